Background: an optimization exercise with open tools, aiming at small area, a short achievable clock period and few clock cycles. Do not read the settings as production practice.
Only simulation tests tie the RTL to the original design; equivalence was not proved.
Order is by start time. A run may have started before the one above it ended, and the first run may already hold edits.
The series may have gaps, and a smaller design here may also do less where the tests do not look.
Power and IR drop assume default switching activity.

File: flow/design.v
module fj_xu (
    input  wire        clk,
    input  wire        rst,           
    input  wire        in_valid,
    output wire        in_ready,
    input  wire [31:0] in_insn,
    input  wire [31:0] in_va,
    input  wire [31:0] in_vb,
    output reg         out_valid,
    output reg         out_ill,       
    output reg         out_wr,        
    output reg  [31:0] out_value,     
    output reg  [7:0]  out_flags      
);
    localparam F_SAT_ADD = 0;
    localparam F_SAT_MUL = 1;
    localparam F_SAT_ACC = 2;
    localparam F_DIV0    = 4;
    localparam F_OVF     = 6;
    localparam [31:0] I32_MAX = 32'h7FFF_FFFF;
    localparam [31:0] I32_MIN = 32'h8000_0000;
    localparam [47:0] A48_MAX = 48'h7FFF_FFFF_FFFF;
    localparam [47:0] A48_MIN = 48'h8000_0000_0000;
    reg [47:0] acc [0:3];
    reg [7:0]  sf;
    wire [5:0]  op    = in_insn[31:26];
    wire [4:0]  f_d   = in_insn[25:21];
    wire [4:0]  f_a   = in_insn[20:16];
    wire [4:0]  f_b   = in_insn[15:11];
    wire [5:0]  fx    = in_insn[10:5];
    wire [4:0]  lit   = in_insn[4:0];
    wire [15:0] imm   = in_insn[15:0];
    wire [1:0]  n     = lit[1:0];
    wire signed [31:0] sa = in_va;
    wire signed [31:0] sb = in_vb;
    wire signed [31:0] simm = {{16{imm[15]}}, imm};
    wire signed [63:0] prod = sa * sb;
    function [32:0] sat32;           
        input signed [63:0] x;
        begin
            if (x > $signed({32'd0, I32_MAX}))
                sat32 = {1'b1, I32_MAX};
            else if (x < -64'sd2147483648)
                sat32 = {1'b1, I32_MIN};
            else
                sat32 = {1'b0, x[31:0]};
        end
    endfunction
    function [48:0] sat48;           
        input signed [63:0] x;
        begin
            if (x > $signed({16'd0, A48_MAX}))
                sat48 = {1'b1, A48_MAX};
            else if (x < $signed({16'hFFFF, A48_MIN}))
                sat48 = {1'b1, A48_MIN};
            else
                sat48 = {1'b0, x[47:0]};
        end
    endfunction
    function signed [63:0] rnd;
        input signed [63:0] x;
        input [5:0]         sh;
        begin
            if (sh == 6'd0)
                rnd = x;
            else
                rnd = (x + (64'sd1 <<< (sh - 6'd1))) >>> sh;
        end
    endfunction
    wire signed [63:0] sa64 = {{32{sa[31]}}, sa};
    wire signed [63:0] sb64 = {{32{sb[31]}}, sb};
    wire signed [47:0] acc_n = acc[n];
    wire signed [63:0] acc64 = {{16{acc_n[47]}}, acc_n};
    reg        ill;           
    reg        wr;            
    reg [31:0] res;
    reg [7:0]  flg;
    reg        acc_we;
    reg [47:0] acc_nv;
    reg [7:0]  sf_clr;
    reg        is_div;        
    reg [32:0] s33;
    reg [48:0] s49;
    reg signed [63:0] t64;
    always @* begin
        ill    = 1'b0;
        wr     = 1'b0;
        res    = 32'd0;
        flg    = 8'd0;
        acc_we = 1'b0;
        acc_nv = acc_n;
        sf_clr = 8'd0;
        is_div = 1'b0;
        s33    = 33'd0;
        s49    = 49'd0;
        t64    = 64'sd0;
        case (op)
        6'h01: begin
            wr = 1'b1;
            case (fx)
            6'h0B, 6'h0C, 6'h0D: ill = (f_b != 5'd0);
            6'h1F:               ill = (f_a != 5'd0) || (f_b != 5'd0) || (lit != 5'd0);
            default:             ill = (lit != 5'd0);
            endcase
            case (fx)
            6'h00: res = in_va + in_vb;
            6'h01: res = in_va - in_vb;
            6'h02: begin
                s33 = sat32(sa64 + sb64);
                res = s33[31:0];
                flg[F_OVF] = s33[32];
            end
            6'h03: begin
                s33 = sat32(sa64 - sb64);
                res = s33[31:0];
                flg[F_OVF] = s33[32];
            end
            6'h04: res = in_va & in_vb;
            6'h05: res = in_va | in_vb;
            6'h06: res = in_va ^ in_vb;
            6'h07: res = in_va & ~in_vb;
            6'h08: res = in_va << in_vb[4:0];
            6'h09: res = in_va >> in_vb[4:0];
            6'h0A: res = sa >>> in_vb[4:0];
            6'h0B: res = in_va << lit;
            6'h0C: res = in_va >> lit;
            6'h0D: res = sa >>> lit;
            6'h10: begin
                res = prod[31:0];
                s33 = sat32(prod);
                flg[F_OVF] = s33[32];
            end
            6'h11: res = prod[63:32];
            6'h12: is_div = 1'b1;
            6'h14: res = {31'd0, sa < sb};
            6'h15: res = {31'd0, in_va < in_vb};
            6'h16: res = {31'd0, in_va == in_vb};
            6'h17: res = (sa < sb) ? in_va : in_vb;
            6'h18: res = (sa < sb) ? in_vb : in_va;
            6'h1F: res = {24'd0, sf};
            default: ill = 1'b1;         
            endcase
        end
        6'h02: begin
            wr = 1'b1;
            case (fx)
            6'h00, 6'h01, 6'h04, 6'h07: ill = (lit != 5'd0);
            6'h02, 6'h03:               ill = (lit != 5'd0) || (f_b != 5'd0);
            6'h05, 6'h06:               ill = (f_b != 5'd0);
            6'h08, 6'h09:               ill = (lit > 5'd28) || (f_b != 5'd0);
            default:                    ill = 1'b1;
            endcase
            case (fx)
            6'h00: begin                                  
                s33 = sat32(sa64 + sb64);
                res = s33[31:0];
                flg[F_SAT_ADD] = s33[32];
            end
            6'h01: begin                                  
                s33 = sat32(sa64 - sb64);
                res = s33[31:0];
                flg[F_SAT_ADD] = s33[32];
            end
            6'h02: begin                                  
                s33 = sat32(-sa64);
                res = s33[31:0];
                flg[F_SAT_ADD] = s33[32];
            end
            6'h03: begin                                  
                s33 = sat32(sa64 < 0 ? -sa64 : sa64);
                res = s33[31:0];
                flg[F_SAT_ADD] = s33[32];
            end
            6'h04: begin                                  
                s33 = sat32(rnd(prod, 6'd28));
                res = s33[31:0];
                flg[F_SAT_MUL] = s33[32];
            end
            6'h05: begin                                  
                s33 = sat32(sa64 <<< lit);
                res = s33[31:0];
                flg[F_SAT_MUL] = s33[32];
            end
            6'h06: begin                                  
                t64 = rnd(sa64, {1'b0, lit});
                res = t64[31:0];
            end
            6'h07: is_div = 1'b1;                         
            6'h08: begin                                  
                s33 = sat32(sa64 <<< (6'd28 - {1'b0, lit}));
                res = s33[31:0];
                flg[F_SAT_MUL] = s33[32];
            end
            6'h09: begin                                  
                t64 = rnd(sa64, 6'd28 - {1'b0, lit});
                res = t64[31:0];
            end
            default: ;
            endcase
        end
        6'h03: begin
            case (fx)
            6'h00, 6'h01, 6'h08: ill = (f_d != 5'd0);
            6'h02, 6'h03:        ill = (f_d != 5'd0) || (f_b != 5'd0);
            6'h04, 6'h06, 6'h07: ill = (f_a != 5'd0) || (f_b != 5'd0);
            6'h05:               ill = (f_d != 5'd0) || (f_a != 5'd0) || (f_b != 5'd0);
            default:             ill = 1'b1;
            endcase
            if (lit[4:2] != 3'd0)
                ill = 1'b1;
            case (fx)
            6'h00, 6'h01: begin                           
                t64 = rnd(prod, 6'd20);
                s49 = sat48(fx[0] ? acc64 - t64 : acc64 + t64);
                acc_we = 1'b1;
                acc_nv = s49[47:0];
                flg[F_SAT_ACC] = s49[48];
            end
            6'h02: begin                                  
                acc_we = 1'b1;
                acc_nv = {{8{in_va[31]}}, in_va, 8'd0};
            end
            6'h03: begin                                  
                s49 = sat48(acc64 + (sa64 <<< 8));
                acc_we = 1'b1;
                acc_nv = s49[47:0];
                flg[F_SAT_ACC] = s49[48];
            end
            6'h04: begin                                  
                wr = 1'b1;
                s33 = sat32(rnd(acc64, 6'd8));
                res = s33[31:0];
                flg[F_SAT_ACC] = s33[32];
            end
            6'h05: begin                                  
                acc_we = 1'b1;
                acc_nv = 48'd0;
            end
            6'h06: begin                                  
                wr = 1'b1;
                res = acc_n[31:0];
            end
            6'h07: begin                                  
                wr = 1'b1;
                res = {{16{acc_n[47]}}, acc_n[47:32]};
            end
            6'h08: begin                                  
                acc_we = 1'b1;
                acc_nv = {in_va[15:0], in_vb};
            end
            default: ;
            endcase
        end
        6'h08: begin                                      
            wr = 1'b1;
            ill = (f_a != 5'd0);
            res = {imm, 16'd0};
        end
        6'h09: begin                                      
            wr = 1'b1;
            s33 = sat32(sa64 + {{32{imm[15]}}, imm, 16'd0});
            res = s33[31:0];
            flg[F_SAT_ADD] = s33[32];
        end
        6'h0A: begin wr = 1'b1; res = in_va + simm; end                  
        6'h0B: begin wr = 1'b1; res = {31'd0, sa < simm}; end            
        6'h0C: begin wr = 1'b1; res = in_va & {16'd0, imm}; end          
        6'h0D: begin wr = 1'b1; res = in_va | {16'd0, imm}; end          
        6'h0E: begin wr = 1'b1; res = in_va ^ {16'd0, imm}; end          
        6'h0F: begin                                                     
            wr = 1'b1;
            ill = (f_a != 5'd0);
            res = {imm, 16'd0};
        end
        6'h36: begin
            ill = (f_d != 5'd0) || (f_a != 5'd0) || (imm[15:8] != 8'd0);
            sf_clr = imm[7:0];
        end
        default: ill = 1'b1;
        endcase
        if (ill) begin
            wr     = 1'b0;
            flg    = 8'd0;
            acc_we = 1'b0;
            sf_clr = 8'd0;
            is_div = 1'b0;
        end
        if (f_d == 5'd0)
            wr = 1'b0;
    end
    reg        busy;
    reg [5:0]  dv_cnt;        
    reg [63:0] dv_dq;         
    reg [31:0] dv_rem;
    reg [31:0] dv_dvs;        
    reg        dv_neg;        
    reg        dv_pdiv;       
    reg        dv_zero;       
    reg [1:0]  dv_asgn;       
    reg        dv_wr;
    wire [31:0] mag_a = sa[31] ? -in_va : in_va;
    wire [31:0] mag_b = sb[31] ? -in_vb : in_vb;
    wire [32:0] dv_sh  = {dv_rem[31:0], dv_dq[63]};
    wire [33:0] dv_sub = {1'b0, dv_sh} - {2'b0, dv_dvs};
    wire        dv_ge  = ~dv_sub[33];
    wire [59:0] q_mag   = dv_dq[59:0];
    wire        q_big   = dv_neg ? (q_mag > 60'd2147483648)
                                 : (q_mag > 60'd2147483647);
    wire [31:0] q_val   = dv_neg ? -q_mag[31:0] : q_mag[31:0];
    reg [31:0] dv_res;
    reg [7:0]  dv_flg;
    always @* begin
        dv_flg = 8'd0;
        if (dv_zero) begin
            dv_res = (dv_asgn == 2'b01) ? I32_MAX :
                     (dv_asgn == 2'b10) ? I32_MIN : 32'd0;
            dv_flg[F_DIV0] = 1'b1;
        end else if (q_big) begin
            dv_res = dv_neg ? I32_MIN : I32_MAX;
            if (dv_pdiv)
                dv_flg[F_SAT_MUL] = 1'b1;
            else
                dv_flg[F_OVF] = 1'b1;
        end else begin
            dv_res = q_val;
        end
    end
    assign in_ready = ~busy;
    wire accept = in_valid & in_ready;
    integer i;
    always @(posedge clk) begin
        if (rst) begin
            for (i = 0; i < 4; i = i + 1)
                acc[i] <= 48'd0;
            sf        <= 8'd0;
            busy      <= 1'b0;
            dv_cnt    <= 6'd0;
            out_valid <= 1'b0;
            out_ill   <= 1'b0;
            out_wr    <= 1'b0;
            out_value <= 32'd0;
            out_flags <= 8'd0;
        end else begin
            out_valid <= 1'b0;
            if (busy) begin
                if (dv_cnt != 6'd0) begin
                    dv_cnt <= dv_cnt - 6'd1;
                    dv_rem <= dv_ge ? dv_sub[31:0] : dv_sh[31:0];
                    dv_dq  <= {dv_dq[62:0], dv_ge};
                end else begin
                    busy      <= 1'b0;
                    out_valid <= 1'b1;
                    out_ill   <= 1'b0;
                    out_wr    <= dv_wr;
                    out_value <= dv_res;
                    out_flags <= dv_flg;
                    sf        <= sf | dv_flg;
                end
            end else if (accept) begin
                if (is_div) begin
                    busy    <= 1'b1;
                    dv_pdiv <= (op == 6'h02);
                    dv_neg  <= sa[31] ^ sb[31];
                    dv_zero <= (in_vb == 32'd0);
                    dv_asgn <= {sa[31], ~sa[31] & (in_va != 32'd0)};
                    dv_dvs  <= mag_b;
                    dv_rem  <= 32'd0;
                    dv_wr   <= wr;
                    if (op == 6'h02) begin
                        dv_dq  <= {mag_a, 32'd0};
                        dv_cnt <= 6'd60;
                    end else begin
                        dv_dq  <= {mag_a, 32'd0};
                        dv_cnt <= 6'd32;
                    end
                end else begin
                    out_valid <= 1'b1;
                    out_ill   <= ill;
                    out_wr    <= wr;
                    out_value <= res;
                    out_flags <= flg;
                    sf        <= (sf & ~sf_clr) | flg;
                    if (acc_we)
                        acc[n] <= acc_nv;
                end
            end
        end
    end
endmodule
File: flow/run.sh
#!/bin/bash
# synth_recipe.tcl (not shown) runs the flow's synth.tcl, then flattens the netlist and writes it again
# the make line also repeats each setting of config.mk as NAME=value (left out here)
make -C /OpenROAD-flow-scripts/flow DESIGN_CONFIG=/design/flow/config.mk WORK_HOME=/design/flow/orfs CLKGATE_MAP_FILE= SYNTH_SCRIPT=/design/flow/synth_recipe.tcl finish
File: flow/config.mk
export PLATFORM = sky130hd
export DESIGN_NAME = fj_xu
export DESIGN_NICKNAME = fj_xu
export VERILOG_FILES = /design/flow/design.v
export SDC_FILE = /design/flow/constraint.sdc
export NUM_CORES = 4
export LEC_CHECK = 0
export CAP_MARGIN = 20
export CORE_MARGIN = 2
export CORE_UTILIZATION = 40
export SETUP_SLACK_MARGIN = 1.0
export SLEW_MARGIN = 20
File: flow/constraint.sdc
create_clock -name core_clock -period 20.0 [get_ports {clk}]
set_input_delay 4.0000 -clock core_clock [delete_from_list [all_inputs] [get_ports {clk}]]
set_output_delay 4.0000 -clock core_clock [all_outputs]
set_load 0.01 [all_outputs]
==> results of run 1 <==
worst max-delay path: cells and delay by family:
kind / cells / cell delay (ps)
muxes: 2 / 310
xor gates and xnor gates: 3 / 740
AOI/OAI and AO/OA: 17 / 3490
adders and majority gates: 11 / 4990
buffers and inverters: 17 / 2850
and+or+nand+nor: 11 / 2520
placed cells by master, fill, tap and decap left out, drive strengths merged, types with 215 or more instances in the layout:
master / count
nand2: 1498
inv: 1408
nor2: 1359
fa: 1092
buf: 1000
a21oi: 879
o21ai: 721
ha: 720
xnor2: 454
mux2i: 366
edfxtp: 326
a31oi: 280
nand3: 273
a21o: 264
nor3: 258
xor2: 215
state kept, by name, summed over array words and instances (netlist names):
name / count
dv_pdiv: 1
dv_dq: 64
dv_cnt: 6
out_flags: 5
dv_asgn: 2
sf: 8
dv_rem: 32
out_value: 32
out_valid: 1
out_ill: 1
acc: 192
dv_zero: 1
out_wr: 1
dv_dvs: 32
dv_wr: 1
busy: 1
dv_neg: 1
through the flow:
stage | cells | TNS [ps] | hold slack (ps) | utilization | instance area (µm²)
3_3_place_gp | 17800 | -36130 | 448 | 0.439 | 120000
3_5_place_dp | 17800 | -38000 | 449 | 0.439 | 120000
6_report | 18000 | 0 | 452 | 0.449 | 123000
5_1_grt | 17900 | 0 | 492 | 0.449 | 123000
4_1_cts | 17900 | 0 | 457 | 0.445 | 122000
2_1_floorplan | 14000 | 0 | 427 | - | 111000
worst paths after layout:
path,cells after the start,to,slack [ps],startpoint
worst max-delay path,61,acc[0][28]$_SDFFCE_PN0P_,1330,in_vb[11]
worst min-delay path,2,out_flags[6]$_SDFFE_PP0P_,450,out_flags[6]$_SDFFE_PP0P_
worst max register to register,19,acc[2][31]$_SDFFCE_PN0P_,12610,acc[3][16]$_DFFE_PP_
worst min register to register,2,out_flags[6]$_SDFFE_PP0P_,450,out_flags[6]$_SDFFE_PP0P_
routing by layer:
metal | GRT usage | vias to the layer above | routed length (µm)
met5 | 0.00225 | - | 324
met2 | 0.646 | 8459 | 264000
li1 | - | 49700 | -
met1 | 0.569 | 59100 | 246000
met4 | 0.349 | 46 | 61800
met3 | 0.145 | 2313 | 82900
timing repair:
item / CTS / global route
setup endpoints to repair: 194 / 194
resized for setup: 15 / 123
setup buffers: 3 / 31
pin swaps: 0 / 31
logic make-up after synthesis:
family,after synthesis
and+or+nand+nor,4438
AOI/OAI and AO/OA,3587
buffers and inverters,2421
adders and majority gates,1821
muxes,680
xor gates and xnor gates,669
DFF,381
other,1
cell type report:
cell class | instances | area (µm²)
Antenna cell | 49 | 123
Clock inverter | 34 | 338
Clock buffer | 53 | 1220
Inverter | 1432 | 5420
Sequential cell | 381 | 10900
Tap cell | 3686 | 4610
Multi-Input combinational cell | 11200 | 91700
Timing Repair Buffer | 1081 | 8750
Fill cell | 28200 | 151000
==> impl_results.html, run 1 <==
<table>
<tr><th>Metric</th><th>Value</th></tr>
<tr><th colspan="2">Clock network</th></tr>
<tr><td>Hold bufs inserted after CTS</td><td>0</td></tr>
<tr><td>Maximum buffer depth of the clock tree</td><td>3</td></tr>
<tr><td>Clock slew at reported path FFs</td><td>60 ps</td></tr>
<tr><td>TritonCTS buffer count</td><td>47</td></tr>
<tr><td>Clock tree from TritonCTS</td><td>built</td></tr>
<tr><td>Clk root buf</td><td>sky130_fd_sc_hd__clkbuf_16</td></tr>
<tr><td>Clk latency of the worst-skew pair</td><td>700 ps</td></tr>
<tr><td>Number of H-tree levels</td><td>2</td></tr>
<tr><td>CTS sink cnt</td><td>381</td></tr>
<tr><th colspan="2">Logic synthesis</th></tr>
<tr><td>Area leader, netlist</td><td>sky130_fd_sc_hd__fa_1</td></tr>
<tr><td>Area fraction in and, or, nand and nor cells after synthesis</td><td>0.184</td></tr>
<tr><td>Number of warnings printed during yosys synthesis</td><td>1</td></tr>
<tr><td>Post-synth cell types</td><td>113</td></tr>
<tr><td>Share of cell area taken by muxes after synthesis</td><td>0.0850</td></tr>
<tr><td>Dominant combinational cell family by area after synthesis</td><td>adder cells</td></tr>
<tr><td>Sequential fraction of the synthesis area</td><td>0.0986</td></tr>
<tr><td>Synthesized-area fraction occupied by adder cells</td><td>0.280</td></tr>
<tr><td>Area fraction of the dominant cell type after synthesis</td><td>0.198</td></tr>
<tr><td>Cell types occupying the most area after synthesis</td><td>sky130_fd_sc_hd__fa_1, sky130_fd_sc_hd__edfxtp_1, sky130_fd_sc_hd__ha_1</td></tr>
<tr><td>Commonest register cell after synthesis</td><td>sky130_fd_sc_hd__edfxtp_1</td></tr>
<tr><td>Number of synthesized flops with an enable pin</td><td>326</td></tr>
<tr><td>Cells after synthesis</td><td>14.0k</td></tr>
<tr><td>Most used standard cells in the synthesized netlist</td><td>sky130_fd_sc_hd__nand2_1, sky130_fd_sc_hd__inv_1, sky130_fd_sc_hd__nor2_1</td></tr>
<tr><td>Mean area per synthesized cell</td><td>between 7 and 8 µm²</td></tr>
<tr><td>Post-synthesis instance area</td><td>0.110 mm²</td></tr>
<tr><td>Number of storage elements in the synthesis netlist</td><td>381</td></tr>
<tr><td>Synthesized-area fraction occupied by ao, oa, aoi and oai cells</td><td>0.215</td></tr>
<tr><td>Count leader, synth</td><td>sky130_fd_sc_hd__nand2_1</td></tr>
<tr><td>Xor-xnor portion of the synthesized cell area</td><td>0.0532</td></tr>
<tr><td>Async set or reset register ratio after synthesis</td><td>0</td></tr>
<tr><th colspan="2">Die</th></tr>
<tr><td>Die Y-Extent</td><td>529 µm</td></tr>
<tr><td>Effective utilization at floorplan</td><td>0.403</td></tr>
<tr><td>Core Box Area</td><td>0.274 mm²</td></tr>
<tr><td>Row cnt</td><td>roughly 190</td></tr>
<tr><td>DIE AREA</td><td>between 0.2 and 0.3 mm²</td></tr>
<tr><td>Die extent in x</td><td>529 µm</td></tr>
<tr><td>Number of placed I/O pins</td><td>143</td></tr>
<tr><th colspan="2">Setup path</th></tr>
<tr><td>Worst Setup End Kind</td><td>register</td></tr>
<tr><td>Max Fanout on Critical Path</td><td>28</td></tr>
<tr><td>Top cell by count, worst path</td><td>sky130_fd_sc_hd__fa_1</td></tr>
<tr><td>Arrival time of data at the critical path endpoint</td><td>19,040 ps</td></tr>
<tr><td>Peak per-stage delay on the critical path</td><td>550 ps</td></tr>
<tr><td>Master of the slowest instance on the critical path</td><td>sky130_fd_sc_hd__fa_1</td></tr>
<tr><td>Startpoint class of the critical path</td><td>primary input</td></tr>
<tr><td>Required time at the worst-slack endpoint</td><td>20,370 ps</td></tr>
<tr><td>Startpoint-to-endpoint class of the critical path</td><td>primary input to register</td></tr>
<tr><th colspan="2">Finish</th></tr>
<tr><td>Net count, final</td><td>16.1k</td></tr>
<tr><td>Area growth from synthesis to layout</td><td>11.4%</td></tr>
<tr><td>Share of cells above drive strength 1</td><td>0.120</td></tr>
<tr><th colspan="2">Global route</th></tr>
<tr><td>Wire length of the first global-routing pass</td><td>899 mm</td></tr>
<tr><td>GRT Resource Usage Total</td><td>0.455</td></tr>
<tr><td>Maximum number of pins on one net before global-route repair</td><td>around 130</td></tr>
<tr><td>Sum of overflow across all layers after global routing</td><td>0</td></tr>
<tr><td>Antenna violations before repair</td><td>65</td></tr>
<tr><td>Number of global-route vias before repair</td><td>114k</td></tr>
<tr><th colspan="2">Place</th></tr>
<tr><td>Count of buffers from port buffering</td><td>139</td></tr>
<tr><td>Global placement routability congestion</td><td>1.12</td></tr>
<tr><td>Worst slack at placement</td><td>-718 ps</td></tr>
<tr><td>HPWL reported at the end of detailed placement</td><td>510 mm</td></tr>
<tr><th colspan="2">Route</th></tr>
<tr><td>Final routed wire length divided by cell count</td><td>36.4 µm</td></tr>
<tr><td>Number of iterations in the first detailed-routing pass</td><td>8</td></tr>
<tr><td>Remaining design rule violation count</td><td>0</td></tr>
<tr><td>Via/cell ratio</td><td>about 6.7</td></tr>
<tr><td>Number of DRC markers after the initial detailed-route iteration</td><td>17.7k</td></tr>
<tr><td>Routed wire length</td><td>around 650 mm</td></tr>
<tr><td>Via Count</td><td>120k</td></tr>
<tr><td>DRT antenna net count</td><td>0</td></tr>
<tr><th colspan="2">Outcome</th></tr>
<tr><td>Result of the run</td><td>complete, no violations</td></tr>
<tr><th colspan="2">Timing</th></tr>
<tr><td>Final Max Slew Viols</td><td>0</td></tr>
<tr><td>Post-layout min period</td><td>18,670 ps</td></tr>
<tr><td>Final critical-path setup slack</td><td>1330 ps</td></tr>
<tr><td>Highest attainable clock frequency</td><td>about 0.054 GHz</td></tr>
<tr><td>Post-Route Skew</td><td>44.5 ps</td></tr>
<tr><td>Tightest Pin Transition</td><td>1330 ps</td></tr>
<tr><td>Final period utilization</td><td>0.934</td></tr>
<tr><td>Worst rel slew slack</td><td>0.0872</td></tr>
<tr><td>RSZ-0062 raised after global routing</td><td>no</td></tr>
<tr><td>Number of hold violations in the final report</td><td>0</td></tr>
<tr><td>Number of setup violations in the final report</td><td>0</td></tr>
<tr><th colspan="2">Job</th></tr>
<tr><td>Number of max-cap violations</td><td>0</td></tr>
<tr><th colspan="2">Worst hold path</th></tr>
<tr><td>Classification of the worst-slack hold path</td><td>register to register</td></tr>
</table>
Testbench counts, summed over its fixed seeds: cycles 55,825.
Power of run 1 is not shown: default switching activity piles up to over one toggle a cycle in this logic, so the estimate is an artifact.
## Run 2: large edit since run 1, in outline
flow/design.v: 389 -> 2803 lines; modules unchanged: 0
  fj_xu: edited, 389 -> 434 lines
  fj_mul_tree: new, 2369 lines, shown in part
==> module fj_xu as of run 2 <==
module fj_xu (
    input  wire        clk,
    input  wire        rst,           
    input  wire        in_valid,
    output wire        in_ready,
    input  wire [31:0] in_insn,
    input  wire [31:0] in_va,
    input  wire [31:0] in_vb,
    output reg         out_valid,
    output reg         out_ill,       
    output reg         out_wr,        
    output reg  [31:0] out_value,     
    output wire [7:0]  out_flags      
);
    localparam DK = 2;                
    localparam [31:0] I32_MAX = 32'h7FFF_FFFF;
    localparam [31:0] I32_MIN = 32'h8000_0000;
    localparam [47:0] A48_MAX = 48'h7FFF_FFFF_FFFF;
    localparam [47:0] A48_MIN = 48'h8000_0000_0000;
    reg [47:0] acc0, acc1, acc2, acc3;
    reg        sf0, sf1, sf2, sf4, sf6;       
    reg        rdy;
    assign in_ready = rdy;
    reg        i_v;
    reg [31:0] i_insn, i_va, i_vb;
    wire in_divlike = (in_insn[31:26] == 6'h01 && in_insn[10:5] == 6'h12) ||
                      (in_insn[31:26] == 6'h02 && in_insn[10:5] == 6'h07);
    always @(posedge clk) begin
        i_v    <= in_valid & rdy & ~rst;
        i_insn <= in_insn;
        i_va   <= in_va;
        i_vb   <= in_vb;
    end
    wire [5:0]  op  = i_insn[31:26];
    wire [4:0]  f_d = i_insn[25:21];
    wire [4:0]  f_a = i_insn[20:16];
    wire [4:0]  f_b = i_insn[15:11];
    wire [5:0]  fx  = i_insn[10:5];
    wire [4:0]  lit = i_insn[4:0];
    wire [15:0] imm = i_insn[15:0];
    wire d0 = (f_d == 5'd0);
    wire a0 = (f_a == 5'd0);
    wire b0 = (f_b == 5'd0);
    wire l0 = (lit == 5'd0);
    wire g_int = (op == 6'h01);
    wire g_pu  = (op == 6'h02);
    wire g_acc = (op == 6'h03);
    reg ill;
    always @* begin
        case (op)
        6'h01: case (fx)
               6'h00, 6'h01, 6'h02, 6'h03, 6'h04, 6'h05, 6'h06, 6'h07,
               6'h08, 6'h09, 6'h0A, 6'h10, 6'h11, 6'h12, 6'h14, 6'h15,
               6'h16, 6'h17, 6'h18:  ill = ~l0;
               6'h0B, 6'h0C, 6'h0D:  ill = ~b0;
               6'h1F:                ill = ~(a0 & b0 & l0);
               default:              ill = 1'b1;
               endcase
        6'h02: case (fx)
               6'h00, 6'h01, 6'h04, 6'h07: ill = ~l0;
               6'h02, 6'h03:               ill = ~(l0 & b0);
               6'h05, 6'h06:               ill = ~b0;
               6'h08, 6'h09:               ill = (lit > 5'd28) | ~b0;
               default:                    ill = 1'b1;
               endcase
        6'h03: begin
               case (fx)
               6'h00, 6'h01, 6'h08: ill = ~d0;
               6'h02, 6'h03:        ill = ~(d0 & b0);
               6'h04, 6'h06, 6'h07: ill = ~(a0 & b0);
               6'h05:               ill = ~(d0 & a0 & b0);
               default:             ill = 1'b1;
               endcase
               if (lit[4:2] != 3'd0) ill = 1'b1;
               end
        6'h08, 6'h0F: ill = ~a0;
        6'h09, 6'h0A, 6'h0B, 6'h0C, 6'h0D, 6'h0E: ill = 1'b0;
        6'h36: ill = ~(d0 & a0) | (imm[15:8] != 8'd0);
        default: ill = 1'b1;
        endcase
    end
    wire ok = i_v & ~ill;
    wire i_divlike = (op == 6'h01 && fx == 6'h12) || (op == 6'h02 && fx == 6'h07);
    wire x_add   = g_int & (fx == 6'h00);
    wire x_sub   = g_int & (fx == 6'h01);
    wire x_adds  = g_int & (fx == 6'h02);
    wire x_subs  = g_int & (fx == 6'h03);
    wire x_and   = g_int & (fx == 6'h04);
    wire x_or    = g_int & (fx == 6'h05);
    wire x_xor   = g_int & (fx == 6'h06);
    wire x_andn  = g_int & (fx == 6'h07);
    wire x_shl   = g_int & (fx == 6'h08);
    wire x_shr   = g_int & (fx == 6'h09);
    wire x_sar   = g_int & (fx == 6'h0A);
    wire x_shli  = g_int & (fx == 6'h0B);
    wire x_shri  = g_int & (fx == 6'h0C);
    wire x_sari  = g_int & (fx == 6'h0D);
    wire x_mul   = g_int & (fx == 6'h10);
    wire x_mulh  = g_int & (fx == 6'h11);
    wire x_div   = g_int & (fx == 6'h12);
    wire x_clt   = g_int & (fx == 6'h14);
    wire x_cltu  = g_int & (fx == 6'h15);
    wire x_ceq   = g_int & (fx == 6'h16);
    wire x_min   = g_int & (fx == 6'h17);
    wire x_max   = g_int & (fx == 6'h18);
    wire x_sfrd  = g_int & (fx == 6'h1F);
    wire x_padd  = g_pu & (fx == 6'h00);
    wire x_psub  = g_pu & (fx == 6'h01);
    wire x_pneg  = g_pu & (fx == 6'h02);
    wire x_pabs  = g_pu & (fx == 6'h03);
    wire x_pmul  = g_pu & (fx == 6'h04);
    wire x_pshl  = g_pu & (fx == 6'h05);
    wire x_pshr  = g_pu & (fx == 6'h06);
    wire x_pdiv  = g_pu & (fx == 6'h07);
    wire x_itop  = g_pu & (fx == 6'h08);
    wire x_ptoi  = g_pu & (fx == 6'h09);
    wire x_pmac  = g_acc & (fx == 6'h00);
    wire x_pmsb  = g_acc & (fx == 6'h01);
    wire x_accld = g_acc & (fx == 6'h02);
    wire x_accad = g_acc & (fx == 6'h03);
    wire x_accrd = g_acc & (fx == 6'h04);
    wire x_accclr= g_acc & (fx == 6'h05);
    wire x_acclo = g_acc & (fx == 6'h06);
    wire x_acchi = g_acc & (fx == 6'h07);
    wire x_accset= g_acc & (fx == 6'h08);
    wire x_pli   = (op == 6'h08);
    wire x_paddi = (op == 6'h09);
    wire x_addi  = (op == 6'h0A);
    wire x_clti  = (op == 6'h0B);
    wire x_andi  = (op == 6'h0C);
    wire x_ori   = (op == 6'h0D);
    wire x_xori  = (op == 6'h0E);
    wire x_lhi   = (op == 6'h0F);
    wire x_sfclr = (op == 6'h36);
    wire wr_op = g_int | g_pu | x_accrd | x_acclo | x_acchi | (op[5:3] == 3'b001);
    wire [31:0] simm  = {{16{imm[15]}}, imm};
    wire [31:0] zimm  = {16'd0, imm};
    wire        use_sub = x_sub | x_subs | x_psub | x_clt | x_cltu | x_min | x_max | x_clti;
    wire        va_neg  = i_va[31];
    wire        negva   = x_pneg | (x_pabs & va_neg);
    reg  [31:0] ad_b0;
    always @* begin
        if (x_paddi)                ad_b0 = {imm, 16'd0};
        else if (x_addi | x_clti)   ad_b0 = simm;
        else if (x_pneg | x_pabs)   ad_b0 = i_va;
        else                        ad_b0 = i_vb;
    end
    wire [31:0] ad_a  = negva ? 32'd0 : ((x_pabs) ? i_va : i_va);
    wire        ad_inv = use_sub | negva;
    wire [31:0] ad_b  = (x_pabs & ~va_neg) ? 32'd0 : (ad_inv ? ~ad_b0 : ad_b0);
    wire [32:0] ad_s  = {1'b0, ad_a} + {1'b0, ad_b} + {32'd0, ad_inv};
    wire [31:0] ad_r  = ad_s[31:0];
    wire        ad_c  = ad_s[32];
    wire        ad_v  = (ad_a[31] == ad_b[31]) & (ad_r[31] != ad_a[31]);
    wire        s_lt  = ad_r[31] ^ ad_v;         
    wire        u_lt  = ~ad_c;                   
    wire [31:0] ad_sat = ad_v ? (ad_r[31] ? I32_MAX : I32_MIN) : ad_r;
    wire        is_sat_add = x_adds | x_subs | x_padd | x_psub | x_pneg | x_pabs | x_paddi;
    reg  [31:0] alu;
    always @* begin
        alu = 32'd0;
        if (x_add | x_sub | x_addi)               alu = ad_r;
        if (is_sat_add)                           alu = ad_sat;
        if (x_and)                                alu = i_va & i_vb;
        if (x_or)                                 alu = i_va | i_vb;
        if (x_xor)                                alu = i_va ^ i_vb;
        if (x_andn)                               alu = i_va & ~i_vb;
        if (x_andi)                               alu = i_va & zimm;
        if (x_ori)                                alu = i_va | zimm;
        if (x_xori)                               alu = i_va ^ zimm;
        if (x_clt | x_clti)                       alu = {31'd0, s_lt};
        if (x_cltu)                               alu = {31'd0, u_lt};
        if (x_ceq)                                alu = {31'd0, i_va == i_vb};
        if (x_min)                                alu = s_lt ? i_va : i_vb;
        if (x_max)                                alu = s_lt ? i_vb : i_va;
        if (x_pli | x_lhi)                        alu = {imm, 16'd0};
        if (x_accset)                             alu = i_vb;
        if (x_accclr)                             alu = 32'd0;
        if (x_sfclr)                              alu = {24'd0, imm[7:0]};
    end
    wire [4:0] sh_v = i_vb[4:0];
    reg  [33:0] mb;
    reg         ma_zx;    
    always @* begin
        ma_zx = x_shr | x_shri;
        if (x_shl)                 mb = 34'd1 << sh_v;
        else if (x_shli | x_pshl)  mb = 34'd1 << lit;
        else if (x_itop)           mb = 34'd1 << (5'd28 - lit);
        else if (x_shr | x_sar)    mb = 34'd1 << (6'd32 - {1'b0, sh_v});
        else if (x_shri | x_sari | x_pshr) mb = 34'd1 << (6'd32 - {1'b0, lit});
        else if (x_ptoi)           mb = 34'd1 << (6'd4 + {1'b0, lit});
        else if (x_accad | x_accld) mb = 34'd1 << 28;
        else                       mb = {{2{i_vb[31]}}, i_vb};
    end
    wire [32:0] ma = {~ma_zx & i_va[31], i_va};
    wire [31:0] kv = {x_pshr | x_ptoi, 3'd0, x_pmul, 7'd0, x_pmac | x_accad | x_accld,
                      {19{x_pmsb}}};
    wire [63:0] m_s, m_c;
    fj_mul_tree u_mul (.a(ma), .b(mb), .negp(x_pmsb), .kv(kv), .s(m_s), .c(m_c));
    localparam R_ALU = 0, R_PLO = 1, R_PHI = 2, R_PMUL = 3, R_ACCRD = 4,
               R_ACCLO = 5, R_ACCHI = 6, R_SFRD = 7;
    wire dv_go = ok & (x_div | x_pdiv);
    wire e1_plo  = x_mul | x_shl | x_shli | x_pshl | x_itop;
    wire e1_phi  = x_mulh | x_shr | x_sar | x_shri | x_sari | x_pshr | x_ptoi;
    wire e1_alu  = ~(e1_plo | e1_phi | x_pmul | x_accrd | x_acclo | x_acchi | x_sfrd);
    reg         e_v, e_ill, e_wr;
    reg  [7:0]  e_rs;         
    reg         e_fovf;       
    reg         e_fsat;       
    reg         e_fadd;       
    reg         e_fovf1;      
    reg         e_acc_add;    
    reg         e_acc_zb;     
    reg         e_acc_set;    
    reg         e_sfclr;
    reg  [1:0]  e_n;
    reg  [31:0] e_res;
    reg  [15:0] e_hi;
    reg  [63:0] e_s, e_c;
    always @(posedge clk) begin
        e_v       <= i_v & ~dv_go;
        e_ill     <= ill;
        e_wr      <= wr_op & ~d0 & ~ill;
        e_rs      <= {x_sfrd, x_acchi, x_acclo, x_accrd, x_pmul, e1_phi, e1_plo, e1_alu} &
                     {8{~ill}};
        e_fovf    <= x_mul & ~ill;
        e_fsat    <= (x_pshl | x_itop) & ~ill;
        e_fadd    <= (x_padd | x_psub | x_pneg | x_pabs | x_paddi) & ad_v & ~ill;
        e_fovf1   <= (x_adds | x_subs) & ad_v & ~ill;
        e_acc_add <= (x_pmac | x_pmsb | x_accad | x_accld) & ~ill;
        e_acc_zb  <= x_accld;
        e_acc_set <= (x_accset | x_accclr) & ~ill;
        e_sfclr   <= x_sfclr & ~ill;
        e_n       <= lit[1:0];
        e_res     <= alu;
        e_hi      <= x_accset ? i_va[15:0] : 16'd0;
        e_s       <= m_s;
        e_c       <= m_c;
        if (rst)
            e_v <= 1'b0;
    end
    function [5:0] clz32;
        input [31:0] x;
        integer k;
        begin
            clz32 = 6'd32;
            for (k = 0; k < 32; k = k + 1)
                if (x[k]) clz32 = 6'd31 - k[5:0];
        end
    endfunction
    wire [31:0] mag_a  = i_va[31] ? -i_va : i_va;
    wire [31:0] mag_b  = i_vb[31] ? -i_vb : i_vb;
    wire [5:0]  clz_a  = clz32(mag_a);
    wire [5:0]  clz_b  = clz32(mag_b);
    wire        az     = (i_va == 32'd0);
    wire        bz     = (i_vb == 32'd0);
    wire signed [7:0] nq = $signed({2'b0, clz_b}) - $signed({2'b0, clz_a}) + 8'sd1 +
                           (x_pdiv ? 8'sd28 : 8'sd0);
    wire        n_le0  = nq[7] | (nq == 8'sd0);
    wire        n_big  = ~nq[7] & (nq > 8'sd33);
    wire [31:0] xa     = mag_a << clz_a[4:0];
    wire [31:0] xb     = mag_b << clz_b[4:0];
    reg  [5:0]  nc;
    reg  [1:0]  np;
    integer t;
    always @* begin
        nc = 6'd0; np = 2'd0;
        for (t = 1; t <= 33; t = t + 1)
            if (nq == t) begin
                nc = (t + DK - 1) / DK;
                np = ((t + DK - 1) / DK) * DK - t;
            end
    end
    wire        dv_imm = bz | az | n_le0 | n_big;     
    wire [5:0]  dv_n   = dv_imm ? 6'd0 : nc;
    reg         dv_pend;      
    reg  [5:0]  dv_cnt;       
    reg  [32+DK-1:0] dv_r;    
    reg  [31:0] dv_b;         
    reg  [32:0] dv_q;
    reg         dv_neg, dv_zero, dv_big, dv_pdiv, dv_wr, dv_apos, dv_aneg;
    reg  [32+DK-1:0] st_r;
    reg  [32:0]      st_q;
    reg  [33:0]      st_d;
    integer j;
    always @* begin
        st_r = dv_r;
        st_q = dv_q;
        for (j = 0; j < DK; j = j + 1) begin
            st_d = {1'b0, st_r[32+DK-1:DK-1]} - {2'b0, dv_b};
            if (!st_d[33])
                st_r = {st_d[31:0], st_r[DK-2:0], 1'b0};
            else
                st_r = {st_r[32+DK-2:0], 1'b0};
            st_q = {st_q[31:0], ~st_d[33]};
        end
    end
    wire [32+DK-1:0] r_init = {1'b0, xa, {(DK-1){1'b0}}};
    always @(posedge clk) begin
        if (rst) begin
            dv_pend <= 1'b0;
            dv_cnt  <= 6'd0;
        end else if (dv_go) begin
            dv_pend <= 1'b1;
            dv_cnt  <= dv_n;
            dv_r    <= r_init >> np;
            dv_b    <= xb;
            dv_q    <= 33'd0;
            dv_neg  <= i_va[31] ^ i_vb[31];
            dv_zero <= bz;
            dv_big  <= n_big & ~bz & ~az;
            dv_pdiv <= x_pdiv;
            dv_wr   <= ~d0;
            dv_apos <= ~i_va[31] & ~az;
            dv_aneg <= i_va[31];
        end else if (dv_cnt != 6'd0) begin
            dv_cnt <= dv_cnt - 6'd1;
            dv_r   <= st_r;
            dv_q   <= st_q;
        end else if (dv_pend) begin
            dv_pend <= 1'b0;
        end
    end
    wire dv_fin = dv_pend & (dv_cnt == 6'd0);
    wire        q_big = dv_big | dv_q[32] |
                        (dv_neg ? (dv_q[31] & (dv_q[30:0] != 31'd0)) : dv_q[31]);
    reg  [31:0] dv_res;
    reg         dv_f0, dv_fm, dv_fo;
    always @* begin
        dv_f0 = 1'b0; dv_fm = 1'b0; dv_fo = 1'b0;
        if (dv_zero) begin
            dv_res = dv_apos ? I32_MAX : dv_aneg ? I32_MIN : 32'd0;
            dv_f0  = 1'b1;
        end else if (q_big) begin
            dv_res = dv_neg ? I32_MIN : I32_MAX;
            dv_fm  = dv_pdiv;
            dv_fo  = ~dv_pdiv;
        end else begin
            dv_res = dv_neg ? -dv_q[31:0] : dv_q[31:0];
        end
    end
    always @(posedge clk) begin
        if (rst)
            rdy <= 1'b1;
        else if (in_valid & rdy & in_divlike)
            rdy <= 1'b0;
        else if (i_v & i_divlike)
            rdy <= ~(dv_go & (dv_n > 6'd1));
        else if (dv_pend & (dv_cnt == 6'd2))
            rdy <= 1'b1;
    end
    wire [63:0] P = e_s + e_c;
    reg  [47:0] acc_r;
    always @* begin
        case (e_n)
        2'd0: acc_r = acc0;
        2'd1: acc_r = acc1;
        2'd2: acc_r = acc2;
        default: acc_r = acc3;
        endcase
    end
    wire [47:0] base  = e_acc_zb ? 48'd0 : acc_r;
    wire [48:0] asum  = {base[47], base} + {{5{P[63]}}, P[63:20]};
    wire        a_ovf = asum[48] ^ asum[47];
    wire [47:0] a_new = a_ovf ? (asum[48] ? A48_MIN : A48_MAX) : asum[47:0];
    wire [48:0] rsum  = {acc_r[47], acc_r} + 49'd128;
    wire        r_ovf = ~((rsum[48:39] == 10'h000) | (rsum[48:39] == 10'h3FF));
    wire [31:0] r_val = r_ovf ? (rsum[48] ? I32_MIN : I32_MAX) : rsum[39:8];
    wire        lo_ovf = ~((P[63:31] == 33'd0) | (P[63:31] == {33{1'b1}}));
    wire        pm_ovf = ~((P[63:59] == 5'd0) | (P[63:59] == 5'h1F));
    wire [31:0] pm_val = pm_ovf ? (P[63] ? I32_MIN : I32_MAX) : P[59:28];
    wire [31:0] lo_val = (e_fsat & lo_ovf) ? (P[63] ? I32_MIN : I32_MAX) : P[31:0];
    wire [7:0]  sf_cur = {1'b0, sf6, 1'b0, sf4, 1'b0, sf2, sf1, sf0};
    reg  [31:0] res2;
    always @* begin
        res2 = 32'd0;
        if (e_rs[R_ALU])   res2 = res2 | e_res;
        if (e_rs[R_PLO])   res2 = res2 | lo_val;
        if (e_rs[R_PHI])   res2 = res2 | P[63:32];
        if (e_rs[R_PMUL])  res2 = res2 | pm_val;
        if (e_rs[R_ACCRD]) res2 = res2 | r_val;
        if (e_rs[R_ACCLO]) res2 = res2 | acc_r[31:0];
        if (e_rs[R_ACCHI]) res2 = res2 | {{16{acc_r[47]}}, acc_r[47:32]};
        if (e_rs[R_SFRD])  res2 = res2 | {24'd0, sf_cur};
    end
    wire f0 = e_fadd;
    wire f1 = (e_fsat & lo_ovf) | (e_rs[R_PMUL] & pm_ovf);
    wire f2 = (e_acc_add & a_ovf) | (e_rs[R_ACCRD] & r_ovf);
    wire f6 = e_fovf1 | (e_fovf & lo_ovf);
    reg o_f0, o_f1, o_f2, o_f4, o_f6;
    assign out_flags = {1'b0, o_f6, 1'b0, o_f4, 1'b0, o_f2, o_f1, o_f0};
    always @(posedge clk) begin
        if (rst) begin
            acc0 <= 48'd0; acc1 <= 48'd0; acc2 <= 48'd0; acc3 <= 48'd0;
            sf0 <= 1'b0; sf1 <= 1'b0; sf2 <= 1'b0; sf4 <= 1'b0; sf6 <= 1'b0;
            out_valid <= 1'b0;
        end else if (dv_fin) begin
            out_valid <= 1'b1;
            sf1 <= sf1 | dv_fm;
            sf4 <= sf4 | dv_f0;
            sf6 <= sf6 | dv_fo;
        end else begin
            out_valid <= e_v;
            if (e_v) begin
                if (e_acc_add | e_acc_set) begin
                    case (e_n)
                    2'd0: acc0 <= e_acc_set ? {e_hi, e_res} : a_new;
                    2'd1: acc1 <= e_acc_set ? {e_hi, e_res} : a_new;
                    2'd2: acc2 <= e_acc_set ? {e_hi, e_res} : a_new;
                    default: acc3 <= e_acc_set ? {e_hi, e_res} : a_new;
                    endcase
                end
                sf0 <= (sf0 & ~(e_sfclr & e_res[0])) | f0;
                sf1 <= (sf1 & ~(e_sfclr & e_res[1])) | f1;
                sf2 <= (sf2 & ~(e_sfclr & e_res[2])) | f2;
                sf4 <= (sf4 & ~(e_sfclr & e_res[4]));
                sf6 <= (sf6 & ~(e_sfclr & e_res[6])) | f6;
            end
        end
    end
    always @(posedge clk) begin
        if (dv_fin) begin
            out_ill   <= 1'b0;
            out_wr    <= dv_wr;
            out_value <= dv_res;
            o_f0 <= 1'b0; o_f1 <= dv_fm; o_f2 <= 1'b0; o_f4 <= dv_f0; o_f6 <= dv_fo;
        end else begin
            out_ill   <= e_ill;
            out_wr    <= e_wr;
            out_value <= res2;
            o_f0 <= f0; o_f1 <= f1; o_f2 <= f2; o_f4 <= 1'b0; o_f6 <= f6;
        end
    end
endmodule
==> module fj_mul_tree as of run 2, first 45 of 2369 lines <==
module fj_mul_tree (
    input  wire [32:0] a,       
    input  wire [33:0] b,       
    input  wire        negp,    
    input  wire [31:0] kv,      
    output wire [63:0] s,
    output wire [63:0] c
);
  wire [33:0] ax = {a[32], a};
  wire [34:0] bx = {b, 1'b0};
  wire [16:0] ng, one, two;
  wire [33:0] x0;
  wire [33:0] x1;
  wire [33:0] x2;
  wire [33:0] x3;
  wire [33:0] x4;
  wire [33:0] x5;
  wire [33:0] x6;
  wire [33:0] x7;
  wire [33:0] x8;
  wire [33:0] x9;
  wire [33:0] x10;
  wire [33:0] x11;
  wire [33:0] x12;
  wire [33:0] x13;
  wire [33:0] x14;
  wire [33:0] x15;
  wire [33:0] x16;
  genvar gi;
  generate for (gi = 0; gi < 17; gi = gi + 1) begin : g_booth
    wire b2 = bx[2*gi+2], b1 = bx[2*gi+1], b0 = bx[2*gi];
    assign ng[gi]  = b2 ^ negp;
    assign one[gi] = b1 ^ b0;
    assign two[gi] = (b2 & ~b1 & ~b0) | (~b2 & b1 & b0);
  end endgenerate
  assign x0 = (({34{one[0]}} & ax) | ({34{two[0]}} & {ax[32:0], 1'b0})) ^ {34{ng[0]}};
  assign x1 = (({34{one[1]}} & ax) | ({34{two[1]}} & {ax[32:0], 1'b0})) ^ {34{ng[1]}};
  assign x2 = (({34{one[2]}} & ax) | ({34{two[2]}} & {ax[32:0], 1'b0})) ^ {34{ng[2]}};
  assign x3 = (({34{one[3]}} & ax) | ({34{two[3]}} & {ax[32:0], 1'b0})) ^ {34{ng[3]}};
  assign x4 = (({34{one[4]}} & ax) | ({34{two[4]}} & {ax[32:0], 1'b0})) ^ {34{ng[4]}};
  assign x5 = (({34{one[5]}} & ax) | ({34{two[5]}} & {ax[32:0], 1'b0})) ^ {34{ng[5]}};
  assign x6 = (({34{one[6]}} & ax) | ({34{two[6]}} & {ax[32:0], 1'b0})) ^ {34{ng[6]}};
  assign x7 = (({34{one[7]}} & ax) | ({34{two[7]}} & {ax[32:0], 1'b0})) ^ {34{ng[7]}};
  assign x8 = (({34{one[8]}} & ax) | ({34{two[8]}} & {ax[32:0], 1'b0})) ^ {34{ng[8]}};
  assign x9 = (({34{one[9]}} & ax) | ({34{two[9]}} & {ax[32:0], 1'b0})) ^ {34{ng[9]}};
==> run 2 against run 1 <==
  * Still clean
  * Global-route usage shrank 8.0 points
  * Via count down 35%
  * Synthesized cell count fell by 33%
  * Maximum frequency grew 92%
  * Die area shrank 30%
  * Clock skew grew 18 ps
  * Hold slack better by 8.4 ps
  * Count of clock-buffer cells in the layout rose by 54
  * Final cell count is 34% lower
==> impl_results.html, run 2 <==
<table>
<tr><th>Metric</th><th>Value</th></tr>
<tr><th colspan="2">Die</th></tr>
<tr><td>DIE AREA</td><td>between 0.15 and 0.2 mm²</td></tr>
<tr><td>Core Box Area</td><td>0.192 mm²</td></tr>
<tr><td>Number of placed I/O pins</td><td>roughly 140</td></tr>
<tr><td>Effective utilization at floorplan</td><td>0.401</td></tr>
<tr><td>Die extent in x</td><td>443 µm</td></tr>
<tr><td>Row cnt</td><td>161</td></tr>
<tr><td>Die Y-Extent</td><td>443 µm</td></tr>
<tr><th colspan="2">Worst hold path</th></tr>
<tr><td>Classification of the worst-slack hold path</td><td>register to register</td></tr>
<tr><td>Worst Hold Launch</td><td>acc3[47]$_SDFFE_PP0P_</td></tr>
<tr><th colspan="2">Finish</th></tr>
<tr><td>Share of cells above drive strength 1</td><td>0.0818</td></tr>
<tr><td>Commonest non-fill, non-tap cell in the layout</td><td>sky130_fd_sc_hd__nor2_1</td></tr>
<tr><td>Total non-filler cell area in the finished layout</td><td>0.0840 mm²</td></tr>
<tr><td>Storage cell area</td><td>between 0.01 and 0.015 mm²</td></tr>
<tr><td>Most frequent cells in the layout</td><td>sky130_fd_sc_hd__nor2_1, sky130_fd_sc_hd__inv_1, sky130_fd_sc_hd__xnor2_1</td></tr>
<tr><td>Area growth from synthesis to layout</td><td>9.05%</td></tr>
<tr><td>Count of placed standard cells in the final layout, fillers left out</td><td>11.8k</td></tr>
<tr><td>Final Util</td><td>0.438</td></tr>
<tr><td>Total area of multi-input combinational cells</td><td>between 0.05 and 0.06 mm²</td></tr>
<tr><td>Top flop regs</td><td>e_c (64), e_s (64)</td></tr>
<tr><td>Net count, final</td><td>roughly 10k</td></tr>
<tr><td>Fill cell total of the finished layout</td><td>19.1k</td></tr>
<tr><th colspan="2">Setup path</th></tr>
<tr><td>CP startpoint</td><td>i_vb[0]$_DFF_P_</td></tr>
<tr><td>Startpoint-to-endpoint class of the critical path</td><td>register to register</td></tr>
<tr><td>Master of the slowest instance on the critical path</td><td>sky130_fd_sc_hd__nand4_1</td></tr>
<tr><td>Cell family with most CP delay</td><td>simple AND/OR/NAND/NOR gates</td></tr>
<tr><td>Peak per-stage delay on the critical path</td><td>between 600 and 700 ps</td></tr>
<tr><td>Arrival time of data at the critical path endpoint</td><td>10,220 ps</td></tr>
<tr><td>Startpoint of the lowest-slack register-to-register path</td><td>i_vb[0]$_DFF_P_</td></tr>
<tr><td>Worst Setup End Kind</td><td>register</td></tr>
<tr><td>Startpoint class of the critical path</td><td>register</td></tr>
<tr><td>Buffers and inverters on the worst path</td><td>4</td></tr>
<tr><td>Required time at the worst-slack endpoint</td><td>approximately 20,000 ps</td></tr>
<tr><td>Max Fanout on Critical Path</td><td>36</td></tr>
<tr><th colspan="2">Timing</th></tr>
<tr><td>Number of setup violations in the final report</td><td>0</td></tr>
<tr><td>RSZ-0062 raised after global routing</td><td>no</td></tr>
<tr><td>Tightest Pin Transition</td><td>1330 ps</td></tr>
<tr><td>Post-Route Skew</td><td>62.1 ps</td></tr>
<tr><td>Number of hold violations in the final report</td><td>0</td></tr>
<tr><td>Worst rel slew slack</td><td>0.108</td></tr>
<tr><td>Highest attainable clock frequency</td><td>about 0.1 GHz</td></tr>
<tr><td>Final Max Slew Viols</td><td>0</td></tr>
<tr><td>Post-layout min period</td><td>a little under 10,000 ps</td></tr>
<tr><td>Setup Total Neg Slack</td><td>0 ps</td></tr>
<tr><td>Final period utilization</td><td>0.487</td></tr>
<tr><th colspan="2">Place</th></tr>
<tr><td>Standard cell area after detailed placement</td><td>slightly above 0.08 mm²</td></tr>
<tr><td>Count of buffers from port buffering</td><td>139</td></tr>
<tr><td>Instance count after placement with tap cells included</td><td>11.6k</td></tr>
<tr><td>HPWL reported at the end of detailed placement</td><td>277 mm</td></tr>
<tr><td>Global placement routability congestion</td><td>~1.0</td></tr>
<tr><th colspan="2">Logic synthesis</th></tr>
<tr><td>Number of storage elements in the synthesis netlist</td><td>approximately 650</td></tr>
<tr><td>Count leader, synth</td><td>sky130_fd_sc_hd__nor2_1</td></tr>
<tr><td>Area fraction of the dominant cell type after synthesis</td><td>0.140</td></tr>
<tr><td>Post-synth cell types</td><td>about 120</td></tr>
<tr><td>Async set or reset register ratio after synthesis</td><td>0</td></tr>
<tr><td>Most used standard cells in the synthesized netlist</td><td>sky130_fd_sc_hd__nor2_1, sky130_fd_sc_hd__inv_1, sky130_fd_sc_hd__xnor2_1</td></tr>
<tr><td>Number of synthesized flops with an enable pin</td><td>106</td></tr>
<tr><td>Mean area per synthesized cell</td><td>8.17 µm²</td></tr>
<tr><td>Commonest register cell after synthesis</td><td>sky130_fd_sc_hd__dfxtp_1</td></tr>
<tr><td>Post-synthesis instance area</td><td>roughly 0.077 mm²</td></tr>
<tr><td>Number of warnings printed during yosys synthesis</td><td>1</td></tr>
<tr><td>Sequential fraction of the synthesis area</td><td>0.181</td></tr>
<tr><td>Cell types occupying the most area after synthesis</td><td>sky130_fd_sc_hd__dfxtp_1, sky130_fd_sc_hd__fa_1, sky130_fd_sc_hd__xnor2_1</td></tr>
<tr><td>Cells after synthesis</td><td>9,434</td></tr>
<tr><td>Area leader, netlist</td><td>sky130_fd_sc_hd__dfxtp_1</td></tr>
<tr><th colspan="2">Clock network</th></tr>
<tr><td>Maximum buffer depth of the clock tree</td><td>3</td></tr>
<tr><td>Clk root buf</td><td>sky130_fd_sc_hd__clkbuf_16</td></tr>
<tr><td>TritonCTS buffer count</td><td>81</td></tr>
<tr><td>Number of H-tree levels</td><td>3</td></tr>
<tr><td>Clock slew at reported path FFs</td><td>60 ps</td></tr>
<tr><td>Clk latency of the worst-skew pair</td><td>780 ps</td></tr>
<tr><td>Hold bufs inserted after CTS</td><td>0</td></tr>
<tr><td>Post_cts resized</td><td>0</td></tr>
<tr><td>CTS sink cnt</td><td>645</td></tr>
<tr><td>Setup Buffers After CTS</td><td>0</td></tr>
<tr><td>Clock tree from TritonCTS</td><td>built</td></tr>
<tr><th colspan="2">Power</th></tr>
<tr><td>Worst vdd ir</td><td>0.117 mV</td></tr>
<tr><td>Combinational share of power</td><td>0.741</td></tr>
<tr><td>Clock power share</td><td>0.116</td></tr>
<tr><td>Total power divided by cell area</td><td>about 160 mW/mm²</td></tr>
<tr><td>Net Switching</td><td>7.28 mW</td></tr>
<tr><td>Register share of total power</td><td>0.143</td></tr>
<tr><td>Pleak</td><td>32.9 nW</td></tr>
<tr><td>Cell internal power dissipation</td><td>6.17 mW</td></tr>
<tr><td>Proportion of total power due to net switching</td><td>0.541</td></tr>
<tr><th colspan="2">Global route</th></tr>
<tr><td>Met1 layer usage reported by global route</td><td>0.498</td></tr>
<tr><td>Peak-usage layer in the global routing report</td><td>met2</td></tr>
<tr><td>Met3 track demand over resource in global routing</td><td>0.113</td></tr>
<tr><td>Wire length of the first global-routing pass</td><td>543 mm</td></tr>
<tr><td>Number of global-route vias before repair</td><td>~75k</td></tr>
<tr><td>Maximum number of pins on one net before global-route repair</td><td>113</td></tr>
<tr><td>Sum of overflow across all layers after global routing</td><td>0</td></tr>
<tr><td>Antenna violations before repair</td><td>34</td></tr>
<tr><td>GRT Resource Usage Total</td><td>0.375</td></tr>
<tr><td>Met2 usage</td><td>0.539</td></tr>
<tr><th colspan="2">Route</th></tr>
<tr><td>Number of iterations in the first detailed-routing pass</td><td>7</td></tr>
<tr><td>Number of DRC markers after the initial detailed-route iteration</td><td>11.9k</td></tr>
<tr><td>Via Count</td><td>78.3k</td></tr>
<tr><td>DRT antenna net count</td><td>0</td></tr>
<tr><td>Final routed wire length divided by cell count</td><td>32.4 µm</td></tr>
<tr><td>Remaining design rule violation count</td><td>0</td></tr>
<tr><td>Routed wire length</td><td>381 mm</td></tr>
<tr><td>Via/cell ratio</td><td>6.65</td></tr>
<tr><th colspan="2">Job</th></tr>
<tr><td>Number of max-cap violations</td><td>0</td></tr>
<tr><th colspan="2">Outcome</th></tr>
<tr><td>Result of the run</td><td>complete, no violations</td></tr>
</table>
run 2: final cells by class:
type,count,area share
Antenna cell,12,0.000357
Timing Repair Buffer,412,0.0411
Clock inverter,37,0.00532
Tap cell,2526,0.0376
Inverter,698,0.0312
Sequential cell,645,0.167
Multi-Input combinational cell,7326,0.690
Clock buffer,107,0.0277
run 2: final timing paths:
kind | slack (ps) | cells after the start | to
setup / recovery | 10270 | 29 | dv_r[19]$_DFFE_PP_
setup reg to reg | 10270 | 29 | dv_r[19]$_DFFE_PP_
hold reg to reg | 460 | 2 | acc3[47]$_SDFFE_PP0P_
hold / removal | 460 | 2 | acc3[47]$_SDFFE_PP0P_
run 2: layer usage:
layer,up-vias,routed length (µm)
met5,-,229
met4,34,24900
met3,1223,46400
met2,5450,157000
met1,38400,153000
li1,33200,-
run 2: metrics by stage:
stage	total power [mW]	hold slack, ps	worst slack [ps]
6_report	13.5	460	10270
2_1_floorplan	8.22	354	11800
5_1_grt	14.5	491	9490
4_1_cts	13.2	458	10460
3_3_place_gp	11.4	439	10680
3_5_place_dp	11.6	450	10490
run 2: cell families after synthesis:
kind of cell / count (synthesis) / share of synthesized area
AOI/OAI and AO/OA: 2896 / 0.254
other: 1 / 0.0000487
buffers and inverters: 1465 / 0.0748
adders and majority gates: 903 / 0.194
DFF: 645 / 0.181
xor gates and xnor gates: 962 / 0.110
muxes: 218 / 0.0376
and+or+nand+nor: 2344 / 0.149
run 2: worst reg2reg max path: cells and delay by family (launching register included):
family	cells	cell delay, ps
AO/OA/AOI/OAI	9	2350
XOR/XNOR	3	490
adder cells (fa/ha/maj)	4	1610
buffers and inverters	4	1540
flip-flops	1	300
AND/OR/NAND/NOR	9	3230
run 2: power groups by stage:
stage	combinational [mW]	clock (mW)	sequential, mW
after global routing	10.9	1.64	1.93
final	9.97	1.56	1.92
after global placement	9.50	0	1.93
after floorplan	6.40	0	1.82
after CTS	9.72	1.59	1.91
after detailed placement	9.69	0	1.93
Testbench counts for the RTL of run 2, summed over its fixed seeds: cycles 28,079.
==> inputs of run 3 (changes only) <==
--- a/flow/design.v
+++ b/flow/design.v
@@ -12,7 +12,6 @@
     output reg  [31:0] out_value,     
     output wire [7:0]  out_flags      
 );
-    localparam DK = 2;                
     localparam [31:0] I32_MAX = 32'h7FFF_FFFF;
     localparam [31:0] I32_MIN = 32'h8000_0000;
     localparam [47:0] A48_MAX = 48'h7FFF_FFFF_FFFF;
@@ -21,16 +20,64 @@
     reg        sf0, sf1, sf2, sf4, sf6;       
     reg        rdy;
     assign in_ready = rdy;
+    wire [5:0] in_op = in_insn[31:26];
+    wire [5:0] in_fx = in_insn[10:5];
+    wire [4:0] in_lit = in_insn[4:0];
+    wire in_g1 = (in_op == 6'h01), in_g2 = (in_op == 6'h02), in_g3 = (in_op == 6'h03);
+    wire in_divlike = (in_g1 & (in_fx == 6'h12)) | (in_g2 & (in_fx == 6'h07));
+    wire in_shl   = in_g1 & (in_fx == 6'h08);
+    wire in_shlit = (in_g1 & (in_fx == 6'h0B)) | (in_g2 & (in_fx == 6'h05));
+    wire in_itop  = in_g2 & (in_fx == 6'h08);
+    wire in_shrv  = in_g1 & ((in_fx == 6'h09) | (in_fx == 6'h0A));
+    wire in_shrl  = (in_g1 & ((in_fx == 6'h0C) | (in_fx == 6'h0D))) | (in_g2 & (in_fx == 6'h06));
+    wire in_ptoi  = in_g2 & (in_fx == 6'h09);
+    wire in_acc28 = in_g3 & ((in_fx == 6'h02) | (in_fx == 6'h03));
+    wire in_bzero = in_g3 & (in_fx == 6'h04);
+    wire [31:0] dec_v = 32'd1 << in_vb[4:0];
+    wire [31:0] dec_l = 32'd1 << in_lit;
+    reg  [33:0] in_mb;
+    integer q;
+    always @* begin
+        for (q = 0; q < 34; q = q + 1) begin
+            in_mb[q] = 1'b0;
+            if (q < 32) in_mb[q] = in_mb[q] | (in_shl & dec_v[q]) | (in_shlit & dec_l[q]);
+            if (q <= 28) in_mb[q] = in_mb[q] | (in_itop & dec_l[28 - q]);
+            if (q >= 1 && q <= 32) in_mb[q] = in_mb[q] | (in_shrv & dec_v[32 - q]) |
+                                                   (in_shrl & dec_l[32 - q]);
+            if (q >= 4 && q <= 32) in_mb[q] = in_mb[q] | (in_ptoi & dec_l[q - 4]);
+            if (q == 28) in_mb[q] = in_mb[q] | in_acc28;
+        end
+        if (~(in_shl | in_shlit | in_itop | in_shrv | in_shrl | in_ptoi | in_acc28 | in_bzero))
+            in_mb = {{2{in_vb[31]}}, in_vb};
+    end
     reg        i_v;
-    reg [31:0] i_insn, i_va, i_vb;
-    wire in_divlike = (in_insn[31:26] == 6'h01 && in_insn[10:5] == 6'h12) ||
-                      (in_insn[31:26] == 6'h02 && in_insn[10:5] == 6'h07);
+    reg [31:0] i_insn, i_va;
+    reg [33:0] i_mb;              
+    reg        i_ma32;            
+    reg [31:0] i_absa, i_absb;    
+    reg  p_pdiv, p_negp, p_k31, p_k27, p_k19, p_sub, p_pneg, p_pabs, p_immh, p_imms;
     always @(posedge clk) begin
-        i_v    <= in_valid & rdy & ~rst;
-        i_insn <= in_insn;
-        i_va   <= in_va;
-        i_vb   <= in_vb;
+        i_v     <= in_valid & rdy & ~rst;
+        i_insn  <= in_insn;
+        i_va    <= in_va;
+        i_mb    <= in_mb;
+        i_ma32  <= in_va[31] & ~(in_g1 & ((in_fx == 6'h09) | (in_fx == 6'h0C)));
+        i_absa  <= in_va[31] ? -in_va : in_va;
+        i_absb  <= in_vb[31] ? -in_vb : in_vb;
+        p_pdiv  <= in_g2 & (in_fx == 6'h07);
+        p_negp  <= in_g3 & (in_fx == 6'h01);
+        p_k31   <= in_g2 & ((in_fx == 6'h06) | (in_fx == 6'h09));
+        p_k27   <= (in_g2 | in_g3) & (in_fx == 6'h04);
+        p_k19   <= in_g3 & ((in_fx == 6'h00) | (in_fx == 6'h02) | (in_fx == 6'h03));
+        p_sub   <= (in_g1 & ((in_fx == 6'h01) | (in_fx == 6'h03) | (in_fx == 6'h14) |
+                             (in_fx == 6'h15) | (in_fx == 6'h17) | (in_fx == 6'h18))) |
+                   (in_g2 & (in_fx == 6'h01)) | (in_op == 6'h0B);
+        p_pneg  <= in_g2 & (in_fx == 6'h02);
+        p_pabs  <= in_g2 & (in_fx == 6'h03);
+        p_immh  <= (in_op == 6'h09);
+        p_imms  <= (in_op == 6'h0A) | (in_op == 6'h0B);
     end
+    wire [31:0] i_vb = i_mb[31:0];
     wire [5:0]  op  = i_insn[31:26];
     wire [4:0]  f_d = i_insn[25:21];
     wire [4:0]  f_a = i_insn[20:16];
@@ -80,7 +127,6 @@
         endcase
     end
     wire ok = i_v & ~ill;
-    wire i_divlike = (op == 6'h01 && fx == 6'h12) || (op == 6'h02 && fx == 6'h07);
     wire x_add   = g_int & (fx == 6'h00);
     wire x_sub   = g_int & (fx == 6'h01);
     wire x_adds  = g_int & (fx == 6'h02);
@@ -135,19 +181,18 @@
     wire wr_op = g_int | g_pu | x_accrd | x_acclo | x_acchi | (op[5:3] == 3'b001);
     wire [31:0] simm  = {{16{imm[15]}}, imm};
     wire [31:0] zimm  = {16'd0, imm};
-    wire        use_sub = x_sub | x_subs | x_psub | x_clt | x_cltu | x_min | x_max | x_clti;
     wire        va_neg  = i_va[31];
-    wire        negva   = x_pneg | (x_pabs & va_neg);
+    wire        negva   = p_pneg | (p_pabs & va_neg);
     reg  [31:0] ad_b0;
     always @* begin
-        if (x_paddi)                ad_b0 = {imm, 16'd0};
-        else if (x_addi | x_clti)   ad_b0 = simm;
-        else if (x_pneg | x_pabs)   ad_b0 = i_va;
+        if (p_immh)                 ad_b0 = {imm, 16'd0};
+        else if (p_imms)            ad_b0 = simm;
+        else if (p_pneg | p_pabs)   ad_b0 = i_va;
         else                        ad_b0 = i_vb;
     end
-    wire [31:0] ad_a  = negva ? 32'd0 : ((x_pabs) ? i_va : i_va);
-    wire        ad_inv = use_sub | negva;
-    wire [31:0] ad_b  = (x_pabs & ~va_neg) ? 32'd0 : (ad_inv ? ~ad_b0 : ad_b0);
+    wire [31:0] ad_a  = negva ? 32'd0 : i_va;
+    wire        ad_inv = p_sub | negva;
+    wire [31:0] ad_b  = (p_pabs & ~va_neg) ? 32'd0 : (ad_inv ? ~ad_b0 : ad_b0);
     wire [32:0] ad_s  = {1'b0, ad_a} + {1'b0, ad_b} + {32'd0, ad_inv};
     wire [31:0] ad_r  = ad_s[31:0];
     wire        ad_c  = ad_s[32];
@@ -156,55 +201,33 @@
     wire        u_lt  = ~ad_c;                   
     wire [31:0] ad_sat = ad_v ? (ad_r[31] ? I32_MAX : I32_MIN) : ad_r;
     wire        is_sat_add = x_adds | x_subs | x_padd | x_psub | x_pneg | x_pabs | x_paddi;
+    wire        lg_imm = x_andi | x_ori | x_xori;
+    wire [31:0] lg_b   = lg_imm ? zimm : i_vb;
     reg  [31:0] alu;
     always @* begin
-        alu = 32'd0;
-        if (x_add | x_sub | x_addi)               alu = ad_r;
-        if (is_sat_add)                           alu = ad_sat;
-        if (x_and)                                alu = i_va & i_vb;
-        if (x_or)                                 alu = i_va | i_vb;
-        if (x_xor)                                alu = i_va ^ i_vb;
-        if (x_andn)                               alu = i_va & ~i_vb;
-        if (x_andi)                               alu = i_va & zimm;
-        if (x_ori)                                alu = i_va | zimm;
-        if (x_xori)                               alu = i_va ^ zimm;
-        if (x_clt | x_clti)                       alu = {31'd0, s_lt};
-        if (x_cltu)                               alu = {31'd0, u_lt};
-        if (x_ceq)                                alu = {31'd0, i_va == i_vb};
-        if (x_min)                                alu = s_lt ? i_va : i_vb;
-        if (x_max)                                alu = s_lt ? i_vb : i_va;
-        if (x_pli | x_lhi)                        alu = {imm, 16'd0};
-        if (x_accset)                             alu = i_vb;
-        if (x_accclr)                             alu = 32'd0;
-        if (x_sfclr)                              alu = {24'd0, imm[7:0]};
-    end
-    wire [4:0] sh_v = i_vb[4:0];
-    reg  [33:0] mb;
-    reg         ma_zx;    
-    always @* begin
-        ma_zx = x_shr | x_shri;
-        if (x_shl)                 mb = 34'd1 << sh_v;
-        else if (x_shli | x_pshl)  mb = 34'd1 << lit;
-        else if (x_itop)           mb = 34'd1 << (5'd28 - lit);
-        else if (x_shr | x_sar)    mb = 34'd1 << (6'd32 - {1'b0, sh_v});
-        else if (x_shri | x_sari | x_pshr) mb = 34'd1 << (6'd32 - {1'b0, lit});
-        else if (x_ptoi)           mb = 34'd1 << (6'd4 + {1'b0, lit});
-        else if (x_accad | x_accld) mb = 34'd1 << 28;
-        else                       mb = {{2{i_vb[31]}}, i_vb};
-    end
-    wire [32:0] ma = {~ma_zx & i_va[31], i_va};
-    wire [31:0] kv = {x_pshr | x_ptoi, 3'd0, x_pmul, 7'd0, x_pmac | x_accad | x_accld,
-                      {19{x_pmsb}}};
+        alu = ({32{x_add | x_sub | x_addi}} & ad_r) |
+              ({32{is_sat_add}} & ad_sat) |
+              ({32{x_and | x_andi}} & (i_va & lg_b)) |
+              ({32{x_or | x_ori}} & (i_va | lg_b)) |
+              ({32{x_xor | x_xori}} & (i_va ^ lg_b)) |
+              ({32{x_andn}} & (i_va & ~i_vb)) |
+              ({32{x_min}} & (s_lt ? i_va : i_vb)) |
+              ({32{x_max}} & (s_lt ? i_vb : i_va)) |
+              ({32{x_pli | x_lhi}} & {imm, 16'd0}) |
+              ({32{x_accset}} & i_vb) |
+              ({32{x_sfclr}} & {24'd0, imm[7:0]});
+        alu[0] = alu[0] | ((x_clt | x_clti) & s_lt) | (x_cltu & u_lt) |
+                 (x_ceq & (i_va == i_vb));
+    end
+    wire [32:0] ma = {i_ma32, i_va};
+    wire [31:0] kv = {p_k31, 3'd0, p_k27, 7'd0, p_k19, {19{p_negp}}};
     wire [63:0] m_s, m_c;
-    fj_mul_tree u_mul (.a(ma), .b(mb), .negp(x_pmsb), .kv(kv), .s(m_s), .c(m_c));
-    localparam R_ALU = 0, R_PLO = 1, R_PHI = 2, R_PMUL = 3, R_ACCRD = 4,
-               R_ACCLO = 5, R_ACCHI = 6, R_SFRD = 7;
+    fj_mul_tree u_mul (.a(ma), .b(i_mb), .negp(p_negp), .kv(kv), .s(m_s), .c(m_c));
     wire dv_go = ok & (x_div | x_pdiv);
-    wire e1_plo  = x_mul | x_shl | x_shli | x_pshl | x_itop;
-    wire e1_phi  = x_mulh | x_shr | x_sar | x_shri | x_sari | x_pshr | x_ptoi;
-    wire e1_alu  = ~(e1_plo | e1_phi | x_pmul | x_accrd | x_acclo | x_acchi | x_sfrd);
+    wire e1_plo = x_mul | x_shl | x_shli | x_pshl | x_itop;
+    wire e1_phi = x_mulh | x_shr | x_sar | x_shri | x_sari | x_pshr | x_ptoi;
     reg         e_v, e_ill, e_wr;
-    reg  [7:0]  e_rs;         
+    reg         e_plo, e_phi, e_pmul;       
     reg         e_fovf;       
     reg         e_fsat;       
     reg         e_fadd;       
@@ -212,17 +235,18 @@
     reg         e_acc_add;    
     reg         e_acc_zb;     
     reg         e_acc_set;    
-    reg         e_sfclr;
-    reg  [1:0]  e_n;
+    reg         e_accrd, e_acclo, e_acchi, e_sfrd, e_sfclr;
+    reg  [3:0]  e_sel;        
     reg  [31:0] e_res;
     reg  [15:0] e_hi;
     reg  [63:0] e_s, e_c;
     always @(posedge clk) begin
-        e_v       <= i_v & ~dv_go;
+        e_v       <= i_v & ~dv_go & ~rst;
         e_ill     <= ill;
         e_wr      <= wr_op & ~d0 & ~ill;
-        e_rs      <= {x_sfrd, x_acchi, x_acclo, x_accrd, x_pmul, e1_phi, e1_plo, e1_alu} &
-                     {8{~ill}};
+        e_plo     <= e1_plo & ~ill;
+        e_phi     <= e1_phi & ~ill;
+        e_pmul    <= x_pmul & ~ill;
         e_fovf    <= x_mul & ~ill;
         e_fsat    <= (x_pshl | x_itop) & ~ill;
         e_fadd    <= (x_padd | x_psub | x_pneg | x_pabs | x_paddi) & ad_v & ~ill;
@@ -230,14 +254,16 @@
         e_acc_add <= (x_pmac | x_pmsb | x_accad | x_accld) & ~ill;
         e_acc_zb  <= x_accld;
         e_acc_set <= (x_accset | x_accclr) & ~ill;
+        e_accrd   <= x_accrd & ~ill;
+        e_acclo   <= x_acclo & ~ill;
+        e_acchi   <= x_acchi & ~ill;
+        e_sfrd    <= x_sfrd & ~ill;
         e_sfclr   <= x_sfclr & ~ill;
-        e_n       <= lit[1:0];
+        e_sel     <= 4'd1 << lit[1:0];
         e_res     <= alu;
         e_hi      <= x_accset ? i_va[15:0] : 16'd0;
         e_s       <= m_s;
         e_c       <= m_c;
-        if (rst)
-            e_v <= 1'b0;
     end
     function [5:0] clz32;
         input [31:0] x;
@@ -248,80 +274,62 @@
                 if (x[k]) clz32 = 6'd31 - k[5:0];
         end
     endfunction
-    wire [31:0] mag_a  = i_va[31] ? -i_va : i_va;
-    wire [31:0] mag_b  = i_vb[31] ? -i_vb : i_vb;
-    wire [5:0]  clz_a  = clz32(mag_a);
-    wire [5:0]  clz_b  = clz32(mag_b);
+    wire [5:0]  clz_a  = clz32(i_absa);
+    wire [5:0]  clz_b  = clz32(i_absb);
     wire        az     = (i_va == 32'd0);
     wire        bz     = (i_vb == 32'd0);
     wire signed [7:0] nq = $signed({2'b0, clz_b}) - $signed({2'b0, clz_a}) + 8'sd1 +
-                           (x_pdiv ? 8'sd28 : 8'sd0);
+                           (p_pdiv ? 8'sd28 : 8'sd0);
     wire        n_le0  = nq[7] | (nq == 8'sd0);
     wire        n_big  = ~nq[7] & (nq > 8'sd33);
-    wire [31:0] xa     = mag_a << clz_a[4:0];
-    wire [31:0] xb     = mag_b << clz_b[4:0];
-    reg  [5:0]  nc;
-    reg  [1:0]  np;
-    integer t;
-    always @* begin
-        nc = 6'd0; np = 2'd0;
-        for (t = 1; t <= 33; t = t + 1)
-            if (nq == t) begin
-                nc = (t + DK - 1) / DK;
-                np = ((t + DK - 1) / DK) * DK - t;
-            end
-    end
-    wire        dv_imm = bz | az | n_le0 | n_big;     
-    wire [5:0]  dv_n   = dv_imm ? 6'd0 : nc;
+    wire [31:0] xa     = i_absa << clz_a[4:0];
+    wire [31:0] xb     = i_absb << clz_b[4:0];
+    wire [5:0]  nc     = nq[5:0] + 6'd1;          
+    wire        dv_imm = bz | az | n_le0 | n_big;
+    wire [4:0]  dv_n   = dv_imm ? 5'd0 : nc[5:1];
     reg         dv_pend;      
-    reg  [5:0]  dv_cnt;       
-    reg  [32+DK-1:0] dv_r;    
+    reg  [4:0]  dv_cnt;       
+    reg  [33:0] dv_r;         
     reg  [31:0] dv_b;         
     reg  [32:0] dv_q;
     reg         dv_neg, dv_zero, dv_big, dv_pdiv, dv_wr, dv_apos, dv_aneg;
-    reg  [32+DK-1:0] st_r;
-    reg  [32:0]      st_q;
-    reg  [33:0]      st_d;
-    integer j;
-    always @* begin
-        st_r = dv_r;
-        st_q = dv_q;
-        for (j = 0; j < DK; j = j + 1) begin
-            st_d = {1'b0, st_r[32+DK-1:DK-1]} - {2'b0, dv_b};
-            if (!st_d[33])
-                st_r = {st_d[31:0], st_r[DK-2:0], 1'b0};
-            else
-                st_r = {st_r[32+DK-2:0], 1'b0};
-            st_q = {st_q[31:0], ~st_d[33]};
-        end
-    end
-    wire [32+DK-1:0] r_init = {1'b0, xa, {(DK-1){1'b0}}};
+    wire [34:0] y    = {1'b0, dv_r};
+    wire [34:0] b1   = {3'b0, dv_b};
+    wire [34:0] b2   = {2'b0, dv_b, 1'b0};
+    wire [35:0] t1   = {1'b0, y} - {1'b0, b1};
+    wire [35:0] t2   = {1'b0, y} - {1'b0, b2};
+    wire [35:0] t3   = {1'b0, y} - {1'b0, b1} - {1'b0, b2};
+    wire        ge1  = ~t1[35];
+    wire        ge2  = ~t2[35];
+    wire        ge3  = ~t3[35];
+    wire [31:0] rem  = ge3 ? t3[31:0] : ge2 ? t2[31:0] : ge1 ? t1[31:0] : y[31:0];
+    wire [1:0]  dig  = ge3 ? 2'd3 : ge2 ? 2'd2 : ge1 ? 2'd1 : 2'd0;
     always @(posedge clk) begin
         if (rst) begin
             dv_pend <= 1'b0;
-            dv_cnt  <= 6'd0;
+            dv_cnt  <= 5'd0;
         end else if (dv_go) begin
             dv_pend <= 1'b1;
             dv_cnt  <= dv_n;
-            dv_r    <= r_init >> np;
+            dv_r    <= (clz_a[0] ^ clz_b[0]) ? {1'b0, xa, 1'b0} : {2'b0, xa};
             dv_b    <= xb;
             dv_q    <= 33'd0;
             dv_neg  <= i_va[31] ^ i_vb[31];
             dv_zero <= bz;
             dv_big  <= n_big & ~bz & ~az;
-            dv_pdiv <= x_pdiv;
+            dv_pdiv <= p_pdiv;
             dv_wr   <= ~d0;
             dv_apos <= ~i_va[31] & ~az;
             dv_aneg <= i_va[31];
-        end else if (dv_cnt != 6'd0) begin
-            dv_cnt <= dv_cnt - 6'd1;
-            dv_r   <= st_r;
-            dv_q   <= st_q;
+        end else if (dv_cnt != 5'd0) begin
+            dv_cnt <= dv_cnt - 5'd1;
+            dv_r   <= {rem, 2'b00};
+            dv_q   <= {dv_q[30:0], dig};
         end else if (dv_pend) begin
             dv_pend <= 1'b0;
         end
     end
-    wire dv_fin = dv_pend & (dv_cnt == 6'd0);
+    wire dv_fin = dv_pend & (dv_cnt == 5'd0);
     wire        q_big = dv_big | dv_q[32] |
                         (dv_neg ? (dv_q[31] & (dv_q[30:0] != 31'd0)) : dv_q[31]);
     reg  [31:0] dv_res;
@@ -339,54 +347,90 @@
             dv_res = dv_neg ? -dv_q[31:0] : dv_q[31:0];
         end
     end
+    wire i_divlike = (g_int & (fx == 6'h12)) | (g_pu & (fx == 6'h07));
     always @(posedge clk) begin
         if (rst)
             rdy <= 1'b1;
         else if (in_valid & rdy & in_divlike)
             rdy <= 1'b0;
         else if (i_v & i_divlike)
-            rdy <= ~(dv_go & (dv_n > 6'd1));
-        else if (dv_pend & (dv_cnt == 6'd2))
+            rdy <= ~(dv_go & (dv_n > 5'd1));
+        else if (dv_pend & (dv_cnt == 5'd2))
             rdy <= 1'b1;
     end
     wire [63:0] P = e_s + e_c;
-    reg  [47:0] acc_r;
-    always @* begin
-        case (e_n)
-        2'd0: acc_r = acc0;
-        2'd1: acc_r = acc1;
-        2'd2: acc_r = acc2;
-        default: acc_r = acc3;
-        endcase
-    end
-    wire [47:0] base  = e_acc_zb ? 48'd0 : acc_r;
-    wire [48:0] asum  = {base[47], base} + {{5{P[63]}}, P[63:20]};
-    wire        a_ovf = asum[48] ^ asum[47];
-    wire [47:0] a_new = a_ovf ? (asum[48] ? A48_MIN : A48_MAX) : asum[47:0];
-    wire [48:0] rsum  = {acc_r[47], acc_r} + 49'd128;
-    wire        r_ovf = ~((rsum[48:39] == 10'h000) | (rsum[48:39] == 10'h3FF));
-    wire [31:0] r_val = r_ovf ? (rsum[48] ? I32_MIN : I32_MAX) : rsum[39:8];
     wire        lo_ovf = ~((P[63:31] == 33'd0) | (P[63:31] == {33{1'b1}}));
     wire        pm_ovf = ~((P[63:59] == 5'd0) | (P[63:59] == 5'h1F));
     wire [31:0] pm_val = pm_ovf ? (P[63] ? I32_MIN : I32_MAX) : P[59:28];
     wire [31:0] lo_val = (e_fsat & lo_ovf) ? (P[63] ? I32_MIN : I32_MAX) : P[31:0];
+    wire [31:0] r2 = ({32{e_plo}} & lo_val) | ({32{e_phi}} & P[63:32]) |
+                     ({32{e_pmul}} & pm_val) |
+                     ({32{~(e_plo | e_phi | e_pmul)}} & e_res);
+    reg         f_v, f_ill, f_wr;
+    reg         f_f0, f_f1, f_f4, f_f6;
+    reg         f_acc_add, f_acc_set, f_accrd, f_acclo, f_acchi, f_sfrd, f_sfclr;
+    reg  [3:0]  f_sel;
+    reg  [31:0] f_res;
+    reg  [15:0] f_hi;
+    reg  [43:0] f_t;          
+    always @(posedge clk) begin
+        if (dv_fin) begin
+            f_v       <= ~rst;
+            f_ill     <= 1'b0;
+            f_wr      <= dv_wr;
+            f_f0      <= 1'b0;
+            f_f1      <= dv_fm;
+            f_f4      <= dv_f0;
+            f_f6      <= dv_fo;
+            f_acc_add <= 1'b0;
+            f_acc_set <= 1'b0;
+            f_accrd   <= 1'b0;
+            f_acclo   <= 1'b0;
+            f_acchi   <= 1'b0;
+            f_sfrd    <= 1'b0;
+            f_sfclr   <= 1'b0;
+            f_res     <= dv_res;
+        end else begin
+            f_v       <= e_v & ~rst;
+            f_ill     <= e_ill;
+            f_wr      <= e_wr;
+            f_f0      <= e_fadd;
+            f_f1      <= (e_fsat & lo_ovf) | (e_pmul & pm_ovf);
+            f_f4      <= 1'b0;
+            f_f6      <= e_fovf1 | (e_fovf & lo_ovf);
+            f_acc_add <= e_acc_add;
+            f_acc_set <= e_acc_set;
+            f_accrd   <= e_accrd;
+            f_acclo   <= e_acclo;
+            f_acchi   <= e_acchi;
+            f_sfrd    <= e_sfrd;
+            f_sfclr   <= e_sfclr;
+            f_res     <= r2;
+        end
+        f_sel <= e_sel;
+        f_hi  <= e_hi;
+        f_t   <= P[63:20];
+    end
+    reg f_zb;
+    always @(posedge clk) f_zb <= e_acc_zb;
+    wire [47:0] acc_r = ({48{f_sel[0]}} & acc0) | ({48{f_sel[1]}} & acc1) |
+                        ({48{f_sel[2]}} & acc2) | ({48{f_sel[3]}} & acc3);
+    wire [47:0] base  = f_zb ? 48'd0 : acc_r;
+    wire [48:0] asum  = {base[47], base} + {{5{f_t[43]}}, f_t};
+    wire        a_ovf = asum[48] ^ asum[47];
+    wire [47:0] a_new = a_ovf ? (asum[48] ? A48_MIN : A48_MAX) : asum[47:0];
+    wire        r_ovf = ~((asum[48:39] == 10'h000) | (asum[48:39] == 10'h3FF));
+    wire [31:0] r_val = r_ovf ? (asum[48] ? I32_MIN : I32_MAX) : asum[39:8];
     wire [7:0]  sf_cur = {1'b0, sf6, 1'b0, sf4, 1'b0, sf2, sf1, sf0};
-    reg  [31:0] res2;
-    always @* begin
-        res2 = 32'd0;
-        if (e_rs[R_ALU])   res2 = res2 | e_res;
-        if (e_rs[R_PLO])   res2 = res2 | lo_val;
-        if (e_rs[R_PHI])   res2 = res2 | P[63:32];
-        if (e_rs[R_PMUL])  res2 = res2 | pm_val;
-        if (e_rs[R_ACCRD]) res2 = res2 | r_val;
-        if (e_rs[R_ACCLO]) res2 = res2 | acc_r[31:0];
-        if (e_rs[R_ACCHI]) res2 = res2 | {{16{acc_r[47]}}, acc_r[47:32]};
-        if (e_rs[R_SFRD])  res2 = res2 | {24'd0, sf_cur};
-    end
-    wire f0 = e_fadd;
-    wire f1 = (e_fsat & lo_ovf) | (e_rs[R_PMUL] & pm_ovf);
-    wire f2 = (e_acc_add & a_ovf) | (e_rs[R_ACCRD] & r_ovf);
-    wire f6 = e_fovf1 | (e_fovf & lo_ovf);
+    wire [31:0] res3 = ({32{f_accrd}} & r_val) |
+                       ({32{f_acclo}} & acc_r[31:0]) |
+                       ({32{f_acchi}} & {{16{acc_r[47]}}, acc_r[47:32]}) |
+                       ({32{f_sfrd}} & {24'd0, sf_cur}) |
+                       ({32{~(f_accrd | f_acclo | f_acchi | f_sfrd)}} & f_res);
+    wire f2 = (f_acc_add & a_ovf) | (f_accrd & r_ovf);
+    wire [47:0] acc_w = f_acc_set ? {f_hi, f_res} : a_new;
+    wire        acc_we = f_v & (f_acc_add | f_acc_set);
+    wire        clr = f_v & f_sfclr;
     reg o_f0, o_f1, o_f2, o_f4, o_f6;
     assign out_flags = {1'b0, o_f6, 1'b0, o_f4, 1'b0, o_f2, o_f1, o_f0};
     always @(posedge clk) begin
@@ -394,42 +438,26 @@
             acc0 <= 48'd0; acc1 <= 48'd0; acc2 <= 48'd0; acc3 <= 48'd0;
             sf0 <= 1'b0; sf1 <= 1'b0; sf2 <= 1'b0; sf4 <= 1'b0; sf6 <= 1'b0;
             out_valid <= 1'b0;
-        end else if (dv_fin) begin
-            out_valid <= 1'b1;
-            sf1 <= sf1 | dv_fm;
-            sf4 <= sf4 | dv_f0;
-            sf6 <= sf6 | dv_fo;
         end else begin
-            out_valid <= e_v;
-            if (e_v) begin
-                if (e_acc_add | e_acc_set) begin
-                    case (e_n)
-                    2'd0: acc0 <= e_acc_set ? {e_hi, e_res} : a_new;
-                    2'd1: acc1 <= e_acc_set ? {e_hi, e_res} : a_new;
-                    2'd2: acc2 <= e_acc_set ? {e_hi, e_res} : a_new;
-                    default: acc3 <= e_acc_set ? {e_hi, e_res} : a_new;
-                    endcase
-                end
-                sf0 <= (sf0 & ~(e_sfclr & e_res[0])) | f0;
-                sf1 <= (sf1 & ~(e_sfclr & e_res[1])) | f1;
-                sf2 <= (sf2 & ~(e_sfclr & e_res[2])) | f2;
-                sf4 <= (sf4 & ~(e_sfclr & e_res[4]));
-                sf6 <= (sf6 & ~(e_sfclr & e_res[6])) | f6;
+            out_valid <= f_v;
+            if (acc_we & f_sel[0]) acc0 <= acc_w;
+            if (acc_we & f_sel[1]) acc1 <= acc_w;
+            if (acc_we & f_sel[2]) acc2 <= acc_w;
+            if (acc_we & f_sel[3]) acc3 <= acc_w;
+            if (f_v) begin
+                sf0 <= (sf0 & ~(clr & f_res[0])) | f_f0;
+                sf1 <= (sf1 & ~(clr & f_res[1])) | f_f1;
+                sf2 <= (sf2 & ~(clr & f_res[2])) | f2;
+                sf4 <= (sf4 & ~(clr & f_res[4])) | f_f4;
+                sf6 <= (sf6 & ~(clr & f_res[6])) | f_f6;
             end
         end
     end
     always @(posedge clk) begin
-        if (dv_fin) begin
-            out_ill   <= 1'b0;
-            out_wr    <= dv_wr;
-            out_value <= dv_res;
-            o_f0 <= 1'b0; o_f1 <= dv_fm; o_f2 <= 1'b0; o_f4 <= dv_f0; o_f6 <= dv_fo;
-        end else begin
-            out_ill   <= e_ill;
-            out_wr    <= e_wr;
-            out_value <= res2;
-            o_f0 <= f0; o_f1 <= f1; o_f2 <= f2; o_f4 <= 1'b0; o_f6 <= f6;
-        end
+        out_ill   <= f_ill;
+        out_wr    <= f_wr;
+        out_value <= res3;
+        o_f0 <= f_f0; o_f1 <= f_f1; o_f2 <= f2; o_f4 <= f_f4; o_f6 <= f_f6;
     end
 endmodule
 module fj_mul_tree (
--- a/flow/config.mk
+++ b/flow/config.mk
@@ -7,6 +7,7 @@
 export LEC_CHECK = 0
 export CAP_MARGIN = 20
 export CORE_MARGIN = 2
-export CORE_UTILIZATION = 40
+export CORE_UTILIZATION = 60
+export PLACE_DENSITY = 0.68
 export SETUP_SLACK_MARGIN = 1.0
 export SLEW_MARGIN = 20
==> run 3 against run 2 <==
  * Count of clock-buffer cells in the layout is 19 higher
  * Sequential cell count up 187
  * Critical path depth down 19
==> impl_results.html, run 3 <==
<table>
<tr><th>Metric</th><th>Value</th></tr>
<tr><th colspan="2">Outcome</th></tr>
<tr><td>Result of the run</td><td>complete, no violations</td></tr>
<tr><th colspan="2">Finish</th></tr>
<tr><td>Share of cells above drive strength 1</td><td>0.0644</td></tr>
<tr><td>Area growth from synthesis to layout</td><td>7.82%</td></tr>
<tr><td>Top flop regs</td><td>e_c (64), e_s (64)</td></tr>
<tr><td>Fill cell total of the finished layout</td><td>between 10k and 15k</td></tr>
<tr><td>Most frequent cells in the layout</td><td>sky130_fd_sc_hd__nand2_1, sky130_fd_sc_hd__inv_1, sky130_fd_sc_hd__a21oi_1</td></tr>
<tr><td>Commonest non-fill, non-tap cell in the layout</td><td>sky130_fd_sc_hd__nand2_1</td></tr>
<tr><td>Total non-filler cell area in the finished layout</td><td>0.0849 mm²</td></tr>
<tr><td>Count of placed standard cells in the final layout, fillers left out</td><td>11.1k</td></tr>
<tr><td>Net count, final</td><td>just over 10k</td></tr>
<tr><td>Final Util</td><td>0.654</td></tr>
<tr><th colspan="2">Route</th></tr>
<tr><td>Via/cell ratio</td><td>7.03</td></tr>
<tr><td>Via Count</td><td>77.7k</td></tr>
<tr><td>Final routed wire length divided by cell count</td><td>about 29 µm</td></tr>
<tr><td>Routed wire length</td><td>321 mm</td></tr>
<tr><td>DRT antenna net count</td><td>0</td></tr>
<tr><td>Number of iterations in the first detailed-routing pass</td><td>13</td></tr>
<tr><td>Remaining design rule violation count</td><td>0</td></tr>
<tr><td>Number of DRC markers after the initial detailed-route iteration</td><td>12.1k</td></tr>
<tr><th colspan="2">Worst hold path</th></tr>
<tr><td>Classification of the worst-slack hold path</td><td>register to register</td></tr>
<tr><th colspan="2">Die</th></tr>
<tr><td>Number of placed I/O pins</td><td>143</td></tr>
<tr><td>Die extent in x</td><td>between 300 and 400 µm</td></tr>
<tr><td>Effective utilization at floorplan</td><td>0.606</td></tr>
<tr><td>Row cnt</td><td>132</td></tr>
<tr><td>DIE AREA</td><td>0.134 mm²</td></tr>
<tr><td>Core Box Area</td><td>around 0.13 mm²</td></tr>
<tr><td>Die Y-Extent</td><td>about 370 µm</td></tr>
<tr><th colspan="2">Logic synthesis</th></tr>
<tr><td>Post-synthesis instance area</td><td>0.0787 mm²</td></tr>
<tr><td>Post-synth cell types</td><td>114</td></tr>
<tr><td>Number of warnings printed during yosys synthesis</td><td>1</td></tr>
<tr><td>Number of synthesized flops with an enable pin</td><td>106</td></tr>
<tr><td>Area leader, netlist</td><td>sky130_fd_sc_hd__dfxtp_1</td></tr>
<tr><td>Number of storage elements in the synthesis netlist</td><td>832</td></tr>
<tr><td>Sequential fraction of the synthesis area</td><td>0.225</td></tr>
<tr><td>Commonest register cell after synthesis</td><td>sky130_fd_sc_hd__dfxtp_1</td></tr>
<tr><td>Most used standard cells in the synthesized netlist</td><td>sky130_fd_sc_hd__nand2_1, sky130_fd_sc_hd__inv_1, sky130_fd_sc_hd__dfxtp_1</td></tr>
<tr><td>Cell types occupying the most area after synthesis</td><td>sky130_fd_sc_hd__dfxtp_1, sky130_fd_sc_hd__fa_1, sky130_fd_sc_hd__ha_1</td></tr>
<tr><td>Count leader, synth</td><td>sky130_fd_sc_hd__nand2_1</td></tr>
<tr><td>Async set or reset register ratio after synthesis</td><td>0</td></tr>
<tr><td>Cells after synthesis</td><td>about 9.5k</td></tr>
<tr><td>Area fraction of the dominant cell type after synthesis</td><td>0.185</td></tr>
<tr><td>Mean area per synthesized cell</td><td>approximately 8.2 µm²</td></tr>
<tr><th colspan="2">Global route</th></tr>
<tr><td>Sum of overflow across all layers after global routing</td><td>0</td></tr>
<tr><td>Maximum number of pins on one net before global-route repair</td><td>between 90 and 100</td></tr>
<tr><td>GRT Resource Usage Total</td><td>0.461</td></tr>
<tr><td>Wire length of the first global-routing pass</td><td>474 mm</td></tr>
<tr><td>Number of global-route vias before repair</td><td>73.7k</td></tr>
<tr><td>Antenna violations before repair</td><td>22</td></tr>
<tr><th colspan="2">Clock network</th></tr>
<tr><td>Setup Buffers After CTS</td><td>0</td></tr>
<tr><td>Post_cts resized</td><td>0</td></tr>
<tr><td>Clk root buf</td><td>sky130_fd_sc_hd__clkbuf_16</td></tr>
<tr><td>Clk latency of the worst-skew pair</td><td>between 700 and 800 ps</td></tr>
<tr><td>Maximum buffer depth of the clock tree</td><td>3</td></tr>
<tr><td>CTS sink cnt</td><td>around 830</td></tr>
<tr><td>Clock tree from TritonCTS</td><td>built</td></tr>
<tr><td>Clock slew at reported path FFs</td><td>70 ps</td></tr>
<tr><td>TritonCTS buffer count</td><td>93</td></tr>
<tr><td>Number of H-tree levels</td><td>3</td></tr>
<tr><td>Hold bufs inserted after CTS</td><td>0</td></tr>
<tr><th colspan="2">Setup path</th></tr>
<tr><td>Worst Setup End Kind</td><td>register</td></tr>
<tr><td>Startpoint-to-endpoint class of the critical path</td><td>primary input to register</td></tr>
<tr><td>Startpoint of the lowest-slack register-to-register path</td><td>i_va[31]$_DFF_P_</td></tr>
<tr><td>Required time at the worst-slack endpoint</td><td>20,660 ps</td></tr>
<tr><td>Max Fanout on Critical Path</td><td>18</td></tr>
<tr><td>Critical path endpoint</td><td>i_absb[29]$_DFF_P_</td></tr>
<tr><td>Startpoint class of the critical path</td><td>primary input</td></tr>
<tr><td>Arrival time of data at the critical path endpoint</td><td>7790 ps</td></tr>
<tr><td>Critical R2R Capture</td><td>e_res[5]$_DFF_P_</td></tr>
<tr><td>CP startpoint</td><td>in_vb[2]</td></tr>
<tr><td>Number of cells on the worst reg-to-reg path</td><td>21</td></tr>
<tr><td>Setup slack of the most critical reg-to-reg path</td><td>12,990 ps</td></tr>
<tr><th colspan="2">Timing</th></tr>
<tr><td>Worst rel slew slack</td><td>0.186</td></tr>
<tr><td>Post-Route Skew</td><td>67.9 ps</td></tr>
<tr><td>Number of setup violations in the final report</td><td>0</td></tr>
<tr><td>Setup Total Neg Slack</td><td>0 ps</td></tr>
<tr><td>Number of hold violations in the final report</td><td>0</td></tr>
<tr><td>Tightest Pin Transition</td><td>between 1000 and 1500 ps</td></tr>
<tr><td>Highest attainable clock frequency</td><td>0.140 GHz</td></tr>
<tr><td>RSZ-0062 raised after global routing</td><td>no</td></tr>
<tr><td>Final critical-path setup slack</td><td>12,870 ps</td></tr>
<tr><td>Final period utilization</td><td>0.357</td></tr>
<tr><td>Post-layout min period</td><td>roughly 7100 ps</td></tr>
<tr><td>Final worst hold slack</td><td>273 ps</td></tr>
<tr><td>Final Max Slew Viols</td><td>0</td></tr>
<tr><th colspan="2">Place</th></tr>
<tr><td>Global placement routability congestion</td><td>1.06</td></tr>
<tr><td>HPWL reported at the end of detailed placement</td><td>222 mm</td></tr>
<tr><td>Worst slack at placement</td><td>about 12,000 ps</td></tr>
<tr><td>Instance count after placement with tap cells included</td><td>10.9k</td></tr>
<tr><td>Standard cell area after detailed placement</td><td>0.0815 mm²</td></tr>
<tr><td>Count of buffers from port buffering</td><td>between 100 and 150</td></tr>
<tr><th colspan="2">Power</th></tr>
<tr><td>Worst vdd ir</td><td>between 0.3 and 0.4 mV</td></tr>
<tr><td>Total power divided by cell area</td><td>approximately 160 mW/mm²</td></tr>
<tr><td>Total chip power</td><td>14.0 mW</td></tr>
<tr><td>Pleak</td><td>35.0 nW</td></tr>
<tr><th colspan="2">Job</th></tr>
<tr><td>Number of max-cap violations</td><td>0</td></tr>
</table>
[run 3: report_power, final]
| part | internal [mW] | switching [mW] |
|---|---|---|
| clock | 1.07 | 0.800 |
| sequential | 2.19 | 0.293 |
| combinational | 3.57 | 6.08 |
| total | 6.82 | 7.17 |
[run 3: worst max-delay path: stages]
cell and delay, ps:
sky130_fd_sc_hd__clkdlybuf4s50_1 850, sky130_fd_sc_hd__nor3_1 560, sky130_fd_sc_hd__nand4b_1 190, sky130_fd_sc_hd__or2_2 330, sky130_fd_sc_hd__or3_1 410, sky130_fd_sc_hd__or3_1 410, sky130_fd_sc_hd__or3_1 410, sky130_fd_sc_hd__nand2b_1 190
sky130_fd_sc_hd__o31ai_1 270, sky130_fd_sc_hd__xnor2_1 150
[run 3: worst min-delay path by stage]
stage	startpoint	end	cells after the start
after floorplan	e_hi[0]$_SDFF_PN0_	f_hi[0]$_DFF_P_	0
after global placement	e_hi[12]$_SDFF_PN0_	f_hi[12]$_DFF_P_	0
after detailed placement	e_hi[13]$_SDFF_PN0_	f_hi[13]$_DFF_P_	0
after CTS	e_hi[0]$_SDFF_PN0_	f_hi[0]$_DFF_P_	0
after global routing	e_hi[0]$_SDFF_PN0_	f_hi[0]$_DFF_P_	0
final	e_hi[0]$_SDFF_PN0_	f_hi[0]$_DFF_P_	0
[run 3: per-layer routing]
| metal | vias to the layer above | GRT usage | share of wire |
|---|---|---|---|
| li1 | 33000 | - | - |
| met4 | 24 | 0.274 | 0.075 |
| met1 | 36800 | 0.603 | 0.37 |
| met2 | 6217 | 0.660 | 0.41 |
| met5 | - | 0.00107 | 0.00050 |
| met3 | 1665 | 0.155 | 0.14 |
[run 3: kinds of logic (layout without fill, tap and decap cells)]
logic type	after synthesis	count (layout)	share of synthesized area
AND/OR/NAND/NOR	2334	2334	0.139
buffers and inverters	1482	1237	0.0719
flip-flops	832	832	0.225
other	1	16	0.0000476
AO/OA/AOI/OAI	2896	2896	0.248
XOR/XNOR	924	924	0.103
adder cells (fa/ha/maj)	903	903	0.190
multiplexers	174	174	0.0235
[run 3: final cells by class]
class | count | area, µm² | area share
Inverter | 745 | 2800 | 0.0330
Multi-Input combinational cell | 7234 | 56000 | 0.660
Antenna cell | 13 | 32.5 | 0.000383
Clock inverter | 44 | 612 | 0.00721
Timing Repair Buffer | 322 | 2780 | 0.0327
Sequential cell | 832 | 17800 | 0.209
Clock buffer | 126 | 2700 | 0.0318
Tap cell | 1742 | 2180 | 0.0257
Testbench counts for the RTL of run 3, summed over its fixed seeds: cycles 28,087.
==> inputs of run 4 (changes only) <==
--- a/flow/design.v
+++ b/flow/design.v
@@ -32,52 +32,62 @@
     wire in_shrl  = (in_g1 & ((in_fx == 6'h0C) | (in_fx == 6'h0D))) | (in_g2 & (in_fx == 6'h06));
     wire in_ptoi  = in_g2 & (in_fx == 6'h09);
     wire in_acc28 = in_g3 & ((in_fx == 6'h02) | (in_fx == 6'h03));
-    wire in_bzero = in_g3 & (in_fx == 6'h04);
-    wire [31:0] dec_v = 32'd1 << in_vb[4:0];
-    wire [31:0] dec_l = 32'd1 << in_lit;
-    reg  [33:0] in_mb;
-    integer q;
-    always @* begin
-        for (q = 0; q < 34; q = q + 1) begin
-            in_mb[q] = 1'b0;
-            if (q < 32) in_mb[q] = in_mb[q] | (in_shl & dec_v[q]) | (in_shlit & dec_l[q]);
-            if (q <= 28) in_mb[q] = in_mb[q] | (in_itop & dec_l[28 - q]);
-            if (q >= 1 && q <= 32) in_mb[q] = in_mb[q] | (in_shrv & dec_v[32 - q]) |
-                                                   (in_shrl & dec_l[32 - q]);
-            if (q >= 4 && q <= 32) in_mb[q] = in_mb[q] | (in_ptoi & dec_l[q - 4]);
-            if (q == 28) in_mb[q] = in_mb[q] | in_acc28;
-        end
-        if (~(in_shl | in_shlit | in_itop | in_shrv | in_shrl | in_ptoi | in_acc28 | in_bzero))
-            in_mb = {{2{in_vb[31]}}, in_vb};
-    end
+    wire in_bm1   = in_g2 & ((in_fx == 6'h02) | ((in_fx == 6'h03) & in_va[31]));
+    wire in_b1    = in_g2 & (in_fx == 6'h03) & ~in_va[31];
     reg        i_v;
     reg [31:0] i_insn, i_va;
-    reg [33:0] i_mb;              
+    reg [31:0] i_vb;
+    reg  p_shl, p_shlit, p_itop, p_shrv, p_shrl, p_ptoi, p_acc28, p_bm1, p_b1, p_bvb;
     reg        i_ma32;            
     reg [31:0] i_absa, i_absb;    
-    reg  p_pdiv, p_negp, p_k31, p_k27, p_k19, p_sub, p_pneg, p_pabs, p_immh, p_imms;
+    reg  r_add, r_and, r_or, r_xor, r_andn, r_min, r_max, r_slt, r_ult, r_eq, r_hi, r_vb,
+         r_sfc, p_lgi;
+    reg  p_pdiv, p_negp, p_k31, p_k27, p_k19, p_sub, p_immh, p_imms;
     always @(posedge clk) begin
         i_v     <= in_valid & rdy & ~rst;
         i_insn  <= in_insn;
         i_va    <= in_va;
-        i_mb    <= in_mb;
+        i_vb    <= in_vb;
+        p_shl   <= in_shl;
+        p_shlit <= in_shlit;
+        p_itop  <= in_itop;
+        p_shrv  <= in_shrv;
+        p_shrl  <= in_shrl;
+        p_ptoi  <= in_ptoi;
+        p_acc28 <= in_acc28;
+        p_bm1   <= in_bm1;
+        p_b1    <= in_b1;
+        p_bvb   <= ~(in_shl | in_shlit | in_itop | in_shrv | in_shrl | in_ptoi | in_acc28 |
+                     in_g2 & ((in_fx == 6'h02) | (in_fx == 6'h03)));
         i_ma32  <= in_va[31] & ~(in_g1 & ((in_fx == 6'h09) | (in_fx == 6'h0C)));
         i_absa  <= in_va[31] ? -in_va : in_va;
         i_absb  <= in_vb[31] ? -in_vb : in_vb;
         p_pdiv  <= in_g2 & (in_fx == 6'h07);
+        r_add   <= (in_g1 & (in_fx[5:2] == 4'd0)) | (in_g2 & (in_fx[5:1] == 5'd0)) |
+                   (in_op == 6'h09) | (in_op == 6'h0A);
+        r_and   <= (in_g1 & (in_fx == 6'h04)) | (in_op == 6'h0C);
+        r_or    <= (in_g1 & (in_fx == 6'h05)) | (in_op == 6'h0D);
+        r_xor   <= (in_g1 & (in_fx == 6'h06)) | (in_op == 6'h0E);
+        r_andn  <= in_g1 & (in_fx == 6'h07);
+        r_min   <= in_g1 & (in_fx == 6'h17);
+        r_max   <= in_g1 & (in_fx == 6'h18);
+        r_slt   <= (in_g1 & (in_fx == 6'h14)) | (in_op == 6'h0B);
+        r_ult   <= in_g1 & (in_fx == 6'h15);
+        r_eq    <= in_g1 & (in_fx == 6'h16);
+        r_hi    <= (in_op == 6'h08) | (in_op == 6'h0F);
+        r_vb    <= in_g3 & (in_fx == 6'h08);
+        r_sfc   <= (in_op == 6'h36);
+        p_lgi   <= (in_op == 6'h0C) | (in_op == 6'h0D) | (in_op == 6'h0E);
         p_negp  <= in_g3 & (in_fx == 6'h01);
         p_k31   <= in_g2 & ((in_fx == 6'h06) | (in_fx == 6'h09));
-        p_k27   <= (in_g2 | in_g3) & (in_fx == 6'h04);
+        p_k27   <= in_g2 & (in_fx == 6'h04);
         p_k19   <= in_g3 & ((in_fx == 6'h00) | (in_fx == 6'h02) | (in_fx == 6'h03));
         p_sub   <= (in_g1 & ((in_fx == 6'h01) | (in_fx == 6'h03) | (in_fx == 6'h14) |
                              (in_fx == 6'h15) | (in_fx == 6'h17) | (in_fx == 6'h18))) |
                    (in_g2 & (in_fx == 6'h01)) | (in_op == 6'h0B);
-        p_pneg  <= in_g2 & (in_fx == 6'h02);
-        p_pabs  <= in_g2 & (in_fx == 6'h03);
         p_immh  <= (in_op == 6'h09);
         p_imms  <= (in_op == 6'h0A) | (in_op == 6'h0B);
     end
-    wire [31:0] i_vb = i_mb[31:0];
     wire [5:0]  op  = i_insn[31:26];
     wire [4:0]  f_d = i_insn[25:21];
     wire [4:0]  f_a = i_insn[20:16];
@@ -181,55 +191,68 @@
     wire wr_op = g_int | g_pu | x_accrd | x_acclo | x_acchi | (op[5:3] == 3'b001);
     wire [31:0] simm  = {{16{imm[15]}}, imm};
     wire [31:0] zimm  = {16'd0, imm};
-    wire        va_neg  = i_va[31];
-    wire        negva   = p_pneg | (p_pabs & va_neg);
     reg  [31:0] ad_b0;
     always @* begin
         if (p_immh)                 ad_b0 = {imm, 16'd0};
         else if (p_imms)            ad_b0 = simm;
-        else if (p_pneg | p_pabs)   ad_b0 = i_va;
         else                        ad_b0 = i_vb;
     end
-    wire [31:0] ad_a  = negva ? 32'd0 : i_va;
-    wire        ad_inv = p_sub | negva;
-    wire [31:0] ad_b  = (p_pabs & ~va_neg) ? 32'd0 : (ad_inv ? ~ad_b0 : ad_b0);
+    wire [31:0] ad_a  = i_va;
+    wire        ad_inv = p_sub;
+    wire [31:0] ad_b  = ad_inv ? ~ad_b0 : ad_b0;
     wire [32:0] ad_s  = {1'b0, ad_a} + {1'b0, ad_b} + {32'd0, ad_inv};
     wire [31:0] ad_r  = ad_s[31:0];
     wire        ad_c  = ad_s[32];
     wire        ad_v  = (ad_a[31] == ad_b[31]) & (ad_r[31] != ad_a[31]);
     wire        s_lt  = ad_r[31] ^ ad_v;         
     wire        u_lt  = ~ad_c;                   
-    wire [31:0] ad_sat = ad_v ? (ad_r[31] ? I32_MAX : I32_MIN) : ad_r;
-    wire        is_sat_add = x_adds | x_subs | x_padd | x_psub | x_pneg | x_pabs | x_paddi;
-    wire        lg_imm = x_andi | x_ori | x_xori;
-    wire [31:0] lg_b   = lg_imm ? zimm : i_vb;
+    wire        is_sat_add = x_adds | x_subs | x_padd | x_psub | x_paddi;
+    wire [31:0] lg_b   = p_lgi ? zimm : i_vb;
     reg  [31:0] alu;
     always @* begin
-        alu = ({32{x_add | x_sub | x_addi}} & ad_r) |
-              ({32{is_sat_add}} & ad_sat) |
-              ({32{x_and | x_andi}} & (i_va & lg_b)) |
-              ({32{x_or | x_ori}} & (i_va | lg_b)) |
-              ({32{x_xor | x_xori}} & (i_va ^ lg_b)) |
-              ({32{x_andn}} & (i_va & ~i_vb)) |
-              ({32{x_min}} & (s_lt ? i_va : i_vb)) |
-              ({32{x_max}} & (s_lt ? i_vb : i_va)) |
-              ({32{x_pli | x_lhi}} & {imm, 16'd0}) |
-              ({32{x_accset}} & i_vb) |
-              ({32{x_sfclr}} & {24'd0, imm[7:0]});
-        alu[0] = alu[0] | ((x_clt | x_clti) & s_lt) | (x_cltu & u_lt) |
-                 (x_ceq & (i_va == i_vb));
+        alu = ({32{r_add}} & ad_r) |
+              ({32{r_and}} & (i_va & lg_b)) |
+              ({32{r_or}} & (i_va | lg_b)) |
+              ({32{r_xor}} & (i_va ^ lg_b)) |
+              ({32{r_andn}} & (i_va & ~i_vb)) |
+              ({32{r_min}} & (s_lt ? i_va : i_vb)) |
+              ({32{r_max}} & (s_lt ? i_vb : i_va)) |
+              ({32{r_hi}} & {imm, 16'd0}) |
+              ({32{r_vb}} & i_vb) |
+              ({32{r_sfc}} & {24'd0, imm[7:0]});
+        alu[0] = alu[0] | (r_slt & s_lt) | (r_ult & u_lt) | (r_eq & (i_va == i_vb));
+    end
+    wire [31:0] dec_v = 32'd1 << i_vb[4:0];
+    wire [31:0] dec_l = 32'd1 << lit;
+    reg  [33:0] mb;
+    integer q;
+    always @* begin
+        for (q = 0; q < 34; q = q + 1) begin
+            mb[q] = p_bm1;
+            if (q < 32) mb[q] = mb[q] | (p_shl & dec_v[q]) | (p_shlit & dec_l[q]);
+            if (q <= 28) mb[q] = mb[q] | (p_itop & dec_l[28 - q]);
+            if (q >= 1 && q <= 32) mb[q] = mb[q] | (p_shrv & dec_v[32 - q]) |
+                                               (p_shrl & dec_l[32 - q]);
+            if (q >= 4 && q <= 32) mb[q] = mb[q] | (p_ptoi & dec_l[q - 4]);
+            if (q == 28) mb[q] = mb[q] | p_acc28;
+            if (q == 0) mb[q] = mb[q] | p_b1;
+            if (q < 32) mb[q] = mb[q] | (p_bvb & i_vb[q]);
+            else        mb[q] = mb[q] | (p_bvb & i_vb[31]);
+        end
     end
     wire [32:0] ma = {i_ma32, i_va};
     wire [31:0] kv = {p_k31, 3'd0, p_k27, 7'd0, p_k19, {19{p_negp}}};
     wire [63:0] m_s, m_c;
-    fj_mul_tree u_mul (.a(ma), .b(i_mb), .negp(p_negp), .kv(kv), .s(m_s), .c(m_c));
+    fj_mul_tree u_mul (.a(ma), .b(mb), .negp(p_negp), .kv(kv), .s(m_s), .c(m_c));
     wire dv_go = ok & (x_div | x_pdiv);
-    wire e1_plo = x_mul | x_shl | x_shli | x_pshl | x_itop;
+    wire e1_plo = x_mul | x_shl | x_shli | x_pshl | x_itop | x_pneg | x_pabs;
     wire e1_phi = x_mulh | x_shr | x_sar | x_shri | x_sari | x_pshr | x_ptoi;
     reg         e_v, e_ill, e_wr;
     reg         e_plo, e_phi, e_pmul;       
     reg         e_fovf;       
     reg         e_fsat;       
+    reg         e_fsat0;      
+    reg         e_satv;       
     reg         e_fadd;       
     reg         e_fovf1;      
     reg         e_acc_add;    
@@ -249,7 +272,9 @@
         e_pmul    <= x_pmul & ~ill;
         e_fovf    <= x_mul & ~ill;
         e_fsat    <= (x_pshl | x_itop) & ~ill;
-        e_fadd    <= (x_padd | x_psub | x_pneg | x_pabs | x_paddi) & ad_v & ~ill;
+        e_fsat0   <= (x_pneg | x_pabs) & ~ill;
+        e_satv    <= is_sat_add & ad_v & ~ill;
+        e_fadd    <= (x_padd | x_psub | x_paddi) & ad_v & ~ill;
         e_fovf1   <= (x_adds | x_subs) & ad_v & ~ill;
         e_acc_add <= (x_pmac | x_pmsb | x_accad | x_accld) & ~ill;
         e_acc_zb  <= x_accld;
@@ -362,10 +387,11 @@
     wire        lo_ovf = ~((P[63:31] == 33'd0) | (P[63:31] == {33{1'b1}}));
     wire        pm_ovf = ~((P[63:59] == 5'd0) | (P[63:59] == 5'h1F));
     wire [31:0] pm_val = pm_ovf ? (P[63] ? I32_MIN : I32_MAX) : P[59:28];
-    wire [31:0] lo_val = (e_fsat & lo_ovf) ? (P[63] ? I32_MIN : I32_MAX) : P[31:0];
+    wire [31:0] lo_val = ((e_fsat | e_fsat0) & lo_ovf) ? (P[63] ? I32_MIN : I32_MAX) : P[31:0];
+    wire [31:0] al_val = e_satv ? (e_res[31] ? I32_MAX : I32_MIN) : e_res;
     wire [31:0] r2 = ({32{e_plo}} & lo_val) | ({32{e_phi}} & P[63:32]) |
                      ({32{e_pmul}} & pm_val) |
-                     ({32{~(e_plo | e_phi | e_pmul)}} & e_res);
+                     ({32{~(e_plo | e_phi | e_pmul)}} & al_val);
     reg         f_v, f_ill, f_wr;
     reg         f_f0, f_f1, f_f4, f_f6;
     reg         f_acc_add, f_acc_set, f_accrd, f_acclo, f_acchi, f_sfrd, f_sfclr;
@@ -394,7 +420,7 @@
             f_v       <= e_v & ~rst;
             f_ill     <= e_ill;
             f_wr      <= e_wr;
-            f_f0      <= e_fadd;
+            f_f0      <= e_fadd | (e_fsat0 & lo_ovf);
             f_f1      <= (e_fsat & lo_ovf) | (e_pmul & pm_ovf);
             f_f4      <= 1'b0;
             f_f6      <= e_fovf1 | (e_fovf & lo_ovf);
@@ -419,8 +445,10 @@
     wire [48:0] asum  = {base[47], base} + {{5{f_t[43]}}, f_t};
     wire        a_ovf = asum[48] ^ asum[47];
     wire [47:0] a_new = a_ovf ? (asum[48] ? A48_MIN : A48_MAX) : asum[47:0];
-    wire        r_ovf = ~((asum[48:39] == 10'h000) | (asum[48:39] == 10'h3FF));
-    wire [31:0] r_val = r_ovf ? (asum[48] ? I32_MIN : I32_MAX) : asum[39:8];
+    wire        r_ovf = ~((acc_r[47:39] == 9'h000) | (acc_r[47:39] == 9'h1FF)) |
+                        (~acc_r[47] & (&acc_r[38:7]));
+    wire [31:0] r_inc = acc_r[39:8] + {31'd0, acc_r[7]};
+    wire [31:0] r_val = r_ovf ? (acc_r[47] ? I32_MIN : I32_MAX) : r_inc;
     wire [7:0]  sf_cur = {1'b0, sf6, 1'b0, sf4, 1'b0, sf2, sf1, sf0};
     wire [31:0] res3 = ({32{f_accrd}} & r_val) |
                        ({32{f_acclo}} & acc_r[31:0]) |
==> run 4 against run 3 <==
  * Die area decreased by 1.0%
  * Final cell count decreased by 1.5%
  * Sequential cell count increased by 21
  * Combinational power decreased by 9.2%
  * Routed wire length decreased by 4.1%
  * Register-to-register slack got worse by 570 ps
==> impl_results.html, run 4 <==
<table>
<tr><th>Metric</th><th>Value</th></tr>
<tr><th colspan="2">Worst hold path</th></tr>
<tr><td>Hold EP</td><td>f_zb$_DFF_P_</td></tr>
<tr><td>Classification of the worst-slack hold path</td><td>register to register</td></tr>
<tr><td>Worst Hold Path Cells</td><td>0</td></tr>
<tr><td>Worst Hold Launch</td><td>e_acc_zb$_DFF_P_</td></tr>
<tr><th colspan="2">Setup path</th></tr>
<tr><td>Worst Setup End Kind</td><td>register</td></tr>
<tr><td>Startpoint class of the critical path</td><td>register</td></tr>
<tr><td>Critical R2R Capture</td><td>rdy$_SDFFE_PP1P_</td></tr>
<tr><td>Startpoint-to-endpoint class of the critical path</td><td>register to register</td></tr>
<tr><td>Max Fanout on Critical Path</td><td>31</td></tr>
<tr><td>Arrival time of data at the critical path endpoint</td><td>8160 ps</td></tr>
<tr><td>Required time at the worst-slack endpoint</td><td>20,570 ps</td></tr>
<tr><td>Startpoint of the lowest-slack register-to-register path</td><td>i_va[0]$_DFF_P_</td></tr>
<tr><td>Setup slack of the most critical reg-to-reg path</td><td>~12,000 ps</td></tr>
<tr><td>Number of cells on the worst reg-to-reg path</td><td>24</td></tr>
<tr><th colspan="2">Die</th></tr>
<tr><td>Effective utilization at floorplan</td><td>0.603</td></tr>
<tr><td>DIE AREA</td><td>approximately 0.13 mm²</td></tr>
<tr><td>Number of placed I/O pins</td><td>143</td></tr>
<tr><td>Core Box Area</td><td>0.129 mm²</td></tr>
<tr><td>Die Y-Extent</td><td>about 360 µm</td></tr>
<tr><td>Die extent in x</td><td>364 µm</td></tr>
<tr><td>Row cnt</td><td>132</td></tr>
<tr><th colspan="2">Logic synthesis</th></tr>
<tr><td>Synthesized-area fraction occupied by ao, oa, aoi and oai cells</td><td>0.237</td></tr>
<tr><td>Area leader, netlist</td><td>sky130_fd_sc_hd__dfxtp_1</td></tr>
<tr><td>Count leader, synth</td><td>sky130_fd_sc_hd__inv_1</td></tr>
<tr><td>Commonest register cell after synthesis</td><td>sky130_fd_sc_hd__dfxtp_1</td></tr>
<tr><td>Number of synthesized flops with an enable pin</td><td>106</td></tr>
<tr><td>Xor-xnor portion of the synthesized cell area</td><td>0.110</td></tr>
<tr><td>Synthesized-area fraction occupied by adder cells</td><td>0.191</td></tr>
<tr><td>Sequential fraction of the synthesis area</td><td>0.233</td></tr>
<tr><td>Number of storage elements in the synthesis netlist</td><td>853</td></tr>
<tr><td>Post-synthesis instance area</td><td>0.0779 mm²</td></tr>
<tr><td>Mean area per synthesized cell</td><td>8.36 µm²</td></tr>
<tr><td>Post-synth cell types</td><td>a little over 100</td></tr>
<tr><td>Dominant combinational cell family by area after synthesis</td><td>compound AO/OA/AOI/OAI gates</td></tr>
<tr><td>Async set or reset register ratio after synthesis</td><td>0</td></tr>
<tr><td>Cell types occupying the most area after synthesis</td><td>sky130_fd_sc_hd__dfxtp_1, sky130_fd_sc_hd__fa_1, sky130_fd_sc_hd__ha_1</td></tr>
<tr><td>Cells after synthesis</td><td>9,319</td></tr>
<tr><td>Number of warnings printed during yosys synthesis</td><td>1</td></tr>
<tr><td>Most used standard cells in the synthesized netlist</td><td>sky130_fd_sc_hd__inv_1, sky130_fd_sc_hd__dfxtp_1, sky130_fd_sc_hd__nand2_1</td></tr>
<tr><td>Share of cell area taken by muxes after synthesis</td><td>0.0322</td></tr>
<tr><td>Area fraction in and, or, nand and nor cells after synthesis</td><td>0.126</td></tr>
<tr><td>Area fraction of the dominant cell type after synthesis</td><td>0.192</td></tr>
<tr><th colspan="2">Timing</th></tr>
<tr><td>Final worst hold slack</td><td>318 ps</td></tr>
<tr><td>Post-Route Skew</td><td>54.7 ps</td></tr>
<tr><td>Number of hold violations in the final report</td><td>0</td></tr>
<tr><td>Final Max Slew Viols</td><td>0</td></tr>
<tr><td>Setup Total Neg Slack</td><td>0 ps</td></tr>
<tr><td>Tightest Pin Transition</td><td>1370 ps</td></tr>
<tr><td>Post-layout min period</td><td>7580 ps</td></tr>
<tr><td>Final period utilization</td><td>0.379</td></tr>
<tr><td>Worst rel slew slack</td><td>0.0816</td></tr>
<tr><td>RSZ-0062 raised after global routing</td><td>no</td></tr>
<tr><td>Number of setup violations in the final report</td><td>0</td></tr>
<tr><td>Highest attainable clock frequency</td><td>0.132 GHz</td></tr>
<tr><th colspan="2">Global route</th></tr>
<tr><td>Maximum number of pins on one net before global-route repair</td><td>71</td></tr>
<tr><td>Antenna violations before repair</td><td>24</td></tr>
<tr><td>Wire length of the first global-routing pass</td><td>456 mm</td></tr>
<tr><td>Sum of overflow across all layers after global routing</td><td>0</td></tr>
<tr><td>Number of global-route vias before repair</td><td>71.8k</td></tr>
<tr><td>GRT Resource Usage Total</td><td>0.453</td></tr>
<tr><th colspan="2">Finish</th></tr>
<tr><td>Total area of multi-input combinational cells</td><td>about 0.055 mm²</td></tr>
<tr><td>Most frequent cells in the layout</td><td>sky130_fd_sc_hd__inv_1, sky130_fd_sc_hd__nand2_1, sky130_fd_sc_hd__dfxtp_1</td></tr>
<tr><td>Final Util</td><td>0.653</td></tr>
<tr><td>Top flop regs</td><td>e_c (64), e_s (64)</td></tr>
<tr><td>Net count, final</td><td>~10k</td></tr>
<tr><td>Commonest non-fill, non-tap cell in the layout</td><td>sky130_fd_sc_hd__inv_1</td></tr>
<tr><td>Total non-filler cell area in the finished layout</td><td>0.0843 mm²</td></tr>
<tr><td>Fill cell total of the finished layout</td><td>11.0k</td></tr>
<tr><td>Area growth from synthesis to layout</td><td>8.23%</td></tr>
<tr><td>Storage cell area</td><td>roughly 0.018 mm²</td></tr>
<tr><td>Share of cells above drive strength 1</td><td>0.0647</td></tr>
<tr><th colspan="2">Clock network</th></tr>
<tr><td>Maximum buffer depth of the clock tree</td><td>3</td></tr>
<tr><td>CTS sink cnt</td><td>853</td></tr>
<tr><td>Clk root buf</td><td>sky130_fd_sc_hd__clkbuf_16</td></tr>
<tr><td>Number of H-tree levels</td><td>3</td></tr>
<tr><td>Clock slew at reported path FFs</td><td>70 ps</td></tr>
<tr><td>Setup Buffers After CTS</td><td>0</td></tr>
<tr><td>Post_cts resized</td><td>0</td></tr>
<tr><td>Clock tree from TritonCTS</td><td>built</td></tr>
<tr><td>Clk latency of the worst-skew pair</td><td>740 ps</td></tr>
<tr><td>TritonCTS buffer count</td><td>94</td></tr>
<tr><td>Hold bufs inserted after CTS</td><td>0</td></tr>
<tr><th colspan="2">Place</th></tr>
<tr><td>HPWL reported at the end of detailed placement</td><td>217 mm</td></tr>
<tr><td>Standard cell area after detailed placement</td><td>0.0808 mm²</td></tr>
<tr><td>Global placement routability congestion</td><td>1.03</td></tr>
<tr><td>Count of buffers from port buffering</td><td>139</td></tr>
<tr><th colspan="2">Route</th></tr>
<tr><td>Number of iterations in the first detailed-routing pass</td><td>10</td></tr>
<tr><td>Via/cell ratio</td><td>6.88</td></tr>
<tr><td>Number of DRC markers after the initial detailed-route iteration</td><td>11.6k</td></tr>
<tr><td>Final routed wire length divided by cell count</td><td>28.3 µm</td></tr>
<tr><td>Via Count</td><td>74.9k</td></tr>
<tr><td>Remaining design rule violation count</td><td>0</td></tr>
<tr><td>DRT antenna net count</td><td>0</td></tr>
<tr><td>Routed wire length</td><td>between 300 and 400 mm</td></tr>
<tr><th colspan="2">Power</th></tr>
<tr><td>Total chip power</td><td>13.2 mW</td></tr>
<tr><td>Total power divided by cell area</td><td>157 mW/mm²</td></tr>
<tr><td>Worst vdd ir</td><td>0.133 mV</td></tr>
<tr><td>Pleak</td><td>between 30 and 40 nW</td></tr>
<tr><th colspan="2">Job</th></tr>
<tr><td>Number of max-cap violations</td><td>0</td></tr>
<tr><th colspan="2">Outcome</th></tr>
<tr><td>Result of the run</td><td>complete, no violations</td></tr>
</table>
==> run 4: power breakdown <==
part | switching [mW] | total (mW) | internal [mW]
sequential | 0.275 | 2.50 | 2.23
clock | 0.809 | 1.95 | 1.14
combinational | 5.47 | 8.76 | 3.28
total | 6.56 | 13.2 | 6.65
==> run 4: metal layers <==
metal | part of all wire | track usage | vias up
met5 | 0.00053 | 0 | -
met4 | 0.067 | 0.256 | 24
met3 | 0.13 | 0.134 | 1321
met2 | 0.42 | 0.661 | 5579
met1 | 0.38 | 0.599 | 35700
li1 | - | - | 32300
==> run 4: final cells by class <==
cell class / instances / area share
inverters: 771 / 0.0343
multi-input cells: 7019 / 0.650
flip-flops and latches: 853 / 0.216
clock inverters: 56 / 0.00974
diodes: 3 / 0.0000891
clock buffers: 121 / 0.0316
well taps: 1742 / 0.0259
repair buffers: 326 / 0.0331
==> run 4: cells by family (layout without fill, tap and decap cells) <==
kind of cell / after synthesis / after routing
compound gates: 2774 / 2774
simple gates: 2124 / 2124
buf+inv: 1449 / 1274
xor+xnor: 973 / 973
fa+ha+maj: 900 / 900
flops: 853 / 853
mux: 245 / 245
other cells: 1 / 6
==> run 4: worst max-delay path by stage <==
stage / startpoint / to / slack [ps] / cells after the start
after global routing: i_va[0]$_DFF_P_ / rdy$_SDFFE_PP1P_ / 11840 / 24
after floorplan: in_vb[4] / i_absb[29]$_DFF_P_ / 13270 / 9
after detailed placement: in_vb[2] / i_absb[29]$_DFF_P_ / 12490 / 10
after CTS: i_va[0]$_DFF_P_ / rdy$_SDFFE_PP1P_ / 12610 / 24
final: i_va[0]$_DFF_P_ / rdy$_SDFFE_PP1P_ / 12420 / 24
after global placement: in_vb[2] / i_absb[29]$_DFF_P_ / 12630 / 10
==> run 4: worst max-delay path: stages, from the launching register on <==
cell and delay, ps:
sky130_fd_sc_hd__dfxtp_2 750, sky130_fd_sc_hd__inv_1 270, sky130_fd_sc_hd__o21ai_0 230, sky130_fd_sc_hd__a21oi_1 90
sky130_fd_sc_hd__o21bai_1 180, sky130_fd_sc_hd__a2111oi_0 130, sky130_fd_sc_hd__o32a_1 410, sky130_fd_sc_hd__inv_2 430
sky130_fd_sc_hd__ha_1 860, sky130_fd_sc_hd__inv_1 770, sky130_fd_sc_hd__ha_1 480, sky130_fd_sc_hd__and2_1 180
sky130_fd_sc_hd__a221o_1 330, sky130_fd_sc_hd__xor2_1 180, sky130_fd_sc_hd__nor2_1 150, sky130_fd_sc_hd__o21ai_0 120
sky130_fd_sc_hd__and2_1 170, sky130_fd_sc_hd__o22a_1 190, sky130_fd_sc_hd__o22a_1 210, sky130_fd_sc_hd__a311oi_1 580
sky130_fd_sc_hd__nand2_1 180, sky130_fd_sc_hd__a31oi_1 260, sky130_fd_sc_hd__nor3b_1 70, sky130_fd_sc_hd__a21oi_1 110
sky130_fd_sc_hd__o21ai_0 90
==> run 4: stage by stage <==
stage,setup slack (ps),std cells
after floorplan,13270,9321
after global placement,12630,10700
after detailed placement,12490,10700
after CTS,12610,10900
after global routing,11840,10900
final,12420,10900
Testbench counts for the RTL of run 4, summed over its fixed seeds: cycles 28,087.
==> inputs of run 5 (changes only) <==
==> flow/flow/run.sh (new file) <==
#!/bin/bash
set -euo pipefail
bash standard.sh SETUP_SLACK_MARGIN=14.0 finish > flow_standard.log 2>&1
==> flow/standard.sh (new file) <==
#!/bin/bash
# synth_recipe.tcl (not shown) runs the flow's synth.tcl, then flattens the netlist and writes it again
# the make line also repeats each setting of config.mk as NAME=value (left out here)
make -C /OpenROAD-flow-scripts/flow DESIGN_CONFIG=/design/flow/config.mk WORK_HOME=/design/flow/orfs CLKGATE_MAP_FILE= SYNTH_SCRIPT=/design/flow/synth_recipe.tcl "${@:-finish}"
removed: flow/run.sh
==> run 5 against run 4 <==
  * Critical path type unchanged
  * Routed wire length rose by 3.1%
  * Design area increased by 2.9%
  * Final cell count up 1.1%
  * Count of clock-buffer cells in the layout up 6
  * Largest cell class unchanged
  * Total power down 0.24%
  * Still clean
  * Clock power is 7% lower
==> impl_results.html, run 5 <==
<table>
<tr><th>Metric</th><th>Value</th></tr>
<tr><th colspan="2">Global route</th></tr>
<tr><td>Wire length of the first global-routing pass</td><td>464 mm</td></tr>
<tr><td>Antenna violations before repair</td><td>10</td></tr>
<tr><td>Maximum number of pins on one net before global-route repair</td><td>102</td></tr>
<tr><td>Number of global-route vias before repair</td><td>72.6k</td></tr>
<tr><td>GRT Resource Usage Total</td><td>0.462</td></tr>
<tr><td>Sum of overflow across all layers after global routing</td><td>0</td></tr>
<tr><th colspan="2">Route</th></tr>
<tr><td>Number of iterations in the first detailed-routing pass</td><td>14</td></tr>
<tr><td>Met3 Wirelength</td><td>46.7 mm</td></tr>
<tr><td>Remaining design rule violation count</td><td>0</td></tr>
<tr><td>Routed metal-1 wirelength</td><td>119 mm</td></tr>
<tr><td>Via Count</td><td>about 76k</td></tr>
<tr><td>Via/cell ratio</td><td>6.93</td></tr>
<tr><td>Topmost layer with routed signal wires</td><td>met5</td></tr>
<tr><td>DRT antenna net count</td><td>0</td></tr>
<tr><td>Final routed wire length divided by cell count</td><td>~29 µm</td></tr>
<tr><td>Wire length on met2</td><td>130 mm</td></tr>
<tr><td>Routed wire length</td><td>318 mm</td></tr>
<tr><td>Number of DRC markers after the initial detailed-route iteration</td><td>11.8k</td></tr>
<tr><th colspan="2">Logic synthesis</th></tr>
<tr><td>Post-synthesis instance area</td><td>0.0779 mm²</td></tr>
<tr><td>Post-synth cell types</td><td>~100</td></tr>
<tr><td>Number of storage elements in the synthesis netlist</td><td>853</td></tr>
<tr><td>Async set or reset register ratio after synthesis</td><td>0</td></tr>
<tr><td>Sequential fraction of the synthesis area</td><td>0.233</td></tr>
<tr><td>Number of warnings printed during yosys synthesis</td><td>1</td></tr>
<tr><td>Area fraction of the dominant cell type after synthesis</td><td>0.192</td></tr>
<tr><td>Commonest register cell after synthesis</td><td>sky130_fd_sc_hd__dfxtp_1</td></tr>
<tr><td>Mean area per synthesized cell</td><td>~8.4 µm²</td></tr>
<tr><td>Xor-xnor portion of the synthesized cell area</td><td>0.110</td></tr>
<tr><td>Cells after synthesis</td><td>9,319</td></tr>
<tr><td>Number of synthesized flops with an enable pin</td><td>106</td></tr>
<tr><td>Dominant combinational cell family by area after synthesis</td><td>compound AO/OA/AOI/OAI gates</td></tr>
<tr><td>Area fraction in and, or, nand and nor cells after synthesis</td><td>0.126</td></tr>
<tr><td>Count leader, synth</td><td>sky130_fd_sc_hd__inv_1</td></tr>
<tr><td>Synthesized-area fraction occupied by adder cells</td><td>0.191</td></tr>
<tr><td>Area leader, netlist</td><td>sky130_fd_sc_hd__dfxtp_1</td></tr>
<tr><td>Synthesized-area fraction occupied by ao, oa, aoi and oai cells</td><td>0.237</td></tr>
<tr><td>Cell types occupying the most area after synthesis</td><td>sky130_fd_sc_hd__dfxtp_1, sky130_fd_sc_hd__fa_1, sky130_fd_sc_hd__ha_1</td></tr>
<tr><td>Share of cell area taken by muxes after synthesis</td><td>0.0322</td></tr>
<tr><td>Most used standard cells in the synthesized netlist</td><td>sky130_fd_sc_hd__inv_1, sky130_fd_sc_hd__dfxtp_1, sky130_fd_sc_hd__nand2_1</td></tr>
<tr><th colspan="2">Timing</th></tr>
<tr><td>Setup Total Neg Slack</td><td>0 ps</td></tr>
<tr><td>Final Max Slew Viols</td><td>0</td></tr>
<tr><td>Post-layout min period</td><td>about 6000 ps</td></tr>
<tr><td>Number of setup violations in the final report</td><td>0</td></tr>
<tr><td>Number of hold violations in the final report</td><td>0</td></tr>
<tr><td>RSZ-0062 raised after global routing</td><td>yes</td></tr>
<tr><td>Final period utilization</td><td>0.303</td></tr>
<tr><td>Highest attainable clock frequency</td><td>0.165 GHz</td></tr>
<tr><td>Worst rel slew slack</td><td>0.229</td></tr>
<tr><td>Tightest Pin Transition</td><td>roughly 1100 ps</td></tr>
<tr><td>Post-Route Skew</td><td>60.5 ps</td></tr>
<tr><td>Final worst hold slack</td><td>306 ps</td></tr>
<tr><th colspan="2">Die</th></tr>
<tr><td>Effective utilization at floorplan</td><td>0.603</td></tr>
<tr><td>Die extent in x</td><td>364 µm</td></tr>
<tr><td>Row cnt</td><td>132</td></tr>
<tr><td>Core Box Area</td><td>0.129 mm²</td></tr>
<tr><td>Number of placed I/O pins</td><td>143</td></tr>
<tr><td>DIE AREA</td><td>0.133 mm²</td></tr>
<tr><td>Die Y-Extent</td><td>364 µm</td></tr>
<tr><th colspan="2">Worst hold path</th></tr>
<tr><td>Classification of the worst-slack hold path</td><td>register to register</td></tr>
<tr><th colspan="2">Setup path</th></tr>
<tr><td>Peak per-stage delay on the critical path</td><td>just under 600 ps</td></tr>
<tr><td>Master of the slowest instance on the critical path</td><td>sky130_fd_sc_hd__buf_4</td></tr>
<tr><td>Arrival time of data at the critical path endpoint</td><td>roughly 6700 ps</td></tr>
<tr><td>Startpoint-to-endpoint class of the critical path</td><td>register to register</td></tr>
<tr><td>Max Fanout on Critical Path</td><td>34</td></tr>
<tr><td>Cell breakdown of the critical path</td><td>nor2b_2 &gt; buf_4 &gt; nand2b_1 &gt; a21oi_1 &gt; a21o_1 &gt; nor3_2 &gt; xnor2_2 &gt; buf_4 &gt; a22oi_1 &gt; xnor2_1 &gt; fa_1 &gt; inv_1 &gt; fa_1 &gt; fa_1 &gt; inv_1 &gt; fa_1 &gt; inv_1 &gt; fa_1 &gt; inv_1 &gt; fa_1</td></tr>
<tr><td>Required time at the worst-slack endpoint</td><td>20,590 ps</td></tr>
<tr><td>Worst Setup End Kind</td><td>register</td></tr>
<tr><td>Startpoint class of the critical path</td><td>register</td></tr>
<tr><td>Top cell by count, worst path</td><td>sky130_fd_sc_hd__fa_1</td></tr>
<tr><th colspan="2">Finish</th></tr>
<tr><td>Area growth from synthesis to layout</td><td>11.4%</td></tr>
<tr><td>Total non-filler cell area in the finished layout</td><td>~0.087 mm²</td></tr>
<tr><td>Commonest non-fill, non-tap cell in the layout</td><td>sky130_fd_sc_hd__inv_1</td></tr>
<tr><td>Top flop regs</td><td>e_c (64), e_s (64)</td></tr>
<tr><td>Most frequent cells in the layout</td><td>sky130_fd_sc_hd__inv_1, sky130_fd_sc_hd__nand2_1, sky130_fd_sc_hd__dfxtp_1</td></tr>
<tr><td>Count of placed standard cells in the final layout, fillers left out</td><td>11.0k</td></tr>
<tr><td>Share of cells above drive strength 1</td><td>0.0964</td></tr>
<tr><td>Final Util</td><td>0.672</td></tr>
<tr><td>Net count, final</td><td>10.2k</td></tr>
<tr><td>Fill cell total of the finished layout</td><td>10.7k</td></tr>
<tr><th colspan="2">Power</th></tr>
<tr><td>Pleak</td><td>35.5 nW</td></tr>
<tr><td>Worst vdd ir</td><td>roughly 0.14 mV</td></tr>
<tr><td>Total power divided by cell area</td><td>152 mW/mm²</td></tr>
<tr><th colspan="2">Clock network</th></tr>
<tr><td>Hold bufs inserted after CTS</td><td>0</td></tr>
<tr><td>Number of H-tree levels</td><td>3</td></tr>
<tr><td>Clk root buf</td><td>sky130_fd_sc_hd__clkbuf_16</td></tr>
<tr><td>Clock tree from TritonCTS</td><td>built</td></tr>
<tr><td>Maximum buffer depth of the clock tree</td><td>3</td></tr>
<tr><td>Clock slew at reported path FFs</td><td>70 ps</td></tr>
<tr><td>TritonCTS buffer count</td><td>94</td></tr>
<tr><td>Clk latency of the worst-skew pair</td><td>750 ps</td></tr>
<tr><td>CTS sink cnt</td><td>~850</td></tr>
<tr><th colspan="2">Place</th></tr>
<tr><td>Instance count after placement with tap cells included</td><td>10.7k</td></tr>
<tr><td>Standard cell area after detailed placement</td><td>roughly 0.08 mm²</td></tr>
<tr><td>Count of buffers from port buffering</td><td>139</td></tr>
<tr><td>HPWL reported at the end of detailed placement</td><td>approximately 220 mm</td></tr>
<tr><td>Global placement routability congestion</td><td>roughly 1.0</td></tr>
<tr><th colspan="2">Job</th></tr>
<tr><td>Number of max-cap violations</td><td>0</td></tr>
<tr><th colspan="2">Outcome</th></tr>
<tr><td>Result of the run</td><td>complete, no violations</td></tr>
</table>
[run 5: worst max-delay path, delay by kind of cell (launching register included)]
family / cells / cell delay, ps
fa+ha+maj: 6 / 2580
compound gates: 3 / 510
flops: 1 / 410
xor+xnor: 2 / 380
buf+inv: 6 / 1100
simple gates: 3 / 930
[run 5: timing repair]
action / in CTS / in global routing
gates cloned: 10 / 12
gates resized for setup: 205 / 207
setup endpoints to repair: 372 / 299
pin swaps: 25 / 56
setup buffers: 28 / 74
[run 5: kinds of logic (layout without fill, tap and decap cells)]
| group | after synthesis | after routing |
|---|---|---|
| compound gates | 2774 | 2775 |
| xor+xnor | 973 | 973 |
| fa+ha+maj | 900 | 900 |
| buf+inv | 1449 | 1389 |
| flops | 853 | 853 |
| mux | 245 | 246 |
| other cells | 1 | 9 |
| simple gates | 2124 | 2127 |
[run 5: stage by stage]
step | power, mW | worst slack (ps)
floorplan | 8.16 | 13490
detailed placement | 10.8 | 12720
global placement | 10.6 | 12780
CTS | 12.7 | 13840
finish | 13.2 | 13940
global route | 14.1 | 13870
[run 5: final cells by class]
class | count | area [µm²] | area share
Multi-Input combinational cell | 7024 | 55900 | 0.644
Sequential cell | 853 | 18200 | 0.210
Timing Repair Buffer | 441 | 4290 | 0.0495
Inverter | 771 | 2930 | 0.0338
Clock buffer | 127 | 2670 | 0.0308
Tap cell | 1742 | 2180 | 0.0251
Clock inverter | 47 | 528 | 0.00609
Timing Repair inverter | 3 | 18.8 | 0.000216
Antenna cell | 6 | 15.0 | 0.000173
[run 5: final timing paths]
check                                        from               end  slack (ps)  depth (start not counted)
worst max-delay path            i_insn[1]$_DFF_P_   e_c[35]$_DFF_P_       13940                         20
worst min-delay path             e_sel[0]$_DFF_P_  f_sel[0]$_DFF_P_         310                          0
worst max register to register  i_insn[1]$_DFF_P_   e_c[35]$_DFF_P_       13940                         20
worst min register to register   e_sel[0]$_DFF_P_  f_sel[0]$_DFF_P_         310                          0
[run 5: layer usage]
metal  GRT usage  vias to the layer above
li1            -                    32600
met1       0.608                    36400
met2       0.658                     5886
met3       0.160                     1433
met4       0.260                       12
met5    0.000363                        -
[run 5: power breakdown]
group	internal [mW]	switching, mW
sequential	2.23	0.292
combinational	3.38	5.46
clock	1.03	0.786
total	6.64	6.54
==> inputs of run 6 (changes only) <==
--- a/flow/design.v
+++ b/flow/design.v
@@ -33,60 +33,57 @@
     wire in_ptoi  = in_g2 & (in_fx == 6'h09);
     wire in_acc28 = in_g3 & ((in_fx == 6'h02) | (in_fx == 6'h03));
     wire in_bm1   = in_g2 & ((in_fx == 6'h02) | ((in_fx == 6'h03) & in_va[31]));
-    wire in_b1    = in_g2 & (in_fx == 6'h03) & ~in_va[31];
+    wire pre_bm1, pre_bvb, pre_ma32, pre_pdiv, pre_divlike, pre_r_add, pre_r_and, pre_r_or, pre_r_xor, pre_r_andn, pre_r_min, pre_r_max, pre_r_slt, pre_r_ult, pre_r_eq, pre_r_hi, pre_r_vb, pre_r_sfc, pre_lgi, pre_negp, pre_k31, pre_k27, pre_k19, pre_sub, pre_immh, pre_imms;
+    fj_pre u_pre (.insn(in_insn), .va31(in_va[31]), .pre_bm1(pre_bm1), .pre_bvb(pre_bvb), .pre_ma32(pre_ma32), .pre_pdiv(pre_pdiv), .pre_divlike(pre_divlike), .pre_r_add(pre_r_add), .pre_r_and(pre_r_and), .pre_r_or(pre_r_or), .pre_r_xor(pre_r_xor), .pre_r_andn(pre_r_andn), .pre_r_min(pre_r_min), .pre_r_max(pre_r_max), .pre_r_slt(pre_r_slt), .pre_r_ult(pre_r_ult), .pre_r_eq(pre_r_eq), .pre_r_hi(pre_r_hi), .pre_r_vb(pre_r_vb), .pre_r_sfc(pre_r_sfc), .pre_lgi(pre_lgi), .pre_negp(pre_negp), .pre_k31(pre_k31), .pre_k27(pre_k27), .pre_k19(pre_k19), .pre_sub(pre_sub), .pre_immh(pre_immh), .pre_imms(pre_imms));
+    wire [33:0] in_oh;
+    fj_oh u_oh (.insn(in_insn), .vb(in_vb[4:0]), .va31(in_va[31]), .oh(in_oh));
+    wire [31:0] in_absa, in_absb;
+    fj_abs u_absa (.x(in_va), .y(in_absa));
+    fj_abs u_absb (.x(in_vb), .y(in_absb));
     reg        i_v;
     reg [31:0] i_insn, i_va;
     reg [31:0] i_vb;
-    reg  p_shl, p_shlit, p_itop, p_shrv, p_shrl, p_ptoi, p_acc28, p_bm1, p_b1, p_bvb;
+    reg  [33:0] i_oh;             
+    reg  p_bm1, p_bvb;
     reg        i_ma32;            
     reg [31:0] i_absa, i_absb;    
     reg  r_add, r_and, r_or, r_xor, r_andn, r_min, r_max, r_slt, r_ult, r_eq, r_hi, r_vb,
          r_sfc, p_lgi;
-    reg  p_pdiv, p_negp, p_k31, p_k27, p_k19, p_sub, p_immh, p_imms;
+    reg  p_divlike, p_pdiv, p_negp, p_k31, p_k27, p_k19, p_sub, p_immh, p_imms;
     always @(posedge clk) begin
         i_v     <= in_valid & rdy & ~rst;
         i_insn  <= in_insn;
         i_va    <= in_va;
         i_vb    <= in_vb;
-        p_shl   <= in_shl;
-        p_shlit <= in_shlit;
-        p_itop  <= in_itop;
-        p_shrv  <= in_shrv;
-        p_shrl  <= in_shrl;
-        p_ptoi  <= in_ptoi;
-        p_acc28 <= in_acc28;
-        p_bm1   <= in_bm1;
-        p_b1    <= in_b1;
-        p_bvb   <= ~(in_shl | in_shlit | in_itop | in_shrv | in_shrl | in_ptoi | in_acc28 |
-                     in_g2 & ((in_fx == 6'h02) | (in_fx == 6'h03)));
-        i_ma32  <= in_va[31] & ~(in_g1 & ((in_fx == 6'h09) | (in_fx == 6'h0C)));
-        i_absa  <= in_va[31] ? -in_va : in_va;
-        i_absb  <= in_vb[31] ? -in_vb : in_vb;
-        p_pdiv  <= in_g2 & (in_fx == 6'h07);
-        r_add   <= (in_g1 & (in_fx[5:2] == 4'd0)) | (in_g2 & (in_fx[5:1] == 5'd0)) |
-                   (in_op == 6'h09) | (in_op == 6'h0A);
-        r_and   <= (in_g1 & (in_fx == 6'h04)) | (in_op == 6'h0C);
-        r_or    <= (in_g1 & (in_fx == 6'h05)) | (in_op == 6'h0D);
-        r_xor   <= (in_g1 & (in_fx == 6'h06)) | (in_op == 6'h0E);
-        r_andn  <= in_g1 & (in_fx == 6'h07);
-        r_min   <= in_g1 & (in_fx == 6'h17);
-        r_max   <= in_g1 & (in_fx == 6'h18);
-        r_slt   <= (in_g1 & (in_fx == 6'h14)) | (in_op == 6'h0B);
-        r_ult   <= in_g1 & (in_fx == 6'h15);
-        r_eq    <= in_g1 & (in_fx == 6'h16);
-        r_hi    <= (in_op == 6'h08) | (in_op == 6'h0F);
-        r_vb    <= in_g3 & (in_fx == 6'h08);
-        r_sfc   <= (in_op == 6'h36);
-        p_lgi   <= (in_op == 6'h0C) | (in_op == 6'h0D) | (in_op == 6'h0E);
-        p_negp  <= in_g3 & (in_fx == 6'h01);
-        p_k31   <= in_g2 & ((in_fx == 6'h06) | (in_fx == 6'h09));
-        p_k27   <= in_g2 & (in_fx == 6'h04);
-        p_k19   <= in_g3 & ((in_fx == 6'h00) | (in_fx == 6'h02) | (in_fx == 6'h03));
-        p_sub   <= (in_g1 & ((in_fx == 6'h01) | (in_fx == 6'h03) | (in_fx == 6'h14) |
-                             (in_fx == 6'h15) | (in_fx == 6'h17) | (in_fx == 6'h18))) |
-                   (in_g2 & (in_fx == 6'h01)) | (in_op == 6'h0B);
-        p_immh  <= (in_op == 6'h09);
-        p_imms  <= (in_op == 6'h0A) | (in_op == 6'h0B);
+        i_oh    <= in_oh;
+        p_bm1   <= pre_bm1;
+        i_absa  <= in_absa;
+        i_absb  <= in_absb;
+        p_bvb <= pre_bvb;
+        i_ma32 <= pre_ma32;
+        p_pdiv <= pre_pdiv;
+        p_divlike <= pre_divlike;
+        r_add <= pre_r_add;
+        r_and <= pre_r_and;
+        r_or <= pre_r_or;
+        r_xor <= pre_r_xor;
+        r_andn <= pre_r_andn;
+        r_min <= pre_r_min;
+        r_max <= pre_r_max;
+        r_slt <= pre_r_slt;
+        r_ult <= pre_r_ult;
+        r_eq <= pre_r_eq;
+        r_hi <= pre_r_hi;
+        r_vb <= pre_r_vb;
+        r_sfc <= pre_r_sfc;
+        p_lgi <= pre_lgi;
+        p_negp <= pre_negp;
+        p_k31 <= pre_k31;
+        p_k27 <= pre_k27;
+        p_k19 <= pre_k19;
+        p_sub <= pre_sub;
+        p_immh <= pre_immh;
+        p_imms <= pre_imms;
     end
     wire [5:0]  op  = i_insn[31:26];
     wire [4:0]  f_d = i_insn[25:21];
@@ -189,61 +186,17 @@
     wire x_lhi   = (op == 6'h0F);
     wire x_sfclr = (op == 6'h36);
     wire wr_op = g_int | g_pu | x_accrd | x_acclo | x_acchi | (op[5:3] == 3'b001);
-    wire [31:0] simm  = {{16{imm[15]}}, imm};
-    wire [31:0] zimm  = {16'd0, imm};
-    reg  [31:0] ad_b0;
-    always @* begin
-        if (p_immh)                 ad_b0 = {imm, 16'd0};
-        else if (p_imms)            ad_b0 = simm;
-        else                        ad_b0 = i_vb;
-    end
-    wire [31:0] ad_a  = i_va;
-    wire        ad_inv = p_sub;
-    wire [31:0] ad_b  = ad_inv ? ~ad_b0 : ad_b0;
-    wire [32:0] ad_s  = {1'b0, ad_a} + {1'b0, ad_b} + {32'd0, ad_inv};
-    wire [31:0] ad_r  = ad_s[31:0];
-    wire        ad_c  = ad_s[32];
-    wire        ad_v  = (ad_a[31] == ad_b[31]) & (ad_r[31] != ad_a[31]);
-    wire        s_lt  = ad_r[31] ^ ad_v;         
-    wire        u_lt  = ~ad_c;                   
+    wire [31:0] alu;
+    wire        ad_v;
+    fj_alu u_alu (.va(i_va), .vb(i_vb), .imm(imm), .sub(p_sub), .immh(p_immh), .imms(p_imms),
+                  .lgi(p_lgi), .r_add(r_add), .r_and(r_and), .r_or(r_or), .r_xor(r_xor),
+                  .r_andn(r_andn), .r_min(r_min), .r_max(r_max), .r_slt(r_slt),
+                  .r_ult(r_ult), .r_eq(r_eq), .r_hi(r_hi), .r_vb(r_vb), .r_sfc(r_sfc),
+                  .res(alu), .ovf(ad_v));
     wire        is_sat_add = x_adds | x_subs | x_padd | x_psub | x_paddi;
-    wire [31:0] lg_b   = p_lgi ? zimm : i_vb;
-    reg  [31:0] alu;
-    always @* begin
-        alu = ({32{r_add}} & ad_r) |
-              ({32{r_and}} & (i_va & lg_b)) |
-              ({32{r_or}} & (i_va | lg_b)) |
-              ({32{r_xor}} & (i_va ^ lg_b)) |
-              ({32{r_andn}} & (i_va & ~i_vb)) |
-              ({32{r_min}} & (s_lt ? i_va : i_vb)) |
-              ({32{r_max}} & (s_lt ? i_vb : i_va)) |
-              ({32{r_hi}} & {imm, 16'd0}) |
-              ({32{r_vb}} & i_vb) |
-              ({32{r_sfc}} & {24'd0, imm[7:0]});
-        alu[0] = alu[0] | (r_slt & s_lt) | (r_ult & u_lt) | (r_eq & (i_va == i_vb));
-    end
-    wire [31:0] dec_v = 32'd1 << i_vb[4:0];
-    wire [31:0] dec_l = 32'd1 << lit;
-    reg  [33:0] mb;
-    integer q;
-    always @* begin
-        for (q = 0; q < 34; q = q + 1) begin
-            mb[q] = p_bm1;
-            if (q < 32) mb[q] = mb[q] | (p_shl & dec_v[q]) | (p_shlit & dec_l[q]);
-            if (q <= 28) mb[q] = mb[q] | (p_itop & dec_l[28 - q]);
-            if (q >= 1 && q <= 32) mb[q] = mb[q] | (p_shrv & dec_v[32 - q]) |
-                                               (p_shrl & dec_l[32 - q]);
-            if (q >= 4 && q <= 32) mb[q] = mb[q] | (p_ptoi & dec_l[q - 4]);
-            if (q == 28) mb[q] = mb[q] | p_acc28;
-            if (q == 0) mb[q] = mb[q] | p_b1;
-            if (q < 32) mb[q] = mb[q] | (p_bvb & i_vb[q]);
-            else        mb[q] = mb[q] | (p_bvb & i_vb[31]);
-        end
-    end
-    wire [32:0] ma = {i_ma32, i_va};
-    wire [31:0] kv = {p_k31, 3'd0, p_k27, 7'd0, p_k19, {19{p_negp}}};
     wire [63:0] m_s, m_c;
-    fj_mul_tree u_mul (.a(ma), .b(mb), .negp(p_negp), .kv(kv), .s(m_s), .c(m_c));
+    fj_mul u_mul (.va(i_va), .ma32(i_ma32), .vb(i_vb), .oh(i_oh), .bm1(p_bm1), .bvb(p_bvb),
+                  .negp(p_negp), .k31(p_k31), .k27(p_k27), .k19(p_k19), .s(m_s), .c(m_c));
     wire dv_go = ok & (x_div | x_pdiv);
     wire e1_plo = x_mul | x_shl | x_shli | x_pshl | x_itop | x_pneg | x_pabs;
     wire e1_phi = x_mulh | x_shr | x_sar | x_shri | x_sari | x_pshr | x_ptoi;
@@ -290,53 +243,41 @@
         e_s       <= m_s;
         e_c       <= m_c;
     end
-    function [5:0] clz32;
-        input [31:0] x;
-        integer k;
-        begin
-            clz32 = 6'd32;
-            for (k = 0; k < 32; k = k + 1)
-                if (x[k]) clz32 = 6'd31 - k[5:0];
-        end
-    endfunction
-    wire [5:0]  clz_a  = clz32(i_absa);
-    wire [5:0]  clz_b  = clz32(i_absb);
-    wire        az     = (i_va == 32'd0);
-    wire        bz     = (i_vb == 32'd0);
-    wire signed [7:0] nq = $signed({2'b0, clz_b}) - $signed({2'b0, clz_a}) + 8'sd1 +
-                           (p_pdiv ? 8'sd28 : 8'sd0);
-    wire        n_le0  = nq[7] | (nq == 8'sd0);
-    wire        n_big  = ~nq[7] & (nq > 8'sd33);
-    wire [31:0] xa     = i_absa << clz_a[4:0];
-    wire [31:0] xb     = i_absb << clz_b[4:0];
-    wire [5:0]  nc     = nq[5:0] + 6'd1;          
-    wire        dv_imm = bz | az | n_le0 | n_big;
-    wire [4:0]  dv_n   = dv_imm ? 5'd0 : nc[5:1];
+    wire [33:0] r_init;
+    wire [31:0] xb;
+    wire [4:0]  dv_n;
+    wire        n_big, dv_stall, az, bz;
+    fj_dvsetup u_dvs (.absa(i_absa), .absb(i_absb), .pdiv(p_pdiv), .r_init(r_init), .xb(xb),
+                      .n(dv_n), .big(n_big), .stall(dv_stall), .az(az), .bz(bz));
     reg         dv_pend;      
     reg  [4:0]  dv_cnt;       
     reg  [33:0] dv_r;         
     reg  [31:0] dv_b;         
     reg  [32:0] dv_q;
     reg         dv_neg, dv_zero, dv_big, dv_pdiv, dv_wr, dv_apos, dv_aneg;
-    wire [34:0] y    = {1'b0, dv_r};
-    wire [34:0] b1   = {3'b0, dv_b};
-    wire [34:0] b2   = {2'b0, dv_b, 1'b0};
-    wire [35:0] t1   = {1'b0, y} - {1'b0, b1};
-    wire [35:0] t2   = {1'b0, y} - {1'b0, b2};
-    wire [35:0] t3   = {1'b0, y} - {1'b0, b1} - {1'b0, b2};
-    wire        ge1  = ~t1[35];
-    wire        ge2  = ~t2[35];
-    wire        ge3  = ~t3[35];
-    wire [31:0] rem  = ge3 ? t3[31:0] : ge2 ? t2[31:0] : ge1 ? t1[31:0] : y[31:0];
-    wire [1:0]  dig  = ge3 ? 2'd3 : ge2 ? 2'd2 : ge1 ? 2'd1 : 2'd0;
+    wire [31:0] rem;
+    wire [1:0]  dig;
+    fj_dvstep u_dvt (.r(dv_r), .b(dv_b), .rem(rem), .dig(dig));
+    wire dv_start = i_v & p_divlike;
+    wire dv_fin;
     always @(posedge clk) begin
         if (rst) begin
             dv_pend <= 1'b0;
             dv_cnt  <= 5'd0;
-        end else if (dv_go) begin
-            dv_pend <= 1'b1;
-            dv_cnt  <= dv_n;
-            dv_r    <= (clz_a[0] ^ clz_b[0]) ? {1'b0, xa, 1'b0} : {2'b0, xa};
+        end else begin
+            if (dv_start)
+                dv_cnt <= dv_n;
+            else if (dv_cnt != 5'd0)
+                dv_cnt <= dv_cnt - 5'd1;
+            if (dv_go)
+                dv_pend <= 1'b1;
+            else if (dv_fin)
+                dv_pend <= 1'b0;
+        end
+    end
+    always @(posedge clk) begin
+        if (dv_start) begin
+            dv_r    <= r_init;
             dv_b    <= xb;
             dv_q    <= 33'd0;
             dv_neg  <= i_va[31] ^ i_vb[31];
@@ -347,51 +288,32 @@
             dv_apos <= ~i_va[31] & ~az;
             dv_aneg <= i_va[31];
         end else if (dv_cnt != 5'd0) begin
-            dv_cnt <= dv_cnt - 5'd1;
             dv_r   <= {rem, 2'b00};
             dv_q   <= {dv_q[30:0], dig};
-        end else if (dv_pend) begin
-            dv_pend <= 1'b0;
-        end
-    end
-    wire dv_fin = dv_pend & (dv_cnt == 5'd0);
-    wire        q_big = dv_big | dv_q[32] |
-                        (dv_neg ? (dv_q[31] & (dv_q[30:0] != 31'd0)) : dv_q[31]);
-    reg  [31:0] dv_res;
-    reg         dv_f0, dv_fm, dv_fo;
-    always @* begin
-        dv_f0 = 1'b0; dv_fm = 1'b0; dv_fo = 1'b0;
-        if (dv_zero) begin
-            dv_res = dv_apos ? I32_MAX : dv_aneg ? I32_MIN : 32'd0;
-            dv_f0  = 1'b1;
-        end else if (q_big) begin
-            dv_res = dv_neg ? I32_MIN : I32_MAX;
-            dv_fm  = dv_pdiv;
-            dv_fo  = ~dv_pdiv;
-        end else begin
-            dv_res = dv_neg ? -dv_q[31:0] : dv_q[31:0];
         end
     end
-    wire i_divlike = (g_int & (fx == 6'h12)) | (g_pu & (fx == 6'h07));
+    assign dv_fin = dv_pend & (dv_cnt == 5'd0);
+    wire [31:0] dv_res;
+    wire        dv_f0, dv_fm, dv_fo;
+    fj_dvfin u_dvf (.q(dv_q), .neg(dv_neg), .zero(dv_zero), .big(dv_big), .pdiv(dv_pdiv),
+                    .apos(dv_apos), .aneg(dv_aneg), .res(dv_res), .f0(dv_f0), .fm(dv_fm),
+                    .fo(dv_fo));
     always @(posedge clk) begin
         if (rst)
             rdy <= 1'b1;
-        else if (in_valid & rdy & in_divlike)
+        else if (in_valid & rdy & pre_divlike)
             rdy <= 1'b0;
-        else if (i_v & i_divlike)
-            rdy <= ~(dv_go & (dv_n > 5'd1));
-        else if (dv_pend & (dv_cnt == 5'd2))
+        else if (dv_start)
+            rdy <= ~dv_stall;
+        else if (dv_cnt == 5'd2)
             rdy <= 1'b1;
     end
-    wire [63:0] P = e_s + e_c;
-    wire        lo_ovf = ~((P[63:31] == 33'd0) | (P[63:31] == {33{1'b1}}));
-    wire        pm_ovf = ~((P[63:59] == 5'd0) | (P[63:59] == 5'h1F));
-    wire [31:0] pm_val = pm_ovf ? (P[63] ? I32_MIN : I32_MAX) : P[59:28];
-    wire [31:0] lo_val = ((e_fsat | e_fsat0) & lo_ovf) ? (P[63] ? I32_MIN : I32_MAX) : P[31:0];
-    wire [31:0] al_val = e_satv ? (e_res[31] ? I32_MAX : I32_MIN) : e_res;
-    wire [31:0] r2 = ({32{e_plo}} & lo_val) | ({32{e_phi}} & P[63:32]) |
-                     ({32{e_pmul}} & pm_val) |
-                     ({32{~(e_plo | e_phi | e_pmul)}} & al_val);
+    wire [31:0] r2;
+    wire [43:0] p_t;
+    wire        lo_ovf, pm_ovf;
+    fj_e2 u_e2 (.s(e_s), .c(e_c), .res(e_res), .satv(e_satv), .plo(e_plo), .phi(e_phi),
+                .pmul(e_pmul), .fsat(e_fsat | e_fsat0), .r2(r2), .t(p_t), .lo_ovf(lo_ovf),
+                .pm_ovf(pm_ovf));
     reg         f_v, f_ill, f_wr;
     reg         f_f0, f_f1, f_f4, f_f6;
     reg         f_acc_add, f_acc_set, f_accrd, f_acclo, f_acchi, f_sfrd, f_sfclr;
@@ -435,28 +357,20 @@
         end
         f_sel <= e_sel;
         f_hi  <= e_hi;
-        f_t   <= P[63:20];
+        f_t   <= p_t;
     end
     reg f_zb;
     always @(posedge clk) f_zb <= e_acc_zb;
-    wire [47:0] acc_r = ({48{f_sel[0]}} & acc0) | ({48{f_sel[1]}} & acc1) |
-                        ({48{f_sel[2]}} & acc2) | ({48{f_sel[3]}} & acc3);
-    wire [47:0] base  = f_zb ? 48'd0 : acc_r;
-    wire [48:0] asum  = {base[47], base} + {{5{f_t[43]}}, f_t};
-    wire        a_ovf = asum[48] ^ asum[47];
-    wire [47:0] a_new = a_ovf ? (asum[48] ? A48_MIN : A48_MAX) : asum[47:0];
-    wire        r_ovf = ~((acc_r[47:39] == 9'h000) | (acc_r[47:39] == 9'h1FF)) |
-                        (~acc_r[47] & (&acc_r[38:7]));
-    wire [31:0] r_inc = acc_r[39:8] + {31'd0, acc_r[7]};
-    wire [31:0] r_val = r_ovf ? (acc_r[47] ? I32_MIN : I32_MAX) : r_inc;
     wire [7:0]  sf_cur = {1'b0, sf6, 1'b0, sf4, 1'b0, sf2, sf1, sf0};
-    wire [31:0] res3 = ({32{f_accrd}} & r_val) |
-                       ({32{f_acclo}} & acc_r[31:0]) |
-                       ({32{f_acchi}} & {{16{acc_r[47]}}, acc_r[47:32]}) |
-                       ({32{f_sfrd}} & {24'd0, sf_cur}) |
-                       ({32{~(f_accrd | f_acclo | f_acchi | f_sfrd)}} & f_res);
+    wire [47:0] acc_w0;
+    wire [31:0] res3;
+    wire        a_ovf, r_ovf;
+    fj_e3 u_e3 (.acc0(acc0), .acc1(acc1), .acc2(acc2), .acc3(acc3), .sel(f_sel), .zb(f_zb),
+                .t(f_t), .res(f_res), .hi(f_hi), .set(f_acc_set), .accrd(f_accrd),
+                .acclo(f_acclo), .acchi(f_acchi), .sfrd(f_sfrd), .sf(sf_cur),
+                .acc_w(acc_w0), .a_ovf(a_ovf), .r_ovf(r_ovf), .res3(res3));
     wire f2 = (f_acc_add & a_ovf) | (f_accrd & r_ovf);
-    wire [47:0] acc_w = f_acc_set ? {f_hi, f_res} : a_new;
+    wire [47:0] acc_w = acc_w0;
     wire        acc_we = f_v & (f_acc_add | f_acc_set);
     wire        clr = f_v & f_sfclr;
     reg o_f0, o_f1, o_f2, o_f4, o_f6;
@@ -488,6 +402,297 @@
         o_f0 <= f_f0; o_f1 <= f_f1; o_f2 <= f2; o_f4 <= f_f4; o_f6 <= f_f6;
     end
 endmodule
+module fj_abs (
+    input  wire [31:0] x,
+    output wire [31:0] y
+);
+    assign y = x[31] ? -x : x;
+endmodule
+module fj_oh (
+    input  wire [31:0] insn,
+    input  wire [4:0]  vb,
+    input  wire        va31,
+    output reg  [33:0] oh
+);
+    wire [5:0] op = insn[31:26];
+    wire [5:0] fx = insn[10:5];
+    wire g1 = (op == 6'h01), g2 = (op == 6'h02), g3 = (op == 6'h03);
+    wire shl   = g1 & (fx == 6'h08);
+    wire shlit = (g1 & (fx == 6'h0B)) | (g2 & (fx == 6'h05));
+    wire itop  = g2 & (fx == 6'h08);
+    wire shrv  = g1 & ((fx == 6'h09) | (fx == 6'h0A));
+    wire shrl  = (g1 & ((fx == 6'h0C) | (fx == 6'h0D))) | (g2 & (fx == 6'h06));
+    wire ptoi  = g2 & (fx == 6'h09);
+    wire acc28 = g3 & ((fx == 6'h02) | (fx == 6'h03));
+    wire b1    = g2 & (fx == 6'h03) & ~va31;
+    wire [31:0] dec_v = 32'd1 << vb;
+    wire [31:0] dec_l = 32'd1 << insn[4:0];
+    integer q;
+    always @* begin
+        for (q = 0; q < 34; q = q + 1) begin
+            oh[q] = 1'b0;
+            if (q < 32) oh[q] = oh[q] | (shl & dec_v[q]) | (shlit & dec_l[q]);
+            if (q <= 28) oh[q] = oh[q] | (itop & dec_l[28 - q]);
+            if (q >= 1 && q <= 32) oh[q] = oh[q] | (shrv & dec_v[32 - q]) | (shrl & dec_l[32 - q]);
+            if (q >= 4 && q <= 32) oh[q] = oh[q] | (ptoi & dec_l[q - 4]);
+            if (q == 28) oh[q] = oh[q] | acc28;
+            if (q == 0) oh[q] = oh[q] | b1;
+        end
+    end
+endmodule
+module fj_alu (
+    input  wire [31:0] va,
+    input  wire [31:0] vb,
+    input  wire [15:0] imm,
+    input  wire        sub, immh, imms, lgi,
+    input  wire        r_add, r_and, r_or, r_xor, r_andn, r_min, r_max, r_slt, r_ult,
+    input  wire        r_eq, r_hi, r_vb, r_sfc,
+    output reg  [31:0] res,
+    output wire        ovf
+);
+    wire [31:0] simm = {{16{imm[15]}}, imm};
+    wire [31:0] zimm = {16'd0, imm};
+    wire [31:0] b0   = immh ? {imm, 16'd0} : imms ? simm : vb;
+    wire [31:0] b    = sub ? ~b0 : b0;
+    wire [32:0] s    = {1'b0, va} + {1'b0, b} + {32'd0, sub};
+    wire [31:0] r    = s[31:0];
+    assign      ovf  = (va[31] == b[31]) & (r[31] != va[31]);
+    wire        s_lt = r[31] ^ ovf;            
+    wire        u_lt = ~s[32];                 
+    wire [31:0] lb   = lgi ? zimm : vb;
+    always @* begin
+        res = ({32{r_add}} & r) |
+              ({32{r_and}} & (va & lb)) |
+              ({32{r_or}} & (va | lb)) |
+              ({32{r_xor}} & (va ^ lb)) |
+              ({32{r_andn}} & (va & ~vb)) |
+              ({32{r_min}} & (s_lt ? va : vb)) |
+              ({32{r_max}} & (s_lt ? vb : va)) |
+              ({32{r_hi}} & {imm, 16'd0}) |
+              ({32{r_vb}} & vb) |
+              ({32{r_sfc}} & {24'd0, imm[7:0]});
+        res[0] = res[0] | (r_slt & s_lt) | (r_ult & u_lt) | (r_eq & (va == vb));
+    end
+endmodule
+module fj_mul (
+    input  wire [31:0] va,
+    input  wire        ma32,
+    input  wire [31:0] vb,
+    input  wire [33:0] oh,
+    input  wire        bm1, bvb, negp, k31, k27, k19,
+    output wire [63:0] s,
+    output wire [63:0] c
+);
+    wire [33:0] mb = oh | {34{bm1}} | ({34{bvb}} & {{2{vb[31]}}, vb});
+    wire [31:0] kv = {k31, 3'd0, k27, 7'd0, k19, {19{negp}}};
+    fj_mul_tree u_tree (.a({ma32, va}), .b(mb), .negp(negp), .kv(kv), .s(s), .c(c));
+endmodule
+module fj_dvsetup (
+    input  wire [31:0] absa,
+    input  wire [31:0] absb,
+    input  wire        pdiv,
+    output wire [33:0] r_init,
+    output wire [31:0] xb,
+    output wire [4:0]  n,
+    output wire        big,
+    output wire        stall,       
+    output wire        az,
+    output wire        bz
+);
+    function [5:0] clz32;
+        input [31:0] x;
+        integer k;
+        begin
+            clz32 = 6'd32;
+            for (k = 0; k < 32; k = k + 1)
+                if (x[k]) clz32 = 6'd31 - k[5:0];
+        end
+    endfunction
+    wire [5:0]  clz_a = clz32(absa);
+    wire [5:0]  clz_b = clz32(absb);
+    assign      az    = (absa == 32'd0);
+    assign      bz    = (absb == 32'd0);
+    wire signed [7:0] nq = $signed({2'b0, clz_b}) - $signed({2'b0, clz_a}) + 8'sd1 +
+                           (pdiv ? 8'sd28 : 8'sd0);
+    wire        le0   = nq[7] | (nq == 8'sd0);
+    assign      big   = ~nq[7] & (nq > 8'sd33);
+    wire [31:0] xa    = absa << clz_a[4:0];
+    assign      xb    = absb << clz_b[4:0];
+    wire [5:0]  nc    = nq[5:0] + 6'd1;
+    assign      n     = (le0 | big) ? 5'd0 : nc[5:1];
+    assign      stall = ~nq[7] & (nq > 8'sd2) & (nq < 8'sd34);
+    assign      r_init = (clz_a[0] ^ clz_b[0]) ? {1'b0, xa, 1'b0} : {2'b0, xa};
+endmodule
+module fj_dvstep (
+    input  wire [33:0] r,
+    input  wire [31:0] b,
+    output wire [31:0] rem,
+    output wire [1:0]  dig
+);
+    wire [34:0] y  = {1'b0, r};
+    wire [34:0] b1 = {3'b0, b};
+    wire [34:0] b2 = {2'b0, b, 1'b0};
+    wire [35:0] t1 = {1'b0, y} - {1'b0, b1};
+    wire [35:0] t2 = {1'b0, y} - {1'b0, b2};
+    wire [35:0] t3 = {1'b0, y} - {1'b0, b1} - {1'b0, b2};
+    wire ge1 = ~t1[35];
+    wire ge2 = ~t2[35];
+    wire ge3 = ~t3[35];
+    assign rem = ge3 ? t3[31:0] : ge2 ? t2[31:0] : ge1 ? t1[31:0] : y[31:0];
+    assign dig = ge3 ? 2'd3 : ge2 ? 2'd2 : ge1 ? 2'd1 : 2'd0;
+endmodule
+module fj_dvfin (
+    input  wire [32:0] q,
+    input  wire        neg, zero, big, pdiv, apos, aneg,
+    output reg  [31:0] res,
+    output reg         f0, fm, fo
+);
+    localparam [31:0] I32_MAX = 32'h7FFF_FFFF;
+    localparam [31:0] I32_MIN = 32'h8000_0000;
+    wire q_big = big | q[32] | (neg ? (q[31] & (q[30:0] != 31'd0)) : q[31]);
+    always @* begin
+        f0 = 1'b0; fm = 1'b0; fo = 1'b0;
+        if (zero) begin
+            res = apos ? I32_MAX : aneg ? I32_MIN : 32'd0;
+            f0  = 1'b1;
+        end else if (q_big) begin
+            res = neg ? I32_MIN : I32_MAX;
+            fm  = pdiv;
+            fo  = ~pdiv;
+        end else begin
+            res = neg ? -q[31:0] : q[31:0];
+        end
+    end
+endmodule
+module fj_e2 (
+    input  wire [63:0] s,
+    input  wire [63:0] c,
+    input  wire [31:0] res,
+    input  wire        satv, plo, phi, pmul, fsat,
+    output wire [31:0] r2,
+    output wire [43:0] t,
+    output wire        lo_ovf,
+    output wire        pm_ovf
+);
+    localparam [31:0] I32_MAX = 32'h7FFF_FFFF;
+    localparam [31:0] I32_MIN = 32'h8000_0000;
+    wire [63:0] P = s + c;
+    assign lo_ovf = ~((P[63:31] == 33'd0) | (P[63:31] == {33{1'b1}}));
+    assign pm_ovf = ~((P[63:59] == 5'd0) | (P[63:59] == 5'h1F));
+    wire [31:0] pm_val = pm_ovf ? (P[63] ? I32_MIN : I32_MAX) : P[59:28];
+    wire [31:0] lo_val = (fsat & lo_ovf) ? (P[63] ? I32_MIN : I32_MAX) : P[31:0];
+    wire [31:0] al_val = satv ? (res[31] ? I32_MAX : I32_MIN) : res;
+    assign r2 = ({32{plo}} & lo_val) | ({32{phi}} & P[63:32]) | ({32{pmul}} & pm_val) |
+                ({32{~(plo | phi | pmul)}} & al_val);
+    assign t  = P[63:20];
+endmodule
+module fj_e3 (
+    input  wire [47:0] acc0, acc1, acc2, acc3,
+    input  wire [3:0]  sel,
+    input  wire        zb,
+    input  wire [43:0] t,
+    input  wire [31:0] res,
+    input  wire [15:0] hi,
+    input  wire        set, accrd, acclo, acchi, sfrd,
+    input  wire [7:0]  sf,
+    output wire [47:0] acc_w,
+    output wire        a_ovf,
+    output wire        r_ovf,
+    output wire [31:0] res3
+);
+    localparam [31:0] I32_MAX = 32'h7FFF_FFFF;
+    localparam [31:0] I32_MIN = 32'h8000_0000;
+    localparam [47:0] A48_MAX = 48'h7FFF_FFFF_FFFF;
+    localparam [47:0] A48_MIN = 48'h8000_0000_0000;
+    wire [47:0] acc_r = ({48{sel[0]}} & acc0) | ({48{sel[1]}} & acc1) |
+                        ({48{sel[2]}} & acc2) | ({48{sel[3]}} & acc3);
+    wire [47:0] base  = zb ? 48'd0 : acc_r;
+    wire [48:0] asum  = {base[47], base} + {{5{t[43]}}, t};
+    assign      a_ovf = asum[48] ^ asum[47];
+    wire [47:0] a_new = a_ovf ? (asum[48] ? A48_MIN : A48_MAX) : asum[47:0];
+    assign      acc_w = set ? {hi, res} : a_new;
+    assign      r_ovf = ~((acc_r[47:39] == 9'h000) | (acc_r[47:39] == 9'h1FF)) |
+                        (~acc_r[47] & (&acc_r[38:7]));
+    wire [31:0] r_inc = acc_r[39:8] + {31'd0, acc_r[7]};
+    wire [31:0] r_val = r_ovf ? (acc_r[47] ? I32_MIN : I32_MAX) : r_inc;
+    assign res3 = ({32{accrd}} & r_val) |
+                  ({32{acclo}} & acc_r[31:0]) |
+                  ({32{acchi}} & {{16{acc_r[47]}}, acc_r[47:32]}) |
+                  ({32{sfrd}} & sf) |
+                  ({32{~(accrd | acclo | acchi | sfrd)}} & res);
+endmodule
+module fj_pre (
+    input  wire [31:0] insn,
+    input  wire        va31,
+    output wire pre_bm1,
+    output wire pre_bvb,
+    output wire pre_ma32,
+    output wire pre_pdiv,
+    output wire pre_divlike,
+    output wire pre_r_add,
+    output wire pre_r_and,
+    output wire pre_r_or,
+    output wire pre_r_xor,
+    output wire pre_r_andn,
+    output wire pre_r_min,
+    output wire pre_r_max,
+    output wire pre_r_slt,
+    output wire pre_r_ult,
+    output wire pre_r_eq,
+    output wire pre_r_hi,
+    output wire pre_r_vb,
+    output wire pre_r_sfc,
+    output wire pre_lgi,
+    output wire pre_negp,
+    output wire pre_k31,
+    output wire pre_k27,
+    output wire pre_k19,
+    output wire pre_sub,
+    output wire pre_immh,
+    output wire pre_imms
+);
+    wire [5:0] op = insn[31:26];
+    wire [5:0] fx = insn[10:5];
+    wire g1 = (op == 6'h01), g2 = (op == 6'h02), g3 = (op == 6'h03);
+    wire shl   = g1 & (fx == 6'h08);
+    wire shlit = (g1 & (fx == 6'h0B)) | (g2 & (fx == 6'h05));
+    wire itop  = g2 & (fx == 6'h08);
+    wire shrv  = g1 & ((fx == 6'h09) | (fx == 6'h0A));
+    wire shrl  = (g1 & ((fx == 6'h0C) | (fx == 6'h0D))) | (g2 & (fx == 6'h06));
+    wire ptoi  = g2 & (fx == 6'h09);
+    wire acc28 = g3 & ((fx == 6'h02) | (fx == 6'h03));
+    wire divlike_w = (g1 & (fx == 6'h12)) | (g2 & (fx == 6'h07));
+    assign pre_bm1 = g2 & ((fx == 6'h02) | ((fx == 6'h03) & va31));
+    assign pre_bvb = ~(shl | shlit | itop | shrv | shrl | ptoi | acc28 |
+                     g2 & ((fx == 6'h02) | (fx == 6'h03)));
+    assign pre_ma32 = va31 & ~(g1 & ((fx == 6'h09) | (fx == 6'h0C)));
+    assign pre_pdiv = g2 & (fx == 6'h07);
+    assign pre_divlike = divlike_w;
+    assign pre_r_add = (g1 & (fx[5:2] == 4'd0)) | (g2 & (fx[5:1] == 5'd0)) |
+                   (op == 6'h09) | (op == 6'h0A);
+    assign pre_r_and = (g1 & (fx == 6'h04)) | (op == 6'h0C);
+    assign pre_r_or = (g1 & (fx == 6'h05)) | (op == 6'h0D);
+    assign pre_r_xor = (g1 & (fx == 6'h06)) | (op == 6'h0E);
+    assign pre_r_andn = g1 & (fx == 6'h07);
+    assign pre_r_min = g1 & (fx == 6'h17);
+    assign pre_r_max = g1 & (fx == 6'h18);
+    assign pre_r_slt = (g1 & (fx == 6'h14)) | (op == 6'h0B);
+    assign pre_r_ult = g1 & (fx == 6'h15);
+    assign pre_r_eq = g1 & (fx == 6'h16);
+    assign pre_r_hi = (op == 6'h08) | (op == 6'h0F);
+    assign pre_r_vb = g3 & (fx == 6'h08);
+    assign pre_r_sfc = (op == 6'h36);
+    assign pre_lgi = (op == 6'h0C) | (op == 6'h0D) | (op == 6'h0E);
+    assign pre_negp = g3 & (fx == 6'h01);
+    assign pre_k31 = g2 & ((fx == 6'h06) | (fx == 6'h09));
+    assign pre_k27 = g2 & (fx == 6'h04);
+    assign pre_k19 = g3 & ((fx == 6'h00) | (fx == 6'h02) | (fx == 6'h03));
+    assign pre_sub = (g1 & ((fx == 6'h01) | (fx == 6'h03) | (fx == 6'h14) |
+                             (fx == 6'h15) | (fx == 6'h17) | (fx == 6'h18))) |
+                   (g2 & (fx == 6'h01)) | (op == 6'h0B);
+    assign pre_immh = (op == 6'h09);
+    assign pre_imms = (op == 6'h0A) | (op == 6'h0B);
+endmodule
 module fj_mul_tree (
     input  wire [32:0] a,       
     input  wire [33:0] b,       
==> flow/run.sh (new file) <==
#!/bin/bash
# synth_recipe.tcl (not shown) runs the flow's synth.tcl, then flattens the netlist and writes it again
# the make line also repeats each setting of config.mk as NAME=value (left out here)
make -C /OpenROAD-flow-scripts/flow DESIGN_CONFIG=/design/flow/config.mk WORK_HOME=/design/flow/orfs CLKGATE_MAP_FILE= SYNTH_SCRIPT=/design/flow/synth_recipe.tcl finish
--- a/flow/config.mk
+++ b/flow/config.mk
@@ -11,3 +11,4 @@
 export PLACE_DENSITY = 0.68
 export SETUP_SLACK_MARGIN = 1.0
 export SLEW_MARGIN = 20
+export SYNTH_HIERARCHICAL = 1
removed: flow/flow/run.sh
removed: flow/standard.sh
==> run 6 against run 5 <==
  * Synthesized area up 10%
  * Critical path depth increased by 4
  * Routed wire length is 4.5% higher
  * Sequential cell count grew 29
  * Still clean
==> impl_results.html, run 6 <==
<table>
<tr><th>Metric</th><th>Value</th></tr>
<tr><th colspan="2">Finish</th></tr>
<tr><td>Net count, final</td><td>10.8k</td></tr>
<tr><td>Commonest non-fill, non-tap cell in the layout</td><td>sky130_fd_sc_hd__nand2_1</td></tr>
<tr><td>Fill cell total of the finished layout</td><td>~12k</td></tr>
<tr><td>Top flop regs</td><td>e_c (64), e_s (64)</td></tr>
<tr><td>Most frequent cells in the layout</td><td>sky130_fd_sc_hd__nand2_1, sky130_fd_sc_hd__dfxtp_1, sky130_fd_sc_hd__a21oi_1</td></tr>
<tr><td>Count of placed standard cells in the final layout, fillers left out</td><td>between 10k and 15k</td></tr>
<tr><td>Area growth from synthesis to layout</td><td>4.87%</td></tr>
<tr><td>Share of cells above drive strength 1</td><td>0.0807</td></tr>
<tr><th colspan="2">Timing</th></tr>
<tr><td>Highest attainable clock frequency</td><td>approximately 0.16 GHz</td></tr>
<tr><td>Post-layout min period</td><td>6390 ps</td></tr>
<tr><td>Setup Total Neg Slack</td><td>0 ps</td></tr>
<tr><td>Final period utilization</td><td>0.320</td></tr>
<tr><td>Number of hold violations in the final report</td><td>0</td></tr>
<tr><td>Post-Route Skew</td><td>between 80 and 90 ps</td></tr>
<tr><td>Tightest Pin Transition</td><td>1150 ps</td></tr>
<tr><td>Final worst hold slack</td><td>326 ps</td></tr>
<tr><td>Worst rel slew slack</td><td>0.231</td></tr>
<tr><td>Final critical-path setup slack</td><td>~14,000 ps</td></tr>
<tr><td>Final Max Slew Viols</td><td>0</td></tr>
<tr><td>RSZ-0062 raised after global routing</td><td>no</td></tr>
<tr><td>Number of setup violations in the final report</td><td>0</td></tr>
<tr><th colspan="2">Global route</th></tr>
<tr><td>Maximum number of pins on one net before global-route repair</td><td>~90</td></tr>
<tr><td>Number of global-route vias before repair</td><td>78.4k</td></tr>
<tr><td>Antenna violations before repair</td><td>10</td></tr>
<tr><td>GRT Resource Usage Total</td><td>0.442</td></tr>
<tr><td>Wire length of the first global-routing pass</td><td>495 mm</td></tr>
<tr><td>Sum of overflow across all layers after global routing</td><td>0</td></tr>
<tr><th colspan="2">Setup path</th></tr>
<tr><td>Startpoint-to-endpoint class of the critical path</td><td>register to register</td></tr>
<tr><td>Setup slack of the most critical reg-to-reg path</td><td>13,610 ps</td></tr>
<tr><td>Startpoint class of the critical path</td><td>register</td></tr>
<tr><td>Startpoint of the lowest-slack register-to-register path</td><td>i_absb[17]$_DFF_P_</td></tr>
<tr><td>Max Fanout on Critical Path</td><td>23</td></tr>
<tr><td>Critical R2R Capture</td><td>dv_cnt[4]$_SDFFE_PP0P_</td></tr>
<tr><td>Number of cells on the worst reg-to-reg path</td><td>24</td></tr>
<tr><td>Arrival time of data at the critical path endpoint</td><td>6960 ps</td></tr>
<tr><td>Required time at the worst-slack endpoint</td><td>20,570 ps</td></tr>
<tr><td>Worst Setup End Kind</td><td>register</td></tr>
<tr><th colspan="2">Clock network</th></tr>
<tr><td>Hold bufs inserted after CTS</td><td>0</td></tr>
<tr><td>Clock tree from TritonCTS</td><td>built</td></tr>
<tr><td>Maximum buffer depth of the clock tree</td><td>3</td></tr>
<tr><td>Clk root buf</td><td>sky130_fd_sc_hd__clkbuf_16</td></tr>
<tr><td>Clk latency of the worst-skew pair</td><td>770 ps</td></tr>
<tr><td>Post_cts resized</td><td>0</td></tr>
<tr><td>Clock slew at reported path FFs</td><td>60 ps</td></tr>
<tr><td>TritonCTS buffer count</td><td>95</td></tr>
<tr><td>Number of H-tree levels</td><td>3</td></tr>
<tr><td>Setup Buffers After CTS</td><td>0</td></tr>
<tr><td>CTS sink cnt</td><td>882</td></tr>
<tr><th colspan="2">Power</th></tr>
<tr><td>Pleak</td><td>36.3 nW</td></tr>
<tr><td>Cell internal power dissipation</td><td>roughly 7 mW</td></tr>
<tr><td>Combinational share of power</td><td>0.682</td></tr>
<tr><td>Total power divided by cell area</td><td>155 mW/mm²</td></tr>
<tr><td>Clock power share</td><td>0.134</td></tr>
<tr><td>Net Switching</td><td>a little over 7 mW</td></tr>
<tr><td>Register share of total power</td><td>0.185</td></tr>
<tr><td>Worst vdd ir</td><td>0.150 mV</td></tr>
<tr><td>Total chip power</td><td>between 10 and 15 mW</td></tr>
<tr><td>Proportion of total power due to net switching</td><td>0.511</td></tr>
<tr><th colspan="2">Route</th></tr>
<tr><td>Routed wire length</td><td>between 300 and 400 mm</td></tr>
<tr><td>Number of iterations in the first detailed-routing pass</td><td>11</td></tr>
<tr><td>DRT antenna net count</td><td>0</td></tr>
<tr><td>Final routed wire length divided by cell count</td><td>~28 µm</td></tr>
<tr><td>Number of DRC markers after the initial detailed-route iteration</td><td>10.7k</td></tr>
<tr><td>Via Count</td><td>just over 80k</td></tr>
<tr><td>Via/cell ratio</td><td>6.90</td></tr>
<tr><td>Remaining design rule violation count</td><td>0</td></tr>
<tr><th colspan="2">Logic synthesis</th></tr>
<tr><td>Number of warnings printed during yosys synthesis</td><td>11</td></tr>
<tr><td>Mean area per synthesized cell</td><td>8.37 µm²</td></tr>
<tr><td>Post-synthesis instance area</td><td>approximately 0.086 mm²</td></tr>
<tr><td>Cells after synthesis</td><td>10.3k</td></tr>
<tr><th colspan="2">Die</th></tr>
<tr><td>Effective utilization at floorplan</td><td>0.606</td></tr>
<tr><td>Core Box Area</td><td>0.142 mm²</td></tr>
<tr><td>Number of placed I/O pins</td><td>143</td></tr>
<tr><td>Die Y-Extent</td><td>~380 µm</td></tr>
<tr><td>Die extent in x</td><td>382 µm</td></tr>
<tr><td>DIE AREA</td><td>around 0.15 mm²</td></tr>
<tr><td>Row cnt</td><td>roughly 140</td></tr>
<tr><th colspan="2">Place</th></tr>
<tr><td>Count of buffers from port buffering</td><td>roughly 140</td></tr>
<tr><td>Global placement routability congestion</td><td>1.04</td></tr>
<tr><td>Worst slack at placement</td><td>13,140 ps</td></tr>
<tr><td>HPWL reported at the end of detailed placement</td><td>234 mm</td></tr>
<tr><td>Instance count after placement with tap cells included</td><td>11.6k</td></tr>
<tr><th colspan="2">Outcome</th></tr>
<tr><td>Result of the run</td><td>complete, no violations</td></tr>
<tr><th colspan="2">Job</th></tr>
<tr><td>Number of max-cap violations</td><td>0</td></tr>
<tr><th colspan="2">Worst hold path</th></tr>
<tr><td>Worst Hold Launch</td><td>e_hi[7]$_SDFF_PN0_</td></tr>
<tr><td>Worst Hold Path Cells</td><td>0</td></tr>
<tr><td>Hold EP</td><td>f_hi[7]$_DFF_P_</td></tr>
<tr><td>Classification of the worst-slack hold path</td><td>register to register</td></tr>
</table>
run 6: cell types whose count changed in the layout (fill, tap and decap cells not counted), sizes merged, moves of 53 or more:
cell / change
a21oi: +72
buf: -103
nand4: +62
dfxtp: +62
mux2: +53
o22ai: -64
nor2: -117
xnor2: -85
nand2: +438
xor2: +104
run 6: worst max path at each step:
stage                             from                endpoint  cells after the start
CTS                 i_absb[17]$_DFF_P_  dv_cnt[4]$_SDFFE_PP0P_                     24
global placement           in_insn[26]         i_oh[8]$_DFF_P_                      6
finish              i_absb[17]$_DFF_P_  dv_cnt[4]$_SDFFE_PP0P_                     24
floorplan                   in_insn[7]        i_oh[12]$_DFF_P_                      6
global route        i_absb[17]$_DFF_P_  dv_cnt[4]$_SDFFE_PP0P_                     24
detailed placement         in_insn[26]        rdy$_SDFFE_PP1P_                      8
run 6: cell type report:
type | count | area, µm² | area share
inverters | 717 | 2690 | 0.0299
clock inverters | 58 | 709 | 0.00788
repair buffers | 327 | 2810 | 0.0312
well taps | 1890 | 2360 | 0.0263
diodes | 8 | 20.0 | 0.000222
multi-input cells | 7756 | 60400 | 0.671
flip-flops and latches | 882 | 18400 | 0.205
clock buffers | 119 | 2610 | 0.0290
run 6: power by group through the flow:
| stage | sequential (mW) | clock (mW) | combinational [mW] |
|---|---|---|---|
| 2_1_floorplan | 2.45 | 0 | 7.86 |
| 3_3_place_gp | 2.58 | 0 | 8.91 |
| 3_5_place_dp | 2.59 | 0 | 9.10 |
| 4_1_cts | 2.55 | 1.87 | 9.14 |
| 5_1_grt | 2.59 | 1.94 | 10.3 |
| 6_report | 2.57 | 1.86 | 9.49 |
run 6: through the flow:
stage               area [µm²]  utilization
floorplan                85900            -
global placement         86700        0.612
detailed placement       86700        0.612
CTS                      90000        0.635
global route             90000        0.635
finish                   90100        0.635
run 6: critical path: stages, from the launching register on:
cell	delay [ps]
sky130_fd_sc_hd__dfxtp_1	490
sky130_fd_sc_hd__nor2b_1	170
sky130_fd_sc_hd__o21bai_1	80
sky130_fd_sc_hd__a211oi_1	340
sky130_fd_sc_hd__a311o_1	340
sky130_fd_sc_hd__nor2_1	70
sky130_fd_sc_hd__buf_4	240
sky130_fd_sc_hd__inv_1	770
sky130_fd_sc_hd__ha_1	320
sky130_fd_sc_hd__inv_1	60
sky130_fd_sc_hd__fa_1	400
sky130_fd_sc_hd__nand2_1	80
sky130_fd_sc_hd__nand2_1	50
sky130_fd_sc_hd__a21oi_1	210
sky130_fd_sc_hd__xnor2_1	190
sky130_fd_sc_hd__ha_1	290
sky130_fd_sc_hd__nand2_1	70
sky130_fd_sc_hd__nor2_1	40
sky130_fd_sc_hd__a211oi_1	430
sky130_fd_sc_hd__xnor3_1	520
sky130_fd_sc_hd__and3b_1	230
sky130_fd_sc_hd__o31ai_1	540
sky130_fd_sc_hd__nor2_1	110
sky130_fd_sc_hd__nor2_1	130
sky130_fd_sc_hd__a311oi_1	60
run 6: per-layer routing:
metal,wire length [µm],up-vias,share of wire,track usage
li1,-,35100,-,-
met1,125000,38600,0.38,0.565
met2,141000,5857,0.42,0.666
met3,42500,1584,0.13,0.126
met4,24000,10,0.072,0.259
met5,126,-,0.00038,0.00331
Testbench counts for the RTL of run 6, summed over its fixed seeds: cycles 28,099.
==> inputs of run 7 (changes only) <==
--- a/flow/design.v
+++ b/flow/design.v
@@ -214,7 +214,6 @@
     reg         e_accrd, e_acclo, e_acchi, e_sfrd, e_sfclr;
     reg  [3:0]  e_sel;        
     reg  [31:0] e_res;
-    reg  [15:0] e_hi;
     reg  [63:0] e_s, e_c;
     always @(posedge clk) begin
         e_v       <= i_v & ~dv_go & ~rst;
@@ -239,7 +238,6 @@
         e_sfclr   <= x_sfclr & ~ill;
         e_sel     <= 4'd1 << lit[1:0];
         e_res     <= alu;
-        e_hi      <= x_accset ? i_va[15:0] : 16'd0;
         e_s       <= m_s;
         e_c       <= m_c;
     end
@@ -319,7 +317,6 @@
     reg         f_acc_add, f_acc_set, f_accrd, f_acclo, f_acchi, f_sfrd, f_sfclr;
     reg  [3:0]  f_sel;
     reg  [31:0] f_res;
-    reg  [15:0] f_hi;
     reg  [43:0] f_t;          
     always @(posedge clk) begin
         if (dv_fin) begin
@@ -356,7 +353,6 @@
             f_res     <= r2;
         end
         f_sel <= e_sel;
-        f_hi  <= e_hi;
         f_t   <= p_t;
     end
     reg f_zb;
@@ -366,7 +362,7 @@
     wire [31:0] res3;
     wire        a_ovf, r_ovf;
     fj_e3 u_e3 (.acc0(acc0), .acc1(acc1), .acc2(acc2), .acc3(acc3), .sel(f_sel), .zb(f_zb),
-                .t(f_t), .res(f_res), .hi(f_hi), .set(f_acc_set), .accrd(f_accrd),
+                .t(f_t), .res(f_res), .set(f_acc_set), .accrd(f_accrd),
                 .acclo(f_acclo), .acchi(f_acchi), .sfrd(f_sfrd), .sf(sf_cur),
                 .acc_w(acc_w0), .a_ovf(a_ovf), .r_ovf(r_ovf), .res3(res3));
     wire f2 = (f_acc_add & a_ovf) | (f_accrd & r_ovf);
@@ -425,6 +421,7 @@
     wire ptoi  = g2 & (fx == 6'h09);
     wire acc28 = g3 & ((fx == 6'h02) | (fx == 6'h03));
     wire b1    = g2 & (fx == 6'h03) & ~va31;
+    wire set32 = g3 & (fx == 6'h08);
     wire [31:0] dec_v = 32'd1 << vb;
     wire [31:0] dec_l = 32'd1 << insn[4:0];
     integer q;
@@ -437,6 +434,7 @@
             if (q >= 4 && q <= 32) oh[q] = oh[q] | (ptoi & dec_l[q - 4]);
             if (q == 28) oh[q] = oh[q] | acc28;
             if (q == 0) oh[q] = oh[q] | b1;
+            if (q == 32) oh[q] = oh[q] | set32;
         end
     end
 endmodule
@@ -592,7 +590,6 @@
     input  wire        zb,
     input  wire [43:0] t,
     input  wire [31:0] res,
-    input  wire [15:0] hi,
     input  wire        set, accrd, acclo, acchi, sfrd,
     input  wire [7:0]  sf,
     output wire [47:0] acc_w,
@@ -610,7 +607,7 @@
     wire [48:0] asum  = {base[47], base} + {{5{t[43]}}, t};
     assign      a_ovf = asum[48] ^ asum[47];
     wire [47:0] a_new = a_ovf ? (asum[48] ? A48_MIN : A48_MAX) : asum[47:0];
-    assign      acc_w = set ? {hi, res} : a_new;
+    assign      acc_w = set ? {t[27:12], res} : a_new;
     assign      r_ovf = ~((acc_r[47:39] == 9'h000) | (acc_r[47:39] == 9'h1FF)) |
                         (~acc_r[47] & (&acc_r[38:7]));
     wire [31:0] r_inc = acc_r[39:8] + {31'd0, acc_r[7]};
@@ -664,7 +661,8 @@
     wire divlike_w = (g1 & (fx == 6'h12)) | (g2 & (fx == 6'h07));
     assign pre_bm1 = g2 & ((fx == 6'h02) | ((fx == 6'h03) & va31));
     assign pre_bvb = ~(shl | shlit | itop | shrv | shrl | ptoi | acc28 |
-                     g2 & ((fx == 6'h02) | (fx == 6'h03)));
+                     g2 & ((fx == 6'h02) | (fx == 6'h03)) |
+                     g3 & ((fx == 6'h05) | (fx == 6'h08)));
     assign pre_ma32 = va31 & ~(g1 & ((fx == 6'h09) | (fx == 6'h0C)));
     assign pre_pdiv = g2 & (fx == 6'h07);
     assign pre_divlike = divlike_w;
==> flow/flow/run.sh (new file) <==
#!/bin/bash
set -euo pipefail
bash standard.sh "BUFFER_PORTS_ARGS=-buffer_cell sky130_fd_sc_hd__buf_4" \
    SETUP_SLACK_MARGIN=14.6 finish > flow_standard.log 2>&1
==> flow/standard.sh (new file) <==
#!/bin/bash
# synth_recipe.tcl (not shown) runs the flow's synth.tcl, then flattens the netlist and writes it again
# the make line also repeats each setting of config.mk as NAME=value (left out here)
make -C /OpenROAD-flow-scripts/flow DESIGN_CONFIG=/design/flow/config.mk WORK_HOME=/design/flow/orfs CLKGATE_MAP_FILE= SYNTH_SCRIPT=/design/flow/synth_recipe.tcl "${@:-finish}"
removed: flow/run.sh
==> run 7 against run 6 <==
  * Highest routed layer unchanged
  * Design area grew 1.7%
  * Critical path type is now primary input to register
  * Critical path depth shrank 17
  * Combinational power grew 3.6%
  * Maximum frequency grew 18%
  * Worst setup slack gained 970 ps
  * Final cell count grew 0.59%
  * Synthesized cell count is essentially flat
==> impl_results.html, run 7 <==
<table>
<tr><th>Metric</th><th>Value</th></tr>
<tr><th colspan="2">Place</th></tr>
<tr><td>Standard cell area after detailed placement</td><td>0.0857 mm²</td></tr>
<tr><td>Instance count after placement with tap cells included</td><td>11.5k</td></tr>
<tr><td>HPWL reported at the end of detailed placement</td><td>about 230 mm</td></tr>
<tr><td>Worst slack at placement</td><td>between 10,000 and 15,000 ps</td></tr>
<tr><td>Global placement routability congestion</td><td>1.06</td></tr>
<tr><td>Count of buffers from port buffering</td><td>about 140</td></tr>
<tr><th colspan="2">Clock network</th></tr>
<tr><td>Number of H-tree levels</td><td>3</td></tr>
<tr><td>TritonCTS buffer count</td><td>95</td></tr>
<tr><td>Clock tree from TritonCTS</td><td>built</td></tr>
<tr><td>Clk root buf</td><td>sky130_fd_sc_hd__clkbuf_16</td></tr>
<tr><td>CTS sink cnt</td><td>between 800 and 900</td></tr>
<tr><td>Clock slew at reported path FFs</td><td>around 60 ps</td></tr>
<tr><td>Clk latency of the worst-skew pair</td><td>760 ps</td></tr>
<tr><td>Maximum buffer depth of the clock tree</td><td>3</td></tr>
<tr><th colspan="2">Finish</th></tr>
<tr><td>Most frequent cells in the layout</td><td>sky130_fd_sc_hd__nand2_1, sky130_fd_sc_hd__a21oi_1, sky130_fd_sc_hd__dfxtp_1</td></tr>
<tr><td>Area growth from synthesis to layout</td><td>7.36%</td></tr>
<tr><td>Share of cells above drive strength 1</td><td>0.116</td></tr>
<tr><td>Storage cell area</td><td>0.0178 mm²</td></tr>
<tr><td>Total non-filler cell area in the finished layout</td><td>0.0916 mm²</td></tr>
<tr><td>Count of placed standard cells in the final layout, fillers left out</td><td>11.8k</td></tr>
<tr><td>Commonest non-fill, non-tap cell in the layout</td><td>sky130_fd_sc_hd__nand2_1</td></tr>
<tr><td>Fill cell total of the finished layout</td><td>12.0k</td></tr>
<tr><td>Net count, final</td><td>10.9k</td></tr>
<tr><td>Total area of multi-input combinational cells</td><td>0.0613 mm²</td></tr>
<tr><td>Top flop regs</td><td>e_c (64), e_s (64)</td></tr>
<tr><td>Final Util</td><td>0.648</td></tr>
<tr><th colspan="2">Route</th></tr>
<tr><td>Via/cell ratio</td><td>6.92</td></tr>
<tr><td>DRT antenna net count</td><td>0</td></tr>
<tr><td>Routed wire length</td><td>336 mm</td></tr>
<tr><td>Number of iterations in the first detailed-routing pass</td><td>12</td></tr>
<tr><td>Remaining design rule violation count</td><td>0</td></tr>
<tr><td>Via Count</td><td>81.8k</td></tr>
<tr><td>Final routed wire length divided by cell count</td><td>28.4 µm</td></tr>
<tr><td>Number of DRC markers after the initial detailed-route iteration</td><td>roughly 12k</td></tr>
<tr><th colspan="2">Global route</th></tr>
<tr><td>Maximum number of pins on one net before global-route repair</td><td>104</td></tr>
<tr><td>GRT Resource Usage Total</td><td>0.439</td></tr>
<tr><td>Antenna violations before repair</td><td>13</td></tr>
<tr><td>Sum of overflow across all layers after global routing</td><td>0</td></tr>
<tr><td>Number of global-route vias before repair</td><td>78.3k</td></tr>
<tr><td>Wire length of the first global-routing pass</td><td>roughly 500 mm</td></tr>
<tr><th colspan="2">Setup path</th></tr>
<tr><td>Worst Setup End Kind</td><td>register</td></tr>
<tr><td>Max Fanout on Critical Path</td><td>4</td></tr>
<tr><td>Number of cells on the worst reg-to-reg path</td><td>17</td></tr>
<tr><td>Required time at the worst-slack endpoint</td><td>20,600 ps</td></tr>
<tr><td>Critical R2R Capture</td><td>e_c[31]$_DFF_P_</td></tr>
<tr><td>Setup slack of the most critical reg-to-reg path</td><td>14,600 ps</td></tr>
<tr><td>Arrival time of data at the critical path endpoint</td><td>6020 ps</td></tr>
<tr><td>Startpoint class of the critical path</td><td>primary input</td></tr>
<tr><td>Startpoint of the lowest-slack register-to-register path</td><td>p_bvb$_DFF_P_</td></tr>
<tr><td>Startpoint-to-endpoint class of the critical path</td><td>primary input to register</td></tr>
<tr><th colspan="2">Timing</th></tr>
<tr><td>Post-Route Skew</td><td>83.7 ps</td></tr>
<tr><td>Worst rel slew slack</td><td>0.228</td></tr>
<tr><td>Final Max Slew Viols</td><td>0</td></tr>
<tr><td>Post-layout min period</td><td>5420 ps</td></tr>
<tr><td>Setup Total Neg Slack</td><td>0 ps</td></tr>
<tr><td>RSZ-0062 raised after global routing</td><td>yes</td></tr>
<tr><td>Tightest Pin Transition</td><td>between 1000 and 1500 ps</td></tr>
<tr><td>Final period utilization</td><td>0.271</td></tr>
<tr><td>Highest attainable clock frequency</td><td>0.185 GHz</td></tr>
<tr><td>Final worst hold slack</td><td>326 ps</td></tr>
<tr><td>Final critical-path setup slack</td><td>14,580 ps</td></tr>
<tr><td>Number of hold violations in the final report</td><td>0</td></tr>
<tr><td>Number of setup violations in the final report</td><td>0</td></tr>
<tr><th colspan="2">Power</th></tr>
<tr><td>Total chip power</td><td>around 14 mW</td></tr>
<tr><td>Worst vdd ir</td><td>0.164 mV</td></tr>
<tr><td>Pleak</td><td>37.0 nW</td></tr>
<tr><td>Total power divided by cell area</td><td>around 160 mW/mm²</td></tr>
<tr><th colspan="2">Die</th></tr>
<tr><td>Core Box Area</td><td>0.141 mm²</td></tr>
<tr><td>Number of placed I/O pins</td><td>143</td></tr>
<tr><td>Row cnt</td><td>138</td></tr>
<tr><td>DIE AREA</td><td>0.145 mm²</td></tr>
<tr><td>Die extent in x</td><td>381 µm</td></tr>
<tr><td>Effective utilization at floorplan</td><td>0.604</td></tr>
<tr><td>Die Y-Extent</td><td>around 380 µm</td></tr>
<tr><th colspan="2">Job</th></tr>
<tr><td>Number of max-cap violations</td><td>0</td></tr>
<tr><th colspan="2">Logic synthesis</th></tr>
<tr><td>Cells after synthesis</td><td>10.3k</td></tr>
<tr><td>Number of warnings printed during yosys synthesis</td><td>11</td></tr>
<tr><td>Post-synthesis instance area</td><td>approximately 0.085 mm²</td></tr>
<tr><td>Mean area per synthesized cell</td><td>around 8.3 µm²</td></tr>
<tr><th colspan="2">Worst hold path</th></tr>
<tr><td>Worst Hold Launch</td><td>e_sel[1]$_SDFF_PP0_</td></tr>
<tr><td>Classification of the worst-slack hold path</td><td>register to register</td></tr>
<tr><td>Worst Hold Path Cells</td><td>0</td></tr>
<tr><td>Hold EP</td><td>f_sel[1]$_DFF_P_</td></tr>
<tr><th colspan="2">Outcome</th></tr>
<tr><td>Result of the run</td><td>complete, no violations</td></tr>
</table>
==> run 7: layout make-up <==
cell class | count | share of cell area
tap | 1890 | 0.0258
clock buffer | 121 | 0.0290
sequential | 850 | 0.195
antenna | 7 | 0.000191
clock inverter | 57 | 0.00795
timing repair buffer | 403 | 0.0433
multi-input combinational | 7774 | 0.669
timing repair inverter | 2 | 0.000109
inverter | 722 | 0.0298
==> run 7: worst max-delay path, stage by stage <==
cell and delay, ps:
sky130_fd_sc_hd__buf_8 100, sky130_fd_sc_hd__or4_4 570, sky130_fd_sc_hd__or4_4 570, sky130_fd_sc_hd__o22ai_2 120, sky130_fd_sc_hd__and3_4 320, sky130_fd_sc_hd__a32oi_1 130
sky130_fd_sc_hd__a21o_1 210
==> run 7: timing repair <==
| item | 4_1_cts | 5_1_grt |
|---|---|---|
| gates cloned | 6 | 19 |
| setup buffers | 23 | 57 |
| hold buffers | 0 | 0 |
| endpoints found under the hold margin | 0 | 0 |
| pin swaps | 12 | 61 |
| resized for setup | 117 | 183 |
| endpoints found under the setup margin | 236 | 182 |
==> run 7: where the power goes <==
part           switching, mW  internal (mW)
Clock                  0.818           1.06
Sequential             0.287           2.21
Combinational           6.18           3.65
Total                   7.28           6.93
==> run 7: worst max-delay path by stage <==
stage                            start               end  slack, ps  depth (start not counted)
finish                     in_insn[31]  rdy$_SDFFE_PP1P_      14580                          7
global placement            in_insn[7]   i_oh[2]$_DFF_P_      13110                          6
floorplan                  in_insn[28]  rdy$_SDFFE_PP1P_      14160                          7
detailed placement          in_insn[7]  i_oh[18]$_DFF_P_      13150                          6
global route        i_absa[24]$_DFF_P_  dv_big$_DFFE_PP_      14480                         17
CTS                      p_bvb$_DFF_P_   e_c[34]$_DFF_P_      14590                         16
==> run 7: metal layers <==
layer	GRT usage	share of wire	vias to the layer above
met2	0.664	0.42	6047
met1	0.559	0.37	38700
li1	-	-	35300
met5	0	0.00036	-
met4	0.274	0.082	8
met3	0.111	0.13	1760
Testbench counts for the RTL of run 7, summed over its fixed seeds: cycles 28,099.
==> inputs of run 8 (changes only) <==
--- a/flow/design.v
+++ b/flow/design.v
@@ -188,11 +188,17 @@
     wire wr_op = g_int | g_pu | x_accrd | x_acclo | x_acchi | (op[5:3] == 3'b001);
     wire [31:0] alu;
     wire        ad_v;
-    fj_alu u_alu (.va(i_va), .vb(i_vb), .imm(imm), .sub(p_sub), .immh(p_immh), .imms(p_imms),
+    wire [33:0] r_init;
+    wire [31:0] xb;
+    wire [4:0]  dv_n;
+    wire        n_big, dv_stall, az, bz;
+    fj_e1x u_e1x (.va(i_va), .vb(i_vb), .imm(imm), .sub(p_sub), .immh(p_immh), .imms(p_imms),
                   .lgi(p_lgi), .r_add(r_add), .r_and(r_and), .r_or(r_or), .r_xor(r_xor),
                   .r_andn(r_andn), .r_min(r_min), .r_max(r_max), .r_slt(r_slt),
                   .r_ult(r_ult), .r_eq(r_eq), .r_hi(r_hi), .r_vb(r_vb), .r_sfc(r_sfc),
-                  .res(alu), .ovf(ad_v));
+                  .res(alu), .ovf(ad_v),
+                  .absa(i_absa), .absb(i_absb), .pdiv(p_pdiv), .r_init(r_init), .xb(xb),
+                  .n(dv_n), .big(n_big), .stall(dv_stall), .az(az), .bz(bz));
     wire        is_sat_add = x_adds | x_subs | x_padd | x_psub | x_paddi;
     wire [63:0] m_s, m_c;
     fj_mul u_mul (.va(i_va), .ma32(i_ma32), .vb(i_vb), .oh(i_oh), .bm1(p_bm1), .bvb(p_bvb),
@@ -241,12 +247,6 @@
         e_s       <= m_s;
         e_c       <= m_c;
     end
-    wire [33:0] r_init;
-    wire [31:0] xb;
-    wire [4:0]  dv_n;
-    wire        n_big, dv_stall, az, bz;
-    fj_dvsetup u_dvs (.absa(i_absa), .absb(i_absb), .pdiv(p_pdiv), .r_init(r_init), .xb(xb),
-                      .n(dv_n), .big(n_big), .stall(dv_stall), .az(az), .bz(bz));
     reg         dv_pend;      
     reg  [4:0]  dv_cnt;       
     reg  [33:0] dv_r;         
@@ -257,7 +257,7 @@
     wire [1:0]  dig;
     fj_dvstep u_dvt (.r(dv_r), .b(dv_b), .rem(rem), .dig(dig));
     wire dv_start = i_v & p_divlike;
-    wire dv_fin;
+    wire dv_inj;
     always @(posedge clk) begin
         if (rst) begin
             dv_pend <= 1'b0;
@@ -269,7 +269,7 @@
                 dv_cnt <= dv_cnt - 5'd1;
             if (dv_go)
                 dv_pend <= 1'b1;
-            else if (dv_fin)
+            else if (dv_inj)
                 dv_pend <= 1'b0;
         end
     end
@@ -290,12 +290,14 @@
             dv_q   <= {dv_q[30:0], dig};
         end
     end
-    assign dv_fin = dv_pend & (dv_cnt == 5'd0);
-    wire [31:0] dv_res;
-    wire        dv_f0, dv_fm, dv_fo;
-    fj_dvfin u_dvf (.q(dv_q), .neg(dv_neg), .zero(dv_zero), .big(dv_big), .pdiv(dv_pdiv),
-                    .apos(dv_apos), .aneg(dv_aneg), .res(dv_res), .f0(dv_f0), .fm(dv_fm),
-                    .fo(dv_fo));
+    assign dv_inj = dv_pend & (dv_cnt[4:1] == 4'd0);
+    wire [32:0] q_fin = dv_cnt[0] ? {dv_q[30:0], dig} : dv_q;
+    wire [31:0] r2;
+    wire [43:0] p_t;
+    wire        lo_ovf, pm_ovf;
+    fj_e2 u_e2 (.s(e_s), .c(e_c), .res(e_res), .satv(e_satv), .plo(e_plo), .phi(e_phi),
+                  .pmul(e_pmul), .fsat(e_fsat | e_fsat0), .r2(r2), .t(p_t), .lo_ovf(lo_ovf),
+                  .pm_ovf(pm_ovf));
     always @(posedge clk) begin
         if (rst)
             rdy <= 1'b1;
@@ -303,30 +305,24 @@
             rdy <= 1'b0;
         else if (dv_start)
             rdy <= ~dv_stall;
-        else if (dv_cnt == 5'd2)
+        else if (dv_cnt == 5'd3)
             rdy <= 1'b1;
     end
-    wire [31:0] r2;
-    wire [43:0] p_t;
-    wire        lo_ovf, pm_ovf;
-    fj_e2 u_e2 (.s(e_s), .c(e_c), .res(e_res), .satv(e_satv), .plo(e_plo), .phi(e_phi),
-                .pmul(e_pmul), .fsat(e_fsat | e_fsat0), .r2(r2), .t(p_t), .lo_ovf(lo_ovf),
-                .pm_ovf(pm_ovf));
     reg         f_v, f_ill, f_wr;
-    reg         f_f0, f_f1, f_f4, f_f6;
+    reg         f_div, f_q32, f_dneg, f_dzero, f_dbig, f_dpdiv, f_dapos, f_daneg;
+    reg         f_f0, f_f1, f_f6;
     reg         f_acc_add, f_acc_set, f_accrd, f_acclo, f_acchi, f_sfrd, f_sfclr;
     reg  [3:0]  f_sel;
     reg  [31:0] f_res;
     reg  [43:0] f_t;          
     always @(posedge clk) begin
-        if (dv_fin) begin
+        if (dv_inj) begin
             f_v       <= ~rst;
             f_ill     <= 1'b0;
             f_wr      <= dv_wr;
             f_f0      <= 1'b0;
-            f_f1      <= dv_fm;
-            f_f4      <= dv_f0;
-            f_f6      <= dv_fo;
+            f_f1      <= 1'b0;
+            f_f6      <= 1'b0;
             f_acc_add <= 1'b0;
             f_acc_set <= 1'b0;
             f_accrd   <= 1'b0;
@@ -334,14 +330,13 @@
             f_acchi   <= 1'b0;
             f_sfrd    <= 1'b0;
             f_sfclr   <= 1'b0;
-            f_res     <= dv_res;
+            f_res     <= q_fin[31:0];
         end else begin
             f_v       <= e_v & ~rst;
             f_ill     <= e_ill;
             f_wr      <= e_wr;
             f_f0      <= e_fadd | (e_fsat0 & lo_ovf);
             f_f1      <= (e_fsat & lo_ovf) | (e_pmul & pm_ovf);
-            f_f4      <= 1'b0;
             f_f6      <= e_fovf1 | (e_fovf & lo_ovf);
             f_acc_add <= e_acc_add;
             f_acc_set <= e_acc_set;
@@ -352,18 +347,29 @@
             f_sfclr   <= e_sfclr;
             f_res     <= r2;
         end
-        f_sel <= e_sel;
-        f_t   <= p_t;
+        f_sel   <= e_sel;
+        f_t     <= p_t;
+        f_div   <= dv_inj;
+        f_q32   <= q_fin[32];
+        f_dneg  <= dv_neg;
+        f_dzero <= dv_zero;
+        f_dbig  <= dv_big;
+        f_dpdiv <= dv_pdiv;
+        f_dapos <= dv_apos;
+        f_daneg <= dv_aneg;
     end
     reg f_zb;
     always @(posedge clk) f_zb <= e_acc_zb;
     wire [7:0]  sf_cur = {1'b0, sf6, 1'b0, sf4, 1'b0, sf2, sf1, sf0};
     wire [47:0] acc_w0;
     wire [31:0] res3;
-    wire        a_ovf, r_ovf;
+    wire        a_ovf, r_ovf, df1, df4, df6;
     fj_e3 u_e3 (.acc0(acc0), .acc1(acc1), .acc2(acc2), .acc3(acc3), .sel(f_sel), .zb(f_zb),
                 .t(f_t), .res(f_res), .set(f_acc_set), .accrd(f_accrd),
                 .acclo(f_acclo), .acchi(f_acchi), .sfrd(f_sfrd), .sf(sf_cur),
+                .div(f_div), .q32(f_q32), .dneg(f_dneg), .dzero(f_dzero), .dbig(f_dbig),
+                .dpdiv(f_dpdiv), .dapos(f_dapos), .daneg(f_daneg), .df1(df1), .df4(df4),
+                .df6(df6),
                 .acc_w(acc_w0), .a_ovf(a_ovf), .r_ovf(r_ovf), .res3(res3));
     wire f2 = (f_acc_add & a_ovf) | (f_accrd & r_ovf);
     wire [47:0] acc_w = acc_w0;
@@ -384,10 +390,10 @@
             if (acc_we & f_sel[3]) acc3 <= acc_w;
             if (f_v) begin
                 sf0 <= (sf0 & ~(clr & f_res[0])) | f_f0;
-                sf1 <= (sf1 & ~(clr & f_res[1])) | f_f1;
+                sf1 <= (sf1 & ~(clr & f_res[1])) | f_f1 | df1;
                 sf2 <= (sf2 & ~(clr & f_res[2])) | f2;
-                sf4 <= (sf4 & ~(clr & f_res[4])) | f_f4;
-                sf6 <= (sf6 & ~(clr & f_res[6])) | f_f6;
+                sf4 <= (sf4 & ~(clr & f_res[4])) | df4;
+                sf6 <= (sf6 & ~(clr & f_res[6])) | f_f6 | df6;
             end
         end
     end
@@ -395,7 +401,7 @@
         out_ill   <= f_ill;
         out_wr    <= f_wr;
         out_value <= res3;
-        o_f0 <= f_f0; o_f1 <= f_f1; o_f2 <= f2; o_f4 <= f_f4; o_f6 <= f_f6;
+        o_f0 <= f_f0; o_f1 <= f_f1 | df1; o_f2 <= f2; o_f4 <= df4; o_f6 <= f_f6 | df6;
     end
 endmodule
 module fj_abs (
@@ -438,40 +444,6 @@
         end
     end
 endmodule
-module fj_alu (
-    input  wire [31:0] va,
-    input  wire [31:0] vb,
-    input  wire [15:0] imm,
-    input  wire        sub, immh, imms, lgi,
-    input  wire        r_add, r_and, r_or, r_xor, r_andn, r_min, r_max, r_slt, r_ult,
-    input  wire        r_eq, r_hi, r_vb, r_sfc,
-    output reg  [31:0] res,
-    output wire        ovf
-);
-    wire [31:0] simm = {{16{imm[15]}}, imm};
-    wire [31:0] zimm = {16'd0, imm};
-    wire [31:0] b0   = immh ? {imm, 16'd0} : imms ? simm : vb;
-    wire [31:0] b    = sub ? ~b0 : b0;
-    wire [32:0] s    = {1'b0, va} + {1'b0, b} + {32'd0, sub};
-    wire [31:0] r    = s[31:0];
-    assign      ovf  = (va[31] == b[31]) & (r[31] != va[31]);
-    wire        s_lt = r[31] ^ ovf;            
-    wire        u_lt = ~s[32];                 
-    wire [31:0] lb   = lgi ? zimm : vb;
-    always @* begin
-        res = ({32{r_add}} & r) |
-              ({32{r_and}} & (va & lb)) |
-              ({32{r_or}} & (va | lb)) |
-              ({32{r_xor}} & (va ^ lb)) |
-              ({32{r_andn}} & (va & ~vb)) |
-              ({32{r_min}} & (s_lt ? va : vb)) |
-              ({32{r_max}} & (s_lt ? vb : va)) |
-              ({32{r_hi}} & {imm, 16'd0}) |
-              ({32{r_vb}} & vb) |
-              ({32{r_sfc}} & {24'd0, imm[7:0]});
-        res[0] = res[0] | (r_slt & s_lt) | (r_ult & u_lt) | (r_eq & (va == vb));
-    end
-endmodule
 module fj_mul (
     input  wire [31:0] va,
     input  wire        ma32,
@@ -485,42 +457,6 @@
     wire [31:0] kv = {k31, 3'd0, k27, 7'd0, k19, {19{negp}}};
     fj_mul_tree u_tree (.a({ma32, va}), .b(mb), .negp(negp), .kv(kv), .s(s), .c(c));
 endmodule
-module fj_dvsetup (
-    input  wire [31:0] absa,
-    input  wire [31:0] absb,
-    input  wire        pdiv,
-    output wire [33:0] r_init,
-    output wire [31:0] xb,
-    output wire [4:0]  n,
-    output wire        big,
-    output wire        stall,       
-    output wire        az,
-    output wire        bz
-);
-    function [5:0] clz32;
-        input [31:0] x;
-        integer k;
-        begin
-            clz32 = 6'd32;
-            for (k = 0; k < 32; k = k + 1)
-                if (x[k]) clz32 = 6'd31 - k[5:0];
-        end
-    endfunction
-    wire [5:0]  clz_a = clz32(absa);
-    wire [5:0]  clz_b = clz32(absb);
-    assign      az    = (absa == 32'd0);
-    assign      bz    = (absb == 32'd0);
-    wire signed [7:0] nq = $signed({2'b0, clz_b}) - $signed({2'b0, clz_a}) + 8'sd1 +
-                           (pdiv ? 8'sd28 : 8'sd0);
-    wire        le0   = nq[7] | (nq == 8'sd0);
-    assign      big   = ~nq[7] & (nq > 8'sd33);
-    wire [31:0] xa    = absa << clz_a[4:0];
-    assign      xb    = absb << clz_b[4:0];
-    wire [5:0]  nc    = nq[5:0] + 6'd1;
-    assign      n     = (le0 | big) ? 5'd0 : nc[5:1];
-    assign      stall = ~nq[7] & (nq > 8'sd2) & (nq < 8'sd34);
-    assign      r_init = (clz_a[0] ^ clz_b[0]) ? {1'b0, xa, 1'b0} : {2'b0, xa};
-endmodule
 module fj_dvstep (
     input  wire [33:0] r,
     input  wire [31:0] b,
@@ -539,51 +475,6 @@
     assign rem = ge3 ? t3[31:0] : ge2 ? t2[31:0] : ge1 ? t1[31:0] : y[31:0];
     assign dig = ge3 ? 2'd3 : ge2 ? 2'd2 : ge1 ? 2'd1 : 2'd0;
 endmodule
-module fj_dvfin (
-    input  wire [32:0] q,
-    input  wire        neg, zero, big, pdiv, apos, aneg,
-    output reg  [31:0] res,
-    output reg         f0, fm, fo
-);
-    localparam [31:0] I32_MAX = 32'h7FFF_FFFF;
-    localparam [31:0] I32_MIN = 32'h8000_0000;
-    wire q_big = big | q[32] | (neg ? (q[31] & (q[30:0] != 31'd0)) : q[31]);
-    always @* begin
-        f0 = 1'b0; fm = 1'b0; fo = 1'b0;
-        if (zero) begin
-            res = apos ? I32_MAX : aneg ? I32_MIN : 32'd0;
-            f0  = 1'b1;
-        end else if (q_big) begin
-            res = neg ? I32_MIN : I32_MAX;
-            fm  = pdiv;
-            fo  = ~pdiv;
-        end else begin
-            res = neg ? -q[31:0] : q[31:0];
-        end
-    end
-endmodule
-module fj_e2 (
-    input  wire [63:0] s,
-    input  wire [63:0] c,
-    input  wire [31:0] res,
-    input  wire        satv, plo, phi, pmul, fsat,
-    output wire [31:0] r2,
-    output wire [43:0] t,
-    output wire        lo_ovf,
-    output wire        pm_ovf
-);
-    localparam [31:0] I32_MAX = 32'h7FFF_FFFF;
-    localparam [31:0] I32_MIN = 32'h8000_0000;
-    wire [63:0] P = s + c;
-    assign lo_ovf = ~((P[63:31] == 33'd0) | (P[63:31] == {33{1'b1}}));
-    assign pm_ovf = ~((P[63:59] == 5'd0) | (P[63:59] == 5'h1F));
-    wire [31:0] pm_val = pm_ovf ? (P[63] ? I32_MIN : I32_MAX) : P[59:28];
-    wire [31:0] lo_val = (fsat & lo_ovf) ? (P[63] ? I32_MIN : I32_MAX) : P[31:0];
-    wire [31:0] al_val = satv ? (res[31] ? I32_MAX : I32_MIN) : res;
-    assign r2 = ({32{plo}} & lo_val) | ({32{phi}} & P[63:32]) | ({32{pmul}} & pm_val) |
-                ({32{~(plo | phi | pmul)}} & al_val);
-    assign t  = P[63:20];
-endmodule
 module fj_e3 (
     input  wire [47:0] acc0, acc1, acc2, acc3,
     input  wire [3:0]  sel,
@@ -592,6 +483,8 @@
     input  wire [31:0] res,
     input  wire        set, accrd, acclo, acchi, sfrd,
     input  wire [7:0]  sf,
+    input  wire        div, q32, dneg, dzero, dbig, dpdiv, dapos, daneg,
+    output wire        df1, df4, df6,
     output wire [47:0] acc_w,
     output wire        a_ovf,
     output wire        r_ovf,
@@ -608,15 +501,24 @@
     assign      a_ovf = asum[48] ^ asum[47];
     wire [47:0] a_new = a_ovf ? (asum[48] ? A48_MIN : A48_MAX) : asum[47:0];
     assign      acc_w = set ? {t[27:12], res} : a_new;
-    assign      r_ovf = ~((acc_r[47:39] == 9'h000) | (acc_r[47:39] == 9'h1FF)) |
-                        (~acc_r[47] & (&acc_r[38:7]));
+    wire        r_c   = &acc_r[38:7];
+    assign      r_ovf = r_c ? ~((acc_r[47:39] == 9'h1FF) | (acc_r[47:39] == 9'h1FE))
+                            : ~((acc_r[47:39] == 9'h000) | (acc_r[47:39] == 9'h1FF));
     wire [31:0] r_inc = acc_r[39:8] + {31'd0, acc_r[7]};
     wire [31:0] r_val = r_ovf ? (acc_r[47] ? I32_MIN : I32_MAX) : r_inc;
+    wire        q_big = dbig | q32 | (dneg ? (res[31] & (res[30:0] != 31'd0)) : res[31]);
+    wire [31:0] d_val = dzero ? (dapos ? I32_MAX : daneg ? I32_MIN : 32'd0) :
+                        q_big ? (dneg ? I32_MIN : I32_MAX) :
+                        dneg ? -res : res;
+    assign df4 = div & dzero;
+    assign df1 = div & ~dzero & q_big & dpdiv;
+    assign df6 = div & ~dzero & q_big & ~dpdiv;
     assign res3 = ({32{accrd}} & r_val) |
                   ({32{acclo}} & acc_r[31:0]) |
                   ({32{acchi}} & {{16{acc_r[47]}}, acc_r[47:32]}) |
                   ({32{sfrd}} & sf) |
-                  ({32{~(accrd | acclo | acchi | sfrd)}} & res);
+                  ({32{div}} & d_val) |
+                  ({32{~(accrd | acclo | acchi | sfrd | div)}} & res);
 endmodule
 module fj_pre (
     input  wire [31:0] insn,
@@ -691,6 +593,95 @@
     assign pre_immh = (op == 6'h09);
     assign pre_imms = (op == 6'h0A) | (op == 6'h0B);
 endmodule
+module fj_e1x (
+    input  wire [31:0] va,
+    input  wire [31:0] vb,
+    input  wire [15:0] imm,
+    input  wire        sub, immh, imms, lgi,
+    input  wire        r_add, r_and, r_or, r_xor, r_andn, r_min, r_max, r_slt, r_ult,
+    input  wire        r_eq, r_hi, r_vb, r_sfc,
+    output reg  [31:0] res,
+    output wire        ovf,
+    input  wire [31:0] absa,
+    input  wire [31:0] absb,
+    input  wire        pdiv,
+    output wire [33:0] r_init,
+    output wire [31:0] xb,
+    output wire [4:0]  n,
+    output wire        big,
+    output wire        stall,       
+    output wire        az,
+    output wire        bz
+);
+    wire [31:0] simm = {{16{imm[15]}}, imm};
+    wire [31:0] zimm = {16'd0, imm};
+    wire [31:0] b0   = immh ? {imm, 16'd0} : imms ? simm : vb;
+    wire [31:0] b    = sub ? ~b0 : b0;
+    wire [32:0] s    = {1'b0, va} + {1'b0, b} + {32'd0, sub};
+    wire [31:0] r    = s[31:0];
+    assign      ovf  = (va[31] == b[31]) & (r[31] != va[31]);
+    wire        s_lt = r[31] ^ ovf;            
+    wire        u_lt = ~s[32];                 
+    wire [31:0] lb   = lgi ? zimm : vb;
+    always @* begin
+        res = ({32{r_add}} & r) |
+              ({32{r_and}} & (va & lb)) |
+              ({32{r_or}} & (va | lb)) |
+              ({32{r_xor}} & (va ^ lb)) |
+              ({32{r_andn}} & (va & ~vb)) |
+              ({32{r_min}} & (s_lt ? va : vb)) |
+              ({32{r_max}} & (s_lt ? vb : va)) |
+              ({32{r_hi}} & {imm, 16'd0}) |
+              ({32{r_vb}} & vb) |
+              ({32{r_sfc}} & {24'd0, imm[7:0]});
+        res[0] = res[0] | (r_slt & s_lt) | (r_ult & u_lt) | (r_eq & (va == vb));
+    end
+    function [5:0] clz32;
+        input [31:0] x;
+        integer k;
+        begin
+            clz32 = 6'd32;
+            for (k = 0; k < 32; k = k + 1)
+                if (x[k]) clz32 = 6'd31 - k[5:0];
+        end
+    endfunction
+    wire [5:0]  clz_a = clz32(absa);
+    wire [5:0]  clz_b = clz32(absb);
+    assign      az    = (absa == 32'd0);
+    assign      bz    = (absb == 32'd0);
+    wire signed [7:0] nq = $signed({2'b0, clz_b}) - $signed({2'b0, clz_a}) + 8'sd1 +
+                           (pdiv ? 8'sd28 : 8'sd0);
+    wire        le0   = nq[7] | (nq == 8'sd0);
+    assign      big   = ~nq[7] & (nq > 8'sd33);
+    wire [31:0] xa    = absa << clz_a[4:0];
+    assign      xb    = absb << clz_b[4:0];
+    wire [5:0]  nc    = nq[5:0] + 6'd1;
+    assign      n     = (le0 | big) ? 5'd0 : nc[5:1];
+    assign      stall = ~nq[7] & (nq > 8'sd4) & (nq < 8'sd34);
+    assign      r_init = (clz_a[0] ^ clz_b[0]) ? {1'b0, xa, 1'b0} : {2'b0, xa};
+endmodule
+module fj_e2 (
+    input  wire [63:0] s,
+    input  wire [63:0] c,
+    input  wire [31:0] res,
+    input  wire        satv, plo, phi, pmul, fsat,
+    output wire [31:0] r2,
+    output wire [43:0] t,
+    output wire        lo_ovf,
+    output wire        pm_ovf
+);
+    localparam [31:0] I32_MAX = 32'h7FFF_FFFF;
+    localparam [31:0] I32_MIN = 32'h8000_0000;
+    wire [63:0] P = s + c;
+    assign lo_ovf = ~((P[63:31] == 33'd0) | (P[63:31] == {33{1'b1}}));
+    assign pm_ovf = ~((P[63:59] == 5'd0) | (P[63:59] == 5'h1F));
+    wire [31:0] pm_val = pm_ovf ? (P[63] ? I32_MIN : I32_MAX) : P[59:28];
+    wire [31:0] lo_val = (fsat & lo_ovf) ? (P[63] ? I32_MIN : I32_MAX) : P[31:0];
+    wire [31:0] al_val = satv ? (res[31] ? I32_MAX : I32_MIN) : res;
+    assign r2 = ({32{plo}} & lo_val) | ({32{phi}} & P[63:32]) | ({32{pmul}} & pm_val) |
+                ({32{~(plo | phi | pmul)}} & al_val);
+    assign t  = P[63:20];
+endmodule
 module fj_mul_tree (
     input  wire [32:0] a,       
     input  wire [33:0] b,       
==> run 8 against run 7 <==
  * Still clean
  * Routed wire length shrank 1.8%
  * Count of clock-buffer cells in the layout is 3 lower
  * Hold slack hardly changed
  * Final cell count grew 0.47%
  * Worst setup slack got worse by 45 ps
==> impl_results.html, run 8 <==
<table>
<tr><th>Metric</th><th>Value</th></tr>
<tr><th colspan="2">Die</th></tr>
<tr><td>Effective utilization at floorplan</td><td>0.605</td></tr>
<tr><td>Number of placed I/O pins</td><td>about 140</td></tr>
<tr><td>Die extent in x</td><td>379 µm</td></tr>
<tr><td>DIE AREA</td><td>0.144 mm²</td></tr>
<tr><td>Row cnt</td><td>137</td></tr>
<tr><td>Core Box Area</td><td>0.140 mm²</td></tr>
<tr><td>Die Y-Extent</td><td>379 µm</td></tr>
<tr><th colspan="2">Clock network</th></tr>
<tr><td>CTS sink cnt</td><td>857</td></tr>
<tr><td>Maximum buffer depth of the clock tree</td><td>3</td></tr>
<tr><td>Clock slew at reported path FFs</td><td>70 ps</td></tr>
<tr><td>TritonCTS buffer count</td><td>between 90 and 100</td></tr>
<tr><td>Hold bufs inserted after CTS</td><td>0</td></tr>
<tr><td>Number of H-tree levels</td><td>3</td></tr>
<tr><td>Clock tree from TritonCTS</td><td>built</td></tr>
<tr><td>Clk root buf</td><td>sky130_fd_sc_hd__clkbuf_16</td></tr>
<tr><td>Clk latency of the worst-skew pair</td><td>740 ps</td></tr>
<tr><th colspan="2">Timing</th></tr>
<tr><td>RSZ-0062 raised after global routing</td><td>yes</td></tr>
<tr><td>Final period utilization</td><td>0.273</td></tr>
<tr><td>Final Max Slew Viols</td><td>0</td></tr>
<tr><td>Number of setup violations in the final report</td><td>0</td></tr>
<tr><td>Number of hold violations in the final report</td><td>0</td></tr>
<tr><td>Worst rel slew slack</td><td>0.155</td></tr>
<tr><td>Highest attainable clock frequency</td><td>0.183 GHz</td></tr>
<tr><td>Tightest Pin Transition</td><td>1250 ps</td></tr>
<tr><td>Post-Route Skew</td><td>49.3 ps</td></tr>
<tr><td>Post-layout min period</td><td>5460 ps</td></tr>
<tr><td>Setup Total Neg Slack</td><td>0 ps</td></tr>
<tr><td>Final worst hold slack</td><td>around 330 ps</td></tr>
<tr><th colspan="2">Place</th></tr>
<tr><td>HPWL reported at the end of detailed placement</td><td>between 200 and 250 mm</td></tr>
<tr><td>Count of buffers from port buffering</td><td>~140</td></tr>
<tr><td>Global placement routability congestion</td><td>1.01</td></tr>
<tr><th colspan="2">Route</th></tr>
<tr><td>DRT antenna net count</td><td>0</td></tr>
<tr><td>Via Count</td><td>approximately 82k</td></tr>
<tr><td>Via/cell ratio</td><td>6.90</td></tr>
<tr><td>Number of DRC markers after the initial detailed-route iteration</td><td>10.8k</td></tr>
<tr><td>Remaining design rule violation count</td><td>0</td></tr>
<tr><td>Final routed wire length divided by cell count</td><td>27.8 µm</td></tr>
<tr><td>Routed wire length</td><td>330 mm</td></tr>
<tr><td>Number of iterations in the first detailed-routing pass</td><td>9</td></tr>
<tr><th colspan="2">Logic synthesis</th></tr>
<tr><td>Post-synthesis instance area</td><td>0.0844 mm²</td></tr>
<tr><td>Number of warnings printed during yosys synthesis</td><td>9</td></tr>
<tr><td>Cells after synthesis</td><td>roughly 10k</td></tr>
<tr><td>Mean area per synthesized cell</td><td>between 8 and 9 µm²</td></tr>
<tr><th colspan="2">Finish</th></tr>
<tr><td>Share of cells above drive strength 1</td><td>0.105</td></tr>
<tr><td>Net count, final</td><td>10.9k</td></tr>
<tr><td>Most frequent cells in the layout</td><td>sky130_fd_sc_hd__nand2_1, sky130_fd_sc_hd__a21oi_1, sky130_fd_sc_hd__dfxtp_1</td></tr>
<tr><td>Fill cell total of the finished layout</td><td>12.0k</td></tr>
<tr><td>Top flop regs</td><td>e_c (64), e_s (64)</td></tr>
<tr><td>Area growth from synthesis to layout</td><td>7.51%</td></tr>
<tr><td>Commonest non-fill, non-tap cell in the layout</td><td>sky130_fd_sc_hd__nand2_1</td></tr>
<tr><th colspan="2">Setup path</th></tr>
<tr><td>Startpoint class of the critical path</td><td>primary input</td></tr>
<tr><td>Worst Setup End Kind</td><td>register</td></tr>
<tr><td>Peak per-stage delay on the critical path</td><td>570 ps</td></tr>
<tr><td>Buffers and inverters on the worst path</td><td>1</td></tr>
<tr><td>Max Fanout on Critical Path</td><td>5</td></tr>
<tr><td>Arrival time of data at the critical path endpoint</td><td>6050 ps</td></tr>
<tr><td>Top cell by count, worst path</td><td>sky130_fd_sc_hd__or4_4</td></tr>
<tr><td>Master of the slowest instance on the critical path</td><td>sky130_fd_sc_hd__or4_4</td></tr>
<tr><td>Cell family with most CP delay</td><td>simple AND/OR/NAND/NOR gates</td></tr>
<tr><td>Startpoint-to-endpoint class of the critical path</td><td>primary input to register</td></tr>
<tr><td>Cell breakdown of the critical path</td><td>buf_4 &gt; or4_4 &gt; or4_4 &gt; o22ai_2 &gt; and3_4 &gt; a32oi_1 &gt; a21o_1</td></tr>
<tr><td>Required time at the worst-slack endpoint</td><td>20,590 ps</td></tr>
<tr><th colspan="2">Power</th></tr>
<tr><td>Pleak</td><td>36.4 nW</td></tr>
<tr><td>Worst vdd ir</td><td>0.129 mV</td></tr>
<tr><td>Total power divided by cell area</td><td>156 mW/mm²</td></tr>
<tr><td>Total chip power</td><td>between 10 and 15 mW</td></tr>
<tr><th colspan="2">Job</th></tr>
<tr><td>Number of max-cap violations</td><td>0</td></tr>
<tr><th colspan="2">Outcome</th></tr>
<tr><td>Result of the run</td><td>complete, no violations</td></tr>
<tr><th colspan="2">Global route</th></tr>
<tr><td>Sum of overflow across all layers after global routing</td><td>0</td></tr>
<tr><td>Wire length of the first global-routing pass</td><td>487 mm</td></tr>
<tr><td>Number of global-route vias before repair</td><td>78.6k</td></tr>
<tr><td>Maximum number of pins on one net before global-route repair</td><td>121</td></tr>
<tr><td>GRT Resource Usage Total</td><td>0.444</td></tr>
<tr><td>Antenna violations before repair</td><td>13</td></tr>
<tr><th colspan="2">Worst hold path</th></tr>
<tr><td>Classification of the worst-slack hold path</td><td>register to register</td></tr>
</table>
-- run 8: worst paths after layout --
check	startpoint	endpoint	slack (ps)	cells past startpoint
setup / recovery	in_insn[31]	rdy$_SDFFE_PP1P_	14540	7
hold / removal	dv_big$_DFFE_PP_	f_dbig$_DFF_P_	330	0
setup reg to reg	i_vb[13]$_DFF_P_	e_c[38]$_DFF_P_	14610	16
hold reg to reg	dv_big$_DFFE_PP_	f_dbig$_DFF_P_	330	0
-- run 8: area by class of cell --
cell class	count	area (µm²)	area share
Sequential cell	857	18000	0.198
Multi-Input combinational cell	7823	60500	0.667
Tap cell	1876	2350	0.0259
Inverter	728	2760	0.0305
Antenna cell	6	15.0	0.000165
Clock inverter	60	813	0.00896
Timing Repair inverter	2	10.0	0.000110
Clock buffer	118	2620	0.0288
Timing Repair Buffer	412	3720	0.0410
-- run 8: per-layer routing --
metal,GRT usage,routed length [µm]
met4,0.271,24400
met1,0.562,124000
met3,0.122,41600
met5,0,111
met2,0.672,140000
-- run 8: per-stage QoR --
step	area (µm²)	util	std cells	setup slack, ps
2_1_floorplan	84500	-	10300	14160
3_3_place_gp	85100	0.610	11600	13080
3_5_place_dp	85100	0.610	11600	13060
4_1_cts	89200	0.640	11800	14570
5_1_grt	90700	0.650	11900	14500
6_report	90800	0.650	11900	14540
-- run 8: power by group --
group	total, mW	leakage, nW	internal, mW	switching [mW]
Sequential	2.58	7.19	2.25	0.324
Clock	1.92	1.65	1.10	0.819
Combinational	9.69	27.6	3.63	6.06
Total	14.2	36.4	6.99	7.20
-- run 8: worst reg2reg max path, delay by kind of cell, from the launching register on --
kind            cells  cell delay (ps)
simple gates        1              370
compound gates      2              570
mux                 1              200
fa+ha+maj           6             2950
buf+inv             5              500
flops               1              490
xor+xnor            1              220
-- run 8: repair_timing --
action / in CTS / in global routing
gates resized for setup: 102 / 208
pin swaps: 18 / 47
endpoints found under the setup margin: 209 / 260
cloned: 5 / 12
setup buffers: 30 / 57
Testbench counts for the RTL of run 8, summed over its fixed seeds: cycles 27,742.
==> inputs of run 9 (changes only) <==
==> flow/run.sh (new file) <==
#!/bin/bash
# synth_recipe.tcl (not shown) runs the flow's synth.tcl, then flattens the netlist and writes it again
# the make line also repeats each setting of config.mk as NAME=value (left out here)
make -C /OpenROAD-flow-scripts/flow DESIGN_CONFIG=/design/flow/config.mk WORK_HOME=/design/flow/orfs CLKGATE_MAP_FILE= SYNTH_SCRIPT=/design/flow/synth_recipe.tcl finish
removed: flow/flow/run.sh
removed: flow/standard.sh
==> run 9 against run 8 <==
  * Still clean
  * Sequential power about the same
  * Worst setup slack got worse by 1600 ps
  * Routed wire length decreased by 1.8%
  * Combinational power decreased by 4.3%
  * Register-to-register slack got worse by 1000 ps
  * Design area decreased by 2.2%
  * Utilization decreased by 1.4 points
  * Non-clock buffer count decreased by 98
  * Critical path type unchanged
  * Highest routed layer unchanged
==> impl_results.html, run 9 <==
<table>
<tr><th>Metric</th><th>Value</th></tr>
<tr><th colspan="2">Setup path</th></tr>
<tr><td>Max Fanout on Critical Path</td><td>24</td></tr>
<tr><td>CP startpoint</td><td>in_insn[7]</td></tr>
<tr><td>Startpoint of the lowest-slack register-to-register path</td><td>p_bvb$_DFF_P_</td></tr>
<tr><td>Cell breakdown of the critical path</td><td>clkdlybuf4s50_1 &gt; nor4b_4 &gt; nand2_1 &gt; nor3_2 &gt; buf_4 &gt; a222oi_1 &gt; o41ai_1</td></tr>
<tr><td>Critical R2R Capture</td><td>e_c[34]$_DFF_P_</td></tr>
<tr><td>Setup slack of the most critical reg-to-reg path</td><td>13,560 ps</td></tr>
<tr><td>Peak per-stage delay on the critical path</td><td>between 800 and 900 ps</td></tr>
<tr><td>Arrival time of data at the critical path endpoint</td><td>approximately 7600 ps</td></tr>
<tr><td>Number of cells on the worst reg-to-reg path</td><td>16</td></tr>
<tr><td>Required time at the worst-slack endpoint</td><td>20,580 ps</td></tr>
<tr><td>Master of the slowest instance on the critical path</td><td>sky130_fd_sc_hd__nor3_2</td></tr>
<tr><td>Worst Setup End Kind</td><td>register</td></tr>
<tr><td>Critical path endpoint</td><td>i_oh[2]$_DFF_P_</td></tr>
<tr><td>Startpoint-to-endpoint class of the critical path</td><td>primary input to register</td></tr>
<tr><td>Startpoint class of the critical path</td><td>primary input</td></tr>
<tr><th colspan="2">Place</th></tr>
<tr><td>Standard cell area after detailed placement</td><td>approximately 0.085 mm²</td></tr>
<tr><td>HPWL reported at the end of detailed placement</td><td>226 mm</td></tr>
<tr><td>Worst slack at placement</td><td>12,370 ps</td></tr>
<tr><td>Global placement routability congestion</td><td>between 1 and 1.5</td></tr>
<tr><td>Instance count after placement with tap cells included</td><td>11.6k</td></tr>
<tr><td>Count of buffers from port buffering</td><td>139</td></tr>
<tr><th colspan="2">Clock network</th></tr>
<tr><td>Clk latency of the worst-skew pair</td><td>740 ps</td></tr>
<tr><td>Number of H-tree levels</td><td>3</td></tr>
<tr><td>CTS sink cnt</td><td>around 860</td></tr>
<tr><td>Clk root buf</td><td>sky130_fd_sc_hd__clkbuf_16</td></tr>
<tr><td>TritonCTS buffer count</td><td>97</td></tr>
<tr><td>Hold bufs inserted after CTS</td><td>0</td></tr>
<tr><td>Clock slew at reported path FFs</td><td>roughly 60 ps</td></tr>
<tr><td>Clock tree from TritonCTS</td><td>built</td></tr>
<tr><td>Post_cts resized</td><td>0</td></tr>
<tr><td>Maximum buffer depth of the clock tree</td><td>3</td></tr>
<tr><td>Setup Buffers After CTS</td><td>0</td></tr>
<tr><th colspan="2">Logic synthesis</th></tr>
<tr><td>Number of warnings printed during yosys synthesis</td><td>9</td></tr>
<tr><td>Cells after synthesis</td><td>around 10k</td></tr>
<tr><td>Mean area per synthesized cell</td><td>8.20 µm²</td></tr>
<tr><td>Post-synthesis instance area</td><td>0.0844 mm²</td></tr>
<tr><th colspan="2">Finish</th></tr>
<tr><td>Top flop regs</td><td>e_c (64), e_s (64)</td></tr>
<tr><td>Total non-filler cell area in the finished layout</td><td>0.0887 mm²</td></tr>
<tr><td>Share of cells above drive strength 1</td><td>0.0672</td></tr>
<tr><td>Net count, final</td><td>10.8k</td></tr>
<tr><td>Most frequent cells in the layout</td><td>sky130_fd_sc_hd__nand2_1, sky130_fd_sc_hd__a21oi_1, sky130_fd_sc_hd__dfxtp_1</td></tr>
<tr><td>Commonest non-fill, non-tap cell in the layout</td><td>sky130_fd_sc_hd__nand2_1</td></tr>
<tr><td>Count of placed standard cells in the final layout, fillers left out</td><td>11.8k</td></tr>
<tr><td>Area growth from synthesis to layout</td><td>5.12%</td></tr>
<tr><th colspan="2">Global route</th></tr>
<tr><td>Number of global-route vias before repair</td><td>78.1k</td></tr>
<tr><td>Wire length of the first global-routing pass</td><td>482 mm</td></tr>
<tr><td>GRT Resource Usage Total</td><td>0.439</td></tr>
<tr><td>Antenna violations before repair</td><td>13</td></tr>
<tr><td>Maximum number of pins on one net before global-route repair</td><td>110</td></tr>
<tr><td>Sum of overflow across all layers after global routing</td><td>0</td></tr>
<tr><th colspan="2">Route</th></tr>
<tr><td>Routed wire length</td><td>324 mm</td></tr>
<tr><td>Number of DRC markers after the initial detailed-route iteration</td><td>10.9k</td></tr>
<tr><td>DRT antenna net count</td><td>0</td></tr>
<tr><td>Final routed wire length divided by cell count</td><td>27.5 µm</td></tr>
<tr><td>Remaining design rule violation count</td><td>0</td></tr>
<tr><td>Via Count</td><td>81.1k</td></tr>
<tr><td>Via/cell ratio</td><td>6.88</td></tr>
<tr><td>Number of iterations in the first detailed-routing pass</td><td>11</td></tr>
<tr><th colspan="2">Die</th></tr>
<tr><td>Die extent in x</td><td>379 µm</td></tr>
<tr><td>Core Box Area</td><td>about 0.14 mm²</td></tr>
<tr><td>DIE AREA</td><td>0.144 mm²</td></tr>
<tr><td>Effective utilization at floorplan</td><td>0.605</td></tr>
<tr><td>Die Y-Extent</td><td>about 380 µm</td></tr>
<tr><td>Number of placed I/O pins</td><td>between 100 and 150</td></tr>
<tr><td>Row cnt</td><td>137</td></tr>
<tr><th colspan="2">Timing</th></tr>
<tr><td>Worst rel slew slack</td><td>0.161</td></tr>
<tr><td>Number of hold violations in the final report</td><td>0</td></tr>
<tr><td>Final critical-path setup slack</td><td>12,980 ps</td></tr>
<tr><td>Post-layout min period</td><td>7020 ps</td></tr>
<tr><td>Final Max Slew Viols</td><td>0</td></tr>
<tr><td>Highest attainable clock frequency</td><td>approximately 0.14 GHz</td></tr>
<tr><td>RSZ-0062 raised after global routing</td><td>no</td></tr>
<tr><td>Tightest Pin Transition</td><td>1260 ps</td></tr>
<tr><td>Post-Route Skew</td><td>~54 ps</td></tr>
<tr><td>Setup Total Neg Slack</td><td>0 ps</td></tr>
<tr><td>Final period utilization</td><td>0.351</td></tr>
<tr><td>Number of setup violations in the final report</td><td>0</td></tr>
<tr><th colspan="2">Job</th></tr>
<tr><td>Number of max-cap violations</td><td>0</td></tr>
<tr><th colspan="2">Worst hold path</th></tr>
<tr><td>Classification of the worst-slack hold path</td><td>register to register</td></tr>
<tr><td>Worst Hold Path Cells</td><td>0</td></tr>
<tr><th colspan="2">Power</th></tr>
<tr><td>Total chip power</td><td>13.7 mW</td></tr>
<tr><td>Worst vdd ir</td><td>0.159 mV</td></tr>
<tr><td>Total power divided by cell area</td><td>155 mW/mm²</td></tr>
<tr><td>Pleak</td><td>35.4 nW</td></tr>
<tr><th colspan="2">Outcome</th></tr>
<tr><td>Result of the run</td><td>complete, no violations</td></tr>
</table>
[run 9: worst min-delay path by stage]
| stage | start | endpoint | slack, ps |
|---|---|---|---|
| 2_1_floorplan | e_sel[0]$_SDFF_PP0_ | f_sel[0]$_DFF_P_ | 310 |
| 6_report | f_ill$_SDFF_PP0_ | out_ill$_DFF_P_ | 290 |
| 3_5_place_dp | e_acc_zb$_DFF_P_ | f_zb$_DFF_P_ | 310 |
| 4_1_cts | f_ill$_SDFF_PP0_ | out_ill$_DFF_P_ | 300 |
| 3_3_place_gp | e_sel[1]$_SDFF_PP0_ | f_sel[1]$_DFF_P_ | 320 |
| 5_1_grt | f_ill$_SDFF_PP0_ | out_ill$_DFF_P_ | 310 |
[run 9: routing by layer]
layer | GRT usage | vias up | wire (µm)
li1 | - | 35300 | -
met1 | 0.561 | 38500 | 122000
met2 | 0.660 | 5758 | 137000
met3 | 0.110 | 1513 | 40100
met4 | 0.282 | 10 | 24400
met5 | 0.00377 | - | 125
[run 9: power breakdown]
part,switching (mW),internal (mW),leakage [nW]
Clock,0.805,1.06,1.62
Sequential,0.340,2.25,7.19
Combinational,5.83,3.44,26.6
Total,6.98,6.75,35.4
[run 9: through the flow]
step / hold WS (ps) / utilization
2_1_floorplan: 310 / -
3_3_place_gp: 316 / 0.612
3_5_place_dp: 312 / 0.612
4_1_cts: 298 / 0.636
5_1_grt: 309 / 0.636
6_report: 294 / 0.636
[run 9: area by class of cell]
class	instances	area, µm²
Timing Repair Buffer	314	2710
Clock inverter	50	656
Multi-Input combinational cell	7817	59700
Clock buffer	125	2660
Inverter	728	2740
Fill cell	12300	50800
Tap cell	1876	2350
Sequential cell	857	18000
Antenna cell	7	17.5
[run 9: worst max-delay path: cells and delay by family]
kind | cells | cell delay (ps)
compound gates | 2 | 250
buf+inv | 2 | 1130
simple gates | 3 | 2220
==> inputs of run 10 (changes only) <==
--- a/flow/design.v
+++ b/flow/design.v
@@ -24,7 +24,6 @@
     wire [5:0] in_fx = in_insn[10:5];
     wire [4:0] in_lit = in_insn[4:0];
     wire in_g1 = (in_op == 6'h01), in_g2 = (in_op == 6'h02), in_g3 = (in_op == 6'h03);
-    wire in_divlike = (in_g1 & (in_fx == 6'h12)) | (in_g2 & (in_fx == 6'h07));
     wire in_shl   = in_g1 & (in_fx == 6'h08);
     wire in_shlit = (in_g1 & (in_fx == 6'h0B)) | (in_g2 & (in_fx == 6'h05));
     wire in_itop  = in_g2 & (in_fx == 6'h08);
@@ -35,6 +34,8 @@
     wire in_bm1   = in_g2 & ((in_fx == 6'h02) | ((in_fx == 6'h03) & in_va[31]));
     wire pre_bm1, pre_bvb, pre_ma32, pre_pdiv, pre_divlike, pre_r_add, pre_r_and, pre_r_or, pre_r_xor, pre_r_andn, pre_r_min, pre_r_max, pre_r_slt, pre_r_ult, pre_r_eq, pre_r_hi, pre_r_vb, pre_r_sfc, pre_lgi, pre_negp, pre_k31, pre_k27, pre_k19, pre_sub, pre_immh, pre_imms;
     fj_pre u_pre (.insn(in_insn), .va31(in_va[31]), .pre_bm1(pre_bm1), .pre_bvb(pre_bvb), .pre_ma32(pre_ma32), .pre_pdiv(pre_pdiv), .pre_divlike(pre_divlike), .pre_r_add(pre_r_add), .pre_r_and(pre_r_and), .pre_r_or(pre_r_or), .pre_r_xor(pre_r_xor), .pre_r_andn(pre_r_andn), .pre_r_min(pre_r_min), .pre_r_max(pre_r_max), .pre_r_slt(pre_r_slt), .pre_r_ult(pre_r_ult), .pre_r_eq(pre_r_eq), .pre_r_hi(pre_r_hi), .pre_r_vb(pre_r_vb), .pre_r_sfc(pre_r_sfc), .pre_lgi(pre_lgi), .pre_negp(pre_negp), .pre_k31(pre_k31), .pre_k27(pre_k27), .pre_k19(pre_k19), .pre_sub(pre_sub), .pre_immh(pre_immh), .pre_imms(pre_imms));
+    wire in_divlike;
+    fj_divlike u_dl (.insn(in_insn), .y(in_divlike));
     wire [33:0] in_oh;
     fj_oh u_oh (.insn(in_insn), .vb(in_vb[4:0]), .va31(in_va[31]), .oh(in_oh));
     wire [31:0] in_absa, in_absb;
@@ -301,7 +302,7 @@
     always @(posedge clk) begin
         if (rst)
             rdy <= 1'b1;
-        else if (in_valid & rdy & pre_divlike)
+        else if (in_valid & rdy & in_divlike)
             rdy <= 1'b0;
         else if (dv_start)
             rdy <= ~dv_stall;
@@ -682,6 +683,13 @@
                 ({32{~(plo | phi | pmul)}} & al_val);
     assign t  = P[63:20];
 endmodule
+module fj_divlike (
+    input  wire [31:0] insn,
+    output wire        y
+);
+    assign y = ((insn[31:26] == 6'h01) & (insn[10:5] == 6'h12)) |
+               ((insn[31:26] == 6'h02) & (insn[10:5] == 6'h07));
+endmodule
 module fj_mul_tree (
     input  wire [32:0] a,       
     input  wire [33:0] b,       
==> flow/flow/run.sh (new file) <==
#!/bin/bash
set -euo pipefail
bash standard.sh "BUFFER_PORTS_ARGS=-buffer_cell sky130_fd_sc_hd__buf_4" \
    SETUP_SLACK_MARGIN=15.0 finish > flow_standard.log 2>&1
==> flow/standard.sh (new file) <==
#!/bin/bash
# synth_recipe.tcl (not shown) runs the flow's synth.tcl, then flattens the netlist and writes it again
# the make line also repeats each setting of config.mk as NAME=value (left out here)
make -C /OpenROAD-flow-scripts/flow DESIGN_CONFIG=/design/flow/config.mk WORK_HOME=/design/flow/orfs CLKGATE_MAP_FILE= SYNTH_SCRIPT=/design/flow/synth_recipe.tcl "${@:-finish}"
--- a/flow/config.mk
+++ b/flow/config.mk
@@ -7,8 +7,8 @@
 export LEC_CHECK = 0
 export CAP_MARGIN = 20
 export CORE_MARGIN = 2
-export CORE_UTILIZATION = 60
-export PLACE_DENSITY = 0.68
+export CORE_UTILIZATION = 68
+export PLACE_DENSITY = 0.76
 export SETUP_SLACK_MARGIN = 1.0
 export SLEW_MARGIN = 20
 export SYNTH_HIERARCHICAL = 1
removed: flow/run.sh
==> run 10 against run 9 <==
  * The flow now stops in global routing
  * Synthesized area about the same
  * Synthesized cell count about the same
==> impl_results.html, run 10 <==
<table>
<tr><th>Metric</th><th>Value</th></tr>
<tr><th colspan="2">Timing</th></tr>
<tr><td>Worst endpoint left by the global-route repair_timing run</td><td>dv_r[16]$_DFFE_PP_/D</td></tr>
<tr><td>Worst endpoint type</td><td>register data pin</td></tr>
<tr><th colspan="2">Clock network</th></tr>
<tr><td>Maximum buffer depth of the clock tree</td><td>3</td></tr>
<tr><td>CTS sink cnt</td><td>approximately 860</td></tr>
<tr><td>Hold bufs inserted after CTS</td><td>0</td></tr>
<tr><td>Number of H-tree levels</td><td>3</td></tr>
<tr><td>Clk root buf</td><td>sky130_fd_sc_hd__clkbuf_16</td></tr>
<tr><td>TritonCTS buffer count</td><td>94</td></tr>
<tr><th colspan="2">Logic synthesis</th></tr>
<tr><td>Post-synthesis instance area</td><td>0.0845 mm²</td></tr>
<tr><td>Number of warnings printed during yosys synthesis</td><td>9</td></tr>
<tr><td>Cells after synthesis</td><td>about 10k</td></tr>
<tr><td>Mean area per synthesized cell</td><td>~8.2 µm²</td></tr>
<tr><th colspan="2">Die</th></tr>
<tr><td>Number of placed I/O pins</td><td>143</td></tr>
<tr><td>Effective utilization at floorplan</td><td>0.684</td></tr>
<tr><td>Die extent in x</td><td>~360 µm</td></tr>
<tr><td>Row cnt</td><td>approximately 130</td></tr>
<tr><td>Die Y-Extent</td><td>356 µm</td></tr>
<tr><th colspan="2">Global route</th></tr>
<tr><td>Sum of overflow across all layers after global routing</td><td>between 300 and 400</td></tr>
<tr><td>GRT Resource Usage Total</td><td>0.716</td></tr>
<tr><td>Maximum number of pins on one net before global-route repair</td><td>132</td></tr>
<tr><th colspan="2">Place</th></tr>
<tr><td>Global placement routability congestion</td><td>approximately 1.0</td></tr>
<tr><td>HPWL reported at the end of detailed placement</td><td>223 mm</td></tr>
<tr><td>Count of buffers from port buffering</td><td>around 140</td></tr>
<tr><td>Instance count after placement with tap cells included</td><td>11.3k</td></tr>
<tr><th colspan="2">Outcome</th></tr>
<tr><td>First error</td><td>[ERROR GRT-0232] Routing congestion too high. Check the congestion heatmap in the GUI.</td></tr>
<tr><td>Stage at which the run stopped</td><td>global routing</td></tr>
<tr><td>Result of the run</td><td>did not finish</td></tr>
</table>
## run 10: what timing repair did
item | 4_1_cts
pin swaps | 211
endpoints found under the setup margin | 464
gates resized for setup | 595
setup buffers | 185
cloned | 36
## run 10: worst max-delay path by stage
stage / to / slack [ps]
after floorplan: r_slt$_DFF_P_ / 14300
after detailed placement: e_c[27]$_DFF_P_ / 13460
after global placement: i_oh[27]$_DFF_P_ / 13560
after CTS: in_ready / 14730
## run 10: stage by stage
stage | cell area (µm²) | worst slack [ps]
CTS | 93500 | 14730
detailed placement | 85100 | 13460
global placement | 85100 | 13560
floorplan | 85300 | 14300
## run 10: layer usage
layer	GRT usage	GRT overflow
met5	0.360	11
met4	0.610	95
met3	0.550	63
met2	0.879	150
met1	0.758	80
Testbench counts for the RTL of run 10, summed over its fixed seeds: cycles 27,742.
==> inputs of run 11 (changes only) <==
==> flow/flow/run.sh (replaced) <==
#!/bin/bash
set -euo pipefail
bash standard.sh "BUFFER_PORTS_ARGS=-buffer_cell sky130_fd_sc_hd__buf_4" \
    SETUP_SLACK_MARGIN=14.6 finish > flow_standard.log 2>&1
--- a/flow/config.mk
+++ b/flow/config.mk
@@ -7,8 +7,8 @@
 export LEC_CHECK = 0
 export CAP_MARGIN = 20
 export CORE_MARGIN = 2
-export CORE_UTILIZATION = 68
-export PLACE_DENSITY = 0.76
+export CORE_UTILIZATION = 60
+export PLACE_DENSITY = 0.68
 export SETUP_SLACK_MARGIN = 1.0
 export SLEW_MARGIN = 20
 export SYNTH_HIERARCHICAL = 1
==> run 11 against run 10 <==
  * The run now finishes clean
  * Synthesized area did not move
  * Synthesized cell count did not move
==> impl_results.html, run 11 <==
<table>
<tr><th>Metric</th><th>Value</th></tr>
<tr><th colspan="2">Timing</th></tr>
<tr><td>Final Max Slew Viols</td><td>0</td></tr>
<tr><td>Post-Route Skew</td><td>63.8 ps</td></tr>
<tr><td>Tightest Pin Transition</td><td>roughly 1200 ps</td></tr>
<tr><td>Post-layout min period</td><td>5430 ps</td></tr>
<tr><td>Number of hold violations in the final report</td><td>0</td></tr>
<tr><td>RSZ-0062 raised after global routing</td><td>yes</td></tr>
<tr><td>Setup Total Neg Slack</td><td>0 ps</td></tr>
<tr><td>Number of setup violations in the final report</td><td>0</td></tr>
<tr><td>Highest attainable clock frequency</td><td>0.184 GHz</td></tr>
<tr><td>Final critical-path setup slack</td><td>14,570 ps</td></tr>
<tr><td>Final worst hold slack</td><td>~290 ps</td></tr>
<tr><td>Worst rel slew slack</td><td>0.212</td></tr>
<tr><td>Final period utilization</td><td>0.272</td></tr>
<tr><th colspan="2">Finish</th></tr>
<tr><td>Storage cell area</td><td>0.0180 mm²</td></tr>
<tr><td>Share of cells above drive strength 1</td><td>0.108</td></tr>
<tr><td>Total area of multi-input combinational cells</td><td>0.0607 mm²</td></tr>
<tr><td>Top flop regs</td><td>e_c (64), e_s (64)</td></tr>
<tr><td>Net count, final</td><td>10.9k</td></tr>
<tr><td>Count of placed standard cells in the final layout, fillers left out</td><td>11.9k</td></tr>
<tr><td>Commonest non-fill, non-tap cell in the layout</td><td>sky130_fd_sc_hd__nand2_1</td></tr>
<tr><td>Most frequent cells in the layout</td><td>sky130_fd_sc_hd__nand2_1, sky130_fd_sc_hd__a21oi_1, sky130_fd_sc_hd__dfxtp_1</td></tr>
<tr><td>Fill cell total of the finished layout</td><td>12.0k</td></tr>
<tr><td>Area growth from synthesis to layout</td><td>7.99%</td></tr>
<tr><th colspan="2">Route</th></tr>
<tr><td>Final routed wire length divided by cell count</td><td>28.2 µm</td></tr>
<tr><td>Remaining design rule violation count</td><td>0</td></tr>
<tr><td>DRT antenna net count</td><td>0</td></tr>
<tr><td>Via/cell ratio</td><td>between 6 and 7</td></tr>
<tr><td>Number of DRC markers after the initial detailed-route iteration</td><td>11.1k</td></tr>
<tr><td>Via Count</td><td>82.4k</td></tr>
<tr><td>Number of iterations in the first detailed-routing pass</td><td>11</td></tr>
<tr><td>Routed wire length</td><td>336 mm</td></tr>
<tr><th colspan="2">Global route</th></tr>
<tr><td>Antenna violations before repair</td><td>16</td></tr>
<tr><td>Sum of overflow across all layers after global routing</td><td>0</td></tr>
<tr><td>Maximum number of pins on one net before global-route repair</td><td>around 120</td></tr>
<tr><td>Number of global-route vias before repair</td><td>78.3k</td></tr>
<tr><td>GRT Resource Usage Total</td><td>0.447</td></tr>
<tr><td>Wire length of the first global-routing pass</td><td>490 mm</td></tr>
<tr><th colspan="2">Setup path</th></tr>
<tr><td>Max Fanout on Critical Path</td><td>17</td></tr>
<tr><td>Number of cells on the worst reg-to-reg path</td><td>14</td></tr>
<tr><td>Startpoint class of the critical path</td><td>register</td></tr>
<tr><td>Startpoint-to-endpoint class of the critical path</td><td>register to register</td></tr>
<tr><td>Required time at the worst-slack endpoint</td><td>20,590 ps</td></tr>
<tr><td>Master of the slowest instance on the critical path</td><td>sky130_fd_sc_hd__fa_1</td></tr>
<tr><td>Cell breakdown of the critical path</td><td>buf_12 &gt; a211o_4 &gt; or2_4 &gt; mux2i_4 &gt; clkbuf_16 &gt; a22oi_1 &gt; xor2_1 &gt; fa_1 &gt; fa_1 &gt; fa_2 &gt; fa_1 &gt; fa_1 &gt; inv_1 &gt; fa_1</td></tr>
<tr><td>Top cell by count, worst path</td><td>sky130_fd_sc_hd__fa_1</td></tr>
<tr><td>Peak per-stage delay on the critical path</td><td>580 ps</td></tr>
<tr><td>Worst Setup End Kind</td><td>register</td></tr>
<tr><td>Arrival time of data at the critical path endpoint</td><td>6020 ps</td></tr>
<tr><td>CP startpoint</td><td>p_bvb$_DFF_P_</td></tr>
<tr><td>Startpoint of the lowest-slack register-to-register path</td><td>p_bvb$_DFF_P_</td></tr>
<tr><th colspan="2">Clock network</th></tr>
<tr><td>Hold bufs inserted after CTS</td><td>0</td></tr>
<tr><td>Number of H-tree levels</td><td>3</td></tr>
<tr><td>TritonCTS buffer count</td><td>96</td></tr>
<tr><td>CTS sink cnt</td><td>857</td></tr>
<tr><td>Maximum buffer depth of the clock tree</td><td>3</td></tr>
<tr><td>Clock tree from TritonCTS</td><td>built</td></tr>
<tr><td>Clk latency of the worst-skew pair</td><td>around 740 ps</td></tr>
<tr><td>Clock slew at reported path FFs</td><td>60 ps</td></tr>
<tr><td>Clk root buf</td><td>sky130_fd_sc_hd__clkbuf_16</td></tr>
<tr><th colspan="2">Die</th></tr>
<tr><td>Core Box Area</td><td>0.140 mm²</td></tr>
<tr><td>Number of placed I/O pins</td><td>143</td></tr>
<tr><td>DIE AREA</td><td>approximately 0.14 mm²</td></tr>
<tr><td>Effective utilization at floorplan</td><td>0.605</td></tr>
<tr><td>Die extent in x</td><td>379 µm</td></tr>
<tr><td>Die Y-Extent</td><td>between 300 and 400 µm</td></tr>
<tr><td>Row cnt</td><td>roughly 140</td></tr>
<tr><th colspan="2">Logic synthesis</th></tr>
<tr><td>Post-synthesis instance area</td><td>0.0845 mm²</td></tr>
<tr><td>Number of warnings printed during yosys synthesis</td><td>9</td></tr>
<tr><td>Cells after synthesis</td><td>10.3k</td></tr>
<tr><td>Mean area per synthesized cell</td><td>8.20 µm²</td></tr>
<tr><th colspan="2">Power</th></tr>
<tr><td>Worst vdd ir</td><td>about 0.18 mV</td></tr>
<tr><td>Pleak</td><td>roughly 37 nW</td></tr>
<tr><td>Total power divided by cell area</td><td>160 mW/mm²</td></tr>
<tr><th colspan="2">Place</th></tr>
<tr><td>Count of buffers from port buffering</td><td>139</td></tr>
<tr><td>Worst slack at placement</td><td>13,180 ps</td></tr>
<tr><td>Instance count after placement with tap cells included</td><td>11.6k</td></tr>
<tr><td>HPWL reported at the end of detailed placement</td><td>roughly 230 mm</td></tr>
<tr><td>Global placement routability congestion</td><td>1.04</td></tr>
<tr><th colspan="2">Job</th></tr>
<tr><td>Number of max-cap violations</td><td>0</td></tr>
<tr><th colspan="2">Outcome</th></tr>
<tr><td>Result of the run</td><td>complete, no violations</td></tr>
<tr><th colspan="2">Worst hold path</th></tr>
<tr><td>Worst Hold Path Cells</td><td>0</td></tr>
<tr><td>Classification of the worst-slack hold path</td><td>register to register</td></tr>
<tr><td>Worst Hold Launch</td><td>e_acc_zb$_DFF_P_</td></tr>
</table>
==> run 11: routing by layer <==
| layer | GRT usage | vias up | wire, µm |
|---|---|---|---|
| met5 | 0 | - | 98 |
| met3 | 0.122 | 1644 | 44000 |
| met1 | 0.564 | 39100 | 124000 |
| met2 | 0.673 | 6005 | 141000 |
| met4 | 0.285 | 16 | 26700 |
| li1 | - | 35600 | - |
==> run 11: cell type report <==
type	instances	area share
tap	1876	0.0257
clock inverter	55	0.00794
multi-input combinational	7833	0.665
sequential	857	0.197
inverter	728	0.0305
clock buffer	121	0.0288
antenna	8	0.000219
timing repair inverter	1	0.0000549
timing repair buffer	431	0.0444
==> run 11: final timing paths <==
path | end | slack, ps
worst max register to register | e_c[34]$_DFF_P_ | 14570
worst min-delay path | f_zb$_DFF_P_ | 290
worst min register to register | f_zb$_DFF_P_ | 290
worst max-delay path | e_c[34]$_DFF_P_ | 14570
==> run 11: worst max-delay path, delay by kind of cell (launching register included) <==
| kind | cells | cell delay, ps |
|---|---|---|
| buffers and inverters | 3 | 470 |
| AO/OA/AOI/OAI | 2 | 450 |
| multiplexers | 1 | 380 |
| AND/OR/NAND/NOR | 1 | 290 |
| XOR/XNOR | 1 | 200 |
| flip-flops | 1 | 370 |
| adder cells (fa/ha/maj) | 6 | 3100 |
==> run 11: what timing repair did <==
| action | in CTS | in global routing |
|---|---|---|
| setup buffers | 29 | 77 |
| cloned | 7 | 18 |
| pin swaps | 16 | 79 |
| endpoints found under the setup margin | 260 | 201 |
| gates resized for setup | 129 | 206 |
==> run 11: power breakdown <==
group	internal (mW)	switching [mW]	total, mW
combinational	3.77	6.35	10.1
clock	1.10	0.806	1.90
sequential	2.25	0.316	2.57
==> run 11: stage by stage <==
stage | cell area [µm²] | utilization | total power, mW
final | 91200 | 0.654 | 14.6
after floorplan | 84600 | - | 10.2
after global routing | 91200 | 0.654 | 15.5
after detailed placement | 85100 | 0.610 | 11.8
after global placement | 85100 | 0.610 | 11.6
after CTS | 89400 | 0.641 | 13.9
==> inputs of run 12 (changes only) <==
--- a/flow/config.mk
+++ b/flow/config.mk
@@ -12,3 +12,4 @@
 export SETUP_SLACK_MARGIN = 1.0
 export SLEW_MARGIN = 20
 export SYNTH_HIERARCHICAL = 1
+export TNS_END_PERCENT = 20
==> run 12 against run 11 <==
  * Hold slack better by 40 ps
  * Count of clock-buffer cells in the layout grew 8
  * Register-to-register slack lost 150 ps
  * Largest cell class unchanged
  * Highest routed layer unchanged
==> impl_results.html, run 12 <==
<table>
<tr><th>Metric</th><th>Value</th></tr>
<tr><th colspan="2">Setup path</th></tr>
<tr><td>Startpoint class of the critical path</td><td>primary input</td></tr>
<tr><td>Worst Setup End Kind</td><td>register</td></tr>
<tr><td>Cell family with most CP delay</td><td>simple AND/OR/NAND/NOR gates</td></tr>
<tr><td>Peak per-stage delay on the critical path</td><td>590 ps</td></tr>
<tr><td>Master of the slowest instance on the critical path</td><td>sky130_fd_sc_hd__nor4_4</td></tr>
<tr><td>Buffers and inverters on the worst path</td><td>2</td></tr>
<tr><td>Setup slack of the most critical reg-to-reg path</td><td>about 14,000 ps</td></tr>
<tr><td>Max Fanout on Critical Path</td><td>25</td></tr>
<tr><td>Cell breakdown of the critical path</td><td>buf_4 &gt; nor4_4 &gt; nand3_4 &gt; o41a_1 &gt; buf_4 &gt; o311ai_0</td></tr>
<tr><td>Startpoint-to-endpoint class of the critical path</td><td>primary input to register</td></tr>
<tr><td>Required time at the worst-slack endpoint</td><td>about 20,000 ps</td></tr>
<tr><td>Top cell by count, worst path</td><td>sky130_fd_sc_hd__buf_4</td></tr>
<tr><td>Arrival time of data at the critical path endpoint</td><td>6210 ps</td></tr>
<tr><th colspan="2">Die</th></tr>
<tr><td>DIE AREA</td><td>0.144 mm²</td></tr>
<tr><td>Number of placed I/O pins</td><td>143</td></tr>
<tr><td>Die Y-Extent</td><td>379 µm</td></tr>
<tr><td>Die extent in x</td><td>379 µm</td></tr>
<tr><td>Core Box Area</td><td>0.140 mm²</td></tr>
<tr><td>Effective utilization at floorplan</td><td>0.605</td></tr>
<tr><td>Row cnt</td><td>137</td></tr>
<tr><th colspan="2">Power</th></tr>
<tr><td>Total power divided by cell area</td><td>156 mW/mm²</td></tr>
<tr><td>Worst vdd ir</td><td>approximately 0.15 mV</td></tr>
<tr><td>Pleak</td><td>36.2 nW</td></tr>
<tr><th colspan="2">Global route</th></tr>
<tr><td>Number of global-route vias before repair</td><td>78.5k</td></tr>
<tr><td>Sum of overflow across all layers after global routing</td><td>0</td></tr>
<tr><td>Wire length of the first global-routing pass</td><td>493 mm</td></tr>
<tr><td>Maximum number of pins on one net before global-route repair</td><td>about 120</td></tr>
<tr><td>GRT Resource Usage Total</td><td>0.450</td></tr>
<tr><td>Antenna violations before repair</td><td>21</td></tr>
<tr><th colspan="2">Timing</th></tr>
<tr><td>Final period utilization</td><td>0.280</td></tr>
<tr><td>Setup Total Neg Slack</td><td>0 ps</td></tr>
<tr><td>Post-layout min period</td><td>5600 ps</td></tr>
<tr><td>Number of hold violations in the final report</td><td>0</td></tr>
<tr><td>Final Max Slew Viols</td><td>0</td></tr>
<tr><td>Worst rel slew slack</td><td>0.215</td></tr>
<tr><td>Post-Route Skew</td><td>63.4 ps</td></tr>
<tr><td>Number of setup violations in the final report</td><td>0</td></tr>
<tr><td>RSZ-0062 raised after global routing</td><td>yes</td></tr>
<tr><td>Highest attainable clock frequency</td><td>0.179 GHz</td></tr>
<tr><td>Tightest Pin Transition</td><td>approximately 1200 ps</td></tr>
<tr><th colspan="2">Clock network</th></tr>
<tr><td>Maximum buffer depth of the clock tree</td><td>3</td></tr>
<tr><td>TritonCTS buffer count</td><td>94</td></tr>
<tr><td>Clk latency of the worst-skew pair</td><td>740 ps</td></tr>
<tr><td>Clk root buf</td><td>sky130_fd_sc_hd__clkbuf_16</td></tr>
<tr><td>Clock tree from TritonCTS</td><td>built</td></tr>
<tr><td>Hold bufs inserted after CTS</td><td>0</td></tr>
<tr><td>Number of H-tree levels</td><td>3</td></tr>
<tr><td>Clock slew at reported path FFs</td><td>60 ps</td></tr>
<tr><td>CTS sink cnt</td><td>857</td></tr>
<tr><th colspan="2">Job</th></tr>
<tr><td>Number of max-cap violations</td><td>0</td></tr>
<tr><th colspan="2">Finish</th></tr>
<tr><td>Commonest non-fill, non-tap cell in the layout</td><td>sky130_fd_sc_hd__nand2_1</td></tr>
<tr><td>Final Util</td><td>0.646</td></tr>
<tr><td>Fill cell total of the finished layout</td><td>12.0k</td></tr>
<tr><td>Most frequent cells in the layout</td><td>sky130_fd_sc_hd__nand2_1, sky130_fd_sc_hd__a21oi_1, sky130_fd_sc_hd__dfxtp_1</td></tr>
<tr><td>Area growth from synthesis to layout</td><td>6.75%</td></tr>
<tr><td>Total area of multi-input combinational cells</td><td>0.0605 mm²</td></tr>
<tr><td>Top flop regs</td><td>e_c (64), e_s (64)</td></tr>
<tr><td>Storage cell area</td><td>0.0180 mm²</td></tr>
<tr><td>Share of cells above drive strength 1</td><td>0.100</td></tr>
<tr><td>Net count, final</td><td>10.9k</td></tr>
<tr><th colspan="2">Route</th></tr>
<tr><td>Routed wire length</td><td>between 300 and 400 mm</td></tr>
<tr><td>Via/cell ratio</td><td>6.92</td></tr>
<tr><td>Final routed wire length divided by cell count</td><td>roughly 28 µm</td></tr>
<tr><td>Remaining design rule violation count</td><td>0</td></tr>
<tr><td>Number of iterations in the first detailed-routing pass</td><td>13</td></tr>
<tr><td>Number of DRC markers after the initial detailed-route iteration</td><td>11.0k</td></tr>
<tr><td>Via Count</td><td>82.0k</td></tr>
<tr><td>DRT antenna net count</td><td>0</td></tr>
<tr><th colspan="2">Outcome</th></tr>
<tr><td>Result of the run</td><td>complete, no violations</td></tr>
<tr><th colspan="2">Logic synthesis</th></tr>
<tr><td>Post-synthesis instance area</td><td>0.0845 mm²</td></tr>
<tr><td>Number of warnings printed during yosys synthesis</td><td>9</td></tr>
<tr><td>Cells after synthesis</td><td>10.3k</td></tr>
<tr><td>Mean area per synthesized cell</td><td>approximately 8.2 µm²</td></tr>
<tr><th colspan="2">Place</th></tr>
<tr><td>HPWL reported at the end of detailed placement</td><td>roughly 230 mm</td></tr>
<tr><td>Count of buffers from port buffering</td><td>139</td></tr>
<tr><td>Global placement routability congestion</td><td>1.03</td></tr>
<tr><th colspan="2">Worst hold path</th></tr>
<tr><td>Classification of the worst-slack hold path</td><td>register to register</td></tr>
</table>
==> run 12: cell types whose count changed in the layout (fill, tap and decap cells not counted), sizes merged <==
cell / delta
clkinv: -9
clkinvlp: +2
nand2: -3
clkbuf: -5
bufinv: -3
buf: -21
inv: -1
diode: -4
bufbuf: -3
==> run 12: per-stage QoR <==
stage	hold slack (ps)	instances	cell area (µm²)	setup slack [ps]	total power, mW
global placement	313	11600	85000	13090	11.2
CTS	330	11800	89200	14390	13.6
finish	329	11900	90200	14400	14.0
floorplan	310	10300	84500	14300	10.2
global route	340	11900	90200	14330	14.9
detailed placement	317	11600	85100	13040	11.5
==> run 12: per-layer routing <==
metal	up-vias	global-route usage	part of all wire
met1	39200	0.568	0.37
met3	1664	0.122	0.12
met5	-	0.00172	0.00039
li1	35500	-	-
met4	22	0.289	0.077
met2	5739	0.679	0.43
==> run 12: worst reg2reg max path, stage by stage (launching register included) <==
cell and delay, ps:
sky130_fd_sc_hd__dfxtp_1 310, sky130_fd_sc_hd__buf_4 390, sky130_fd_sc_hd__a211o_2 260, sky130_fd_sc_hd__buf_12 300, sky130_fd_sc_hd__xor2_4 540, sky130_fd_sc_hd__buf_4 430
sky130_fd_sc_hd__a22oi_1 170, sky130_fd_sc_hd__xnor2_1 200, sky130_fd_sc_hd__ha_1 190, sky130_fd_sc_hd__inv_1 70, sky130_fd_sc_hd__fa_1 500, sky130_fd_sc_hd__fa_1 460
sky130_fd_sc_hd__fa_1 530, sky130_fd_sc_hd__fa_1 550, sky130_fd_sc_hd__inv_1 60, sky130_fd_sc_hd__fa_1 510
==> run 12: layout make-up <==
cell class              instances  area share
repair inverters                1   0.0000555
flip-flops and latches        857       0.199
multi-input cells            7830       0.671
inverters                     728      0.0306
diodes                          4    0.000111
clock buffers                 129      0.0297
well taps                    1876      0.0260
clock inverters                44     0.00662
repair buffers                394      0.0368
==> run 12: worst paths after layout <==
check,from,to,cells after the start
setup / recovery,in_insn[31],i_oh[20]$_DFF_P_,6
hold / removal,e_sel[3]$_SDFF_PN0_,f_sel[3]$_DFF_P_,0
setup reg to reg,p_bm1$_DFF_P_,e_c[26]$_DFF_P_,15
hold reg to reg,e_sel[3]$_SDFF_PN0_,f_sel[3]$_DFF_P_,0
==> run 12: where the power goes <==
| part | leakage [nW] | internal (mW) | switching, mW |
|---|---|---|---|
| Combinational | 27.5 | 3.57 | 6.03 |
| Clock | 1.59 | 1.06 | 0.786 |
| Sequential | 7.19 | 2.25 | 0.342 |
| Total | 36.2 | 6.88 | 7.16 |
==> run 12: what timing repair did <==
| item | CTS | global route |
|---|---|---|
| setup buffers | 28 | 50 |
| gates cloned | 5 | 3 |
| setup endpoints to repair | 231 | 262 |
| pin swaps | 16 | 32 |
| gates resized for setup | 115 | 122 |

static timing again, ports no longer ideal:
The flow's constraints put no driver on any port. The routed layouts listed below were extracted and timed again, unchanged, in two steps. Step 1 (the two cells are an assumption about what drives the block):
set clk [get_ports {clk}]
set_driving_cell -lib_cell sky130_fd_sc_hd__clkbuf_16 $clk
set_driving_cell -lib_cell sky130_fd_sc_hd__buf_2 [delete_from_list [all_inputs] $clk]
Step 2 times the ports against the registers' clock, not the clock port: input delays grow and output delays shrink by t, the midpoint of the rising clock arrivals with the driver on. Slacks: no drivers / after step 1 / after step 2; pairs: no drivers / after step 1.
| run | t (ns) | setup WS [ns] | worst register clock-pin slew, ns | worst slew at a driven data input, ns |
|---|---|---|---|---|
| run 1 | 0.774 | 1.327 / 1.363 / 0.589 | 0.08 / 0.08 | 0.21 |
| run 2 | 0.835 | 10.268 / 10.268 / 10.268 | 0.07 / 0.07 | 0.10 |
| run 3 | 0.840 | 12.869 / 12.940 / 12.100 | 0.07 / 0.07 | 0.10 |
| run 4 | 0.809 | 12.416 / 12.416 / 12.416 | 0.07 / 0.07 | 0.05 |
| run 5 | 0.803 | 13.939 / 13.939 / 13.296 | 0.07 / 0.07 | 0.07 |
| run 6 | 0.812 | 13.607 / 13.607 / 13.038 | 0.08 / 0.08 | 0.13 |
| run 7 | 0.814 | 14.581 / 14.603 / 13.809 | 0.08 / 0.08 | 0.06 |
| run 8 | 0.812 | 14.536 / 14.609 / 13.797 | 0.07 / 0.07 | 0.20 |
| run 9 | 0.808 | 12.980 / 13.050 / 12.241 | 0.08 / 0.08 | 0.19 |
| run 11 | 0.807 | 14.569 / 14.535 / 13.873 | 0.07 / 0.07 | 0.20 |
| run 12 | 0.808 | 14.400 / 14.416 / 13.664 | 0.07 / 0.07 | 0.23 |
After both steps every run listed still meets setup and hold. For run 7, which loses most, drivers alone change the setup slack by +0.022 ns; drivers and shift together by -0.772 ns.
